This design comes from an exercise in tuning for small area, a short achievable clock period and few clock cycles per item on the open sky130 flow, not from production work. Where RTL was checked, it was by simulation tests only, not by an equivalence proof against the original. The runs stand in the order in which they began. Some may have run side by side, so a run need not build on the results above it, and the first need not be the original design. Not every run is shown, and edits may drop behaviour that the tests do not exercise. The RTL of runs 5, 6 and 9 to 13 was laid out without a check of its function.

[design/flow/run.sh]
#!/bin/bash
# synth_recipe.tcl (not shown) runs the flow's synth.tcl, then flattens the netlist and writes it again
# the make line also repeats each setting of config.mk as NAME=value (left out here)
make -C /OpenROAD-flow-scripts/flow DESIGN_CONFIG=/design/flow/config.mk WORK_HOME=/design/flow/orfs CLKGATE_MAP_FILE= SYNTH_SCRIPT=/design/flow/synth_recipe.tcl finish
[design/flow/config.mk]
export PLATFORM = sky130hd
export DESIGN_NAME = rs72_decoder
export DESIGN_NICKNAME = rs72_decoder
export VERILOG_FILES = /design/flow/design.v
export SDC_FILE = /design/flow/constraint.sdc
export NUM_CORES = 4
export LEC_CHECK = 0
export CAP_MARGIN = 20
export CORE_MARGIN = 2
export CORE_UTILIZATION = 40
export SLEW_MARGIN = 20
[design/flow/constraint.sdc]
create_clock -name core_clock -period 25.0 [get_ports {clk}]
set_input_delay 5.0000 -clock core_clock [delete_from_list [all_inputs] [get_ports {clk}]]
set_output_delay 5.0000 -clock core_clock [all_outputs]
set_load 0.01 [all_outputs]
[design/flow/design.v]
module rs72_gf_mul (
    input  wire [7:0] a,
    input  wire [7:0] b,
    output wire [7:0] p
);
    reg [7:0] acc;
    reg [7:0] sh;
    integer i;
    always @* begin
        acc = 8'h00;
        sh  = a;
        for (i = 0; i < 8; i = i + 1) begin
            acc = acc ^ (sh & {8{b[i]}});
            sh  = {sh[6:0], 1'b0} ^ (sh[7] ? 8'h1D : 8'h00);
        end
    end
    assign p = acc;
endmodule
module rs72_gf_inv (
    input  wire [7:0] x,
    output wire [7:0] y
);
    wire [7:0] x2, x4, x8, x16, x32, x64, x128;
    wire [7:0] p6, p24, p96, p30, p254, p224;
    rs72_gf_mul sq1 (.a(x),   .b(x),   .p(x2));
    rs72_gf_mul sq2 (.a(x2),  .b(x2),  .p(x4));
    rs72_gf_mul sq3 (.a(x4),  .b(x4),  .p(x8));
    rs72_gf_mul sq4 (.a(x8),  .b(x8),  .p(x16));
    rs72_gf_mul sq5 (.a(x16), .b(x16), .p(x32));
    rs72_gf_mul sq6 (.a(x32), .b(x32), .p(x64));
    rs72_gf_mul sq7 (.a(x64), .b(x64), .p(x128));
    rs72_gf_mul m1 (.a(x2),  .b(x4),   .p(p6));
    rs72_gf_mul m2 (.a(x8),  .b(x16),  .p(p24));
    rs72_gf_mul m3 (.a(x32), .b(x64),  .p(p96));
    rs72_gf_mul m4 (.a(p6),  .b(p24),  .p(p30));
    rs72_gf_mul m5 (.a(p96), .b(x128), .p(p224));
    rs72_gf_mul m6 (.a(p30), .b(p224), .p(p254));
    assign y = p254;
endmodule
module rs72_decoder (
    input  wire        clk,
    input  wire        rst,
    input  wire        in_valid,
    output wire        in_ready,
    input  wire [7:0]  in_sym,
    input  wire        in_erase,
    output wire        out_valid,
    input  wire        out_ready,
    output wire        out_fail,
    output wire [2:0]  out_count,
    output wire [27:0] out_pos,
    output wire [31:0] out_mag,
    output wire [3:0]  out_loc
);
    localparam [2:0] S_IN     = 3'd0,
                     S_CHK    = 3'd1,
                     S_BM     = 3'd2,
                     S_OMEGA  = 3'd3,
                     S_CHIEN  = 3'd4,
                     S_VERIFY = 3'd5,
                     S_OUT    = 3'd6;
    localparam [7:0] ALPHA_71  = 8'hBC;    
    localparam [7:0] ALPHA_M1  = 8'h8E;    
    reg [2:0] state;
    reg [6:0] idx;           
    reg [2:0] ecnt;          
    reg [6:0] eidx [0:3];    
    reg [7:0] syn  [0:3];    
    reg [7:0] gam  [0:4];    
    reg [7:0] xloc;          
    reg [7:0] lam  [0:4];    
    reg [7:0] prv  [0:4];    
    reg [2:0] len;           
    reg [1:0] k;             
    reg [7:0] tl   [0:4];    
    reg [7:0] tw   [0:3];    
    reg [7:0] xp   [1:3];    
    reg [7:0] ea   [0:3];    
    reg [2:0] roots;
    reg       den_zero;
    reg        r_fail;
    reg [2:0]  r_count;
    reg [6:0]  r_pos [0:3];
    reg [7:0]  r_mag [0:3];
    reg [3:0]  r_loc;
    integer i;
    wire [7:0] syn_mul [1:3];
    rs72_gf_mul u_s1 (.a(syn[1]), .b(8'h02), .p(syn_mul[1]));
    rs72_gf_mul u_s2 (.a(syn[2]), .b(8'h04), .p(syn_mul[2]));
    rs72_gf_mul u_s3 (.a(syn[3]), .b(8'h08), .p(syn_mul[3]));
    wire [7:0] xloc_next;
    rs72_gf_mul u_xl (.a(xloc), .b(ALPHA_M1), .p(xloc_next));
    wire [7:0] gam_x [1:4];
    genvar g;
    generate
        for (g = 1; g <= 4; g = g + 1) begin : g_gam
            rs72_gf_mul u_g (.a(gam[g-1]), .b(xloc), .p(gam_x[g]));
        end
    endgenerate
    wire [7:0] dterm [0:3];
    generate
        for (g = 0; g <= 3; g = g + 1) begin : g_delta
            wire [7:0] s_sel = (g <= k) ? syn[k - g] : 8'h00;
            rs72_gf_mul u_d (.a(lam[g]), .b(s_sel), .p(dterm[g]));
        end
    endgenerate
    wire [7:0] delta = dterm[0] ^ dterm[1] ^ dterm[2] ^ dterm[3];
    wire [7:0] delta_inv;
    rs72_gf_inv u_dinv (.x(delta), .y(delta_inv));
    wire [7:0] shifted [0:4];
    wire [7:0] lam_upd [0:4];
    wire [7:0] prv_upd [0:4];
    assign shifted[0] = 8'h00;
    generate
        for (g = 1; g <= 4; g = g + 1) begin : g_shift
            assign shifted[g] = prv[g-1];
        end
        for (g = 0; g <= 4; g = g + 1) begin : g_upd
            wire [7:0] ds;
            rs72_gf_mul u_ds (.a(delta), .b(shifted[g]), .p(ds));
            assign lam_upd[g] = lam[g] ^ ds;
            rs72_gf_mul u_pv (.a(delta_inv), .b(lam[g]), .p(prv_upd[g]));
        end
    endgenerate
    wire [2:0] e4 = (ecnt > 3'd4) ? 3'd4 : ecnt;
    wire [3:0] k_plus_e = {2'b00, k} + {1'b0, e4};
    wire [7:0] om [0:3];
    wire [7:0] op [0:3][0:3];
    genvar h;
    generate
        for (g = 0; g <= 3; g = g + 1) begin : g_om_j
            for (h = 0; h <= 3; h = h + 1) begin : g_om_i
                if (h <= g) begin : g_m
                    rs72_gf_mul u_o (.a(syn[g-h]), .b(lam[h]), .p(op[g][h]));
                end else begin : g_z
                    assign op[g][h] = 8'h00;
                end
            end
            assign om[g] = op[g][0] ^ op[g][1] ^ op[g][2] ^ op[g][3];
        end
    endgenerate
    wire [7:0] start_c [0:4];
    assign start_c[0] = 8'h01;
    assign start_c[1] = 8'h95;
    assign start_c[2] = 8'h1F;
    assign start_c[3] = 8'hB5;
    assign start_c[4] = 8'h48;
    wire [7:0] tl_start [0:4];
    wire [7:0] tw_start [0:3];
    generate
        for (g = 0; g <= 4; g = g + 1) begin : g_tls
            rs72_gf_mul u_t (.a(lam[g]), .b(start_c[g]), .p(tl_start[g]));
        end
        for (g = 0; g <= 3; g = g + 1) begin : g_tws
            rs72_gf_mul u_w (.a(om[g]), .b(start_c[g]), .p(tw_start[g]));
        end
    endgenerate
    reg [2:0] lam_deg;
    always @* begin
        lam_deg = 3'd0;
        for (i = 1; i <= 4; i = i + 1)
            if (lam[i] != 8'h00) lam_deg = i[2:0];
    end
    wire [7:0] alpha_i [0:4];
    assign alpha_i[0] = 8'h01;
    assign alpha_i[1] = 8'h02;
    assign alpha_i[2] = 8'h04;
    assign alpha_i[3] = 8'h08;
    assign alpha_i[4] = 8'h10;
    wire [7:0] alpha_mi [1:3];
    assign alpha_mi[1] = 8'h8E;
    assign alpha_mi[2] = 8'h47;
    assign alpha_mi[3] = 8'hAD;
    wire [7:0] tl_next [0:4];
    wire [7:0] tw_next [0:3];
    wire [7:0] xp_next [1:3];
    generate
        for (g = 0; g <= 4; g = g + 1) begin : g_tln
            rs72_gf_mul u_t (.a(tl[g]), .b(alpha_i[g]), .p(tl_next[g]));
        end
        for (g = 0; g <= 3; g = g + 1) begin : g_twn
            rs72_gf_mul u_w (.a(tw[g]), .b(alpha_i[g]), .p(tw_next[g]));
        end
        for (g = 1; g <= 3; g = g + 1) begin : g_xpn
            rs72_gf_mul u_x (.a(xp[g]), .b(alpha_mi[g]), .p(xp_next[g]));
        end
    endgenerate
    wire [7:0] lam_val = tl[0] ^ tl[1] ^ tl[2] ^ tl[3] ^ tl[4];
    wire [7:0] om_val  = tw[0] ^ tw[1] ^ tw[2] ^ tw[3];
    wire [7:0] den     = tl[1] ^ tl[3];
    wire       is_root = (lam_val == 8'h00);
    wire [7:0] den_inv;
    wire [7:0] yval;
    rs72_gf_inv u_finv (.x(den), .y(den_inv));
    rs72_gf_mul u_y (.a(om_val), .b(den_inv), .p(yval));
    wire [7:0] ey [1:3];
    generate
        for (g = 1; g <= 3; g = g + 1) begin : g_ey
            rs72_gf_mul u_e (.a(yval), .b(xp[g]), .p(ey[g]));
        end
    endgenerate
    reg erased_here;
    always @* begin
        erased_here = 1'b0;
        for (i = 0; i < 4; i = i + 1)
            if (i < e4 && eidx[i] == idx) erased_here = 1'b1;
    end
    wire syn_zero = (syn[0] == 8'h00) && (syn[1] == 8'h00) &&
                    (syn[2] == 8'h00) && (syn[3] == 8'h00);
    wire ea_match = (ea[0] == syn[0]) && (ea[1] == syn[1]) &&
                    (ea[2] == syn[2]) && (ea[3] == syn[3]);
    assign in_ready  = (state == S_IN);
    assign out_valid = (state == S_OUT);
    assign out_fail  = r_fail;
    assign out_count = r_count;
    assign out_pos   = {r_pos[3], r_pos[2], r_pos[1], r_pos[0]};
    assign out_mag   = {r_mag[3], r_mag[2], r_mag[1], r_mag[0]};
    assign out_loc   = r_loc;
    always @(posedge clk) begin
        if (rst) begin
            state <= S_IN;
            idx   <= 7'd0;
            ecnt  <= 3'd0;
            xloc  <= ALPHA_71;
            for (i = 0; i < 4; i = i + 1) syn[i] <= 8'h00;
            gam[0] <= 8'h01;
            for (i = 1; i <= 4; i = i + 1) gam[i] <= 8'h00;
            r_fail  <= 1'b0;
            r_count <= 3'd0;
            r_loc   <= 4'd0;
            for (i = 0; i < 4; i = i + 1) begin
                r_pos[i] <= 7'd0;
                r_mag[i] <= 8'h00;
            end
        end else begin
            case (state)
            S_IN: begin
                if (in_valid) begin
                    syn[0] <= syn[0] ^ in_sym;
                    for (i = 1; i <= 3; i = i + 1) syn[i] <= syn_mul[i] ^ in_sym;
                    if (in_erase) begin
                        if (ecnt < 3'd4) begin
                            eidx[ecnt[1:0]] <= idx;
                            for (i = 1; i <= 4; i = i + 1) gam[i] <= gam[i] ^ gam_x[i];
                        end
                        if (ecnt < 3'd5) ecnt <= ecnt + 3'd1;
                    end
                    xloc <= xloc_next;
                    if (idx == 7'd71) begin
                        idx   <= 7'd0;
                        state <= S_CHK;
                    end else begin
                        idx <= idx + 7'd1;
                    end
                end
            end
            S_CHK: begin
                r_count <= 3'd0;
                r_loc   <= 4'd0;
                for (i = 0; i < 4; i = i + 1) begin
                    r_pos[i] <= 7'd0;
                    r_mag[i] <= 8'h00;
                end
                if (ecnt > 3'd4) begin
                    r_fail <= 1'b1;
                    state  <= S_OUT;
                end else if (syn_zero) begin
                    r_fail <= 1'b0;
                    state  <= S_OUT;
                end else begin
                    r_fail <= 1'b0;
                    for (i = 0; i <= 4; i = i + 1) begin
                        lam[i] <= gam[i];
                        prv[i] <= gam[i];
                    end
                    len <= ecnt;
                    k   <= ecnt[1:0];
                    state <= (ecnt == 3'd4) ? S_OMEGA : S_BM;
                end
            end
            S_BM: begin
                if (delta == 8'h00) begin
                    for (i = 0; i <= 4; i = i + 1) prv[i] <= shifted[i];
                end else begin
                    for (i = 0; i <= 4; i = i + 1) lam[i] <= lam_upd[i];
                    if ({len, 1'b0} <= {1'b0, k_plus_e}) begin
                        len <= k_plus_e[2:0] + 3'd1 - len;
                        for (i = 0; i <= 4; i = i + 1) prv[i] <= prv_upd[i];
                    end else begin
                        for (i = 0; i <= 4; i = i + 1) prv[i] <= shifted[i];
                    end
                end
                k <= k + 2'd1;
                if (k == 2'd3) state <= S_OMEGA;
            end
            S_OMEGA: begin
                if (({1'b0, len, 1'b0} > {1'b0, e4} + 5'd4) || (lam_deg != len)) begin
                    r_fail <= 1'b1;
                    state  <= S_OUT;
                end else begin
                    for (i = 0; i <= 4; i = i + 1) tl[i] <= tl_start[i];
                    for (i = 0; i <= 3; i = i + 1) tw[i] <= tw_start[i];
                    xp[1] <= 8'hBC;    
                    xp[2] <= 8'h2A;    
                    xp[3] <= 8'hF2;    
                    for (i = 0; i < 4; i = i + 1) ea[i] <= 8'h00;
                    roots    <= 3'd0;
                    den_zero <= 1'b0;
                    idx      <= 7'd0;
                    state    <= S_CHIEN;
                end
            end
            S_CHIEN: begin
                if (is_root) begin
                    roots <= roots + 3'd1;
                    if (den == 8'h00) den_zero <= 1'b1;
                    ea[0] <= ea[0] ^ yval;
                    for (i = 1; i <= 3; i = i + 1) ea[i] <= ea[i] ^ ey[i];
                    if (yval != 8'h00 && r_count < 3'd4) begin
                        r_pos[r_count[1:0]] <= idx;
                        r_mag[r_count[1:0]] <= yval;
                        r_loc[r_count[1:0]] <= !erased_here;
                        r_count <= r_count + 3'd1;
                    end
                end
                for (i = 0; i <= 4; i = i + 1) tl[i] <= tl_next[i];
                for (i = 0; i <= 3; i = i + 1) tw[i] <= tw_next[i];
                for (i = 1; i <= 3; i = i + 1) xp[i] <= xp_next[i];
                if (idx == 7'd71) begin
                    idx   <= 7'd0;
                    state <= S_VERIFY;
                end else begin
                    idx <= idx + 7'd1;
                end
            end
            S_VERIFY: begin
                if (roots != len || den_zero || !ea_match) begin
                    r_fail  <= 1'b1;
                    r_count <= 3'd0;
                    r_loc   <= 4'd0;
                    for (i = 0; i < 4; i = i + 1) begin
                        r_pos[i] <= 7'd0;
                        r_mag[i] <= 8'h00;
                    end
                end
                state <= S_OUT;
            end
            S_OUT: begin
                if (out_ready) begin
                    idx   <= 7'd0;
                    ecnt  <= 3'd0;
                    xloc  <= ALPHA_71;
                    for (i = 0; i < 4; i = i + 1) syn[i] <= 8'h00;
                    gam[0] <= 8'h01;
                    for (i = 1; i <= 4; i = i + 1) gam[i] <= 8'h00;
                    state <= S_IN;
                end
            end
            default: state <= S_IN;
            endcase
        end
    end
endmodule
==> out/metrics.csv, run 1 <==
metric;value;unit
largest net degree at the start of global routing;83;
launch point of the worst path;k[0]$_DFFE_PP_;
Initial Utilization;40.4;%
initial antenna violation count;4;
Synth Register Bits;374;
sequential area share after synthesis;14.3;%
r2r worst-path depth;94;
fraction of registers with async set/reset;0;%
clock latency on the worst-skew pair;0.66;ns
number of global-route vias before repair;63000;
Synth Warn #;18;
CP max-delay cell;xor3_2;
most used cell, CP;xnor3_1;
Avg WL per Cell;21.4;um
die height;429;um
CTS tree;done;
Hold Path Stages;2;
total core area;0.179;mm^2
Post-DP HPWL;184000;um
post-route minimum period;23.75;ns
number of library cell types mapped by synthesis;112;
Crit Path Max Fanout;16;
Global Route Usage Sum;26.3;%
wire length of the first global-routing pass;385000;um
ys flop type;edfxtp_1;
worst hold start;r_loc[3]$_SDFFE_PP0P_;
H-tree lvl count;2;
Layout Nets;9524;
Mean Syn Cell Area;7.72;um^2
hold_buf cts;0;
Max Slew Vio Count;0;
worst slew pin tran;1.12;ns
RSZ-0062 raised after global routing;no;
placed insts;11600;
Row Count;155;
clk sink count;374;
Final Util;44.0;%
reg-to-reg endpoint;prv[1][4]$_DFFE_PP_;
Final ANT Viol Nets;0;
io pins;83;
share of layout cells above drive strength 1;8.49;%
non-filler cells, final;11700;
Final Hold Vio Count;0;
Pre-antenna DRT Iters;8;
Synth Cell Area;0.0723;mm^2
Die Wd;429;um
GR Overflow Total;0;
gpl congestion;1.01;
most common cell after layout, fill and taps aside;xnor2_1;
CP max stage delay;0.63;ns
DR vias/cell;5.56;
IO buf count;82;
via count;65100;
clk buf depth;3;
R2R Setup Slk;1.25;ns
worst setup path class;reg -> reg;
area grow syn2layout;9.06;%
commonest non-fill, non-tap cells in the layout;2258 x xnor2_1, 1611 x nand2_1, 1003 x nor2_1;
Syn Inst Count;9362;
critical path data arrival time;24.13;ns
DR DRC count;0;
WP data required;25.38;ns
Root Buffer;clkbuf_16;
Routed Wire Length;251000;um
reg-to-reg startpoint;k[0]$_DFFE_PP_;
hold endpoint;r_loc[3]$_SDFFE_PP0P_;
status;timing/DRC/antenna clean;
max_cap viols;0;
number of enable flip-flop cells after synthesis;281;
initial DRC count;7190;
Hold WC Path Type;reg -> reg;
f_max;42.1;MHz
die area;0.184;mm^2
clock-pin slew on the worst setup and hold paths;0.07;ns
clock skew;0.0324;ns
CP endpoint kind;register;
Setup crit start kind;register;
Slew headroom;24.7;%
final critical-path share of the clock period;95.0;%
cts bufs inserted;47;
final setup vio count;0;
==> metrics by stage <==
stage	instance area [um^2]	setup slack, ns	hold slack (ns)	setup TNS (ns)
after floorplan	72300	0.0833	0.403	0
after global placement	76800	-1.91	0.462	-181.91
after CTS	78400	0.0260	0.482	0
after global routing	78800	0.00891	0.511	0
after detailed placement	76800	-1.62	0.473	-162.35
final	78800	1.25	0.476	0
==> Yosys cell counts (44+ instances only) <==
cell type / count / share of area (%)
a211oi_1: 49 / 0.51
a21oi_1: 291 / 2.0
a22oi_1: 135 / 1.4
and2_1: 66 / 0.57
and3_1: 46 / 0.40
buf_1: 86 / 0.45
buf_2: 100 / 0.69
buf_4: 44 / 0.46
clkbuf_1: 387 / 2.0
dfxtp_1: 93 / 2.6
edfxtp_1: 281 / 12
ha_1: 201 / 3.5
inv_1: 198 / 1.0
mux2i_1: 91 / 1.3
nand2_1: 1614 / 8.4
nand2b_1: 100 / 0.87
nand3_1: 93 / 0.64
nor2_1: 1004 / 5.2
nor2b_1: 125 / 1.1
nor3_1: 93 / 0.64
o21ai_0: 291 / 2.0
o21ai_1: 47 / 0.33
o22ai_1: 71 / 0.61
xnor2_1: 2286 / 28
xnor3_1: 205 / 6.4
xor2_1: 679 / 8.2
==> cells by family after synthesis <==
family	count (synthesis)	synth area share (%)
buf+inv	875	5.04
flops	374	14.3
compound gates	1191	10.5
xor+xnor	3280	45.4
mux	127	1.83
simple gates	3313	19.5
fa+ha+maj	202	3.51
==> critical path: cells and delay by family (launching register included) <==
kind	cells	cell delay (ns)
flops	1	0.36
compound gates	14	2.92
xor+xnor	38	11.06
mux	3	0.56
fa+ha+maj	11	3.85
buf+inv	19	3.08
simple gates	9	1.55
==> state kept, by name, summed over array words and instances, names as in the netlist, 3 cells and up <==
name     cells
r_pos       28
len          3
xp          24
xloc         8
r_mag       32
prv         32
tw          32
roots        3
lam         32
syn         32
ea          32
tl          32
state        3
ecnt         3
gam         32
r_count      3
idx          7
r_loc        4
eidx        28
==> metal layers <==
layer	up-vias	wire length [um]	GRT usage [%]
li1	30400	-	-
met1	31100	105000	34.7
met2	2888	113000	42.8
met3	695	19000	3.27
met4	0	13400	11.9
met5	-	0	0
==> worst max-delay path by stage <==
stage | end | slack (ns) | depth (start not counted)
2_1_floorplan | prv[1][2]$_DFFE_PP_ | 0.08 | 107
3_3_place_gp | r_pos[2][4]$_SDFFCE_PN0P_ | -1.91 | 92
3_5_place_dp | r_pos[3][0]$_SDFFCE_PN0P_ | -1.62 | 96
4_1_cts | r_mag[3][0]$_SDFFCE_PN0P_ | 0.03 | 94
5_1_grt | prv[2][7]$_DFFE_PP_ | 0.009 | 100
6_report | prv[1][4]$_DFFE_PP_ | 1.25 | 94
==> final cells by class <==
cell class,instances,area (um^2)
sequential,374,10300
multi-input combinational,8113,58900
inverter,248,933
tap,2355,2950
clock buffer,58,1250
antenna,3,7.51
clock inverter,30,282
fill,17800,100000
timing repair buffer,525,4230
==> what timing repair did <==
item	4_1_cts	5_1_grt
setup buffers	0	12
pin swaps	1	5
gates resized for setup	13	48
endpoints found under the setup margin	151	175
Testbench counts, summed over its fixed seeds: cycles 394,038, words 3,200.
Power of run 1 is not shown: default switching activity piles up to over one toggle a cycle in this logic, so the estimate is an artifact.
==> run 2, diff against run 1 <==
==> design/flow/design.v (replaced) <==
module rs72_gf_mul (
    input  wire [7:0] a,
    input  wire [7:0] b,
    output wire [7:0] p
);
    reg [7:0] acc;
    reg [7:0] sh;
    integer i;
    always @* begin
        acc = 8'h00;
        sh  = a;
        for (i = 0; i < 8; i = i + 1) begin
            acc = acc ^ (sh & {8{b[i]}});
            sh  = {sh[6:0], 1'b0} ^ (sh[7] ? 8'h1D : 8'h00);
        end
    end
    assign p = acc;
endmodule
module rs72_gf_inv (
    input  wire [7:0] x,
    output wire [7:0] y
);
    function [3:0] m16(input [3:0] a, input [3:0] b);
        reg [6:0] r;
        begin
            r = ({7{b[0]}} & {3'b0, a}) ^ ({7{b[1]}} & {2'b0, a, 1'b0}) ^
                ({7{b[2]}} & {1'b0, a, 2'b0}) ^ ({7{b[3]}} & {a, 3'b0});
            m16 = r[3:0] ^ {2'b00, r[4], r[4]} ^ {1'b0, r[5], r[5], 1'b0} ^ {r[6], r[6], 2'b00};
        end
    endfunction
    function [3:0] i16(input [3:0] a);
        case (a)
            4'h0: i16 = 4'h0; 4'h1: i16 = 4'h1; 4'h2: i16 = 4'h9; 4'h3: i16 = 4'hE;
            4'h4: i16 = 4'hD; 4'h5: i16 = 4'hB; 4'h6: i16 = 4'h7; 4'h7: i16 = 4'h6;
            4'h8: i16 = 4'hF; 4'h9: i16 = 4'h2; 4'hA: i16 = 4'hC; 4'hB: i16 = 4'h5;
            4'hC: i16 = 4'hA; 4'hD: i16 = 4'h4; 4'hE: i16 = 4'h3; 4'hF: i16 = 4'h8;
        endcase
    endfunction
    wire [7:0] c = ({8{x[0]}} & 8'h01) ^ ({8{x[1]}} & 8'h23) ^ ({8{x[2]}} & 8'h43) ^
                   ({8{x[3]}} & 8'h29) ^ ({8{x[4]}} & 8'h3E) ^ ({8{x[5]}} & 8'hC4) ^
                   ({8{x[6]}} & 8'h4B) ^ ({8{x[7]}} & 8'h12);
    wire [3:0] ah = c[7:4];
    wire [3:0] al = c[3:0];
    wire [3:0] d  = m16(m16(ah, ah), 4'h8) ^ m16(ah, al) ^ m16(al, al);
    wire [3:0] di = i16(d);
    wire [3:0] rh = m16(ah, di);
    wire [3:0] rl = m16(ah ^ al, di);
    assign y = ({8{rl[0]}} & 8'h01) ^ ({8{rl[1]}} & 8'h4E) ^ ({8{rl[2]}} & 8'h99) ^
               ({8{rl[3]}} & 8'h44) ^ ({8{rh[0]}} & 8'hCE) ^ ({8{rh[1]}} & 8'h4D) ^
               ({8{rh[2]}} & 8'h4B) ^ ({8{rh[3]}} & 8'hF2);
endmodule
module rs72_decoder (
    input  wire        clk,
    input  wire        rst,
    input  wire        in_valid,
    output wire        in_ready,
    input  wire [7:0]  in_sym,
    input  wire        in_erase,
    output wire        out_valid,
    input  wire        out_ready,
    output wire        out_fail,
    output wire [2:0]  out_count,
    output wire [27:0] out_pos,
    output wire [31:0] out_mag,
    output wire [3:0]  out_loc
);
    localparam [7:0] ALPHA_71 = 8'hBC;    
    function [7:0] gmul(input [7:0] a, input [7:0] b);
        reg [7:0] acc;
        reg [7:0] sh;
        integer i;
        begin
            acc = 8'h00;
            sh  = a;
            for (i = 0; i < 8; i = i + 1) begin
                acc = acc ^ (sh & {8{b[i]}});
                sh  = {sh[6:0], 1'b0} ^ (sh[7] ? 8'h1D : 8'h00);
            end
            gmul = acc;
        end
    endfunction
    reg       in_ready_r;
    reg       v_r;
    reg [7:0] sym_r;
    reg       era_r;
    always @(posedge clk) begin
        sym_r <= in_sym;
        era_r <= in_erase;
        v_r   <= in_valid & in_ready_r & ~rst;
    end
    assign in_ready = in_ready_r;
    reg [7:0] xl;                
    reg [7:0] s1 [0:3];
    reg [2:0] ecnt;              
    reg [7:0] ex1 [0:3];
    wire       s1_last = (xl == 8'h01);
    wire [7:0] h0 = s1[0] ^ sym_r;
    wire [7:0] h1 = gmul(s1[1], 8'h02) ^ sym_r;
    wire [7:0] h2 = gmul(s1[2], 8'h04) ^ sym_r;
    wire [7:0] h3 = gmul(s1[3], 8'h08) ^ sym_r;
    wire [7:0] xl_step = gmul(xl, 8'h8E);
    wire       hand12 = v_r & s1_last;
    wire [2:0] e_fin = (era_r && ecnt < 3'd5) ? ecnt + 3'd1 : ecnt;
    always @(posedge clk) begin
        if (rst) begin
            xl   <= ALPHA_71;
            ecnt <= 3'd0;
            s1[0] <= 8'h00; s1[1] <= 8'h00; s1[2] <= 8'h00; s1[3] <= 8'h00;
        end else if (v_r) begin
            if (s1_last) begin
                xl   <= ALPHA_71;
                ecnt <= 3'd0;
                s1[0] <= 8'h00; s1[1] <= 8'h00; s1[2] <= 8'h00; s1[3] <= 8'h00;
            end else begin
                xl   <= xl_step;
                s1[0] <= h0; s1[1] <= h1; s1[2] <= h2; s1[3] <= h3;
                if (era_r) begin
                    if (ecnt < 3'd4) ex1[ecnt[1:0]] <= xl;
                    if (ecnt < 3'd5) ecnt <= ecnt + 3'd1;
                end
            end
        end
    end
    localparam [4:0] PC_PRE = 5'd7,  PC_SIG0 = 5'd8, PC_SIG1 = 5'd14,
                     PC_DEC = 5'd16, PC_LAM  = 5'd17, PC_OM = 5'd25;
    reg        s2_busy;          
    reg        s2_done;          
    reg        s2_fail;
    reg        s2_clean;
    reg  [4:0] pc;
    reg  [2:0] e2;               
    reg  [2:0] nq;               
    reg  [2:0] len2;             
    reg  [7:0] t  [0:3];         
    reg  [7:0] g  [1:4];         
    reg  [7:0] exq [0:3];        
    reg  [7:0] sg [0:2];         
    reg  [1:0] m1sel;
    reg  [3:0] m2sel;
    reg  [2:0] dsel;
    reg        acc;
    reg        we;
    always @* begin
        m1sel = 2'd0; m2sel = 4'd0; dsel = 3'd0; acc = 1'b0; we = 1'b1;
        case (pc)
        5'd0:  begin m1sel = 2'd0; m2sel = 4'd2; dsel = 3'd3; acc = 1'b1; end  
        5'd1:  begin m1sel = 2'd0; m2sel = 4'd1; dsel = 3'd2; acc = 1'b1; end  
        5'd2:  begin m1sel = 2'd0; m2sel = 4'd0; dsel = 3'd1; acc = 1'b1; end  
        5'd3:  begin m1sel = 2'd0; m2sel = 4'd6; dsel = 3'd7; acc = 1'b1; end  
        5'd4:  begin m1sel = 2'd0; m2sel = 4'd5; dsel = 3'd6; acc = 1'b1; end  
        5'd5:  begin m1sel = 2'd0; m2sel = 4'd4; dsel = 3'd5; acc = 1'b1; end  
        5'd6:  begin m1sel = 2'd0; m2sel = 4'd8; dsel = 3'd4; acc = 1'b1; end  
        5'd8:  begin m1sel = 2'd1; m2sel = 4'd2; dsel = 3'd4; acc = 1'b0; end  
        5'd9:  begin m1sel = 2'd2; m2sel = 4'd1; dsel = 3'd4; acc = 1'b1; end  
        5'd10: begin m1sel = 2'd1; m2sel = 4'd3; dsel = 3'd5; acc = 1'b0; end  
        5'd11: begin m1sel = 2'd2; m2sel = 4'd2; dsel = 3'd5; acc = 1'b1; end  
        5'd12: begin m1sel = 2'd2; m2sel = 4'd3; dsel = 3'd6; acc = 1'b0; end  
        5'd13: begin m1sel = 2'd3; m2sel = 4'd2; dsel = 3'd6; acc = 1'b1; end  
        5'd14: begin m1sel = 2'd1; m2sel = 4'd3; dsel = 3'd6; acc = 1'b0; end  
        5'd15: begin m1sel = 2'd2; m2sel = 4'd2; dsel = 3'd6; acc = 1'b1; end  
        5'd17: begin m1sel = 2'd1; m2sel = 4'd7; dsel = 3'd7; acc = 1'b0; end  
        5'd18: begin m1sel = 2'd2; m2sel = 4'd6; dsel = 3'd7; acc = 1'b1; end  
        5'd19: begin m1sel = 2'd1; m2sel = 4'd6; dsel = 3'd6; acc = 1'b0; end  
        5'd20: begin m1sel = 2'd2; m2sel = 4'd5; dsel = 3'd6; acc = 1'b1; end  
        5'd21: begin m1sel = 2'd1; m2sel = 4'd5; dsel = 3'd5; acc = 1'b0; end  
        5'd22: begin m1sel = 2'd2; m2sel = 4'd4; dsel = 3'd5; acc = 1'b1; end  
        5'd23: begin m1sel = 2'd1; m2sel = 4'd4; dsel = 3'd4; acc = 1'b0; end  
        5'd24: begin m1sel = 2'd2; m2sel = 4'd8; dsel = 3'd4; acc = 1'b1; end  
        5'd25: begin m1sel = 2'd1; m2sel = 4'd3; dsel = 3'd3; acc = 1'b0; end  
        5'd26: begin m1sel = 2'd2; m2sel = 4'd2; dsel = 3'd3; acc = 1'b1; end  
        5'd27: begin m1sel = 2'd1; m2sel = 4'd2; dsel = 3'd2; acc = 1'b0; end  
        5'd28: begin m1sel = 2'd2; m2sel = 4'd1; dsel = 3'd2; acc = 1'b1; end  
        5'd29: begin m1sel = 2'd1; m2sel = 4'd1; dsel = 3'd1; acc = 1'b0; end  
        5'd30: begin m1sel = 2'd2; m2sel = 4'd0; dsel = 3'd1; acc = 1'b1; end  
        5'd31: begin m1sel = 2'd1; m2sel = 4'd0; dsel = 3'd0; acc = 1'b0; end  
        default: we = 1'b0;
        endcase
    end
    reg [7:0] m1, m2;
    always @* begin
        case (m1sel)
        2'd0: m1 = exq[0];
        2'd1: m1 = sg[0];
        2'd2: m1 = sg[1];
        default: m1 = sg[2];
        endcase
        case (m2sel)
        4'd0: m2 = t[0];
        4'd1: m2 = t[1];
        4'd2: m2 = t[2];
        4'd3: m2 = t[3];
        4'd4: m2 = g[1];
        4'd5: m2 = g[2];
        4'd6: m2 = g[3];
        4'd7: m2 = g[4];
        default: m2 = 8'h01;
        endcase
    end
    wire [7:0] prod;
    rs72_gf_mul u_mul (.a(m1), .b(m2), .p(prod));
    reg [7:0] dcur;
    always @* begin
        case (dsel)
        3'd0: dcur = t[0];
        3'd1: dcur = t[1];
        3'd2: dcur = t[2];
        3'd3: dcur = t[3];
        3'd4: dcur = g[1];
        3'd5: dcur = g[2];
        3'd6: dcur = g[3];
        default: dcur = g[4];
        endcase
    end
    wire [7:0] dnew = (acc ? dcur : 8'h00) ^ prod;
    wire tz0 = (t[0] == 8'h00);
    wire tz1 = (t[1] == 8'h00);
    wire tz2 = (t[2] == 8'h00);
    wire tz3 = (t[3] == 8'h00);
    wire clean = tz0 & tz1 & tz2 & tz3;
    wire sz0 = (sg[0] == 8'h00);
    wire sz1 = (sg[1] == 8'h00);
    wire gz1 = (g[1] == 8'h00);
    wire gz2 = (g[2] == 8'h00);
    wire gz3 = (g[3] == 8'h00);
    reg  [1:0] dec_l;
    reg        dec_ok;
    always @* begin
        dec_l  = 2'd0;
        dec_ok = 1'b1;
        case (e2)
        3'd0: begin
            if (!sz0 && gz1 && gz2) begin dec_l = 2'd1; dec_ok = !sz1; end
            else if (!gz1)          begin dec_l = 2'd2; dec_ok = !gz3; end
            else                    dec_ok = 1'b0;
        end
        3'd1: begin
            if (tz1 && tz2 && tz3)  dec_l = 2'd0;
            else if (!sz0 && gz3)   begin dec_l = 2'd1; dec_ok = !sz1; end
            else                    dec_ok = 1'b0;
        end
        3'd2: begin
            if (tz2 && tz3)         dec_l = 2'd0;
            else if (!tz2)          begin dec_l = 2'd1; dec_ok = !tz3; end
            else                    dec_ok = 1'b0;
        end
        3'd3: dec_ok = tz3;
        default: dec_l = 2'd0;
        endcase
    end
    wire hand23;
    wire s2_busy_n = hand12 | (s2_busy & ~hand23);
    integer k;
    always @(posedge clk) begin
        if (rst) begin
            s2_busy <= 1'b0;
            s2_done <= 1'b0;
        end else begin
            s2_busy <= s2_busy_n;
            if (hand12) begin
                s2_done  <= (e_fin > 3'd4);
                s2_fail  <= (e_fin > 3'd4);
                s2_clean <= 1'b0;
                e2   <= e_fin;
                nq   <= e_fin;
                len2 <= e_fin;
                pc   <= (e_fin == 3'd0) ? PC_PRE : 5'd0;
                t[0] <= h0; t[1] <= h1; t[2] <= h2; t[3] <= h3;
                for (k = 1; k <= 4; k = k + 1) g[k] <= 8'h00;
                for (k = 0; k < 4; k = k + 1)
                    exq[k] <= (era_r && ecnt == k) ? xl : ex1[k];
            end else if (hand23) begin
                s2_done <= 1'b0;
            end else if (s2_busy && !s2_done) begin
                if (we) begin
                    case (dsel)
                    3'd0: t[0] <= dnew;
                    3'd1: t[1] <= dnew;
                    3'd2: t[2] <= dnew;
                    3'd3: t[3] <= dnew;
                    3'd4: g[1] <= dnew;
                    3'd5: g[2] <= dnew;
                    3'd6: g[3] <= dnew;
                    default: g[4] <= dnew;
                    endcase
                end
                case (pc)
                5'd6: begin
                    exq[0] <= exq[1]; exq[1] <= exq[2]; exq[2] <= exq[3];
                    nq <= nq - 3'd1;
                    pc <= (nq == 3'd1) ? PC_PRE : 5'd0;
                end
                PC_PRE: begin
                    case (e2)
                    3'd0: begin sg[0] <= t[0]; sg[1] <= t[1]; sg[2] <= t[2]; end
                    3'd1: begin sg[0] <= t[1]; sg[1] <= t[2]; sg[2] <= t[3]; end
                    default: begin sg[0] <= t[2]; sg[1] <= t[3]; sg[2] <= 8'h00; end
                    endcase
                    pc <= (e2 == 3'd0) ? PC_SIG0 : (e2 == 3'd1) ? PC_SIG1 : PC_DEC;
                end
                5'd13, 5'd15: pc <= PC_DEC;
                PC_DEC: begin
                    len2 <= e2 + {1'b0, dec_l};
                    if (e2 <= 3'd1) begin g[3] <= 8'h00; g[4] <= 8'h00; end
                    if (e2 == 3'd0) begin
                        if (dec_l == 2'd2) begin
                            g[1] <= g[2]; g[2] <= g[3];
                            sg[0] <= g[1]; sg[1] <= g[2]; sg[2] <= g[3];
                        end else begin
                            g[1] <= 8'h00; g[2] <= 8'h00;
                            sg[2] <= 8'h00;
                        end
                    end else if (dec_l == 2'd0) begin
                        sg[0] <= 8'h01; sg[1] <= 8'h00; sg[2] <= 8'h00;
                    end else begin
                        sg[2] <= 8'h00;
                    end
                    if (clean || !dec_ok || dec_l == 2'd0) begin
                        s2_done  <= 1'b1;
                        s2_clean <= clean;
                        s2_fail  <= !clean && !dec_ok;
                    end
                    pc <= (dec_l == 2'd2) ? PC_OM : PC_LAM;
                end
                5'd31: s2_done <= 1'b1;
                default: pc <= pc + 5'd1;
                endcase
            end
        end
    end
    reg        c_act;
    reg  [6:0] idx;
    reg  [2:0] rcnt;
    reg  [2:0] len3;
    reg  [7:0] c_s0;             
    reg  [7:0] c_s1, c_s2;       
    reg  [7:0] c_l [1:4];        
    reg  [7:0] c_w [0:3];        
    reg        o_valid;
    reg        o_fail;
    reg  [2:0] o_count;
    reg  [6:0] o_pos [0:3];
    reg  [7:0] o_mag [0:3];
    reg  [3:0] o_loc;
    wire s3_free = ~c_act & (~o_valid | out_ready);
    assign hand23 = s2_done & s3_free;
    wire [7:0] lam_val = c_s0 ^ c_l[1] ^ c_l[2] ^ c_l[3] ^ c_l[4];
    wire [7:0] sig_val = c_s0 ^ c_s1 ^ c_s2;
    wire [7:0] den     = c_l[1] ^ c_l[3];
    wire [7:0] om_val  = c_w[0] ^ c_w[1] ^ c_w[2] ^ c_w[3];
    wire       is_root = (lam_val == 8'h00);
    wire       located = (sig_val == 8'h00);
    wire [7:0] den_inv;
    wire [7:0] yval;
    rs72_gf_inv u_inv (.x(den), .y(den_inv));
    rs72_gf_mul u_y (.a(om_val), .b(den_inv), .p(yval));
    wire       put = c_act & is_root & (yval != 8'h00);
    wire [2:0] rcnt_n = rcnt + {2'b00, is_root};
    wire       c_end = c_act & (idx == 7'd0);
    wire       c_bad = (rcnt_n != len3);
    always @(posedge clk) begin
        if (rst) begin
            c_act   <= 1'b0;
            o_valid <= 1'b0;
        end else if (hand23) begin
            o_valid <= s2_clean | s2_fail;
            o_fail  <= s2_fail;
            o_count <= 3'd0;
            o_loc   <= 4'd0;
            for (k = 0; k < 4; k = k + 1) begin
                o_pos[k] <= 7'd0;
                o_mag[k] <= 8'h00;
            end
            c_act <= ~(s2_clean | s2_fail);
            idx   <= 7'd71;
            rcnt  <= 3'd0;
            len3  <= len2;
            c_s0  <= sg[0];
            c_s1  <= sg[1];
            c_s2  <= sg[2];
            for (k = 1; k <= 4; k = k + 1) c_l[k] <= g[k];
            for (k = 0; k < 4; k = k + 1) c_w[k] <= (k < len2) ? t[k] : 8'h00;
        end else if (c_act) begin
            c_s1   <= gmul(c_s1,   8'h8E);
            c_s2   <= gmul(c_s2,   8'h47);
            c_l[1] <= gmul(c_l[1], 8'h8E);
            c_l[2] <= gmul(c_l[2], 8'h47);
            c_l[3] <= gmul(c_l[3], 8'hAD);
            c_l[4] <= gmul(c_l[4], 8'hD8);
            c_w[1] <= gmul(c_w[1], 8'h8E);
            c_w[2] <= gmul(c_w[2], 8'h47);
            c_w[3] <= gmul(c_w[3], 8'hAD);
            rcnt   <= rcnt_n;
            idx    <= idx - 7'd1;
            if (c_end) begin
                c_act   <= 1'b0;
                o_valid <= 1'b1;
                o_fail  <= c_bad;
            end
            if (c_end && c_bad) begin
                o_count <= 3'd0;
                o_loc   <= 4'd0;
                for (k = 0; k < 4; k = k + 1) begin
                    o_pos[k] <= 7'd0;
                    o_mag[k] <= 8'h00;
                end
            end else if (put) begin
                o_count  <= o_count + 3'd1;
                o_loc    <= {o_loc[2:0], located};
                o_pos[0] <= idx;
                o_mag[0] <= yval;
                for (k = 1; k < 4; k = k + 1) begin
                    o_pos[k] <= o_pos[k-1];
                    o_mag[k] <= o_mag[k-1];
                end
            end
        end else if (o_valid && out_ready) begin
            o_valid <= 1'b0;
        end
    end
    wire [7:0] xl_n = rst ? ALPHA_71 : (v_r ? (s1_last ? ALPHA_71 : xl_step) : xl);
    wire       near_end_n = (xl_n == 8'h02) | (xl_n == 8'h01);
    always @(posedge clk)
        in_ready_r <= rst | ~s2_busy_n | ~near_end_n;
    assign out_valid = o_valid;
    assign out_fail  = o_fail;
    assign out_count = o_count;
    assign out_pos   = {o_pos[3], o_pos[2], o_pos[1], o_pos[0]};
    assign out_mag   = {o_mag[3], o_mag[2], o_mag[1], o_mag[0]};
    assign out_loc   = o_loc;
endmodule
==> run 2 against run 1 <==
Synthesized cell count decreased by 73%. Non-clock buffer count decreased by 398. Design area decreased by 64%. Via count decreased by 70%. Largest cell class unchanged. Highest routed layer unchanged.
==> out/metrics.csv, run 2 <==
metric;value;unit
status;timing/DRC/antenna clean;
non-filler cells, final;3453;
Pre-antenna DRT Iters;8;
number of global-route vias before repair;18600;
Routed Wire Length;73600;um
Avg WL per Cell;21.3;um
share of layout cells above drive strength 1;7.76;%
dpl cell area;0.0265;mm^2
count leader, synth;nand2_1;
clock-pin slew on the worst setup and hold paths;0.06;ns
final setup vio count;0;
worst hold start;in_ready_r$_DFF_P_;
post-cts resize count;0;
most area-consuming cells after synthesis;edfxtp_1 41%, xnor2_1 9.8%, nand2_1 5.1%;
RSZ-0062 raised after global routing;no;
ys flop type;edfxtp_1;
R2R Setup Slk;16.26;ns
Slew headroom;25.0;%
Crit Path Max Fanout;67;
synth cell count leaders;340 x nand2_1, 337 x edfxtp_1, 278 x xnor2_1;
CP max stage delay;0.77;ns
critical path data arrival time;8.95;ns
Top Family by Delay on Critical Path;XOR/XNOR gates;
critical path depth in cells;26;
cell taking the most area after synthesis;edfxtp_1;
most common cell after layout, fill and taps aside;nand2_1;
Global Route met3 Usage;3.29;%
die height;253;um
post-route minimum period;8.74;ns
initial antenna violation count;0;
Syn Inst Count;2565;
Max Slew Vio Count;0;
Row Count;91;
CP Capture Point;o_mag[1][0]$_SDFFCE_PP0P_;
launch point of the worst path;c_l[1][6]$_DFFE_PP_;
area share of the largest cell type after synthesis;40.7;%
worst slew pin tran;1.12;ns
r2r worst-path depth;26;
Hold WC Path Type;reg -> reg;
met1 Use GR;30.3;%
Setup crit start kind;register;
clk buf depth;3;
Final ANT Viol Nets;0;
cell area after layout;0.0281;mm^2
Post-DP HPWL;51200;um
Root Buffer;clkbuf_16;
IO buf count;82;
placed insts;3372;
WP data required;25.21;ns
Fillers;5759;
clk sink count;395;
largest net degree at the start of global routing;89;
final critical-path share of the clock period;35.0;%
Final Hold Vio Count;0;
sequential area share after synthesis;45.4;%
gpl congestion;0.975;
DR DRC count;0;
fraction of registers with async set/reset;0;%
# Post-CTS Setup Buffers;0;
Min Hold Slack;0.509;ns
CP max-delay cell;xnor2_4;
antenna cells;0;
hold_buf cts;0;
CP endpoint kind;register;
Setup TNS;0;ns
f_max;114;MHz
commonest non-fill, non-tap cells in the layout;339 x nand2_1, 337 x edfxtp_1, 277 x xnor2_1;
clock skew;0.0323;ns
Synth Warn #;12;
Top Usage Layer GRT;met2;
reg-to-reg endpoint;o_mag[1][0]$_SDFFCE_PP0P_;
Mean Syn Cell Area;9.68;um^2
Layout Nets;2628;
clock latency on the worst-skew pair;0.59;ns
cts bufs inserted;44;
io pins;83;
Initial Utilization;40.3;%
die area;0.0641;mm^2
via count;19300;
number of enable flip-flop cells after synthesis;337;
total core area;0.0616;mm^2
initial DRC count;2190;
wire length of the first global-routing pass;112000;um
Die Wd;253;um
Global Route Usage Sum;22.7;%
number of library cell types mapped by synthesis;85;
max_cap viols;0;
GR Overflow Total;0;
Synth Cell Area;0.0248;mm^2
Buf/Inv on CP;2;
worst setup path class;reg -> reg;
Synth Register Bits;395;
met2 Use GR;37.1;%
H-tree lvl count;2;
area grow syn2layout;13.0;%
DR vias/cell;5.59;
reg-to-reg startpoint;c_l[1][6]$_DFFE_PP_;
most used cell, CP;xor2_1;
CTS tree;done;
-- run 2: changes by cell type after synthesis, moves of 168 or more --
cell | before | now
ha_1 | 201 | 33
clkbuf_1 | 387 | 137
xnor2_1 | 2286 | 278
nor2_1 | 1004 | 263
xnor3_1 | 205 | 12
nand2_1 | 1614 | 340
xor2_1 | 679 | 89
-- run 2: per-stage QoR --
| step | setup WS (ns) | utilization [%] |
|---|---|---|
| after floorplan | 11.55 | - |
| after global placement | 16.43 | 43.0 |
| after detailed placement | 16.37 | 43.0 |
| after CTS | 16.32 | 45.5 |
| after global routing | 15.54 | 45.6 |
| final | 16.26 | 45.6 |
-- run 2: cells by family after synthesis --
logic type                 after synthesis  share of synthesized area (%)
AOI/OAI and AO/OA                      530                           12.9
xor gates and xnor gates               409                           16.4
adders and majority gates               34                           1.74
buffers and inverters                  200                           3.19
DFF                                    395                           45.4
muxes                                   86                           3.72
and+or+nand+nor                        911                           16.6
-- run 2: worst reg2reg max path: cells and delay by family (launching register included) --
family,cells,cell delay (ns)
fa+ha+maj,2,0.48
simple gates,5,1.02
buf+inv,2,0.57
xor+xnor,14,5.05
flops,1,0.48
compound gates,3,0.74
-- run 2: final cells by class --
| type | instances | area, um^2 | area share [%] |
|---|---|---|---|
| clock buffer | 65 | 1350 | 4.80 |
| clock inverter | 16 | 193 | 0.687 |
| inverter | 43 | 161 | 0.575 |
| sequential | 395 | 11300 | 40.2 |
| timing repair buffer | 127 | 1160 | 4.12 |
| tap | 837 | 1050 | 3.73 |
| multi-input combinational | 1970 | 12900 | 45.9 |
-- run 2: metal layers --
metal / part of all wire [%] / vias to the layer above
li1: - / 9021
met1: 42 / 9250
met2: 46 / 866
met3: 8.1 / 182
met4: 4.2 / 0
met5: 0 / -
-- run 2: worst min path at each step --
stage	end	slack [ns]	cells after the start
after floorplan	len3[2]$_DFFE_PP_	0.42	0
after global routing	v_r$_DFF_P_	0.53	1
after detailed placement	len3[1]$_DFFE_PP_	0.47	0
after CTS	len3[1]$_DFFE_PP_	0.51	0
after global placement	len3[1]$_DFFE_PP_	0.48	0
final	v_r$_DFF_P_	0.51	1
Testbench counts for the RTL of run 2, summed over its fixed seeds: cycles 231,033, words 3,200.
Power of run 2 is not shown: the default activity estimate is doubtful for this run.
==> run 3, diff against run 2 <==
--- a/design/flow/design.v
+++ b/design/flow/design.v
@@ -343,3 +343,3 @@
     reg  [3:0] o_loc;
-    wire s3_free = ~c_act & (~o_valid | out_ready);
+    wire s3_free = ~c_act & ~o_valid;
     assign hand23 = s2_done & s3_free;
==> run 3 against run 2 <==
Clock skew down 0.012 ns. Count of clock-buffer cells in the layout down 3. Critical endpoint is now o_pos[3][0]$_SDFFCE_PP0P_. Routed wire length down 0.45%. Die area up 1.1%. Critical path type unchanged. Still clean on timing, DRC and antenna. Fmax down 6.0%. Area after synthesis up 1.1%.
==> out/metrics.csv, run 3 <==
metric;value;unit
status;timing/DRC/antenna clean;
critical path data arrival time;9.49;ns
ys flop type;edfxtp_1;
clk sink count;395;
Setup crit start kind;register;
Die Wd;255;um
Post-DP HPWL;52300;um
CP endpoint kind;register;
post-cts resize count;0;
max_cap viols;0;
reg-to-reg startpoint;c_l[3][5]$_DFFE_PP_;
share of layout cells above drive strength 1;7.12;%
post-route minimum period;9.30;ns
clock-pin slew on the worst setup and hold paths;0.06;ns
die area;0.0648;mm^2
worst hold start;sg[0][1]$_DFFE_PP_;
initial DRC count;2205;
final critical-path share of the clock period;37.2;%
Hold Path Stages;0;
cell area after layout;0.0283;mm^2
sequential area share after synthesis;44.9;%
dpl ws;15.82;ns
dpl cell area;0.0268;mm^2
reg-to-reg endpoint;o_pos[3][0]$_SDFFCE_PP0P_;
CTS tree;done;
CP max-delay cell;a2111oi_0;
most area-consuming cells after synthesis;edfxtp_1 40%, xnor2_1 9.6%, nand2_1 5.8%;
Max Slew Vio Count;0;
Routed Wire Length;73300;um
gpl congestion;0.967;
Layout Nets;2694;
Avg WL per Cell;20.8;um
Pre-antenna DRT Iters;5;
area grow syn2layout;12.7;%
IO buf count;82;
r2r worst-path depth;31;
Global Route Usage Sum;22.5;%
Mean Syn Cell Area;9.56;um^2
initial antenna violation count;1;
worst slew pin tran;1.15;ns
DR DRC count;0;
f_max;108;MHz
hold endpoint;c_s0[1]$_DFFE_PP_;
area share of the largest cell type after synthesis;40.3;%
commonest non-fill, non-tap cells in the layout;388 x nand2_1, 337 x edfxtp_1, 274 x xnor2_1;
Root Buffer;clkbuf_16;
die height;255;um
RSZ-0062 raised after global routing;no;
clock skew;0.0198;ns
total core area;0.0619;mm^2
# Post-CTS Setup Buffers;0;
count leader, synth;nand2_1;
cell taking the most area after synthesis;edfxtp_1;
Syn Inst Count;2627;
DR vias/cell;5.62;
clock latency on the worst-skew pair;0.58;ns
hold_buf cts;0;
number of library cell types mapped by synthesis;88;
register area;0.0113;mm^2
PnR worst setup slack;15.70;ns
fraction of registers with async set/reset;0;%
Crit Path Max Fanout;67;
antenna cells;0;
Synth Register Bits;395;
io pins;83;
final setup vio count;0;
R2R Setup Slk;15.70;ns
Slew headroom;21.2;%
synth cell count leaders;389 x nand2_1, 337 x edfxtp_1, 275 x xnor2_1;
via count;19800;
Fillers;5927;
largest net degree at the start of global routing;90;
Hold WC Path Type;reg -> reg;
clk buf depth;3;
number of enable flip-flop cells after synthesis;337;
Synth Warn #;12;
GR Overflow Total;0;
number of global-route vias before repair;19200;
Row Count;91;
Initial Utilization;40.6;%
WP data required;25.19;ns
CP max stage delay;0.84;ns
worst setup path class;reg -> reg;
Synth Cell Area;0.0251;mm^2
cts bufs inserted;43;
H-tree lvl count;2;
wire length of the first global-routing pass;113000;um
most common cell after layout, fill and taps aside;nand2_1;
Multi-input gate area;0.0132;mm^2
Final Hold Vio Count;0;
most used cell, CP;buf_4;
Setup TNS;0;ns
Final Util;45.7;%
Final ANT Viol Nets;0;
## run 3: cell types whose count changed after synthesis, sizes merged, moves of 9 or more
cell and delta:
mux2 -11, nor3 +18, nor2 -9, o21ai -22
nor4 +10, a21oi +29, a221oi -11, nand2 +48
## run 3: worst max-delay path by stage
stage	cells past startpoint	to	from
global route	31	o_pos[0][1]$_SDFFCE_PP0P_	c_l[3][5]$_DFFE_PP_
CTS	31	o_mag[3][4]$_SDFFCE_PP0P_	c_l[3][5]$_DFFE_PP_
detailed placement	31	o_pos[0][0]$_SDFFCE_PP0P_	c_l[3][5]$_DFFE_PP_
global placement	31	o_pos[0][0]$_SDFFCE_PP0P_	c_l[1][5]$_DFFE_PP_
floorplan	4	o_count[0]$_SDFFCE_PP0P_	rst
finish	31	o_pos[3][0]$_SDFFCE_PP0P_	c_l[3][5]$_DFFE_PP_
## run 3: routing by layer
layer  track usage [%]  wire length (um)
met3              3.29              5610
met4              7.97              2480
met2              35.1             32900
met5                 0                13
met1              31.8             32300
## run 3: final cells by class
class                      count  area share [%]
clock buffer                  62            4.46
clock inverter                18           0.743
inverter                      37           0.491
multi-input combinational   2043            46.7
sequential                   395            39.9
tap                          837            3.70
timing repair buffer         127            4.08
## run 3: logic make-up after synthesis
kind of cell | synth area share, %
buffers and inverters | 2.92
xor gates and xnor gates | 16.5
and+or+nand+nor | 17.2
AOI/OAI and AO/OA | 13.7
DFF | 44.9
muxes | 2.97
adders and majority gates | 1.77
## run 3: critical path, delay by kind of cell (launching register included)
family / cells / cell delay (ns)
AO/OA/AOI/OAI: 5 / 1.88
XOR/XNOR: 8 / 2.02
adder cells (fa/ha/maj): 3 / 0.96
buffers and inverters: 6 / 1.80
flip-flops: 1 / 0.43
multiplexers: 1 / 0.23
AND/OR/NAND/NOR: 8 / 1.52
## run 3: metrics by stage
stage | instances | hold slack [ns]
final | 3519 | 0.492
after global routing | 3519 | 0.511
after CTS | 3519 | 0.488
after detailed placement | 3439 | 0.473
after global placement | 3439 | 0.471
after floorplan | 2627 | 0.424
Testbench counts for the RTL of run 3, summed over its fixed seeds: cycles 231,038, words 3,200.
Power of run 3 is not shown: the default activity estimate is doubtful for this run.
==> run 4, diff against run 3 <==
--- a/design/flow/config.mk
+++ b/design/flow/config.mk
@@ -7,2 +7,3 @@
 export LEC_CHECK = 0
+export ABC_CLOCK_PERIOD_IN_PS = 3000
 export CAP_MARGIN = 20
==> run 4 against run 3 <==
First-iteration DRC count did not move. Fmax did not move. Still clean on timing, DRC and antenna. Clock skew stayed put. Global-route usage unchanged. Critical path depth unchanged. Design area unchanged.
==> out/metrics.csv, run 4 <==
metric;value;unit
status;timing/DRC/antenna clean;
most area-consuming cells after synthesis;edfxtp_1 40%, xnor2_1 9.6%, nand2_1 5.8%;
clock-pin slew on the worst setup and hold paths;0.06;ns
IO buf count;82;
die area;0.0648;mm^2
Routed Wire Length;73300;um
mux share of post-synthesis cell area;2.97;%
clk sink count;395;
number of global-route vias before repair;19200;
antenna cells;0;
final setup vio count;0;
number of enable flip-flop cells after synthesis;337;
Pre-antenna DRT Iters;5;
Synth Warn #;12;
post-synthesis simple-gate area fraction;17.2;%
count leader, synth;nand2_1;
Hold WC Path Type;reg -> reg;
Avg WL per Cell;20.8;um
via count;19800;
CTS tree;done;
die height;255;um
Post-DP HPWL;52300;um
Multi-input gate area;0.0132;mm^2
area share of the largest cell type after synthesis;40.3;%
sequential area share after synthesis;44.9;%
placed insts;3439;
post-cts resize count;0;
WP data required;25.19;ns
clock latency on the worst-skew pair;0.58;ns
Top Family by Delay on Critical Path;XOR/XNOR gates;
Max Slew Vio Count;0;
Synth Cell Area;0.0251;mm^2
Slew headroom;21.2;%
Final ANT Viol Nets;0;
CP endpoint kind;register;
Crit Path Max Fanout;67;
area grow syn2layout;12.7;%
hold_buf cts;0;
fraction of registers with async set/reset;0;%
commonest non-fill, non-tap cells in the layout;388 x nand2_1, 337 x edfxtp_1, 274 x xnor2_1;
total core area;0.0619;mm^2
final critical-path share of the clock period;37.2;%
DR vias/cell;5.62;
cell taking the most area after synthesis;edfxtp_1;
most used cell, CP;buf_4;
wire length of the first global-routing pass;113000;um
ys flop type;edfxtp_1;
Die Wd;255;um
Initial Utilization;40.6;%
H-tree lvl count;2;
clock skew;0.0198;ns
Global Route Usage Sum;22.5;%
CP max-delay cell;a2111oi_0;
register area;0.0113;mm^2
clk buf depth;3;
Layout Nets;2694;
Buf/Inv on CP;6;
Root Buffer;clkbuf_16;
most common cell after layout, fill and taps aside;nand2_1;
Syn Inst Count;2627;
RSZ-0062 raised after global routing;no;
Row Count;91;
Synth Register Bits;395;
critical path data arrival time;9.49;ns
io pins;83;
initial antenna violation count;1;
share of layout cells above drive strength 1;7.12;%
# Post-CTS Setup Buffers;0;
Setup TNS;0;ns
post-synthesis adder-cell area fraction;1.77;%
post-route minimum period;9.30;ns
cts bufs inserted;43;
Mean Syn Cell Area;9.56;um^2
DR DRC count;0;
max_cap viols;0;
main combinational cell family by area after synthesis;simple AND/OR/NAND/NOR gates;
worst setup path class;reg -> reg;
non-filler cells, final;3519;
synth cell count leaders;389 x nand2_1, 337 x edfxtp_1, 275 x xnor2_1;
worst slew pin tran;1.15;ns
Compound-Gate Fraction of Synth Area;13.7;%
Setup crit start kind;register;
Fillers;5927;
Final Hold Vio Count;0;
gpl congestion;0.967;
xor and xnor area share after synthesis;16.5;%
largest net degree at the start of global routing;90;
initial DRC count;2205;
CP max stage delay;0.84;ns
number of library cell types mapped by synthesis;88;
GR Overflow Total;0;
f_max;108;MHz
run 4: cell counts after synthesis:
Identical to the previous run, type by type.
run 4: logic make-up (layout without fill, tap and decap cells):
group                      Yosys count  after routing
buffers and inverters              189            244
adders and majority gates           35             35
AOI/OAI and AO/OA                  563            563
and+or+nand+nor                    962            962
DFF                                395            395
muxes                               68             68
xor gates and xnor gates           415            415
run 4: through the flow:
stage | util (%) | setup slack, ns | hold WS (ns) | cell area [um^2]
after global placement | 43.3 | 16.03 | 0.471 | 26800
after floorplan | - | 13.50 | 0.424 | 25100
after global routing | 45.7 | 14.98 | 0.511 | 28300
final | 45.7 | 15.70 | 0.492 | 28300
after detailed placement | 43.3 | 15.82 | 0.473 | 26800
after CTS | 45.7 | 15.77 | 0.488 | 28300
run 4: final cells by class:
class / instances / area share (%)
Multi-Input combinational cell: 2043 / 46.7
Sequential cell: 395 / 39.9
Clock buffer: 62 / 4.46
Timing Repair Buffer: 127 / 4.08
Tap cell: 837 / 3.70
Clock inverter: 18 / 0.743
Inverter: 37 / 0.491
run 4: routing by layer:
metal	vias to the layer above	track usage, %	wire length [um]
met4	2	7.97	2480
met2	818	35.1	32900
met1	9536	31.8	32300
met3	146	3.29	5610
met5	-	0	13
li1	9289	-	-
run 4: final timing paths:
check,to,slack [ns],cells after the start,startpoint
hold reg to reg,c_s0[1]$_DFFE_PP_,0.49,0,sg[0][1]$_DFFE_PP_
setup / recovery,o_pos[3][0]$_SDFFCE_PP0P_,15.70,31,c_l[3][5]$_DFFE_PP_
setup reg to reg,o_pos[3][0]$_SDFFCE_PP0P_,15.70,31,c_l[3][5]$_DFFE_PP_
hold / removal,c_s0[1]$_DFFE_PP_,0.49,0,sg[0][1]$_DFFE_PP_
Power of run 4 is not shown: the default activity estimate is doubtful for this run.
==> run 5, diff against run 4 <==
--- a/design/flow/design.v
+++ b/design/flow/design.v
@@ -123,4 +123,5 @@
     end
-    localparam [4:0] PC_PRE = 5'd7,  PC_SIG0 = 5'd8, PC_SIG1 = 5'd14,
-                     PC_DEC = 5'd16, PC_LAM  = 5'd17, PC_OM = 5'd25;
+    localparam [5:0] PC_PRE = 6'd7,  PC_SIG0 = 6'd8, PC_SIG1 = 6'd14,
+                     PC_FLG = 6'd16, PC_LAM  = 6'd17, PC_OM = 6'd25,
+                     PC_DEC = 6'd32;
     reg        s2_busy;          
@@ -129,3 +130,3 @@
     reg        s2_clean;
-    reg  [4:0] pc;
+    reg  [5:0] pc;
     reg  [2:0] e2;               
@@ -145,32 +146,32 @@
         case (pc)
-        5'd0:  begin m1sel = 2'd0; m2sel = 4'd2; dsel = 3'd3; acc = 1'b1; end  
-        5'd1:  begin m1sel = 2'd0; m2sel = 4'd1; dsel = 3'd2; acc = 1'b1; end  
-        5'd2:  begin m1sel = 2'd0; m2sel = 4'd0; dsel = 3'd1; acc = 1'b1; end  
-        5'd3:  begin m1sel = 2'd0; m2sel = 4'd6; dsel = 3'd7; acc = 1'b1; end  
-        5'd4:  begin m1sel = 2'd0; m2sel = 4'd5; dsel = 3'd6; acc = 1'b1; end  
-        5'd5:  begin m1sel = 2'd0; m2sel = 4'd4; dsel = 3'd5; acc = 1'b1; end  
-        5'd6:  begin m1sel = 2'd0; m2sel = 4'd8; dsel = 3'd4; acc = 1'b1; end  
-        5'd8:  begin m1sel = 2'd1; m2sel = 4'd2; dsel = 3'd4; acc = 1'b0; end  
-        5'd9:  begin m1sel = 2'd2; m2sel = 4'd1; dsel = 3'd4; acc = 1'b1; end  
-        5'd10: begin m1sel = 2'd1; m2sel = 4'd3; dsel = 3'd5; acc = 1'b0; end  
-        5'd11: begin m1sel = 2'd2; m2sel = 4'd2; dsel = 3'd5; acc = 1'b1; end  
-        5'd12: begin m1sel = 2'd2; m2sel = 4'd3; dsel = 3'd6; acc = 1'b0; end  
-        5'd13: begin m1sel = 2'd3; m2sel = 4'd2; dsel = 3'd6; acc = 1'b1; end  
-        5'd14: begin m1sel = 2'd1; m2sel = 4'd3; dsel = 3'd6; acc = 1'b0; end  
-        5'd15: begin m1sel = 2'd2; m2sel = 4'd2; dsel = 3'd6; acc = 1'b1; end  
-        5'd17: begin m1sel = 2'd1; m2sel = 4'd7; dsel = 3'd7; acc = 1'b0; end  
-        5'd18: begin m1sel = 2'd2; m2sel = 4'd6; dsel = 3'd7; acc = 1'b1; end  
-        5'd19: begin m1sel = 2'd1; m2sel = 4'd6; dsel = 3'd6; acc = 1'b0; end  
-        5'd20: begin m1sel = 2'd2; m2sel = 4'd5; dsel = 3'd6; acc = 1'b1; end  
-        5'd21: begin m1sel = 2'd1; m2sel = 4'd5; dsel = 3'd5; acc = 1'b0; end  
-        5'd22: begin m1sel = 2'd2; m2sel = 4'd4; dsel = 3'd5; acc = 1'b1; end  
-        5'd23: begin m1sel = 2'd1; m2sel = 4'd4; dsel = 3'd4; acc = 1'b0; end  
-        5'd24: begin m1sel = 2'd2; m2sel = 4'd8; dsel = 3'd4; acc = 1'b1; end  
-        5'd25: begin m1sel = 2'd1; m2sel = 4'd3; dsel = 3'd3; acc = 1'b0; end  
-        5'd26: begin m1sel = 2'd2; m2sel = 4'd2; dsel = 3'd3; acc = 1'b1; end  
-        5'd27: begin m1sel = 2'd1; m2sel = 4'd2; dsel = 3'd2; acc = 1'b0; end  
-        5'd28: begin m1sel = 2'd2; m2sel = 4'd1; dsel = 3'd2; acc = 1'b1; end  
-        5'd29: begin m1sel = 2'd1; m2sel = 4'd1; dsel = 3'd1; acc = 1'b0; end  
-        5'd30: begin m1sel = 2'd2; m2sel = 4'd0; dsel = 3'd1; acc = 1'b1; end  
-        5'd31: begin m1sel = 2'd1; m2sel = 4'd0; dsel = 3'd0; acc = 1'b0; end  
+        6'd0:  begin m1sel = 2'd0; m2sel = 4'd2; dsel = 3'd3; acc = 1'b1; end  
+        6'd1:  begin m1sel = 2'd0; m2sel = 4'd1; dsel = 3'd2; acc = 1'b1; end  
+        6'd2:  begin m1sel = 2'd0; m2sel = 4'd0; dsel = 3'd1; acc = 1'b1; end  
+        6'd3:  begin m1sel = 2'd0; m2sel = 4'd6; dsel = 3'd7; acc = 1'b1; end  
+        6'd4:  begin m1sel = 2'd0; m2sel = 4'd5; dsel = 3'd6; acc = 1'b1; end  
+        6'd5:  begin m1sel = 2'd0; m2sel = 4'd4; dsel = 3'd5; acc = 1'b1; end  
+        6'd6:  begin m1sel = 2'd0; m2sel = 4'd8; dsel = 3'd4; acc = 1'b1; end  
+        6'd8:  begin m1sel = 2'd1; m2sel = 4'd2; dsel = 3'd4; acc = 1'b0; end  
+        6'd9:  begin m1sel = 2'd2; m2sel = 4'd1; dsel = 3'd4; acc = 1'b1; end  
+        6'd10: begin m1sel = 2'd1; m2sel = 4'd3; dsel = 3'd5; acc = 1'b0; end  
+        6'd11: begin m1sel = 2'd2; m2sel = 4'd2; dsel = 3'd5; acc = 1'b1; end  
+        6'd12: begin m1sel = 2'd2; m2sel = 4'd3; dsel = 3'd6; acc = 1'b0; end  
+        6'd13: begin m1sel = 2'd3; m2sel = 4'd2; dsel = 3'd6; acc = 1'b1; end  
+        6'd14: begin m1sel = 2'd1; m2sel = 4'd3; dsel = 3'd6; acc = 1'b0; end  
+        6'd15: begin m1sel = 2'd2; m2sel = 4'd2; dsel = 3'd6; acc = 1'b1; end  
+        6'd17: begin m1sel = 2'd1; m2sel = 4'd7; dsel = 3'd7; acc = 1'b0; end  
+        6'd18: begin m1sel = 2'd2; m2sel = 4'd6; dsel = 3'd7; acc = 1'b1; end  
+        6'd19: begin m1sel = 2'd1; m2sel = 4'd6; dsel = 3'd6; acc = 1'b0; end  
+        6'd20: begin m1sel = 2'd2; m2sel = 4'd5; dsel = 3'd6; acc = 1'b1; end  
+        6'd21: begin m1sel = 2'd1; m2sel = 4'd5; dsel = 3'd5; acc = 1'b0; end  
+        6'd22: begin m1sel = 2'd2; m2sel = 4'd4; dsel = 3'd5; acc = 1'b1; end  
+        6'd23: begin m1sel = 2'd1; m2sel = 4'd4; dsel = 3'd4; acc = 1'b0; end  
+        6'd24: begin m1sel = 2'd2; m2sel = 4'd8; dsel = 3'd4; acc = 1'b1; end  
+        6'd25: begin m1sel = 2'd1; m2sel = 4'd3; dsel = 3'd3; acc = 1'b0; end  
+        6'd26: begin m1sel = 2'd2; m2sel = 4'd2; dsel = 3'd3; acc = 1'b1; end  
+        6'd27: begin m1sel = 2'd1; m2sel = 4'd2; dsel = 3'd2; acc = 1'b0; end  
+        6'd28: begin m1sel = 2'd2; m2sel = 4'd1; dsel = 3'd2; acc = 1'b1; end  
+        6'd29: begin m1sel = 2'd1; m2sel = 4'd1; dsel = 3'd1; acc = 1'b0; end  
+        6'd30: begin m1sel = 2'd2; m2sel = 4'd0; dsel = 3'd1; acc = 1'b1; end  
+        6'd31: begin m1sel = 2'd1; m2sel = 4'd0; dsel = 3'd0; acc = 1'b0; end  
         default: we = 1'b0;
@@ -214,12 +215,15 @@
     wire [7:0] dnew = (acc ? dcur : 8'h00) ^ prod;
-    wire tz0 = (t[0] == 8'h00);
-    wire tz1 = (t[1] == 8'h00);
-    wire tz2 = (t[2] == 8'h00);
-    wire tz3 = (t[3] == 8'h00);
+    reg tz0, tz1, tz2, tz3, sz0, sz1, gz1, gz2, gz3;
+    always @(posedge clk) begin
+        tz0 <= (t[0] == 8'h00);
+        tz1 <= (t[1] == 8'h00);
+        tz2 <= (t[2] == 8'h00);
+        tz3 <= (t[3] == 8'h00);
+        sz0 <= (sg[0] == 8'h00);
+        sz1 <= (sg[1] == 8'h00);
+        gz1 <= (g[1] == 8'h00);
+        gz2 <= (g[2] == 8'h00);
+        gz3 <= (g[3] == 8'h00);
+    end
     wire clean = tz0 & tz1 & tz2 & tz3;
-    wire sz0 = (sg[0] == 8'h00);
-    wire sz1 = (sg[1] == 8'h00);
-    wire gz1 = (g[1] == 8'h00);
-    wire gz2 = (g[2] == 8'h00);
-    wire gz3 = (g[3] == 8'h00);
     reg  [1:0] dec_l;
@@ -265,3 +269,3 @@
                 len2 <= e_fin;
-                pc   <= (e_fin == 3'd0) ? PC_PRE : 5'd0;
+                pc   <= (e_fin == 3'd0) ? PC_PRE : 6'd0;
                 t[0] <= h0; t[1] <= h1; t[2] <= h2; t[3] <= h3;
@@ -286,6 +290,6 @@
                 case (pc)
-                5'd6: begin
+                6'd6: begin
                     exq[0] <= exq[1]; exq[1] <= exq[2]; exq[2] <= exq[3];
                     nq <= nq - 3'd1;
-                    pc <= (nq == 3'd1) ? PC_PRE : 5'd0;
+                    pc <= (nq == 3'd1) ? PC_PRE : 6'd0;
                 end
@@ -297,5 +301,6 @@
                     endcase
-                    pc <= (e2 == 3'd0) ? PC_SIG0 : (e2 == 3'd1) ? PC_SIG1 : PC_DEC;
+                    pc <= (e2 == 3'd0) ? PC_SIG0 : (e2 == 3'd1) ? PC_SIG1 : PC_FLG;
                 end
-                5'd13, 5'd15: pc <= PC_DEC;
+                6'd13, 6'd15: pc <= PC_FLG;
+                PC_FLG: pc <= PC_DEC;
                 PC_DEC: begin
@@ -323,4 +328,4 @@
                 end
-                5'd31: s2_done <= 1'b1;
-                default: pc <= pc + 5'd1;
+                6'd31: s2_done <= 1'b1;
+                default: pc <= pc + 6'd1;
                 endcase
@@ -343,3 +348,3 @@
     reg  [3:0] o_loc;
-    wire s3_free = ~c_act & ~o_valid;
+    wire s3_free = ~c_act & ~p_act & ~o_valid;
     assign hand23 = s2_done & s3_free;
@@ -347,14 +352,22 @@
     wire [7:0] sig_val = c_s0 ^ c_s1 ^ c_s2;
-    wire [7:0] den     = c_l[1] ^ c_l[3];
-    wire [7:0] om_val  = c_w[0] ^ c_w[1] ^ c_w[2] ^ c_w[3];
     wire       is_root = (lam_val == 8'h00);
-    wire       located = (sig_val == 8'h00);
+    wire [2:0] rcnt_n = rcnt + {2'b00, is_root};
+    wire       c_last = (idx == 7'd0);
+    reg        p_act, p_root, p_loc;
+    reg  [7:0] p_den, p_om;
+    always @(posedge clk) begin
+        p_act  <= c_act & ~rst;
+        p_root <= is_root;
+        p_loc  <= (sig_val == 8'h00);
+        p_den  <= c_l[1] ^ c_l[3];
+        p_om   <= c_w[0] ^ c_w[1] ^ c_w[2] ^ c_w[3];
+    end
     wire [7:0] den_inv;
     wire [7:0] yval;
-    rs72_gf_inv u_inv (.x(den), .y(den_inv));
-    rs72_gf_mul u_y (.a(om_val), .b(den_inv), .p(yval));
-    wire       put = c_act & is_root & (yval != 8'h00);
-    wire [2:0] rcnt_n = rcnt + {2'b00, is_root};
-    wire       c_end = c_act & (idx == 7'd0);
-    wire       c_bad = (rcnt_n != len3);
+    rs72_gf_inv u_inv (.x(p_den), .y(den_inv));
+    rs72_gf_mul u_y (.a(p_om), .b(den_inv), .p(yval));
+    wire [6:0] p_idx = idx + 7'd1;
+    wire       put = p_act & p_root & (yval != 8'h00);
+    wire       c_end = p_act & ~c_act;
+    wire       c_bad = (rcnt != len3);
     always @(posedge clk) begin
@@ -381,3 +394,3 @@
             for (k = 0; k < 4; k = k + 1) c_w[k] <= (k < len2) ? t[k] : 8'h00;
-        end else if (c_act) begin
+        end else if (c_act | p_act) begin
             c_s1   <= gmul(c_s1,   8'h8E);
@@ -391,6 +404,8 @@
             c_w[3] <= gmul(c_w[3], 8'hAD);
-            rcnt   <= rcnt_n;
-            idx    <= idx - 7'd1;
+            if (c_act) begin
+                rcnt <= rcnt_n;
+                idx  <= idx - 7'd1;
+                if (c_last) c_act <= 1'b0;
+            end
             if (c_end) begin
-                c_act   <= 1'b0;
                 o_valid <= 1'b1;
@@ -407,4 +422,4 @@
                 o_count  <= o_count + 3'd1;
-                o_loc    <= {o_loc[2:0], located};
-                o_pos[0] <= idx;
+                o_loc    <= {o_loc[2:0], p_loc};
+                o_pos[0] <= p_idx;
                 o_mag[0] <= yval;
--- a/design/flow/config.mk
+++ b/design/flow/config.mk
@@ -7,3 +7,2 @@
 export LEC_CHECK = 0
-export ABC_CLOCK_PERIOD_IN_PS = 3000
 export CAP_MARGIN = 20
==> run 5 against run 4 <==
Worst setup slack better by 0.70 ns. Sequential cell count increased by 29. Design area increased by 3.2%. Die area rose by 4.0%. Critical path depth is 7 lower. Register-to-register slack gained 0.70 ns. Largest cell class unchanged. Cell count down 0.71%. Routed wire length increased by 1.6%. Clock skew is 0.0029 ns higher. Still clean on timing, DRC and antenna. Non-clock buffer count is 12 lower.
==> out/metrics.csv, run 5 <==
metric;value;unit
max_cap viols;0;
number of global-route vias before repair;19200;
Synth Warn #;12;
IO buf count;82;
post-route minimum period;8.60;ns
Hold Path Stages;0;
die area;0.0674;mm^2
worst setup path class;reg -> reg;
post-cts resize count;0;
GR Overflow Total;0;
clock-pin slew on the worst setup and hold paths;0.06;ns
clock skew;0.0227;ns
clk sink count;424;
total core area;0.0646;mm^2
Post-DP HPWL;51900;um
Syn Inst Count;2602;
die height;260;um
CTS tree;done;
Max Slew Vio Count;0;
fraction of registers with async set/reset;0;%
clock latency on the worst-skew pair;0.60;ns
ys flop type;edfxtp_1;
io pins;83;
Synth Register Bits;424;
sequential area share after synthesis;45.4;%
cts bufs inserted;47;
register area;0.0119;mm^2
Setup TNS;0;ns
Final ANT Viol Nets;0;
critical path data arrival time;8.83;ns
most area-consuming cells after synthesis;edfxtp_1 39%, xnor2_1 9.6%, dfxtp_1 6.6%;
Hold WC Path Type;reg -> reg;
WP data required;25.22;ns
final setup vio count;0;
initial antenna violation count;1;
final critical-path share of the clock period;34.4;%
Slew headroom;23.8;%
count leader, synth;edfxtp_1;
Final Hold Vio Count;0;
Multi-input gate area;0.0135;mm^2
CP endpoint kind;register;
most common cell after layout, fill and taps aside;edfxtp_1;
Setup crit start kind;register;
Synth Cell Area;0.0261;mm^2
Final Util;45.2;%
status;timing/DRC/antenna clean;
commonest non-fill, non-tap cells in the layout;338 x edfxtp_1, 313 x nand2_1, 287 x xnor2_1;
wire length of the first global-routing pass;114000;um
R2R Setup Slk;16.40;ns
largest net degree at the start of global routing;91;
non-filler cells, final;3494;
Min Hold Slack;0.488;ns
area grow syn2layout;11.7;%
share of layout cells above drive strength 1;7.77;%
reg-to-reg startpoint;p_den[5]$_DFF_P_;
f_max;116;MHz
RSZ-0062 raised after global routing;no;
r2r worst-path depth;24;
Avg WL per Cell;21.3;um
initial DRC count;1890;
area share of the largest cell type after synthesis;38.8;%
Initial Utilization;40.5;%
Pre-antenna DRT Iters;7;
Row Count;93;
Mean Syn Cell Area;10.0;um^2
Root Buffer;clkbuf_16;
Layout Nets;2650;
DR DRC count;0;
worst hold start;sg[0][0]$_DFFE_PP_;
gpl congestion;0.943;
Fillers;6084;
Routed Wire Length;74500;um
via count;19700;
number of enable flip-flop cells after synthesis;338;
Crit Path Max Fanout;67;
Die Wd;260;um
Global Route Usage Sum;21.6;%
hold_buf cts;0;
reg-to-reg endpoint;o_pos[2][4]$_SDFFCE_PP0P_;
cell taking the most area after synthesis;edfxtp_1;
clk buf depth;3;
placed insts;3405;
number of library cell types mapped by synthesis;94;
H-tree lvl count;2;
worst slew pin tran;1.14;ns
DR vias/cell;5.63;
# Post-CTS Setup Buffers;0;
synth cell count leaders;338 x edfxtp_1, 314 x nand2_1, 287 x xnor2_1;
hold endpoint;c_s0[0]$_DFFE_PP_;
## run 5: cell type report
type / count / share of cell area (%)
Timing Repair Buffer: 115 / 3.64
Clock inverter: 21 / 0.703
Antenna cell: 1 / 0.00857
Inverter: 38 / 0.489
Tap cell: 855 / 3.66
Clock buffer: 67 / 4.53
Multi-Input combinational cell: 1973 / 46.3
Sequential cell: 424 / 40.7
## run 5: worst max path at each step
stage / startpoint / end / slack, ns / cells past startpoint
after floorplan: rst / o_count[0]$_SDFFCE_PP0P_ / 12.05 / 4
after detailed placement: p_den[5]$_DFF_P_ / o_count[1]$_SDFFCE_PP0P_ / 16.09 / 24
final: p_den[5]$_DFF_P_ / o_pos[2][4]$_SDFFCE_PP0P_ / 16.40 / 24
after global routing: p_den[5]$_DFF_P_ / o_pos[0][4]$_SDFFCE_PP0P_ / 15.64 / 24
after global placement: p_den[5]$_DFF_P_ / o_count[0]$_SDFFCE_PP0P_ / 16.32 / 24
after CTS: p_den[5]$_DFF_P_ / o_mag[2][7]$_SDFFCE_PP0P_ / 16.07 / 24
## run 5: routing by layer
| layer | global-route usage, % | up-vias | wire (um) |
|---|---|---|---|
| li1 | - | 9192 | - |
| met1 | 28.5 | 9546 | 31100 |
| met2 | 35.5 | 776 | 35000 |
| met3 | 3.56 | 164 | 5530 |
| met4 | 8.24 | 0 | 2760 |
| met5 | 0 | - | 0 |
## run 5: cell families (layout without fill, tap and decap cells)
kind of cell,after synthesis,count (layout),synth area share [%]
adder cells (fa/ha/maj),42,42,2.00
buffers and inverters,205,241,3.18
AO/OA/AOI/OAI,501,501,12.3
other,0,1,0
AND/OR/NAND/NOR,888,888,15.9
multiplexers,117,117,5.29
flip-flops,424,424,45.4
XOR/XNOR,425,425,15.9
## run 5: critical path, stage by stage (launching register included)
cell and delay [ns]:
dfxtp_1 0.89, xnor2_1 0.24, xnor2_1 0.80, ha_1 0.30
xnor2_1 0.16, xnor2_2 0.11, xnor2_2 0.25, xnor2_1 0.16
xnor2_1 0.33, inv_1 0.14, ha_1 0.22, inv_1 0.05
mux2i_1 0.06, mux2i_1 0.76, nand2_1 0.12, xor3_2 0.52
xor2_2 0.54, mux4_2 0.59, a221oi_1 0.34, xnor3_1 0.47
xor2_1 0.17, nand2_1 0.07, nor2_1 0.06, a31oi_4 0.18
buf_4 0.66
## run 5: through the flow
step                      area [um^2]  worst slack, ns
final                           29200            16.40
after global placement          27700            16.32
after global routing            29200            15.64
after CTS                       29200            16.07
after floorplan                 26100            12.05
after detailed placement        27700            16.09
Power of run 5 is not shown: the default activity estimate is doubtful for this run.
==> run 6, diff against run 5 <==
--- a/design/flow/design.v
+++ b/design/flow/design.v
@@ -85,3 +85,5 @@
     reg       era_r;
+    reg       rst_r;             
     always @(posedge clk) begin
+        rst_r <= rst;
         sym_r <= in_sym;
@@ -104,3 +106,3 @@
     always @(posedge clk) begin
-        if (rst) begin
+        if (rst_r) begin
             xl   <= ALPHA_71;
@@ -255,3 +257,5 @@
     wire s2_busy_n = hand12 | (s2_busy & ~hand23);
-    integer k;
+    wire s2_run = s2_busy & ~s2_done;
+    wire s2_fin = s2_run & (pc == 6'd31 ||
+                  (pc == PC_DEC && (clean || !dec_ok || dec_l == 2'd0)));
     always @(posedge clk) begin
@@ -262,4 +266,11 @@
             s2_busy <= s2_busy_n;
+            if (hand12)      s2_done <= (e_fin > 3'd4);
+            else if (hand23) s2_done <= 1'b0;
+            else if (s2_fin) s2_done <= 1'b1;
+        end
+    end
+    integer k;
+    always @(posedge clk) begin
+        begin
             if (hand12) begin
-                s2_done  <= (e_fin > 3'd4);
                 s2_fail  <= (e_fin > 3'd4);
@@ -274,5 +285,3 @@
                     exq[k] <= (era_r && ecnt == k) ? xl : ex1[k];
-            end else if (hand23) begin
-                s2_done <= 1'b0;
-            end else if (s2_busy && !s2_done) begin
+            end else if (s2_run) begin
                 if (we) begin
@@ -322,3 +331,2 @@
                     if (clean || !dec_ok || dec_l == 2'd0) begin
-                        s2_done  <= 1'b1;
                         s2_clean <= clean;
@@ -328,3 +336,3 @@
                 end
-                6'd31: s2_done <= 1'b1;
+                6'd31: ;
                 default: pc <= pc + 6'd1;
@@ -339,3 +347,4 @@
     reg  [7:0] c_s0;             
-    reg  [7:0] c_s1, c_s2;       
+    reg  [7:0] c_s1;             
+    reg        c_e0;             
     reg  [7:0] c_l [1:4];        
@@ -348,26 +357,31 @@
     reg  [3:0] o_loc;
-    wire s3_free = ~c_act & ~p_act & ~o_valid;
+    wire s3_free = ~c_act & ~p_act & ~q_act & ~o_valid;
     assign hand23 = s2_done & s3_free;
     wire [7:0] lam_val = c_s0 ^ c_l[1] ^ c_l[2] ^ c_l[3] ^ c_l[4];
-    wire [7:0] sig_val = c_s0 ^ c_s1 ^ c_s2;
+    wire [7:0] sig_val = c_s0 ^ c_s1;
+    wire [7:0] om_val  = c_w[0] ^ c_w[1] ^ c_w[2] ^ c_w[3];
     wire       is_root = (lam_val == 8'h00);
     wire [2:0] rcnt_n = rcnt + {2'b00, is_root};
-    wire       c_last = (idx == 7'd0);
-    reg        p_act, p_root, p_loc;
+    wire       c_last = (idx == 7'd2);
+    reg        p_act, p_put, p_loc;
     reg  [7:0] p_den, p_om;
+    reg        q_act, q_put, q_loc;
+    reg  [7:0] q_inv, q_om;
+    wire [7:0] den_inv;
+    rs72_gf_inv u_inv (.x(p_den), .y(den_inv));
     always @(posedge clk) begin
-        p_act  <= c_act & ~rst;
-        p_root <= is_root;
-        p_loc  <= (sig_val == 8'h00);
-        p_den  <= c_l[1] ^ c_l[3];
-        p_om   <= c_w[0] ^ c_w[1] ^ c_w[2] ^ c_w[3];
+        p_put <= is_root & (om_val != 8'h00);
+        p_loc <= c_e0 | (sig_val == 8'h00);
+        p_den <= c_l[1] ^ c_l[3];
+        p_om  <= om_val;
+        q_put <= p_act & p_put;
+        q_loc <= p_loc;
+        q_inv <= den_inv;
+        q_om  <= p_om;
     end
-    wire [7:0] den_inv;
     wire [7:0] yval;
-    rs72_gf_inv u_inv (.x(p_den), .y(den_inv));
-    rs72_gf_mul u_y (.a(p_om), .b(den_inv), .p(yval));
-    wire [6:0] p_idx = idx + 7'd1;
-    wire       put = p_act & p_root & (yval != 8'h00);
-    wire       c_end = p_act & ~c_act;
+    rs72_gf_mul u_y (.a(q_om), .b(q_inv), .p(yval));
+    wire       c_end = q_act & ~p_act;
     wire       c_bad = (rcnt != len3);
+    wire       s3_run = c_act | p_act | q_act;
     always @(posedge clk) begin
@@ -375,5 +389,20 @@
             c_act   <= 1'b0;
+            p_act   <= 1'b0;
+            q_act   <= 1'b0;
             o_valid <= 1'b0;
-        end else if (hand23) begin
-            o_valid <= s2_clean | s2_fail;
+        end else begin
+            p_act <= c_act;
+            q_act <= p_act;
+            if (hand23) begin
+                c_act   <= ~(s2_clean | s2_fail);
+                o_valid <= s2_clean | s2_fail;
+            end else begin
+                if (c_act && c_last) c_act <= 1'b0;
+                if (c_end) o_valid <= 1'b1;
+                else if (out_ready) o_valid <= 1'b0;
+            end
+        end
+    end
+    always @(posedge clk) begin
+        if (hand23) begin
             o_fail  <= s2_fail;
@@ -385,4 +414,3 @@
             end
-            c_act <= ~(s2_clean | s2_fail);
-            idx   <= 7'd71;
+            idx   <= 7'd73;
             rcnt  <= 3'd0;
@@ -391,8 +419,7 @@
             c_s1  <= sg[1];
-            c_s2  <= sg[2];
+            c_e0  <= (e2 == 3'd0);
             for (k = 1; k <= 4; k = k + 1) c_l[k] <= g[k];
             for (k = 0; k < 4; k = k + 1) c_w[k] <= (k < len2) ? t[k] : 8'h00;
-        end else if (c_act | p_act) begin
+        end else if (s3_run) begin
             c_s1   <= gmul(c_s1,   8'h8E);
-            c_s2   <= gmul(c_s2,   8'h47);
             c_l[1] <= gmul(c_l[1], 8'h8E);
@@ -404,11 +431,5 @@
             c_w[3] <= gmul(c_w[3], 8'hAD);
-            if (c_act) begin
-                rcnt <= rcnt_n;
-                idx  <= idx - 7'd1;
-                if (c_last) c_act <= 1'b0;
-            end
-            if (c_end) begin
-                o_valid <= 1'b1;
-                o_fail  <= c_bad;
-            end
+            idx    <= idx - 7'd1;
+            if (c_act) rcnt <= rcnt_n;
+            if (c_end) o_fail <= c_bad;
             if (c_end && c_bad) begin
@@ -420,6 +441,6 @@
                 end
-            end else if (put) begin
+            end else if (q_put) begin
                 o_count  <= o_count + 3'd1;
-                o_loc    <= {o_loc[2:0], p_loc};
-                o_pos[0] <= p_idx;
+                o_loc    <= {o_loc[2:0], q_loc};
+                o_pos[0] <= idx;
                 o_mag[0] <= yval;
@@ -430,7 +451,5 @@
             end
-        end else if (o_valid && out_ready) begin
-            o_valid <= 1'b0;
         end
     end
-    wire [7:0] xl_n = rst ? ALPHA_71 : (v_r ? (s1_last ? ALPHA_71 : xl_step) : xl);
+    wire [7:0] xl_n = rst_r ? ALPHA_71 : (v_r ? (s1_last ? ALPHA_71 : xl_step) : xl);
     wire       near_end_n = (xl_n == 8'h02) | (xl_n == 8'h01);
==> run 6 against run 5 <==
Sequential cell count up 13. Area after synthesis decreased by 4.4%. Register-to-register slack better by 2.6 ns. Critical path depth down 23. Count of clock-buffer cells in the layout shrank 12. Critical endpoint is now out_mag[2].
==> out/metrics.csv, run 6 <==
metric;value;unit
status;timing/DRC/antenna clean;
total core area;0.0617;mm^2
Mean Syn Cell Area;9.28;um^2
Buf/Inv on CP;1;
GR Overflow Total;0;
placed insts;3463;
# Post-CTS Setup Buffers;0;
area share of the largest cell type after synthesis;26.6;%
via count;20100;
Top Family by Delay on Critical Path;buffers and inverters;
sequential area share after synthesis;43.9;%
most area-consuming cells after synthesis;edfxtp_1 27%, dfxtp_1 17%, xnor2_1 9.5%;
f_max;153;MHz
critical path data arrival time;1.54;ns
io pins;83;
Post-DP HPWL;50900;um
post-route minimum period;6.54;ns
non-filler cells, final;3551;
CTS tree;done;
worst setup path class;reg -> out;
largest net degree at the start of global routing;105;
DR vias/cell;5.65;
Row Count;91;
Synth Register Bits;437;
number of enable flip-flop cells after synthesis;221;
number of library cell types mapped by synthesis;91;
Global Route Usage Sum;22.3;%
CP max stage delay;0.57;ns
post-cts resize count;0;
Avg WL per Cell;20.5;um
H-tree lvl count;2;
IO buf count;82;
synth cell count leaders;427 x nand2_1, 271 x xnor2_1, 221 x edfxtp_1;
most common cell after layout, fill and taps aside;nand2_1;
fraction of registers with async set/reset;0;%
Routed Wire Length;72900;um
worst slew pin tran;1.05;ns
gpl congestion;0.932;
final critical-path share of the clock period;26.1;%
ys flop type;edfxtp_1;
clock latency on the worst-skew pair;0.61;ns
Final ANT Viol Nets;0;
area grow syn2layout;12.3;%
Final Hold Vio Count;0;
Layout Nets;2724;
clk buf depth;3;
Slew headroom;29.9;%
initial antenna violation count;6;
DR DRC count;0;
number of global-route vias before repair;19200;
hold_buf cts;0;
cell taking the most area after synthesis;edfxtp_1;
clk sink count;437;
clock skew;0.0270;ns
WP data required;20.00;ns
die height;254;um
Syn Inst Count;2694;
Die Wd;254;um
Setup crit start kind;register;
cts bufs inserted;47;
Max Slew Vio Count;0;
wire length of the first global-routing pass;112000;um
antenna cells;0;
max_cap viols;0;
count leader, synth;nand2_1;
Setup TNS;0;ns
crit path cell chain;clkdlybuf4s50_1;
RSZ-0062 raised after global routing;no;
die area;0.0645;mm^2
CP max-delay cell;clkdlybuf4s50_1;
Pre-antenna DRT Iters;6;
commonest non-fill, non-tap cells in the layout;425 x nand2_1, 271 x xnor2_1, 221 x edfxtp_1;
Synth Cell Area;0.0250;mm^2
final setup vio count;0;
Initial Utilization;40.5;%
share of layout cells above drive strength 1;6.96;%
Root Buffer;clkbuf_16;
Synth Warn #;12;
initial DRC count;2166;
Crit Path Max Fanout;3;
clock-pin slew on the worst setup and hold paths;0.06;ns
Hold WC Path Type;reg -> reg;
CP endpoint kind;primary output;
-- run 6: kinds of logic after synthesis --
group / count (synthesis) / share of synthesized area [%]
DFF: 437 / 43.9
xor gates and xnor gates: 404 / 15.6
AOI/OAI and AO/OA: 547 / 13.8
buffers and inverters: 233 / 3.73
muxes: 105 / 4.66
and+or+nand+nor: 932 / 16.6
adders and majority gates: 36 / 1.83
-- run 6: path summary, 6_finish.rpt --
| kind | start | endpoint | slack [ns] | depth (start not counted) |
|---|---|---|---|---|
| worst min-delay path | p_om[5]$_DFF_P_ | q_om[5]$_DFF_P_ | 0.33 | 0 |
| worst min register to register | p_om[5]$_DFF_P_ | q_om[5]$_DFF_P_ | 0.33 | 0 |
| worst max register to register | p_den[6]$_DFF_P_ | q_inv[3]$_DFF_P_ | 19.04 | 20 |
| worst max-delay path | o_mag[0][2]$_SDFFE_PP0P_ | out_mag[2] | 18.46 | 1 |
-- run 6: final cells by class --
class | count | area [um^2]
fillers | 5883 | 33700
well taps | 837 | 1050
flip-flops and latches | 437 | 11000
inverters | 54 | 205
clock buffers | 55 | 1240
clock inverters | 33 | 430
repair buffers | 111 | 1040
multi-input cells | 2024 | 13100
-- run 6: per-layer routing --
layer	up-vias	wire length (um)	global-route usage [%]	part of all wire [%]
met5	-	0	0	0
met4	0	3000	9.11	4.1
met3	154	5470	3.07	7.5
met2	781	32800	35.0	45
met1	9722	31600	31.0	43
li1	9410	-	-	-
-- run 6: stage by stage --
stage | cell area [um^2] | util, % | worst slack [ns] | hold slack (ns)
2_1_floorplan | 25000 | - | 18.96 | 0.310
3_3_place_gp | 26400 | 42.7 | 18.00 | 0.311
5_1_grt | 28100 | 45.5 | 18.40 | 0.333
6_report | 28100 | 45.5 | 18.46 | 0.326
4_1_cts | 28000 | 45.4 | 18.43 | 0.329
3_5_place_dp | 26400 | 42.7 | 18.04 | 0.314
Power of run 6 is not shown: the default activity estimate is doubtful for this run.
==> run 7, diff against run 6 <==
--- a/design/flow/design.v
+++ b/design/flow/design.v
@@ -456,3 +456,3 @@
     always @(posedge clk)
-        in_ready_r <= rst | ~s2_busy_n | ~near_end_n;
+        in_ready_r <= rst_r | ~s2_busy_n | ~near_end_n;
     assign out_valid = o_valid;
==> run 7 against run 6 <==
Sequential share of layout area rose by 0.051 points. Highest routed layer is now met5. Clock skew is 0.0032 ns higher. Area after synthesis fell by 0.23%. Still clean on timing, DRC and antenna. Via count shrank 2.5%. Worst hold slack better by 0.0018 ns. Count of clock-buffer cells in the layout decreased by 2. Sequential cell count is the same.
==> out/metrics.csv, run 7 <==
metric;value;unit
area share of the largest cell type after synthesis;26.6;%
count leader, synth;nand2_1;
total core area;0.0617;mm^2
Synth Warn #;12;
Root Buffer;clkbuf_16;
Setup crit start kind;register;
Synth Register Bits;437;
cell taking the most area after synthesis;edfxtp_1;
Hold WC Path Type;reg -> reg;
placed insts;3421;
clock-pin slew on the worst setup and hold paths;0.06;ns
IO buf count;82;
Buf/Inv on CP;1;
Avg WL per Cell;20.4;um
initial antenna violation count;1;
# Post-CTS Setup Buffers;0;
sequential area share after synthesis;44.0;%
number of enable flip-flop cells after synthesis;221;
most common cell after layout, fill and taps aside;nand2_1;
f_max;153;MHz
worst slew pin tran;1.08;ns
area grow syn2layout;12.4;%
max_cap viols;0;
number of library cell types mapped by synthesis;94;
synth cell count leaders;433 x nand2_1, 264 x xnor2_1, 222 x nor2_1;
wire length of the first global-routing pass;111000;um
non-filler cells, final;3507;
worst setup path class;reg -> out;
Final Hold Vio Count;0;
Multi-input gate area;0.0131;mm^2
post-route minimum period;6.55;ns
CP max-delay cell;clkdlybuf4s50_1;
Top Family by Delay on Critical Path;buffers and inverters;
io pins;83;
Setup TNS;0;ns
ys flop type;edfxtp_1;
most area-consuming cells after synthesis;edfxtp_1 27%, dfxtp_1 17%, xnor2_1 9.3%;
gpl congestion;0.969;
status;timing/DRC/antenna clean;
final critical-path share of the clock period;26.2;%
R2R Setup Slk;19.18;ns
Final Util;45.4;%
clock latency on the worst-skew pair;0.61;ns
largest net degree at the start of global routing;92;
Synth Cell Area;0.0249;mm^2
Routed Wire Length;71600;um
initial DRC count;2031;
clk sink count;437;
RSZ-0062 raised after global routing;no;
clock skew;0.0302;ns
number of global-route vias before repair;18600;
WP data required;20.00;ns
CTS tree;done;
die height;254;um
Initial Utilization;40.4;%
Fillers;5946;
via count;19600;
Final ANT Viol Nets;0;
Post-DP HPWL;50300;um
Mean Syn Cell Area;9.38;um^2
Pre-antenna DRT Iters;6;
GR Overflow Total;0;
die area;0.0643;mm^2
DR vias/cell;5.58;
final setup vio count;0;
antenna cells;0;
hold_buf cts;0;
Global Route Usage Sum;22.0;%
Slew headroom;27.8;%
Layout Nets;2681;
Die Wd;254;um
crit path cell chain;clkdlybuf4s50_1;
clk buf depth;3;
Row Count;91;
cts bufs inserted;46;
critical path data arrival time;1.55;ns
share of layout cells above drive strength 1;6.89;%
H-tree lvl count;2;
post-cts resize count;0;
Max Slew Vio Count;0;
commonest non-fill, non-tap cells in the layout;431 x nand2_1, 264 x xnor2_1, 222 x nor2_1;
DR DRC count;0;
Crit Path Max Fanout;3;
fraction of registers with async set/reset;0;%
register area;0.0110;mm^2
CP endpoint kind;primary output;
CP max stage delay;0.58;ns
Syn Inst Count;2657;
[run 7: changes by cell type in the layout (fill, tap and decap cells not counted), sizes merged, moves of 6 or more]
cell | previous run | this run
a21oi | 164 | 147
xor2 | 106 | 115
mux2i | 79 | 102
and3 | 14 | 6
nor2 | 203 | 222
inv | 59 | 49
a221oi | 12 | 5
nor3 | 34 | 24
o211ai | 20 | 13
nand3 | 129 | 97
o22ai | 10 | 16
o21ai | 174 | 164
a222oi | 10 | 4
[run 7: per-stage QoR]
step / hold WS [ns] / worst slack [ns] / cell area [um^2]
global placement: 0.314 / 19.04 / 26300
CTS: 0.328 / 18.41 / 28000
floorplan: 0.310 / 19.61 / 24900
detailed placement: 0.313 / 19.02 / 26300
global route: 0.332 / 18.36 / 28000
finish: 0.328 / 18.45 / 28000
[run 7: area by class of cell]
class | instances | share of cell area [%]
multi-input combinational | 1993 | 46.8
sequential | 437 | 39.1
clock buffer | 53 | 4.47
tap | 837 | 3.74
timing repair buffer | 108 | 3.63
clock inverter | 33 | 1.61
inverter | 46 | 0.634
[run 7: worst paths after layout]
kind	from	to	cells past startpoint
worst max-delay path	o_count[0]$_SDFFE_PP0P_	out_count[0]	1
worst min-delay path	p_om[6]$_DFF_P_	q_om[6]$_DFF_P_	0
worst max register to register	pc[3]$_SDFFCE_PP0P_	t[0][3]$_DFFE_PP_	13
worst min register to register	p_om[6]$_DFF_P_	q_om[6]$_DFF_P_	0
[run 7: cells by family (layout without fill, tap and decap cells)]
logic type	count (synthesis)	in the layout	synth area share (%)
AO/OA/AOI/OAI	508	508	12.9
XOR/XNOR	409	409	15.9
multiplexers	130	130	5.78
adder cells (fa/ha/maj)	36	36	1.84
buffers and inverters	227	240	3.64
AND/OR/NAND/NOR	910	910	16.0
flip-flops	437	437	44.0
[run 7: per-layer routing]
metal | share of wire, % | global-route usage (%) | wire (um) | up-vias
li1 | - | - | - | 9199
met1 | 43 | 30.0 | 30600 | 9424
met2 | 45 | 34.7 | 32600 | 775
met3 | 7.9 | 3.85 | 5650 | 170
met4 | 3.8 | 8.74 | 2720 | 2
met5 | 0.018 | 0 | 13 | -
Testbench counts for the RTL of run 7, summed over its fixed seeds: cycles 231,119, words 3,200.
Power of run 7 is not shown: the default activity estimate is doubtful for this run.
==> run 8, diff against run 7 <==
==> design/flow/flow/run.sh (new file) <==
#!/bin/bash
# Standard layout, with port buffers of type buf_4 instead of the default choice.
set -euo pipefail
bash standard.sh "BUFFER_PORTS_ARGS=-buffer_cell sky130_fd_sc_hd__buf_4" finish > standard_flow.log 2>&1
==> design/flow/standard.sh (new file) <==
#!/bin/bash
# synth_recipe.tcl (not shown) runs the flow's synth.tcl, then flattens the netlist and writes it again
# the make line also repeats each setting of config.mk as NAME=value (left out here)
make -C /OpenROAD-flow-scripts/flow DESIGN_CONFIG=/design/flow/config.mk WORK_HOME=/design/flow/orfs CLKGATE_MAP_FILE= SYNTH_SCRIPT=/design/flow/synth_recipe.tcl "${@:-finish}"
removed: design/flow/run.sh
==> run 8 against run 7 <==
Highest routed layer is now met4. Largest cell class unchanged. Sequential share of layout area is 0.29 points higher. First-iteration DRC count rose by 3.7%. Core utilization down 0.33 points. Critical path depth did not move. Die area unchanged. Synthesized cell count stayed put. Via count grew 0.45%. Routed wire length is 0.12% higher.
==> out/metrics.csv, run 8 <==
metric;value;unit
status;timing/DRC/antenna clean;
Pre-antenna DRT Iters;6;
cts bufs inserted;47;
max_cap viols;0;
dpl cell area;0.0261;mm^2
non-filler cells, final;3510;
Avg WL per Cell;20.4;um
post-cts resize count;0;
most area-consuming cells after synthesis;edfxtp_1 27%, dfxtp_1 17%, xnor2_1 9.3%;
initial DRC count;2107;
initial antenna violation count;1;
Buf/Inv on CP;1;
area share of the largest cell type after synthesis;26.6;%
clock skew;0.0277;ns
reg-to-reg endpoint;q_inv[6]$_DFF_P_;
post-synthesis adder-cell area fraction;1.84;%
commonest non-fill, non-tap cells in the layout;431 x nand2_1, 264 x xnor2_1, 222 x nor2_1;
main combinational cell family by area after synthesis;simple AND/OR/NAND/NOR gates;
io pins;83;
Final ANT Viol Nets;0;
Setup TNS;0;ns
Setup crit start kind;register;
Global Route Usage Sum;22.0;%
Routed Wire Length;71700;um
f_max;163;MHz
xor and xnor area share after synthesis;15.9;%
gpl congestion;0.994;
Final Hold Vio Count;0;
H-tree lvl count;2;
cell area after layout;0.0278;mm^2
worst hold start;p_om[4]$_DFF_P_;
Syn Inst Count;2657;
worst slew pin tran;1.07;ns
number of enable flip-flop cells after synthesis;221;
Mean Syn Cell Area;9.38;um^2
total core area;0.0617;mm^2
count leader, synth;nand2_1;
Crit Path Max Fanout;3;
largest net degree at the start of global routing;102;
Synth Warn #;12;
# Post-CTS Setup Buffers;0;
Hold WC Path Type;reg -> reg;
Top Family by Delay on Critical Path;flip-flops;
most common cell after layout, fill and taps aside;nand2_1;
share of layout cells above drive strength 1;10.2;%
Row Count;91;
die height;254;um
cell taking the most area after synthesis;edfxtp_1;
final critical-path share of the clock period;24.5;%
final setup vio count;0;
ys flop type;edfxtp_1;
Root Buffer;clkbuf_16;
R2R Setup Slk;19.27;ns
Post-DP HPWL;50100;um
synth cell count leaders;433 x nand2_1, 264 x xnor2_1, 222 x nor2_1;
hold_buf cts;0;
Layout Nets;2683;
CP max stage delay;0.39;ns
Synth Cell Area;0.0249;mm^2
worst setup path class;reg -> out;
via count;19700;
CP max-delay cell;dfxtp_1;
area grow syn2layout;11.5;%
wire length of the first global-routing pass;111000;um
post-route minimum period;6.13;ns
CP endpoint kind;primary output;
clk buf depth;3;
sequential area share after synthesis;44.0;%
DR vias/cell;5.60;
antenna cells;0;
dpl ws;19.16;ns
IO buf count;82;
clock-pin slew on the worst setup and hold paths;0.06;ns
PnR worst setup slack;18.87;ns
Synth Register Bits;437;
post-synthesis simple-gate area fraction;16.0;%
placed insts;3421;
RSZ-0062 raised after global routing;no;
die area;0.0643;mm^2
hold endpoint;q_om[4]$_DFF_P_;
crit path cell chain;buf_4;
r2r worst-path depth;17;
Initial Utilization;40.4;%
Hold Path Stages;0;
critical path depth in cells;1;
Slew headroom;28.7;%
Compound-Gate Fraction of Synth Area;12.9;%
reg-to-reg startpoint;p_den[4]$_DFF_P_;
GR Overflow Total;0;
critical path data arrival time;1.13;ns
fraction of registers with async set/reset;0;%
DR DRC count;0;
Die Wd;254;um
number of global-route vias before repair;18800;
clk sink count;437;
mux share of post-synthesis cell area;5.78;%
WP data required;20.00;ns
clock latency on the worst-skew pair;0.60;ns
CTS tree;done;
number of library cell types mapped by synthesis;94;
Max Slew Vio Count;0;
run 8: cell count changes in the layout (fill, tap and decap cells not counted), moves of 2 or more:
cell	change
buf_4	+83
clkdlybuf4s50_1	-82
clkbuf_8	+6
bufinv_16	-4
clkinvlp_4	-3
clkinv_2	+2
inv_4	+2
o21ai_0	+2
o21ai_1	-2
run 8: cell type report:
| cell class | count | area (um^2) |
|---|---|---|
| Clock buffer | 60 | 1360 |
| Clock inverter | 28 | 323 |
| Fill cell | 5873 | 33900 |
| Inverter | 46 | 178 |
| Multi-Input combinational cell | 1993 | 13100 |
| Sequential cell | 437 | 11000 |
| Tap cell | 837 | 1050 |
| Timing Repair Buffer | 109 | 818 |
run 8: stage by stage:
step	hold slack (ns)	util (%)
after floorplan	0.310	-
after global placement	0.313	42.3
after detailed placement	0.312	42.3
after CTS	0.326	45.0
after global routing	0.332	45.1
final	0.324	45.1
run 8: cell families (layout without fill, tap and decap cells):
logic type               after synthesis  count (layout)
multiplexers                         130             130
flip-flops                           437             437
AND/OR/NAND/NOR                      910             910
AO/OA/AOI/OAI                        508             508
XOR/XNOR                             409             409
buffers and inverters                227             243
adder cells (fa/ha/maj)               36              36
run 8: routing by layer:
layer	track usage [%]	part of all wire, %	routed length, um
met2	34.0	44	31500
met1	30.5	43	31000
met4	8.77	4.2	3040
met3	4.22	8.5	6110
met5	0	0	0
run 8: how the worst max path moves through the flow:
stage / startpoint / to / slack (ns)
3_5_place_dp: p_den[3]$_DFF_P_ / q_inv[6]$_DFF_P_ / 19.16
3_3_place_gp: p_den[3]$_DFF_P_ / q_inv[6]$_DFF_P_ / 19.32
5_1_grt: o_pos[1][6]$_SDFFE_PP0P_ / out_pos[13] / 18.82
2_1_floorplan: o_fail$_DFFE_PP_ / out_fail / 19.61
4_1_cts: o_pos[1][6]$_SDFFE_PP0P_ / out_pos[13] / 18.83
6_report: o_pos[1][6]$_SDFFE_PP0P_ / out_pos[13] / 18.87
Power of run 8 is not shown: the default activity estimate is doubtful for this run.
==> run 9, diff against run 8 <==
--- a/design/flow/design.v
+++ b/design/flow/design.v
@@ -126,3 +126,3 @@
     localparam [5:0] PC_PRE = 6'd7,  PC_SIG0 = 6'd8, PC_SIG1 = 6'd14,
-                     PC_FLG = 6'd16, PC_LAM  = 6'd17, PC_OM = 6'd25,
+                     PC_LAM  = 6'd17, PC_OM = 6'd25,
                      PC_DEC = 6'd32;
@@ -139,3 +139,3 @@
     reg  [7:0] exq [0:3];        
-    reg  [7:0] sg [0:2];         
+    reg  [7:0] sg [0:1];         
     reg  [1:0] m1sel;
@@ -160,3 +160,3 @@
         6'd12: begin m1sel = 2'd2; m2sel = 4'd3; dsel = 3'd6; acc = 1'b0; end  
-        6'd13: begin m1sel = 2'd3; m2sel = 4'd2; dsel = 3'd6; acc = 1'b1; end  
+        6'd13: begin m1sel = 2'd0; m2sel = 4'd2; dsel = 3'd6; acc = 1'b1; end  
         6'd14: begin m1sel = 2'd1; m2sel = 4'd3; dsel = 3'd6; acc = 1'b0; end  
@@ -186,4 +186,3 @@
         2'd1: m1 = sg[0];
-        2'd2: m1 = sg[1];
-        default: m1 = sg[2];
+        default: m1 = sg[1];
         endcase
@@ -217,14 +216,11 @@
     wire [7:0] dnew = (acc ? dcur : 8'h00) ^ prod;
-    reg tz0, tz1, tz2, tz3, sz0, sz1, gz1, gz2, gz3;
-    always @(posedge clk) begin
-        tz0 <= (t[0] == 8'h00);
-        tz1 <= (t[1] == 8'h00);
-        tz2 <= (t[2] == 8'h00);
-        tz3 <= (t[3] == 8'h00);
-        sz0 <= (sg[0] == 8'h00);
-        sz1 <= (sg[1] == 8'h00);
-        gz1 <= (g[1] == 8'h00);
-        gz2 <= (g[2] == 8'h00);
-        gz3 <= (g[3] == 8'h00);
-    end
+    wire tz0 = (t[0] == 8'h00);
+    wire tz1 = (t[1] == 8'h00);
+    wire tz2 = (t[2] == 8'h00);
+    wire tz3 = (t[3] == 8'h00);
+    wire sz0 = (sg[0] == 8'h00);
+    wire sz1 = (sg[1] == 8'h00);
+    wire gz1 = (g[1] == 8'h00);
+    wire gz2 = (g[2] == 8'h00);
+    wire gz3 = (g[3] == 8'h00);
     wire clean = tz0 & tz1 & tz2 & tz3;
@@ -306,10 +302,9 @@
                     case (e2)
-                    3'd0: begin sg[0] <= t[0]; sg[1] <= t[1]; sg[2] <= t[2]; end
-                    3'd1: begin sg[0] <= t[1]; sg[1] <= t[2]; sg[2] <= t[3]; end
-                    default: begin sg[0] <= t[2]; sg[1] <= t[3]; sg[2] <= 8'h00; end
+                    3'd0: begin sg[0] <= t[0]; sg[1] <= t[1]; exq[0] <= t[2]; end
+                    3'd1: begin sg[0] <= t[1]; sg[1] <= t[2]; end
+                    default: begin sg[0] <= t[2]; sg[1] <= t[3]; end
                     endcase
-                    pc <= (e2 == 3'd0) ? PC_SIG0 : (e2 == 3'd1) ? PC_SIG1 : PC_FLG;
+                    pc <= (e2 == 3'd0) ? PC_SIG0 : (e2 == 3'd1) ? PC_SIG1 : PC_DEC;
                 end
-                6'd13, 6'd15: pc <= PC_FLG;
-                PC_FLG: pc <= PC_DEC;
+                6'd13, 6'd15: pc <= PC_DEC;
                 PC_DEC: begin
@@ -320,11 +315,8 @@
                             g[1] <= g[2]; g[2] <= g[3];
-                            sg[0] <= g[1]; sg[1] <= g[2]; sg[2] <= g[3];
+                            sg[0] <= g[1]; sg[1] <= g[2];
                         end else begin
                             g[1] <= 8'h00; g[2] <= 8'h00;
-                            sg[2] <= 8'h00;
                         end
                     end else if (dec_l == 2'd0) begin
-                        sg[0] <= 8'h01; sg[1] <= 8'h00; sg[2] <= 8'h00;
-                    end else begin
-                        sg[2] <= 8'h00;
+                        sg[0] <= 8'h01; sg[1] <= 8'h00;
                     end
==> run 9 against run 8 <==
Sequential share of layout area shrank 0.27 points. Critical path depth did not move. Register-to-register slack worse by 0.03 ns. Synthesized cell count is 1.9% lower. Design area decreased by 3.2%. Area after synthesis fell by 2.9%. Via count is 2.7% lower. Cell count down 3.0%. Core utilization fell by 0.28 points. Die area shrank 2.8%. Count of clock-buffer cells in the layout grew 5. Non-clock buffer count decreased by 1. Largest cell class unchanged.
==> out/metrics.csv, run 9 <==
metric;value;unit
ys flop type;edfxtp_1;
main combinational cell family by area after synthesis;simple AND/OR/NAND/NOR gates;
number of enable flip-flop cells after synthesis;213;
hold_buf cts;0;
Slew headroom;26.2;%
clock skew;0.0237;ns
Synth Warn #;12;
xor and xnor area share after synthesis;16.0;%
number of library cell types mapped by synthesis;92;
Syn Inst Count;2607;
post-route minimum period;6.12;ns
Setup crit start kind;register;
max_cap viols;0;
Post-DP HPWL;50800;um
Synth Cell Area;0.0242;mm^2
final critical-path share of the clock period;24.5;%
gpl congestion;1.01;
most common cell after layout, fill and taps aside;nand2_1;
commonest non-fill, non-tap cells in the layout;412 x nand2_1, 281 x xnor2_1, 213 x edfxtp_1;
die height;250;um
clk sink count;420;
via count;19100;
number of global-route vias before repair;18600;
status;timing/DRC/antenna clean;
critical path data arrival time;1.12;ns
Mean Syn Cell Area;9.29;um^2
clk buf depth;3;
Avg WL per Cell;21.2;um
final setup vio count;0;
fraction of registers with async set/reset;0;%
worst slew pin tran;1.11;ns
f_max;163;MHz
Compound-Gate Fraction of Synth Area;14.0;%
Routed Wire Length;72300;um
R2R Setup Slk;19.24;ns
Pre-antenna DRT Iters;6;
area share of the largest cell type after synthesis;26.4;%
RSZ-0062 raised after global routing;no;
cell taking the most area after synthesis;edfxtp_1;
Buf/Inv on CP;1;
Die Wd;250;um
worst setup path class;reg -> out;
Setup TNS;0;ns
Row Count;90;
Hold WC Path Type;reg -> reg;
WP data required;20.00;ns
H-tree lvl count;2;
clock-pin slew on the worst setup and hold paths;0.06;ns
antenna cells;0;
Crit Path Max Fanout;3;
total core area;0.0601;mm^2
cts bufs inserted;47;
share of layout cells above drive strength 1;10.1;%
sequential area share after synthesis;43.5;%
mux share of post-synthesis cell area;4.53;%
area grow syn2layout;11.2;%
CP max stage delay;0.37;ns
Final Hold Vio Count;0;
die area;0.0625;mm^2
# Post-CTS Setup Buffers;0;
largest net degree at the start of global routing;107;
Synth Register Bits;420;
clock latency on the worst-skew pair;0.59;ns
initial antenna violation count;0;
Root Buffer;clkbuf_16;
GR Overflow Total;0;
Top Family by Delay on Critical Path;flip-flops;
DR vias/cell;5.62;
crit path cell chain;buf_4;
IO buf count;82;
post-synthesis simple-gate area fraction;16.5;%
wire length of the first global-routing pass;111000;um
CTS tree;done;
Final ANT Viol Nets;0;
count leader, synth;nand2_1;
post-cts resize count;0;
Initial Utilization;40.3;%
DR DRC count;0;
CP endpoint kind;primary output;
Layout Nets;2631;
Global Route Usage Sum;22.6;%
most area-consuming cells after synthesis;edfxtp_1 26%, dfxtp_1 17%, xnor2_1 10%;
io pins;83;
synth cell count leaders;414 x nand2_1, 281 x xnor2_1, 213 x edfxtp_1;
initial DRC count;1996;
Max Slew Vio Count;0;
CP max-delay cell;dfxtp_1;
post-synthesis adder-cell area fraction;1.83;%
## run 9: cell types whose count changed after synthesis, moves of 15 or more
cell     before  now
o21ai_0     158  124
mux2i_1     101   73
nor2_1      222  197
nand2_1     433  414
a21oi_1     146  164
or4_1        21    4
xnor2_1     264  281
and3_1        6   22
nor4_1        8   23
o21a_1        5   20
## run 9: worst paths after layout
check | startpoint | endpoint | cells after the start
worst max register to register | p_den[6]$_DFF_P_ | q_inv[6]$_DFF_P_ | 17
worst min-delay path | p_loc$_DFF_P_ | q_loc$_DFF_P_ | 0
worst max-delay path | o_count[0]$_SDFFE_PP0P_ | out_count[0] | 1
worst min register to register | p_loc$_DFF_P_ | q_loc$_DFF_P_ | 0
## run 9: cell families after synthesis
logic type / Yosys count
compound gates: 523
buf+inv: 221
mux: 99
fa+ha+maj: 35
simple gates: 899
flops: 420
xor+xnor: 410
## run 9: layer usage
layer	share of wire [%]	vias up	global-route usage, %	routed length (um)
met5	0	-	0	0
met4	4.2	0	9.87	3040
met3	6.6	181	3.63	4800
met2	47	685	37.2	33900
met1	42	9199	29.5	30600
li1	-	9060	-	-
## run 9: area by class of cell
class | instances | area (um^2)
Timing Repair Buffer | 108 | 815
Fill cell | 5804 | 33200
Inverter | 41 | 156
Clock inverter | 22 | 245
Clock buffer | 65 | 1350
Multi-Input combinational cell | 1966 | 12800
Tap cell | 782 | 978
Sequential cell | 420 | 10500
## run 9: stage by stage
step	hold slack, ns	util (%)	instances	area, um^2	setup WS, ns
4_1_cts	0.325	44.7	3403	26900	18.85
3_3_place_gp	0.317	42.1	3316	25300	19.36
6_report	0.326	44.8	3404	26900	18.88
3_5_place_dp	0.314	42.1	3316	25300	19.23
2_1_floorplan	0.310	-	2607	24200	19.61
5_1_grt	0.334	44.8	3404	26900	18.71
Power of run 9 is not shown: the default activity estimate is doubtful for this run.
==> run 10, diff against run 9 <==
==> design/flow/flow/run.sh (replaced) <==
#!/bin/bash
# Standard layout, with port buffers of type buf_2 instead of the default choice.
set -euo pipefail
bash standard.sh "BUFFER_PORTS_ARGS=-buffer_cell sky130_fd_sc_hd__buf_2" finish > standard_flow.log 2>&1
--- a/design/flow/config.mk
+++ b/design/flow/config.mk
@@ -9,3 +9,5 @@
 export CORE_MARGIN = 2
-export CORE_UTILIZATION = 40
+export CORE_UTILIZATION = 55
+export CTS_BUF_LIST = sky130_fd_sc_hd__clkbuf_8
+export CTS_CLUSTER_SIZE = 30
 export SLEW_MARGIN = 20
==> run 10 against run 9 <==
Synthesized cell count is the same. Design area shrank 2.2%. Global-route usage up 8.8 points. Fmax decreased by 1.4%. Count of clock-buffer cells in the layout rose by 15. Clock skew grew 0.015 ns. Via count increased by 1.1%. Sequential cell count unchanged. Core utilization up 16 points. Routed wire length down 1.1%.
==> out/metrics.csv, run 10 <==
metric;value;unit
H-tree lvl count;3;
Slew headroom;29.4;%
clk buf depth;3;
post-route minimum period;6.20;ns
count leader, synth;nand2_1;
RSZ-0062 raised after global routing;no;
clock-pin slew on the worst setup and hold paths;0.06;ns
total core area;0.0433;mm^2
critical path data arrival time;1.20;ns
Avg WL per Cell;22.0;um
status;timing/DRC/antenna clean;
sequential area share after synthesis;43.5;%
CTS tree;done;
fraction of registers with async set/reset;0;%
die height;214;um
post-cts resize count;0;
cts bufs inserted;73;
Global Route Usage Sum;31.4;%
Pre-antenna DRT Iters;10;
Setup TNS;0;ns
Post-DP HPWL;50400;um
IO buf count;82;
initial antenna violation count;0;
share of layout cells above drive strength 1;10.5;%
Max Slew Vio Count;0;
max layer used;met4;
Synth Warn #;12;
Mean Syn Cell Area;9.29;um^2
largest net degree at the start of global routing;102;
Fillers;3814;
hold_buf cts;0;
Synth Cell Area;0.0242;mm^2
Buf/Inv on CP;1;
Initial Utilization;56.0;%
worst slew pin tran;1.06;ns
max_cap viols;0;
crit path cell chain;buf_2;
final setup vio count;0;
Layout Nets;2660;
Die Wd;214;um
f_max;161;MHz
io pins;83;
die area;0.0457;mm^2
most common cell after layout, fill and taps aside;nand2_1;
Final ANT Viol Nets;0;
number of library cell types mapped by synthesis;92;
Hold WC Path Type;reg -> reg;
number of global-route vias before repair;18800;
Setup crit start kind;register;
CP max-delay cell;dfxtp_1;
met1 WL;28800;um
ys flop type;edfxtp_1;
DR vias/cell;5.94;
GR Overflow Total;0;
wire length of the first global-routing pass;109000;um
synth cell count leaders;414 x nand2_1, 281 x xnor2_1, 213 x edfxtp_1;
Root Buffer;clkbuf_8;
gpl congestion;1.04;
worst setup path class;reg -> out;
area share of the largest cell type after synthesis;26.4;%
# Post-CTS Setup Buffers;0;
area grow syn2layout;8.83;%
Final Hold Vio Count;0;
CP endpoint kind;primary output;
clock latency on the worst-skew pair;0.67;ns
clk sink count;420;
commonest non-fill, non-tap cells in the layout;412 x nand2_1, 281 x xnor2_1, 213 x edfxtp_1;
CP max stage delay;0.39;ns
WP data required;20.00;ns
Synth Register Bits;420;
Row Count;76;
number of enable flip-flop cells after synthesis;213;
Crit Path Max Fanout;3;
most area-consuming cells after synthesis;edfxtp_1 26%, dfxtp_1 17%, xnor2_1 10%;
DR DRC count;0;
antenna cells;0;
via count;19300;
Syn Inst Count;2607;
Routed Wire Length;71500;um
initial DRC count;1894;
Top Family by Delay on Critical Path;flip-flops;
final critical-path share of the clock period;24.8;%
DR WL met2;34300;um
clock skew;0.0384;ns
cell taking the most area after synthesis;edfxtp_1;
WL met3;5070;um
-- run 10: layout make-up --
cell class              instances  area (um^2)  area share [%]
multi-input cells            1966        12800            48.8
flip-flops and latches        420        10500            40.0
clock buffers                  80         1100            4.18
well taps                     585          732            2.78
repair buffers                111          641            2.43
clock inverters                52          328            1.24
inverters                      41          156           0.594
-- run 10: final timing paths --
path                            to  slack [ns]                     start  depth (start not counted)
hold reg to reg    q_om[4]$_DFF_P_        0.32           p_om[4]$_DFF_P_                          0
hold / removal     q_om[4]$_DFF_P_        0.32           p_om[4]$_DFF_P_                          0
setup / recovery       out_pos[20]       18.80  o_pos[2][6]$_SDFFE_PP0P_                          1
setup reg to reg  q_inv[6]$_DFF_P_       19.28          p_den[1]$_DFF_P_                         16
-- run 10: metrics by stage --
step	setup WS (ns)	utilization (%)	hold slack (ns)	area, um^2	std cells
after global placement	19.40	57.5	0.314	24900	3122
final	18.80	60.9	0.325	26300	3255
after floorplan	19.61	-	0.310	24200	2607
after global routing	18.73	60.9	0.327	26300	3255
after CTS	18.75	60.8	0.325	26300	3254
after detailed placement	19.30	57.5	0.312	24900	3122
-- run 10: routing by layer --
layer,global-route usage [%],vias to the layer above
met3,6.44,198
met1,38.6,9269
met2,53.1,733
li1,-,9137
met4,14.6,0
met5,0,-
-- run 10: cells by family (layout without fill, tap and decap cells) --
kind of cell	after synthesis	after routing	synth area share (%)
simple gates	899	899	16.5
mux	99	99	4.53
fa+ha+maj	35	35	1.83
buf+inv	221	284	3.65
xor+xnor	410	410	16.0
compound gates	523	523	14.0
flops	420	420	43.5
Power of run 10 is not shown: the default activity estimate is doubtful for this run.
==> run 11, diff against run 10 <==
--- a/design/flow/design.v
+++ b/design/flow/design.v
@@ -201,3 +201,3 @@
     wire [7:0] prod;
-    rs72_gf_mul u_mul (.a(m1), .b(m2), .p(prod));
+    reg        q_act, q_put, q_loc;
     reg [7:0] dcur;
@@ -253,3 +253,3 @@
     wire s2_busy_n = hand12 | (s2_busy & ~hand23);
-    wire s2_run = s2_busy & ~s2_done;
+    wire s2_run = s2_busy & ~s2_done & ~q_put;
     wire s2_fin = s2_run & (pc == 6'd31 ||
@@ -359,3 +359,2 @@
     reg  [7:0] p_den, p_om;
-    reg        q_act, q_put, q_loc;
     reg  [7:0] q_inv, q_om;
@@ -373,4 +372,4 @@
     end
-    wire [7:0] yval;
-    rs72_gf_mul u_y (.a(q_om), .b(q_inv), .p(yval));
+    rs72_gf_mul u_mul (.a(q_put ? q_om : m1), .b(q_put ? q_inv : m2), .p(prod));
+    wire [7:0] yval = prod;
     wire       c_end = q_act & ~p_act;
@@ -414,3 +413,3 @@
             for (k = 0; k < 4; k = k + 1) c_w[k] <= (k < len2) ? t[k] : 8'h00;
-        end else if (s3_run) begin
+        end else begin
             c_s1   <= gmul(c_s1,   8'h8E);
==> design/flow/flow/run.sh (replaced) <==
#!/bin/bash
# Standard layout, with port buffers of type buf_4 and timing repair aimed at
# 19 ns of setup slack (the SDC and its clock period are unchanged).
set -euo pipefail
bash standard.sh "BUFFER_PORTS_ARGS=-buffer_cell sky130_fd_sc_hd__buf_4" "SETUP_SLACK_MARGIN=19" finish > standard_flow.log 2>&1
--- a/design/flow/config.mk
+++ b/design/flow/config.mk
@@ -9,5 +9,3 @@
 export CORE_MARGIN = 2
-export CORE_UTILIZATION = 55
-export CTS_BUF_LIST = sky130_fd_sc_hd__clkbuf_8
-export CTS_CLUSTER_SIZE = 30
+export CORE_UTILIZATION = 40
 export SLEW_MARGIN = 20
==> run 11 against run 10 <==
Largest cell class unchanged. Design area is 0.60% lower. First-iteration DRC count is 13% lower. Core utilization is 14 points lower. Worst hold slack better by 0.0015 ns. Synthesized cell count is 6.2% lower. Non-clock buffer count is 55 higher. Area after synthesis is 6.0% lower. Sequential share of layout area is 1.8 points lower. Highest routed layer is now met5. Global-route usage is 7.8 points lower.
==> out/metrics.csv, run 11 <==
metric;value;unit
status;timing/DRC/antenna clean;
Top Family by Delay on Critical Path;flip-flops;
cts bufs inserted;45;
initial antenna violation count;2;
Avg WL per Cell;21.5;um
RSZ-0062 raised after global routing;yes;
clock latency on the worst-skew pair;0.59;ns
critical path data arrival time;1.08;ns
post-synthesis simple-gate area fraction;16.0;%
area share of the largest cell type after synthesis;23.8;%
clock-pin slew on the worst setup and hold paths;0.06;ns
hold_buf cts;0;
R2R Setup Slk;19.28;ns
number of global-route vias before repair;18200;
Pre-antenna DRT Iters;6;
GR Overflow Total;0;
Layout Nets;2549;
worst hold start;p_om[7]$_DFF_P_;
largest net degree at the start of global routing;94;
number of library cell types mapped by synthesis;86;
Global Route Usage Sum;23.6;%
crit path cell chain;buf_6;
clock skew;0.0239;ns
antenna cells;0;
Buf/Inv on CP;1;
Root Buffer;clkbuf_16;
most common cell after layout, fill and taps aside;nor2_1;
Compound-Gate Fraction of Synth Area;13.9;%
io pins;83;
post-route minimum period;6.08;ns
hold endpoint;q_om[7]$_DFF_P_;
Post-DP HPWL;49800;um
CTS tree;done;
f_max;164;MHz
worst setup path class;reg -> out;
IO buf count;82;
Final ANT Viol Nets;0;
Synth Cell Area;0.0228;mm^2
die area;0.0588;mm^2
worst slew pin tran;1.13;ns
post-synthesis adder-cell area fraction;1.95;%
Fillers;5313;
synth cell count leaders;286 x nor2_1, 277 x nand2_1, 271 x dfxtp_1;
wire length of the first global-routing pass;109000;um
ys flop type;dfxtp_1;
most area-consuming cells after synthesis;dfxtp_1 24%, edfxtp_1 20%, xnor2_1 7.7%;
r2r worst-path depth;14;
die height;243;um
via count;18700;
Slew headroom;24.5;%
H-tree lvl count;2;
Setup crit start kind;register;
CP endpoint kind;primary output;
CP max stage delay;0.38;ns
initial DRC count;1650;
reg-to-reg startpoint;pc[4]$_SDFFCE_PP0P_;
Mean Syn Cell Area;9.31;um^2
Die Wd;243;um
main combinational cell family by area after synthesis;simple AND/OR/NAND/NOR gates;
commonest non-fill, non-tap cells in the layout;286 x nor2_1, 276 x nand2_1, 200 x xnor2_1, 200 x dfxtp_1, 149 x edfxtp_1;
CP max-delay cell;edfxtp_1;
DR DRC count;0;
clk buf depth;3;
mux share of post-synthesis cell area;6.62;%
count leader, synth;nor2_1;
Row Count;87;
sequential area share after synthesis;43.5;%
final critical-path share of the clock period;24.3;%
final setup vio count;0;
area grow syn2layout;15.1;%
Setup TNS;0;ns
reg-to-reg endpoint;t[3][4]$_DFFE_PP_;
number of enable flip-flop cells after synthesis;149;
clk sink count;420;
Synth Warn #;12;
Max Slew Vio Count;0;
share of layout cells above drive strength 1;14.7;%
total core area;0.0563;mm^2
Syn Inst Count;2445;
xor and xnor area share after synthesis;14.4;%
Hold WC Path Type;reg -> reg;
Hold Path Stages;0;
fraction of registers with async set/reset;0;%
WP data required;20.00;ns
Synth Register Bits;420;
DR vias/cell;5.68;
Final Hold Vio Count;0;
max_cap viols;0;
Routed Wire Length;70800;um
cell taking the most area after synthesis;dfxtp_1;
Initial Utilization;40.4;%
gpl congestion;1.01;
Crit Path Max Fanout;1;
-- run 11: metrics by stage --
step / cells / hold WS (ns) / worst slack (ns) / utilization (%) / cell area (um^2)
4_1_cts: 3287 / 0.326 / 18.88 / 46.4 / 26100
2_1_floorplan: 2445 / 0.310 / 19.61 / - / 22800
5_1_grt: 3292 / 0.333 / 18.88 / 46.5 / 26200
3_3_place_gp: 3155 / 0.312 / 18.99 / 42.5 / 23900
3_5_place_dp: 3156 / 0.312 / 18.86 / 42.5 / 23900
6_report: 3292 / 0.326 / 18.92 / 46.5 / 26200
-- run 11: how the worst max path moves through the flow --
stage,from,endpoint,slack (ns),cells past startpoint
2_1_floorplan,o_fail$_DFFE_PP_,out_fail,19.61,0
3_3_place_gp,p_den[4]$_DFF_P_,q_inv[6]$_DFF_P_,18.99,18
3_5_place_dp,p_den[4]$_DFF_P_,q_inv[6]$_DFF_P_,18.86,18
4_1_cts,o_fail$_DFFE_PP_,out_fail,18.88,1
5_1_grt,o_fail$_DFFE_PP_,out_fail,18.88,1
6_report,o_fail$_DFFE_PP_,out_fail,18.92,1
-- run 11: layout make-up --
class	instances	area, um^2	area share, %
repair buffers	166	1510	5.76
inverters	44	165	0.631
clock inverters	17	141	0.540
well taps	756	946	3.61
clock buffers	64	1310	5.00
flip-flops and latches	420	10000	38.2
multi-input cells	1825	12100	46.3
-- run 11: what timing repair did --
item / 4_1_cts / 5_1_grt
endpoints found under the hold margin: 0 / 0
gates resized for setup: 142 / 6
endpoints found under the setup margin: 73 / 87
setup buffers: 50 / 5
-- run 11: cells by family after synthesis --
kind of cell	count (synthesis)
xor+xnor	327
buf+inv	200
flops	420
compound gates	497
mux	146
simple gates	820
fa+ha+maj	35
-- run 11: metal layers --
metal	track usage, %	vias to the layer above	wire length, um
met2	37.4	803	31900
li1	-	8709	-
met5	0	-	13
met4	11.4	2	3330
met3	4.82	191	5590
met1	30.9	8984	30000
-- run 11: worst register-to-register path, cell delays in order, from the launching register on --
cell and delay (ns):
edfxtp_1 0.81, inv_1 0.46, nor3_1 0.39, o41a_1 0.29, o21a_1 0.49, o2111ai_1 0.22
a31oi_1 0.80, o21ai_0 0.21, a31oi_1 0.30, xor2_1 0.24, xnor3_1 0.45, xnor2_1 0.31
buf_4 0.29, nand2_1 0.13, o21ai_0 0.15
Power of run 11 is left out: the tool's default activity adds up to more than one toggle a clock period on the data nets, which glitch-free logic cannot reach.
==> run 12, diff against run 11 <==
==> design/flow/flow/run.sh (replaced) <==
#!/bin/bash
# Standard layout, with port buffers of type buf_4 instead of the default choice.
set -euo pipefail
bash standard.sh "BUFFER_PORTS_ARGS=-buffer_cell sky130_fd_sc_hd__buf_4" finish > standard_flow.log 2>&1
==> run 12 against run 11 <==
Still clean. Core utilization decreased by 1.4 points. Synthesized cell count unchanged. Cell count fell by 1.6%. Via count decreased by 1.0%. Register-to-register slack got worse by 0.41 ns. Clock skew shrank 0.0017 ns. Fmax shrank 1.1%. Routed wire length decreased by 1.6%. Area after synthesis is the same. Highest routed layer unchanged.
==> out/metrics.csv, run 12 <==
metric;value;unit
worst hold start;p_om[6]$_DFF_P_;
Global Route Usage Sum;23.2;%
critical path data arrival time;1.15;ns
ys flop type;dfxtp_1;
worst setup path class;reg -> out;
clk buf depth;3;
Min Hold Slack;0.326;ns
clk sink count;420;
Slew headroom;23.8;%
clock skew;0.0222;ns
status;timing/DRC/antenna clean;
post-route minimum period;6.15;ns
wire length of the first global-routing pass;107000;um
most common cell after layout, fill and taps aside;nor2_1;
largest net degree at the start of global routing;94;
cell taking the most area after synthesis;dfxtp_1;
Hold Path Stages;0;
area grow syn2layout;11.6;%
commonest non-fill, non-tap cells in the layout;286 x nor2_1, 276 x nand2_1, 270 x dfxtp_1;
DR DRC count;0;
f_max;163;MHz
post-cts resize count;0;
H-tree lvl count;2;
most area-consuming cells after synthesis;dfxtp_1 24%, edfxtp_1 20%, xnor2_1 7.7%;
Root Buffer;clkbuf_16;
DR vias/cell;5.71;
area share of the largest cell type after synthesis;23.8;%
reg-to-reg endpoint;q_inv[6]$_DFF_P_;
Setup crit start kind;register;
Mean Syn Cell Area;9.31;um^2
Routed Wire Length;69700;um
CP max-delay cell;dfxtp_1;
gpl congestion;1.01;
Synth Cell Area;0.0228;mm^2
RSZ-0062 raised after global routing;no;
clock latency on the worst-skew pair;0.59;ns
Hold WC Path Type;reg -> reg;
Die Wd;243;um
final setup vio count;0;
dpl cell area;0.0239;mm^2
Initial Utilization;40.4;%
Synth Warn #;12;
Syn Inst Count;2445;
fraction of registers with async set/reset;0;%
hold_buf cts;0;
initial DRC count;1748;
final critical-path share of the clock period;24.6;%
crit path cell chain;buf_4;
via count;18500;
die area;0.0588;mm^2
number of library cell types mapped by synthesis;86;
Avg WL per Cell;21.5;um
clock-pin slew on the worst setup and hold paths;0.07;ns
cell area after layout;0.0254;mm^2
Max Slew Vio Count;0;
initial antenna violation count;2;
WP data required;20.00;ns
CP endpoint kind;primary output;
synth cell count leaders;286 x nor2_1, 277 x nand2_1, 271 x dfxtp_1;
R2R Setup Slk;18.87;ns
Multi-input gate area;0.0121;mm^2
Top Family by Delay on Critical Path;flip-flops;
max_cap viols;0;
reg-to-reg startpoint;p_den[4]$_DFF_P_;
Fillers;5378;
sequential area share after synthesis;43.5;%
Synth Register Bits;420;
die height;243;um
Final Hold Vio Count;0;
worst slew pin tran;1.14;ns
count leader, synth;nor2_1;
Row Count;87;
total core area;0.0563;mm^2
cts bufs inserted;45;
Post-DP HPWL;49800;um
Crit Path Max Fanout;3;
hold endpoint;q_om[6]$_DFF_P_;
r2r worst-path depth;18;
Buf/Inv on CP;1;
Layout Nets;2495;
number of enable flip-flop cells after synthesis;149;
Final ANT Viol Nets;0;
share of layout cells above drive strength 1;9.83;%
CTS tree;done;
IO buf count;82;
CP max stage delay;0.40;ns
# Post-CTS Setup Buffers;0;
Pre-antenna DRT Iters;5;
number of global-route vias before repair;17800;
register area;0.00990;mm^2
io pins;83;
GR Overflow Total;0;
Setup TNS;0;ns
[run 12: changes by cell type in the layout (fill, tap and decap cells not counted), moves of 2 or more]
cell     change
dfxtp_1     +70
buf_4       +15
dfxtp_4      -2
buf_6       -70
dfxtp_2     -68
[run 12: cell families after synthesis]
logic type	count (synthesis)	synth area share, %
flops	420	43.5
xor+xnor	327	14.4
fa+ha+maj	35	1.95
simple gates	820	16.0
compound gates	497	13.9
buf+inv	200	3.56
mux	146	6.62
[run 12: final cells by class]
class	count	area share [%]
Sequential cell	420	39.0
Clock buffer	64	5.16
Antenna cell	1	0.00985
Multi-Input combinational cell	1825	47.6
Tap cell	756	3.73
Clock inverter	17	0.557
Timing Repair Buffer	112	3.31
Inverter	44	0.650
[run 12: worst max path at each step]
| stage | startpoint | endpoint | slack, ns | cells past startpoint |
|---|---|---|---|---|
| 2_1_floorplan | o_fail$_DFFE_PP_ | out_fail | 19.61 | 0 |
| 3_3_place_gp | p_den[4]$_DFF_P_ | q_inv[6]$_DFF_P_ | 18.99 | 18 |
| 3_5_place_dp | p_den[4]$_DFF_P_ | q_inv[6]$_DFF_P_ | 18.86 | 18 |
| 4_1_cts | o_mag[0][7]$_SDFFE_PP0P_ | out_mag[7] | 18.80 | 1 |
| 5_1_grt | p_den[4]$_DFF_P_ | q_inv[6]$_DFF_P_ | 18.38 | 18 |
| 6_report | o_mag[0][7]$_SDFFE_PP0P_ | out_mag[7] | 18.85 | 1 |
[run 12: per-stage QoR]
stage / worst slack, ns / instances / utilization, %
final: 18.85 / 3239 / 45.1
after floorplan: 19.61 / 2445 / -
after CTS: 18.80 / 3237 / 45.1
after global routing: 18.38 / 3238 / 45.1
after global placement: 18.99 / 3155 / 42.5
after detailed placement: 18.86 / 3156 / 42.5
[run 12: routing by layer]
metal  vias to the layer above  part of all wire [%]  track usage [%]
li1                       8612                     -                -
met1                      8854                    42             30.7
met2                       815                    44             36.3
met3                       216                   8.3             4.85
met4                         2                   5.1             11.1
met5                         -                 0.024                0
Power of run 12 is left out for the same reason.
==> run 13, diff against run 12 <==
--- a/design/flow/design.v
+++ b/design/flow/design.v
@@ -32,14 +32,31 @@
         case (a)
-            4'h0: i16 = 4'h0; 4'h1: i16 = 4'h1; 4'h2: i16 = 4'h9; 4'h3: i16 = 4'hE;
-            4'h4: i16 = 4'hD; 4'h5: i16 = 4'hB; 4'h6: i16 = 4'h7; 4'h7: i16 = 4'h6;
-            4'h8: i16 = 4'hF; 4'h9: i16 = 4'h2; 4'hA: i16 = 4'hC; 4'hB: i16 = 4'h5;
-            4'hC: i16 = 4'hA; 4'hD: i16 = 4'h4; 4'hE: i16 = 4'h3; 4'hF: i16 = 4'h8;
+            4'h0: i16 = 4'h0;
+            4'h1: i16 = 4'h1;
+            4'h2: i16 = 4'h9;
+            4'h3: i16 = 4'hE;
+            4'h4: i16 = 4'hD;
+            4'h5: i16 = 4'hB;
+            4'h6: i16 = 4'h7;
+            4'h7: i16 = 4'h6;
+            4'h8: i16 = 4'hF;
+            4'h9: i16 = 4'h2;
+            4'hA: i16 = 4'hC;
+            4'hB: i16 = 4'h5;
+            4'hC: i16 = 4'hA;
+            4'hD: i16 = 4'h4;
+            4'hE: i16 = 4'h3;
+            4'hF: i16 = 4'h8;
         endcase
     endfunction
-    wire [7:0] c = ({8{x[0]}} & 8'h01) ^ ({8{x[1]}} & 8'h23) ^ ({8{x[2]}} & 8'h43) ^
-                   ({8{x[3]}} & 8'h29) ^ ({8{x[4]}} & 8'h3E) ^ ({8{x[5]}} & 8'hC4) ^
-                   ({8{x[6]}} & 8'h4B) ^ ({8{x[7]}} & 8'h12);
+    wire [7:0] c = ({8{x[0]}} & 8'h01) ^
+                   ({8{x[1]}} & 8'h2F) ^
+                   ({8{x[2]}} & 8'h48) ^
+                   ({8{x[3]}} & 8'h25) ^
+                   ({8{x[4]}} & 8'h34) ^
+                   ({8{x[5]}} & 8'hCA) ^
+                   ({8{x[6]}} & 8'h40) ^
+                   ({8{x[7]}} & 8'h14);
     wire [3:0] ah = c[7:4];
     wire [3:0] al = c[3:0];
-    wire [3:0] d  = m16(m16(ah, ah), 4'h8) ^ m16(ah, al) ^ m16(al, al);
+    wire [3:0] d  = m16(m16(ah, ah), 4'h9) ^ m16(ah, al) ^ m16(al, al);
     wire [3:0] di = i16(d);
@@ -47,5 +64,11 @@
     wire [3:0] rl = m16(ah ^ al, di);
-    assign y = ({8{rl[0]}} & 8'h01) ^ ({8{rl[1]}} & 8'h4E) ^ ({8{rl[2]}} & 8'h99) ^
-               ({8{rl[3]}} & 8'h44) ^ ({8{rh[0]}} & 8'hCE) ^ ({8{rh[1]}} & 8'h4D) ^
-               ({8{rh[2]}} & 8'h4B) ^ ({8{rh[3]}} & 8'hF2);
+    wire [7:0] r = {rh, rl};
+    assign y = ({8{r[0]}} & 8'h01) ^
+                   ({8{r[1]}} & 8'h4E) ^
+                   ({8{r[2]}} & 8'h99) ^
+                   ({8{r[3]}} & 8'h44) ^
+                   ({8{r[4]}} & 8'h19) ^
+                   ({8{r[5]}} & 8'h90) ^
+                   ({8{r[6]}} & 8'h40) ^
+                   ({8{r[7]}} & 8'h6A);
 endmodule
@@ -125,5 +148,5 @@
     end
-    localparam [5:0] PC_PRE = 6'd7,  PC_SIG0 = 6'd8, PC_SIG1 = 6'd14,
-                     PC_LAM  = 6'd17, PC_OM = 6'd25,
-                     PC_DEC = 6'd32;
+    localparam [4:0] PC_PRE = 5'd7,  PC_SIG0 = 5'd8, PC_SIG1 = 5'd14,
+                     PC_LAM  = 5'd17, PC_OM = 5'd25,
+                     PC_DEC = 5'd16;
     reg        s2_busy;          
@@ -132,3 +155,3 @@
     reg        s2_clean;
-    reg  [5:0] pc;
+    reg  [4:0] pc;
     reg  [2:0] e2;               
@@ -148,32 +171,32 @@
         case (pc)
-        6'd0:  begin m1sel = 2'd0; m2sel = 4'd2; dsel = 3'd3; acc = 1'b1; end  
-        6'd1:  begin m1sel = 2'd0; m2sel = 4'd1; dsel = 3'd2; acc = 1'b1; end  
-        6'd2:  begin m1sel = 2'd0; m2sel = 4'd0; dsel = 3'd1; acc = 1'b1; end  
-        6'd3:  begin m1sel = 2'd0; m2sel = 4'd6; dsel = 3'd7; acc = 1'b1; end  
-        6'd4:  begin m1sel = 2'd0; m2sel = 4'd5; dsel = 3'd6; acc = 1'b1; end  
-        6'd5:  begin m1sel = 2'd0; m2sel = 4'd4; dsel = 3'd5; acc = 1'b1; end  
-        6'd6:  begin m1sel = 2'd0; m2sel = 4'd8; dsel = 3'd4; acc = 1'b1; end  
-        6'd8:  begin m1sel = 2'd1; m2sel = 4'd2; dsel = 3'd4; acc = 1'b0; end  
-        6'd9:  begin m1sel = 2'd2; m2sel = 4'd1; dsel = 3'd4; acc = 1'b1; end  
-        6'd10: begin m1sel = 2'd1; m2sel = 4'd3; dsel = 3'd5; acc = 1'b0; end  
-        6'd11: begin m1sel = 2'd2; m2sel = 4'd2; dsel = 3'd5; acc = 1'b1; end  
-        6'd12: begin m1sel = 2'd2; m2sel = 4'd3; dsel = 3'd6; acc = 1'b0; end  
-        6'd13: begin m1sel = 2'd0; m2sel = 4'd2; dsel = 3'd6; acc = 1'b1; end  
-        6'd14: begin m1sel = 2'd1; m2sel = 4'd3; dsel = 3'd6; acc = 1'b0; end  
-        6'd15: begin m1sel = 2'd2; m2sel = 4'd2; dsel = 3'd6; acc = 1'b1; end  
-        6'd17: begin m1sel = 2'd1; m2sel = 4'd7; dsel = 3'd7; acc = 1'b0; end  
-        6'd18: begin m1sel = 2'd2; m2sel = 4'd6; dsel = 3'd7; acc = 1'b1; end  
-        6'd19: begin m1sel = 2'd1; m2sel = 4'd6; dsel = 3'd6; acc = 1'b0; end  
-        6'd20: begin m1sel = 2'd2; m2sel = 4'd5; dsel = 3'd6; acc = 1'b1; end  
-        6'd21: begin m1sel = 2'd1; m2sel = 4'd5; dsel = 3'd5; acc = 1'b0; end  
-        6'd22: begin m1sel = 2'd2; m2sel = 4'd4; dsel = 3'd5; acc = 1'b1; end  
-        6'd23: begin m1sel = 2'd1; m2sel = 4'd4; dsel = 3'd4; acc = 1'b0; end  
-        6'd24: begin m1sel = 2'd2; m2sel = 4'd8; dsel = 3'd4; acc = 1'b1; end  
-        6'd25: begin m1sel = 2'd1; m2sel = 4'd3; dsel = 3'd3; acc = 1'b0; end  
-        6'd26: begin m1sel = 2'd2; m2sel = 4'd2; dsel = 3'd3; acc = 1'b1; end  
-        6'd27: begin m1sel = 2'd1; m2sel = 4'd2; dsel = 3'd2; acc = 1'b0; end  
-        6'd28: begin m1sel = 2'd2; m2sel = 4'd1; dsel = 3'd2; acc = 1'b1; end  
-        6'd29: begin m1sel = 2'd1; m2sel = 4'd1; dsel = 3'd1; acc = 1'b0; end  
-        6'd30: begin m1sel = 2'd2; m2sel = 4'd0; dsel = 3'd1; acc = 1'b1; end  
-        6'd31: begin m1sel = 2'd1; m2sel = 4'd0; dsel = 3'd0; acc = 1'b0; end  
+        5'd0:  begin m1sel = 2'd0; m2sel = 4'd2; dsel = 3'd3; acc = 1'b1; end  
+        5'd1:  begin m1sel = 2'd0; m2sel = 4'd1; dsel = 3'd2; acc = 1'b1; end  
+        5'd2:  begin m1sel = 2'd0; m2sel = 4'd0; dsel = 3'd1; acc = 1'b1; end  
+        5'd3:  begin m1sel = 2'd0; m2sel = 4'd6; dsel = 3'd7; acc = 1'b1; end  
+        5'd4:  begin m1sel = 2'd0; m2sel = 4'd5; dsel = 3'd6; acc = 1'b1; end  
+        5'd5:  begin m1sel = 2'd0; m2sel = 4'd4; dsel = 3'd5; acc = 1'b1; end  
+        5'd6:  begin m1sel = 2'd0; m2sel = 4'd8; dsel = 3'd4; acc = 1'b1; end  
+        5'd8:  begin m1sel = 2'd1; m2sel = 4'd2; dsel = 3'd4; acc = 1'b0; end  
+        5'd9:  begin m1sel = 2'd2; m2sel = 4'd1; dsel = 3'd4; acc = 1'b1; end  
+        5'd10: begin m1sel = 2'd1; m2sel = 4'd3; dsel = 3'd5; acc = 1'b0; end  
+        5'd11: begin m1sel = 2'd2; m2sel = 4'd2; dsel = 3'd5; acc = 1'b1; end  
+        5'd12: begin m1sel = 2'd2; m2sel = 4'd3; dsel = 3'd6; acc = 1'b0; end  
+        5'd13: begin m1sel = 2'd0; m2sel = 4'd2; dsel = 3'd6; acc = 1'b1; end  
+        5'd14: begin m1sel = 2'd1; m2sel = 4'd3; dsel = 3'd6; acc = 1'b0; end  
+        5'd15: begin m1sel = 2'd2; m2sel = 4'd2; dsel = 3'd6; acc = 1'b1; end  
+        5'd17: begin m1sel = 2'd1; m2sel = 4'd7; dsel = 3'd7; acc = 1'b0; end  
+        5'd18: begin m1sel = 2'd2; m2sel = 4'd6; dsel = 3'd7; acc = 1'b1; end  
+        5'd19: begin m1sel = 2'd1; m2sel = 4'd6; dsel = 3'd6; acc = 1'b0; end  
+        5'd20: begin m1sel = 2'd2; m2sel = 4'd5; dsel = 3'd6; acc = 1'b1; end  
+        5'd21: begin m1sel = 2'd1; m2sel = 4'd5; dsel = 3'd5; acc = 1'b0; end  
+        5'd22: begin m1sel = 2'd2; m2sel = 4'd4; dsel = 3'd5; acc = 1'b1; end  
+        5'd23: begin m1sel = 2'd1; m2sel = 4'd4; dsel = 3'd4; acc = 1'b0; end  
+        5'd24: begin m1sel = 2'd2; m2sel = 4'd8; dsel = 3'd4; acc = 1'b1; end  
+        5'd25: begin m1sel = 2'd1; m2sel = 4'd3; dsel = 3'd3; acc = 1'b0; end  
+        5'd26: begin m1sel = 2'd2; m2sel = 4'd2; dsel = 3'd3; acc = 1'b1; end  
+        5'd27: begin m1sel = 2'd1; m2sel = 4'd2; dsel = 3'd2; acc = 1'b0; end  
+        5'd28: begin m1sel = 2'd2; m2sel = 4'd1; dsel = 3'd2; acc = 1'b1; end  
+        5'd29: begin m1sel = 2'd1; m2sel = 4'd1; dsel = 3'd1; acc = 1'b0; end  
+        5'd30: begin m1sel = 2'd2; m2sel = 4'd0; dsel = 3'd1; acc = 1'b1; end  
+        5'd31: begin m1sel = 2'd1; m2sel = 4'd0; dsel = 3'd0; acc = 1'b0; end  
         default: we = 1'b0;
@@ -254,3 +277,3 @@
     wire s2_run = s2_busy & ~s2_done & ~q_put;
-    wire s2_fin = s2_run & (pc == 6'd31 ||
+    wire s2_fin = s2_run & (pc == 5'd31 ||
                   (pc == PC_DEC && (clean || !dec_ok || dec_l == 2'd0)));
@@ -276,3 +299,3 @@
                 len2 <= e_fin;
-                pc   <= (e_fin == 3'd0) ? PC_PRE : 6'd0;
+                pc   <= (e_fin == 3'd0) ? PC_PRE : 5'd0;
                 t[0] <= h0; t[1] <= h1; t[2] <= h2; t[3] <= h3;
@@ -295,6 +318,6 @@
                 case (pc)
-                6'd6: begin
+                5'd6: begin
                     exq[0] <= exq[1]; exq[1] <= exq[2]; exq[2] <= exq[3];
                     nq <= nq - 3'd1;
-                    pc <= (nq == 3'd1) ? PC_PRE : 6'd0;
+                    pc <= (nq == 3'd1) ? PC_PRE : 5'd0;
                 end
@@ -308,3 +331,3 @@
                 end
-                6'd13, 6'd15: pc <= PC_DEC;
+                5'd13, 5'd15: pc <= PC_DEC;
                 PC_DEC: begin
@@ -328,4 +351,4 @@
                 end
-                6'd31: ;
-                default: pc <= pc + 6'd1;
+                5'd31: ;
+                default: pc <= pc + 5'd1;
                 endcase
@@ -349,3 +372,3 @@
     reg  [3:0] o_loc;
-    wire s3_free = ~c_act & ~p_act & ~q_act & ~o_valid;
+    wire s3_free = ~c_act & ~q_act & ~o_valid;
     assign hand23 = s2_done & s3_free;
@@ -356,17 +379,11 @@
     wire [2:0] rcnt_n = rcnt + {2'b00, is_root};
-    wire       c_last = (idx == 7'd2);
-    reg        p_act, p_put, p_loc;
-    reg  [7:0] p_den, p_om;
+    wire       c_last = (idx == 7'd1);
     reg  [7:0] q_inv, q_om;
     wire [7:0] den_inv;
-    rs72_gf_inv u_inv (.x(p_den), .y(den_inv));
+    rs72_gf_inv u_inv (.x(c_l[1] ^ c_l[3]), .y(den_inv));
     always @(posedge clk) begin
-        p_put <= is_root & (om_val != 8'h00);
-        p_loc <= c_e0 | (sig_val == 8'h00);
-        p_den <= c_l[1] ^ c_l[3];
-        p_om  <= om_val;
-        q_put <= p_act & p_put;
-        q_loc <= p_loc;
+        q_put <= c_act & is_root & (om_val != 8'h00);
+        q_loc <= c_e0 | (sig_val == 8'h00);
         q_inv <= den_inv;
-        q_om  <= p_om;
+        q_om  <= om_val;
     end
@@ -374,5 +391,4 @@
     wire [7:0] yval = prod;
-    wire       c_end = q_act & ~p_act;
+    wire       c_end = q_act & ~c_act;
     wire       c_bad = (rcnt != len3);
-    wire       s3_run = c_act | p_act | q_act;
     always @(posedge clk) begin
@@ -380,3 +396,2 @@
             c_act   <= 1'b0;
-            p_act   <= 1'b0;
             q_act   <= 1'b0;
@@ -384,4 +399,3 @@
         end else begin
-            p_act <= c_act;
-            q_act <= p_act;
+            q_act <= c_act;
             if (hand23) begin
@@ -405,3 +419,3 @@
             end
-            idx   <= 7'd73;
+            idx   <= 7'd72;
             rcnt  <= 3'd0;
==> run 13 against run 12 <==
Still clean on timing, DRC and antenna. Area after synthesis fell by 1.6%. Sequential share of layout area shrank 1.3 points. First-iteration DRC count up 7.1%. Critical path depth unchanged. Routed wire length is 1.1% higher. Count of clock-buffer cells in the layout up 4. Global-route usage increased by 0.87 points. Design area decreased by 0.96%. Core utilization increased by 0.44 points. Fmax shrank 1.2%. Critical endpoint unchanged.
==> out/metrics.csv, run 13 <==
metric;value;unit
worst setup path class;reg -> out;
clock-pin slew on the worst setup and hold paths;0.06;ns
H-tree lvl count;2;
number of enable flip-flop cells after synthesis;148;
number of global-route vias before repair;17300;
die area;0.0579;mm^2
RSZ-0062 raised after global routing;no;
Synth Cell Area;0.0224;mm^2
Buf/Inv on CP;1;
Synth Warn #;12;
CTS tree;done;
IO buf count;82;
Top Family by Delay on Critical Path;flip-flops;
crit path cell chain;buf_4;
Synth Register Bits;400;
critical path data arrival time;1.22;ns
Hold Path Stages;2;
WP data required;20.00;ns
clock latency on the worst-skew pair;0.58;ns
count leader, synth;nand2_1;
share of layout cells above drive strength 1;10.5;%
sequential area share after synthesis;42.4;%
clk buf depth;3;
Syn Inst Count;2432;
Layout Nets;2490;
clock skew;0.0218;ns
number of library cell types mapped by synthesis;88;
Die Wd;241;um
Global Route Usage Sum;24.1;%
clk sink count;400;
area grow syn2layout;12.4;%
io pins;83;
final setup vio count;0;
critical path depth in cells;1;
Setup TNS;0;ns
cell taking the most area after synthesis;dfxtp_1;
total core area;0.0552;mm^2
initial DRC count;1872;
status;timing/DRC/antenna clean;
synth cell count leaders;344 x nand2_1, 252 x dfxtp_1, 242 x nor2_1;
most common cell after layout, fill and taps aside;nand2_1;
hold_buf cts;0;
ys flop type;dfxtp_1;
CP max stage delay;0.47;ns
largest net degree at the start of global routing;92;
CP endpoint kind;primary output;
Post-DP HPWL;51500;um
die height;241;um
Hold WC Path Type;reg -> reg;
DR DRC count;0;
worst slew pin tran;1.08;ns
Setup crit start kind;register;
Final Util;45.6;%
final critical-path share of the clock period;24.9;%
Initial Utilization;40.5;%
Final ANT Viol Nets;0;
GR Overflow Total;0;
Final Hold Vio Count;0;
Root Buffer;clkbuf_16;
post-route minimum period;6.22;ns
most area-consuming cells after synthesis;dfxtp_1 23%, edfxtp_1 20%, xnor2_1 7.4%;
Row Count;86;
max_cap viols;0;
commonest non-fill, non-tap cells in the layout;343 x nand2_1, 251 x dfxtp_1, 241 x nor2_1;
Max Slew Vio Count;0;
area share of the largest cell type after synthesis;22.5;%
DR vias/cell;5.68;
Routed Wire Length;70500;um
# Post-CTS Setup Buffers;0;
r2r worst-path depth;15;
Pre-antenna DRT Iters;6;
antenna cells;0;
fraction of registers with async set/reset;0;%
Mean Syn Cell Area;9.20;um^2
post-cts resize count;0;
via count;18300;
cts bufs inserted;44;
Avg WL per Cell;21.9;um
Crit Path Max Fanout;3;
Slew headroom;27.9;%
gpl congestion;1.04;
wire length of the first global-routing pass;106000;um
initial antenna violation count;1;
f_max;161;MHz
CP max-delay cell;dfxtp_1;
[run 13: cell types whose count changed after synthesis, moves of 13 or more]
cell / before / now
a211oi_1: 27 / 14
dfxtp_1: 271 / 252
mux2i_1: 129 / 162
and3_1: 17 / 33
a21oi_1: 115 / 131
nor2_1: 286 / 242
nand2_1: 277 / 344
[run 13: metal layers]
| metal | vias to the layer above | wire (um) | track usage [%] |
|---|---|---|---|
| met5 | - | 0 | 0 |
| met2 | 735 | 31700 | 38.0 |
| met3 | 173 | 5230 | 3.71 |
| li1 | 8490 | - | - |
| met1 | 8893 | 30300 | 32.7 |
| met4 | 0 | 3220 | 10.8 |
[run 13: final cells by class]
type / instances / area, um^2
Sequential cell: 400 / 9490
Clock buffer: 68 / 1390
Fill cell: 5275 / 30100
Inverter: 40 / 150
Tap cell: 748 / 936
Clock inverter: 14 / 146
Timing Repair Buffer: 115 / 867
Multi-Input combinational cell: 1837 / 12200
[run 13: final timing paths]
path / start / endpoint / slack [ns]
worst max-delay path: o_mag[0][7]$_SDFFE_PP0P_ / out_mag[7] / 18.78
worst min-delay path: in_ready_r$_DFF_P_ / v_r$_DFF_P_ / 0.44
worst max register to register: pc[0]$_DFFE_PP_ / t[1][5]$_DFFE_PP_ / 19.04
worst min register to register: in_ready_r$_DFF_P_ / v_r$_DFF_P_ / 0.44
[run 13: cell families after synthesis]
family                   count (synthesis)  share of synthesized area (%)
AO/OA/AOI/OAI                          473                           13.1
XOR/XNOR                               322                           14.3
adder cells (fa/ha/maj)                 39                           2.21
buffers and inverters                  195                           3.42
flip-flops                             400                           42.4
multiplexers                           183                           8.50
AND/OR/NAND/NOR                        820                           16.1
[run 13: per-stage QoR]
step | worst slack (ns) | cells | area [um^2] | hold WS, ns
final | 18.78 | 3222 | 25100 | 0.439
after global routing | 18.56 | 3222 | 25100 | 0.470
after CTS | 18.75 | 3222 | 25100 | 0.446
after detailed placement | 19.00 | 3140 | 23600 | 0.435
after global placement | 19.23 | 3140 | 23600 | 0.427
after floorplan | 19.60 | 2432 | 22400 | 0.406
Power of run 13 is left out for the same reason.
==> run 14, diff against run 13 <==
--- a/design/flow/design.v
+++ b/design/flow/design.v
@@ -18,5 +18,5 @@
 endmodule
-module rs72_gf_inv (
-    input  wire [7:0] x,
-    output wire [7:0] y
+module rs72_gf_inv_a (
+    input  wire [7:0]  x,
+    output wire [11:0] s
 );
@@ -62,2 +62,39 @@
     wire [3:0] di = i16(d);
+    assign s = {ah, al, di};
+endmodule
+module rs72_gf_inv_b (
+    input  wire [11:0] s,
+    output wire [7:0]  y
+);
+    function [3:0] m16(input [3:0] a, input [3:0] b);
+        reg [6:0] r;
+        begin
+            r = ({7{b[0]}} & {3'b0, a}) ^ ({7{b[1]}} & {2'b0, a, 1'b0}) ^
+                ({7{b[2]}} & {1'b0, a, 2'b0}) ^ ({7{b[3]}} & {a, 3'b0});
+            m16 = r[3:0] ^ {2'b00, r[4], r[4]} ^ {1'b0, r[5], r[5], 1'b0} ^ {r[6], r[6], 2'b00};
+        end
+    endfunction
+    function [3:0] i16(input [3:0] a);
+        case (a)
+            4'h0: i16 = 4'h0;
+            4'h1: i16 = 4'h1;
+            4'h2: i16 = 4'h9;
+            4'h3: i16 = 4'hE;
+            4'h4: i16 = 4'hD;
+            4'h5: i16 = 4'hB;
+            4'h6: i16 = 4'h7;
+            4'h7: i16 = 4'h6;
+            4'h8: i16 = 4'hF;
+            4'h9: i16 = 4'h2;
+            4'hA: i16 = 4'hC;
+            4'hB: i16 = 4'h5;
+            4'hC: i16 = 4'hA;
+            4'hD: i16 = 4'h4;
+            4'hE: i16 = 4'h3;
+            4'hF: i16 = 4'h8;
+        endcase
+    endfunction
+    wire [3:0] ah = s[11:8];
+    wire [3:0] al = s[7:4];
+    wire [3:0] di = s[3:0];
     wire [3:0] rh = m16(ah, di);
@@ -380,5 +417,8 @@
     wire       c_last = (idx == 7'd1);
-    reg  [7:0] q_inv, q_om;
-    wire [7:0] den_inv;
-    rs72_gf_inv u_inv (.x(c_l[1] ^ c_l[3]), .y(den_inv));
+    reg  [11:0] q_inv;           
+    reg  [7:0]  q_om;
+    wire [11:0] den_inv_a;
+    wire [7:0]  den_inv;
+    rs72_gf_inv_a u_inv_a (.x(c_l[1] ^ c_l[3]), .s(den_inv_a));
+    rs72_gf_inv_b u_inv_b (.s(q_inv), .y(den_inv));
     always @(posedge clk) begin
@@ -386,6 +426,6 @@
         q_loc <= c_e0 | (sig_val == 8'h00);
-        q_inv <= den_inv;
+        q_inv <= den_inv_a;
         q_om  <= om_val;
     end
-    rs72_gf_mul u_mul (.a(q_put ? q_om : m1), .b(q_put ? q_inv : m2), .p(prod));
+    rs72_gf_mul u_mul (.a(q_put ? q_om : m1), .b(q_put ? den_inv : m2), .p(prod));
     wire [7:0] yval = prod;
--- a/design/flow/config.mk
+++ b/design/flow/config.mk
@@ -10,2 +10,3 @@
 export CORE_UTILIZATION = 40
+export CTS_CLUSTER_SIZE = 28
 export SLEW_MARGIN = 20
==> run 14 against run 13 <==
Highest routed layer unchanged. Largest cell class unchanged. Global-route usage is essentially flat. First-iteration DRC count shrank 20%. Core utilization grew 0.082 points.
==> out/metrics.csv, run 14 <==
metric;value;unit
ys flop type;dfxtp_1;
most common cell after layout, fill and taps aside;nand2_1;
gpl congestion;0.956;
reg-to-reg endpoint;t[0][6]$_DFFE_PP_;
reg-to-reg startpoint;pc[0]$_DFFE_PP_;
Mean Syn Cell Area;9.22;um^2
clk sink count;404;
count leader, synth;nand2_1;
Pre-antenna DRT Iters;6;
Initial Utilization;40.7;%
share of layout cells above drive strength 1;10.2;%
critical path depth in cells;1;
antenna cells;0;
f_max;164;MHz
Setup TNS;0;ns
Syn Inst Count;2388;
CP max-delay cell;dfxtp_1;
# Post-CTS Setup Buffers;0;
post-cts resize count;0;
hold_buf cts;0;
crit path cell chain;buf_4;
r2r worst-path depth;14;
area grow syn2layout;12.2;%
wire length of the first global-routing pass;106000;um
final critical-path share of the clock period;24.5;%
CP Capture Point;out_mag[0];
IO buf count;82;
Die Wd;239;um
fraction of registers with async set/reset;0;%
R2R Setup Slk;18.97;ns
Slew headroom;27.2;%
max_cap viols;0;
WP data required;20.00;ns
clock latency on the worst-skew pair;0.59;ns
commonest non-fill, non-tap cells in the layout;344 x nand2_1, 255 x dfxtp_1, 240 x nor2_1;
CP endpoint kind;primary output;
clock skew;0.0395;ns
cell taking the most area after synthesis;dfxtp_1;
Final ANT Viol Nets;0;
worst slew pin tran;1.07;ns
Layout Nets;2456;
number of global-route vias before repair;17300;
Routed Wire Length;69200;um
sequential area share after synthesis;43.5;%
Buf/Inv on CP;1;
status;timing/DRC/antenna clean;
clock-pin slew on the worst setup and hold paths;0.06;ns
io pins;83;
Root Buffer;clkbuf_16;
Row Count;85;
Multi-input gate area;0.0117;mm^2
Synth Warn #;13;
most area-consuming cells after synthesis;dfxtp_1 23%, edfxtp_1 20%, xnor2_1 7.0%;
H-tree lvl count;2;
Fillers;5147;
clk buf depth;3;
Synth Register Bits;404;
post-route minimum period;6.11;ns
register area;0.00957;mm^2
Setup crit start kind;register;
launch point of the worst path;o_mag[0][0]$_SDFFE_PP0P_;
GR Overflow Total;0;
area share of the largest cell type after synthesis;23.3;%
via count;18000;
Top Family by Delay on Critical Path;flip-flops;
worst setup path class;reg -> out;
DR DRC count;0;
Final Hold Vio Count;0;
RSZ-0062 raised after global routing;no;
DR vias/cell;5.73;
CTS tree;done;
synth cell count leaders;345 x nand2_1, 256 x dfxtp_1, 240 x nor2_1;
Avg WL per Cell;22.1;um
Max Slew Vio Count;0;
Hold WC Path Type;reg -> reg;
cts bufs inserted;44;
die height;239;um
number of enable flip-flop cells after synthesis;148;
Synth Cell Area;0.0220;mm^2
largest net degree at the start of global routing;110;
final setup vio count;0;
die area;0.0569;mm^2
total core area;0.0541;mm^2
critical path data arrival time;1.11;ns
CP max stage delay;0.40;ns
initial antenna violation count;0;
Post-DP HPWL;50200;um
Crit Path Max Fanout;3;
number of library cell types mapped by synthesis;85;
initial DRC count;1493;
Global Route Usage Sum;24.1;%
[run 14: cell type report]
class / instances / share of cell area, %
Clock buffer: 63 / 5.12
Clock inverter: 17 / 0.825
Inverter: 51 / 0.775
Multi-Input combinational cell: 1788 / 47.5
Sequential cell: 404 / 38.7
Tap cell: 696 / 3.52
Timing Repair Buffer: 117 / 3.55
[run 14: how the worst min path moves through the flow]
stage,slack (ns),to,startpoint,cells after the start
2_1_floorplan,0.41,q_loc$_DFF_P_,c_e0$_DFFE_PP_,1
3_3_place_gp,0.44,c_w[1][0]$_DFF_P_,c_w[1][1]$_DFF_P_,2
3_5_place_dp,0.44,c_w[3][4]$_DFF_P_,c_w[3][7]$_DFF_P_,2
4_1_cts,0.45,c_w[3][4]$_DFF_P_,c_w[3][7]$_DFF_P_,2
5_1_grt,0.47,c_l[1][5]$_DFF_P_,c_l[1][6]$_DFF_P_,2
6_report,0.45,c_w[3][4]$_DFF_P_,c_w[3][7]$_DFF_P_,2
[run 14: per-layer routing]
| metal | part of all wire (%) | global-route usage, % | vias up |
|---|---|---|---|
| met3 | 6.8 | 3.75 | 195 |
| met2 | 46 | 39.4 | 769 |
| met4 | 5.1 | 11.4 | 0 |
| met5 | 0 | 0 | - |
| li1 | - | - | 8381 |
| met1 | 42 | 31.2 | 8630 |
[run 14: cells by family (layout without fill, tap and decap cells)]
group,Yosys count,in the layout,synth area share [%]
muxes,132,132,6.82
DFF,404,404,43.5
xor gates and xnor gates,313,313,14.2
AOI/OAI and AO/OA,485,485,13.6
adders and majority gates,37,37,2.14
and+or+nand+nor,821,821,16.3
buffers and inverters,196,248,3.50
[run 14: worst reg2reg max path, delay by kind of cell (launching register included)]
family,cells,cell delay (ns)
buffers and inverters,1,0.24
muxes,1,0.59
DFF,1,0.61
AOI/OAI and AO/OA,4,1.57
xor gates and xnor gates,4,1.47
adders and majority gates,1,0.41
and+or+nand+nor,3,0.82
[run 14: per-stage QoR]
step	std cells	hold slack [ns]	utilization, %	worst slack, ns	area (um^2)
floorplan	2388	0.406	-	19.61	22000
global placement	3056	0.436	42.9	19.29	23200
detailed placement	3056	0.441	42.9	19.10	23200
CTS	3136	0.450	45.6	18.83	24700
global route	3136	0.467	45.6	18.54	24700
finish	3136	0.454	45.6	18.89	24700
Testbench counts for the RTL of run 14, summed over its fixed seeds: cycles 231,061, words 3,200.
Power of run 14 is not shown: the default activity estimate is doubtful for this run.
==> run 15, diff against run 14 <==
--- a/design/flow/config.mk
+++ b/design/flow/config.mk
@@ -7,2 +7,3 @@
 export LEC_CHECK = 0
+export ABC_AREA = 1
 export CAP_MARGIN = 20
@@ -10,3 +11,2 @@
 export CORE_UTILIZATION = 40
-export CTS_CLUSTER_SIZE = 28
 export SLEW_MARGIN = 20
==> run 15 against run 14 <==
Worst hold slack lost 0.027 ns. Sequential cell count is the same. Highest routed layer unchanged. Fmax is essentially flat. Synthesized cell count grew 28%. Global-route usage grew 0.092 points. Critical endpoint is now out_valid. Design area grew 3.6%. Via count grew 15%. Critical path depth is the same.
==> out/metrics.csv, run 15 <==
metric;value;unit
status;timing/DRC/antenna clean;
reg-to-reg endpoint;t[3][1]$_DFFE_PP_;
ys flop type;dfxtp_1;
R2R Setup Slk;20.05;ns
initial antenna violation count;0;
reg-to-reg startpoint;pc[0]$_DFFE_PP_;
Slew headroom;29.1;%
post-route minimum period;6.12;ns
DR vias/cell;5.39;
Final Util;45.3;%
Final Hold Vio Count;0;
area grow syn2layout;11.8;%
area share of the largest cell type after synthesis;22.4;%
H-tree lvl count;2;
Mean Syn Cell Area;7.51;um^2
CTS tree;done;
Routed Wire Length;73100;um
CP endpoint kind;primary output;
Hold WC Path Type;reg -> reg;
clk sink count;404;
max_cap viols;0;
cell area after layout;0.0256;mm^2
post-cts resize count;0;
Pre-antenna DRT Iters;9;
placed insts;3768;
Synth Register Bits;404;
Synth Cell Area;0.0229;mm^2
# Post-CTS Setup Buffers;0;
number of library cell types mapped by synthesis;57;
clock skew;0.0268;ns
count leader, synth;nand2_1;
CP max-delay cell;dfxtp_1;
number of global-route vias before repair;19600;
io pins;83;
sequential area share after synthesis;41.8;%
critical path data arrival time;1.12;ns
Layout Nets;3108;
commonest non-fill, non-tap cells in the layout;841 x nand2_1, 255 x dfxtp_1, 254 x inv_1;
Top Family by Delay on Critical Path;flip-flops;
Fillers;5602;
Row Count;87;
WP data required;20.00;ns
worst slew pin tran;1.06;ns
dpl cell area;0.0240;mm^2
Final ANT Viol Nets;0;
Max Slew Vio Count;0;
Avg WL per Cell;19.0;um
clock-pin slew on the worst setup and hold paths;0.06;ns
r2r worst-path depth;22;
clock latency on the worst-skew pair;0.58;ns
non-filler cells, final;3849;
share of layout cells above drive strength 1;9.86;%
Post-DP HPWL;54600;um
Die Wd;243;um
most area-consuming cells after synthesis;dfxtp_1 22%, edfxtp_1 19%, nand2_1 14%;
number of enable flip-flop cells after synthesis;148;
Setup TNS;0;ns
f_max;163;MHz
worst hold start;c_e0$_DFFE_PP_;
fraction of registers with async set/reset;0;%
RSZ-0062 raised after global routing;no;
cell taking the most area after synthesis;dfxtp_1;
DR DRC count;0;
Initial Utilization;40.5;%
Syn Inst Count;3049;
via count;20700;
Global Route Usage Sum;24.2;%
clk buf depth;3;
initial DRC count;1776;
CP max stage delay;0.39;ns
synth cell count leaders;841 x nand2_1, 256 x dfxtp_1, 256 x inv_1;
Synth Warn #;13;
die area;0.0592;mm^2
largest net degree at the start of global routing;86;
die height;243;um
final critical-path share of the clock period;24.5;%
Hold Path Stages;2;
Crit Path Max Fanout;3;
IO buf count;82;
hold_buf cts;0;
Root Buffer;clkbuf_16;
final setup vio count;0;
cts bufs inserted;44;
hold endpoint;q_loc$_DFF_P_;
most common cell after layout, fill and taps aside;nand2_1;
crit path cell chain;buf_4;
total core area;0.0565;mm^2
wire length of the first global-routing pass;113000;um
Setup crit start kind;register;
GR Overflow Total;0;
Buf/Inv on CP;1;
worst setup path class;reg -> out;
gpl congestion;0.982;
## run 15: cell types whose count changed after synthesis, sizes merged, moves of 53 or more
cell,previous run,this run
mux2i,108,0
inv,49,290
nor2,241,160
nand2,346,866
a21oi,134,187
o21ai,164,236
nand3,80,254
## run 15: final cells by class
class	count	area [um^2]	share of cell area, %
well taps	756	946	3.70
flip-flops and latches	404	9570	37.4
repair buffers	102	766	2.99
clock buffers	55	1220	4.78
inverters	296	1120	4.36
clock inverters	25	327	1.28
diodes	1	2.50	0.00978
multi-input cells	2210	11600	45.5
## run 15: worst register-to-register path: cells and delay by family, from the launching register on
kind	cells	cell delay [ns]
AOI/OAI and AO/OA	2	0.41
buffers and inverters	2	0.22
xor gates and xnor gates	1	0.20
adders and majority gates	1	0.25
and+or+nand+nor	16	2.99
DFF	1	0.58
## run 15: cell families (layout without fill, tap and decap cells)
kind of cell / count (synthesis) / after routing / share of synthesized area [%]
buffers and inverters: 435 / 478 / 7.45
AOI/OAI and AO/OA: 556 / 556 / 13.3
DFF: 404 / 404 / 41.8
and+or+nand+nor: 1375 / 1375 / 26.0
other: 0 / 1 / 0
adders and majority gates: 37 / 37 / 2.05
xor gates and xnor gates: 242 / 242 / 9.36
## run 15: stage by stage
| step | setup WS [ns] | hold slack [ns] |
|---|---|---|
| floorplan | 19.61 | 0.400 |
| detailed placement | 19.48 | 0.424 |
| global placement | 19.51 | 0.423 |
| global route | 18.84 | 0.451 |
| finish | 18.88 | 0.427 |
| CTS | 18.86 | 0.431 |
## run 15: how the worst max path moves through the flow
stage                          from        end  slack (ns)  depth (start not counted)
6_report       o_valid$_SDFFE_PP0P_  out_valid       18.88                          1
5_1_grt        o_valid$_SDFFE_PP0P_  out_valid       18.84                          1
4_1_cts        o_valid$_SDFFE_PP0P_  out_valid       18.86                          1
3_5_place_dp   o_valid$_SDFFE_PP0P_  out_valid       19.48                          1
3_3_place_gp       o_fail$_DFFE_PP_   out_fail       19.51                          1
2_1_floorplan      o_fail$_DFFE_PP_   out_fail       19.61                          0
## run 15: per-layer routing
| metal | GRT usage (%) | routed length (um) | share of wire (%) |
|---|---|---|---|
| met1 | 31.7 | 31100 | 43 |
| met2 | 39.5 | 33600 | 46 |
| met3 | 3.42 | 5030 | 6.9 |
| met4 | 10.8 | 3320 | 4.5 |
| met5 | 0 | 0 | 0 |
Power of run 15 is not shown: the default activity estimate is doubtful for this run.
==> run 16, diff against run 15 <==
--- a/design/flow/config.mk
+++ b/design/flow/config.mk
@@ -7,3 +7,2 @@
 export LEC_CHECK = 0
-export ABC_AREA = 1
 export CAP_MARGIN = 20
@@ -11,2 +10,4 @@
 export CORE_UTILIZATION = 40
+export CTS_CLUSTER_DIAMETER = 120
+export CTS_CLUSTER_SIZE = 24
 export SLEW_MARGIN = 20
==> run 16 against run 15 <==
Sequential cell count unchanged. Fmax decreased by 0.24%. Routed wire length fell by 6.1%. First-iteration DRC count shrank 11%. Via count fell by 14%. Worst hold slack improved by 0.032 ns. Highest routed layer unchanged. Critical path depth did not move. Die area fell by 3.8%. Cell count fell by 20%. Global-route usage shrank 0.45 points.
==> out/metrics.csv, run 16 <==
metric;value;unit
Row Count;85;
count leader, synth;nand2_1;
clock skew;0.0246;ns
initial DRC count;1575;
commonest non-fill, non-tap cells in the layout;344 x nand2_1, 255 x dfxtp_1, 240 x nor2_1;
number of library cell types mapped by synthesis;85;
IO buf count;82;
worst setup path class;reg -> out;
# Post-CTS Setup Buffers;0;
Max Slew Vio Count;0;
ys flop type;dfxtp_1;
r2r worst-path depth;14;
Final ANT Viol Nets;0;
synth cell count leaders;345 x nand2_1, 256 x dfxtp_1, 240 x nor2_1;
wire length of the first global-routing pass;105000;um
cell taking the most area after synthesis;dfxtp_1;
CP max stage delay;0.42;ns
critical path data arrival time;1.13;ns
area share of the largest cell type after synthesis;23.3;%
worst hold start;c_w[3][7]$_DFF_P_;
worst slew pin tran;1.06;ns
Mean Syn Cell Area;9.22;um^2
DR DRC count;0;
Synth Cell Area;0.0220;mm^2
antenna cells;0;
number of enable flip-flop cells after synthesis;148;
Synth Warn #;13;
launch point of the worst path;o_mag[0][0]$_SDFFE_PP0P_;
cts bufs inserted;20;
sequential area share after synthesis;43.5;%
total core area;0.0541;mm^2
Syn Inst Count;2388;
Setup TNS;0;ns
critical path depth in cells;1;
largest net degree at the start of global routing;110;
Hold WC Path Type;reg -> reg;
Slew headroom;28.3;%
Global Route Usage Sum;23.7;%
via count;17800;
Crit Path Max Fanout;3;
clock-pin slew on the worst setup and hold paths;0.10;ns
clk buf depth;3;
most area-consuming cells after synthesis;dfxtp_1 23%, edfxtp_1 20%, xnor2_1 7.0%;
CP max-delay cell;dfxtp_1;
number of global-route vias before repair;17100;
f_max;163;MHz
die area;0.0569;mm^2
max_cap viols;0;
Buf/Inv on CP;1;
die height;239;um
final setup vio count;0;
Pre-antenna DRT Iters;7;
post-route minimum period;6.13;ns
io pins;83;
Setup crit start kind;register;
CTS tree;done;
Avg WL per Cell;22.2;um
post-cts resize count;0;
Root Buffer;clkbuf_16;
initial antenna violation count;0;
CP endpoint kind;primary output;
fraction of registers with async set/reset;0;%
H-tree lvl count;1;
status;timing/DRC/antenna clean;
most common cell after layout, fill and taps aside;nand2_1;
Layout Nets;2432;
clk sink count;404;
clock latency on the worst-skew pair;0.57;ns
share of layout cells above drive strength 1;8.52;%
WP data required;20.00;ns
Fillers;5252;
Die Wd;239;um
area grow syn2layout;8.26;%
reg-to-reg startpoint;pc[0]$_DFFE_PP_;
Post-DP HPWL;50200;um
hold_buf cts;0;
Routed Wire Length;68600;um
DR vias/cell;5.77;
final critical-path share of the clock period;24.5;%
Synth Register Bits;404;
Hold Path Stages;2;
Initial Utilization;40.7;%
crit path cell chain;buf_4;
Top Family by Delay on Critical Path;flip-flops;
Final Hold Vio Count;0;
GR Overflow Total;0;
RSZ-0062 raised after global routing;no;
gpl congestion;0.956;
## run 16: cell types whose count changed in the layout (fill, tap and decap cells not counted), moves of 55 or more
| cell | previous run | this run |
|---|---|---|
| nor2_1 | 149 | 240 |
| inv_1 | 254 | 48 |
| nand2_1 | 841 | 344 |
| a21oi_1 | 187 | 132 |
| nand3_1 | 238 | 80 |
| mux2i_1 | 0 | 107 |
## run 16: final cells by class
cell class	count	area [um^2]	share of cell area (%)
repair buffers	117	878	3.69
flip-flops and latches	404	9570	40.2
multi-input cells	1788	11700	49.2
inverters	51	191	0.803
clock buffers	34	596	2.50
well taps	696	871	3.65
## run 16: kinds of logic after synthesis
kind of cell | count (synthesis) | synth area share, %
AND/OR/NAND/NOR | 821 | 16.3
AO/OA/AOI/OAI | 485 | 13.6
flip-flops | 404 | 43.5
XOR/XNOR | 313 | 14.2
buffers and inverters | 196 | 3.50
multiplexers | 132 | 6.82
adder cells (fa/ha/maj) | 37 | 2.14
## run 16: worst paths after layout
| path | slack [ns] | to |
|---|---|---|
| worst max-delay path | 18.87 | out_mag[0] |
| worst min-delay path | 0.46 | c_w[3][4]$_DFF_P_ |
| worst max register to register | 18.94 | t[0][6]$_DFFE_PP_ |
| worst min register to register | 0.46 | c_w[3][4]$_DFF_P_ |
## run 16: routing by layer
| layer | wire [um] | vias to the layer above | GRT usage, % |
|---|---|---|---|
| met4 | 3450 | 0 | 9.83 |
| met1 | 28900 | 8572 | 31.3 |
| met5 | 0 | - | 0 |
| met3 | 4580 | 182 | 3.01 |
| met2 | 31700 | 781 | 39.3 |
| li1 | - | 8303 | - |
## run 16: metrics by stage
step,instance area (um^2),instances,utilization [%],hold WS (ns),setup WS (ns)
4_1_cts,23800,3090,44.0,0.455,18.83
5_1_grt,23800,3090,44.0,0.476,18.54
3_3_place_gp,23200,3056,42.9,0.436,19.29
2_1_floorplan,22000,2388,-,0.406,19.61
3_5_place_dp,23200,3056,42.9,0.441,19.10
6_report,23800,3090,44.0,0.458,18.87
Power of run 16 is not shown: the default activity estimate is doubtful for this run.
==> run 17, diff against run 16 <==
--- a/design/flow/config.mk
+++ b/design/flow/config.mk
@@ -10,4 +10,2 @@
 export CORE_UTILIZATION = 40
-export CTS_CLUSTER_DIAMETER = 120
-export CTS_CLUSTER_SIZE = 24
 export SLEW_MARGIN = 20
==> run 17 against run 16 <==
Still clean. Worst hold slack worse by 0.0045 ns. Cell count increased by 1.5%. Sequential cell count stayed put. Clock skew up 0.015 ns. Critical path type unchanged. Highest routed layer unchanged.
==> out/metrics.csv, run 17 <==
metric;value;unit
Slew headroom;27.2;%
Top Family by Delay on Critical Path;flip-flops;
H-tree lvl count;2;
DR DRC count;0;
sequential area share after synthesis;43.5;%
post-cts resize count;0;
ys flop type;dfxtp_1;
Synth Register Bits;404;
most common cell after layout, fill and taps aside;nand2_1;
Hold WC Path Type;reg -> reg;
area share of the largest cell type after synthesis;23.3;%
CTS tree;done;
Layout Nets;2456;
clock skew;0.0395;ns
commonest non-fill, non-tap cells in the layout;344 x nand2_1, 255 x dfxtp_1, 240 x nor2_1;
clk sink count;404;
WP data required;20.00;ns
initial DRC count;1493;
share of layout cells above drive strength 1;10.2;%
status;timing/DRC/antenna clean;
Die Wd;239;um
dpl ws;19.10;ns
final setup vio count;0;
number of library cell types mapped by synthesis;85;
wire length of the first global-routing pass;106000;um
critical path data arrival time;1.11;ns
PnR worst setup slack;18.89;ns
IO buf count;82;
Final Hold Vio Count;0;
die area;0.0569;mm^2
max_cap viols;0;
Synth Warn #;13;
Setup crit start kind;register;
cts bufs inserted;44;
synth cell count leaders;345 x nand2_1, 256 x dfxtp_1, 240 x nor2_1;
die height;239;um
io pins;83;
Pre-antenna DRT Iters;6;
Syn Inst Count;2388;
f_max;164;MHz
Post-DP HPWL;50200;um
clock latency on the worst-skew pair;0.59;ns
initial antenna violation count;0;
cell taking the most area after synthesis;dfxtp_1;
Mean Syn Cell Area;9.22;um^2
worst slew pin tran;1.07;ns
Root Buffer;clkbuf_16;
Routed Wire Length;69200;um
post-route minimum period;6.11;ns
total core area;0.0541;mm^2
GR Overflow Total;0;
Setup TNS;0;ns
CP max stage delay;0.40;ns
Final ANT Viol Nets;0;
Avg WL per Cell;22.1;um
hold_buf cts;0;
RSZ-0062 raised after global routing;no;
CP endpoint kind;primary output;
clk buf depth;3;
most area-consuming cells after synthesis;dfxtp_1 23%, edfxtp_1 20%, xnor2_1 7.0%;
DR vias/cell;5.73;
crit path cell chain;buf_4;
gpl congestion;0.956;
final critical-path share of the clock period;24.5;%
antenna cells;0;
# Post-CTS Setup Buffers;0;
Initial Utilization;40.7;%
worst setup path class;reg -> out;
count leader, synth;nand2_1;
area grow syn2layout;12.2;%
CP max-delay cell;dfxtp_1;
number of global-route vias before repair;17300;
Crit Path Max Fanout;3;
number of enable flip-flop cells after synthesis;148;
Synth Cell Area;0.0220;mm^2
clock-pin slew on the worst setup and hold paths;0.06;ns
Global Route Usage Sum;24.1;%
largest net degree at the start of global routing;110;
Row Count;85;
Buf/Inv on CP;1;
fraction of registers with async set/reset;0;%
Max Slew Vio Count;0;
via count;18000;
run 17: cell counts after synthesis:
Identical to the previous run, type by type.
run 17: path summary, 6_finish.rpt:
kind | endpoint | start | cells past startpoint | slack (ns)
max | out_mag[0] | o_mag[0][0]$_SDFFE_PP0P_ | 1 | 18.89
min | c_w[3][4]$_DFF_P_ | c_w[3][7]$_DFF_P_ | 2 | 0.45
min reg2reg | c_w[3][4]$_DFF_P_ | c_w[3][7]$_DFF_P_ | 2 | 0.45
max reg2reg | t[0][6]$_DFFE_PP_ | pc[0]$_DFFE_PP_ | 14 | 18.97
run 17: stage by stage:
stage               hold slack (ns)  utilization, %  instances  instance area, um^2
floorplan                     0.406               -       2388                22000
global placement              0.436            42.9       3056                23200
detailed placement            0.441            42.9       3056                23200
CTS                           0.450            45.6       3136                24700
global route                  0.467            45.6       3136                24700
finish                        0.454            45.6       3136                24700
run 17: layer usage:
layer	share of wire (%)	GRT usage (%)	up-vias
met5	0	0	-
met4	5.1	11.4	0
met3	6.8	3.75	195
met2	46	39.4	769
met1	42	31.2	8630
li1	-	-	8381
run 17: cell type report:
type / instances / area [um^2]
Multi-Input combinational cell: 1788 / 11700
Clock buffer: 63 / 1260
Timing Repair Buffer: 117 / 878
Sequential cell: 404 / 9570
Clock inverter: 17 / 204
Fill cell: 5147 / 29400
Inverter: 51 / 191
Tap cell: 696 / 871
run 17: logic make-up (layout without fill, tap and decap cells):
kind of cell,after synthesis,in the layout,synth area share (%)
and+or+nand+nor,821,821,16.3
xor gates and xnor gates,313,313,14.2
muxes,132,132,6.82
buffers and inverters,196,248,3.50
adders and majority gates,37,37,2.14
AOI/OAI and AO/OA,485,485,13.6
DFF,404,404,43.5
run 17: worst reg2reg max path, cell delays in order, from the launching register on:
cell and delay [ns]:
edfxtp_1 0.61, inv_1 0.24, ha_1 0.41, nor4_1 0.46, a211o_1 0.74, mux4_2 0.59, nand3_1 0.09, a21oi_1 0.10
a21oi_1 0.53, and3b_1 0.27, xnor3_1 0.22, xnor3_1 0.23, xor2_1 0.31, xor2_1 0.71, a21oi_1 0.20
Power of run 17 is not shown: the default activity estimate is doubtful for this run.
==> run 18, diff against run 17 <==
--- a/design/flow/config.mk
+++ b/design/flow/config.mk
@@ -9,3 +9,5 @@
 export CORE_MARGIN = 2
-export CORE_UTILIZATION = 40
+export CORE_UTILIZATION = 60
+export CTS_CLUSTER_DIAMETER = 120
+export CTS_CLUSTER_SIZE = 24
 export SLEW_MARGIN = 20
==> run 18 against run 17 <==
Critical path depth unchanged. Sequential share of layout area is 2.0 points higher. Non-clock buffer count decreased by 3. Sequential cell count did not move. Area after synthesis unchanged. Synthesized cell count unchanged. Register-to-register slack better by 0.02 ns. Cell count down 8.8%. Die area down 33%. Highest routed layer unchanged.
==> out/metrics.csv, run 18 <==
metric;value;unit
worst setup path class;reg -> out;
WP data required;20.00;ns
H-tree lvl count;1;
Max Slew Vio Count;0;
Pre-antenna DRT Iters;10;
via count;17900;
Min Hold Slack;0.460;ns
area grow syn2layout;6.81;%
Final Util;64.7;%
crit path cell chain;buf_4;
Synth Warn #;13;
cts bufs inserted;20;
Setup TNS;0;ns
final setup vio count;0;
die area;0.0382;mm^2
count leader, synth;nand2_1;
placed insts;2825;
final critical-path share of the clock period;24.3;%
Crit Path Max Fanout;3;
Hold WC Path Type;reg -> reg;
Global Route Usage Sum;34.4;%
Slew headroom;28.0;%
CTS tree;done;
Die Wd;196;um
antenna cells;0;
Final ANT Viol Nets;0;
number of global-route vias before repair;16900;
DR vias/cell;6.25;
Post-DP HPWL;48000;um
most common cell after layout, fill and taps aside;nand2_1;
gpl congestion;1.04;
non-filler cells, final;2859;
Top Family by Delay on Critical Path;flip-flops;
RSZ-0062 raised after global routing;no;
DR DRC count;0;
clock-pin slew on the worst setup and hold paths;0.11;ns
GR Overflow Total;0;
initial DRC count;2028;
max_cap viols;0;
number of enable flip-flop cells after synthesis;148;
synth cell count leaders;345 x nand2_1, 256 x dfxtp_1, 240 x nor2_1;
status;timing/DRC/antenna clean;
Initial Utilization;60.6;%
Routed Wire Length;66000;um
clk sink count;404;
clk buf depth;3;
io pins;83;
largest net degree at the start of global routing;108;
f_max;164;MHz
wire length of the first global-routing pass;101000;um
fraction of registers with async set/reset;0;%
Syn Inst Count;2388;
area share of the largest cell type after synthesis;23.3;%
critical path data arrival time;1.08;ns
post-route minimum period;6.08;ns
Row Count;70;
commonest non-fill, non-tap cells in the layout;344 x nand2_1, 255 x dfxtp_1, 240 x nor2_1;
Setup crit start kind;register;
CP endpoint kind;primary output;
sequential area share after synthesis;43.5;%
# Post-CTS Setup Buffers;0;
Final Hold Vio Count;0;
CP max stage delay;0.39;ns
hold_buf cts;0;
Root Buffer;clkbuf_16;
ys flop type;dfxtp_1;
total core area;0.0363;mm^2
IO buf count;82;
Mean Syn Cell Area;9.22;um^2
clock skew;0.0265;ns
share of layout cells above drive strength 1;8.36;%
Synth Register Bits;404;
Layout Nets;2429;
post-cts resize count;0;
worst slew pin tran;1.08;ns
Synth Cell Area;0.0220;mm^2
clock latency on the worst-skew pair;0.56;ns
CP max-delay cell;dfxtp_1;
most area-consuming cells after synthesis;dfxtp_1 23%, edfxtp_1 20%, xnor2_1 7.0%;
die height;196;um
Avg WL per Cell;23.1;um
number of library cell types mapped by synthesis;85;
cell taking the most area after synthesis;dfxtp_1;
Buf/Inv on CP;1;
initial antenna violation count;0;
## run 18: path summary, 6_finish.rpt
check	start	endpoint	slack [ns]	cells past startpoint
worst max-delay path	o_mag[0][5]$_SDFFE_PP0P_	out_mag[5]	18.92	1
worst min-delay path	c_l[1][1]$_DFF_P_	c_l[1][0]$_DFF_P_	0.46	2
worst max register to register	pc[0]$_DFFE_PP_	t[1][6]$_DFFE_PP_	18.99	14
worst min register to register	c_l[1][1]$_DFF_P_	c_l[1][0]$_DFF_P_	0.46	2
## run 18: metal layers
layer	share of wire, %	vias up	global-route usage [%]	wire, um
met5	0	-	0	0
met4	6.2	0	17.4	4110
met3	7.8	232	5.28	5140
met2	46	851	56.1	30300
met1	40	8479	44.8	26400
li1	-	8316	-	-
## run 18: layout make-up
class	count	area, um^2
tap	468	586
inverter	51	191
fill	3005	12800
multi-input combinational	1788	11700
clock buffer	34	596
sequential	404	9570
timing repair buffer	114	856
## run 18: cell families after synthesis
family	count (synthesis)	synth area share, %
flip-flops	404	43.5
XOR/XNOR	313	14.2
AO/OA/AOI/OAI	485	13.6
buffers and inverters	196	3.50
AND/OR/NAND/NOR	821	16.3
multiplexers	132	6.82
adder cells (fa/ha/maj)	37	2.14
## run 18: per-stage QoR
stage | worst slack (ns) | area [um^2]
finish | 18.92 | 23500
global route | 18.60 | 23500
CTS | 18.89 | 23500
detailed placement | 19.12 | 22900
global placement | 19.20 | 22900
floorplan | 19.61 | 22000
Power of run 18 is not shown: the default activity estimate is doubtful for this run.
==> run 19, diff against run 18 <==
==> design/flow/flow/run.sh (replaced) <==
#!/bin/bash
# Standard layout, with port buffers of type buf_4, and the buffers that
# Yosys/ABC put into the netlist removed at floorplan (repair_design then
# buffers what needs it).
set -euo pipefail
bash standard.sh "BUFFER_PORTS_ARGS=-buffer_cell sky130_fd_sc_hd__buf_4" "REMOVE_ABC_BUFFERS=1" finish > standard_flow.log 2>&1
==> run 19 against run 18 <==
Still clean on timing, DRC and antenna. Area after synthesis did not move. Worst setup slack worse by 0.0087 ns. Worst hold slack worse by 0.030 ns. Critical path type is now reg -> reg. Largest cell class unchanged.
==> out/metrics.csv, run 19 <==
metric;value;unit
PnR worst setup slack;18.91;ns
met2 Use GR;53.5;%
post-cts resize count;0;
Root Buffer;clkbuf_16;
Synth Cell Area;0.0220;mm^2
CP max-delay cell;xor2_1;
post-synthesis simple-gate area fraction;16.3;%
IO buf count;82;
Final ANT Viol Nets;0;
die area;0.0382;mm^2
cts bufs inserted;20;
commonest non-fill, non-tap cells in the layout;344 x nand2_1, 255 x dfxtp_1, 240 x nor2_1;
WP data required;25.27;ns
Post-DP HPWL;45300;um
cell taking the most area after synthesis;dfxtp_1;
synth cell count leaders;345 x nand2_1, 256 x dfxtp_1, 240 x nor2_1;
most area-consuming cells after synthesis;dfxtp_1 23%, edfxtp_1 20%, xnor2_1 7.0%;
clk buf depth;3;
Layout Nets;2422;
final setup vio count;0;
Synth Warn #;13;
GR Overflow Total;0;
xor and xnor area share after synthesis;14.2;%
sequential area share after synthesis;43.5;%
dpl cell area;0.0229;mm^2
Hold WC Path Type;reg -> reg;
Row Count;70;
area share of the largest cell type after synthesis;23.3;%
Global Route met3 Usage;5.08;%
Initial Utilization;60.6;%
mux share of post-synthesis cell area;6.82;%
Setup crit start kind;register;
Crit Path Max Fanout;18;
clock-pin slew on the worst setup and hold paths;0.10;ns
number of library cell types mapped by synthesis;85;
io pins;83;
most common cell after layout, fill and taps aside;nand2_1;
clk sink count;404;
Final Hold Vio Count;0;
Syn Inst Count;2388;
wire length of the first global-routing pass;97900;um
post-route minimum period;6.09;ns
area grow syn2layout;6.52;%
Min Hold Slack;0.430;ns
Die Wd;196;um
Mean Syn Cell Area;9.22;um^2
Avg WL per Cell;22.5;um
crit path cell chain;inv_1 -> ha_1 -> nor4_1 -> a211o_1 -> mux4_2 -> nand3_1 -> a21oi_1 -> a21oi_1 -> and3b_1 -> xnor3_1 -> xnor3_1 -> xor2_1 -> xor2_1 -> mux2i_1;
Setup TNS;0;ns
die height;196;um
fraction of registers with async set/reset;0;%
H-tree lvl count;1;
total core area;0.0363;mm^2
Top Family by Delay on Critical Path;XOR/XNOR gates;
dpl ws;19.04;ns
DR vias/cell;6.23;
Slew headroom;29.1;%
CP max stage delay;0.74;ns
met1 Use GR;44.3;%
hold_buf cts;0;
Pre-antenna DRT Iters;6;
CTS tree;done;
number of enable flip-flop cells after synthesis;148;
critical path data arrival time;6.36;ns
number of global-route vias before repair;16700;
initial antenna violation count;2;
initial DRC count;1746;
Synth Register Bits;404;
DR DRC count;0;
final critical-path share of the clock period;24.4;%
worst slew pin tran;1.06;ns
gpl congestion;1.03;
Max Slew Vio Count;0;
cell area after layout;0.0235;mm^2
CP endpoint kind;register;
clock skew;0.0289;ns
Routed Wire Length;64100;um
f_max;164;MHz
main combinational cell family by area after synthesis;simple AND/OR/NAND/NOR gates;
Top Usage Layer GRT;met2;
clock latency on the worst-skew pair;0.57;ns
# Post-CTS Setup Buffers;0;
count leader, synth;nand2_1;
share of layout cells above drive strength 1;8.14;%
antenna cells;0;
largest net degree at the start of global routing;93;
Compound-Gate Fraction of Synth Area;13.6;%
via count;17800;
Global Route Usage Sum;33.2;%
ys flop type;dfxtp_1;
Buf/Inv on CP;1;
post-synthesis adder-cell area fraction;2.14;%
worst setup path class;reg -> reg;
status;timing/DRC/antenna clean;
max_cap viols;0;
RSZ-0062 raised after global routing;no;
==> run 19: metrics by stage <==
stage,util (%),cells
3_5_place_dp,62.9,2818
3_3_place_gp,62.9,2817
2_1_floorplan,-,2243
6_report,64.5,2852
4_1_cts,64.5,2852
5_1_grt,64.5,2852
==> run 19: path summary, 6_finish.rpt <==
kind / cells after the start / from / slack, ns / endpoint
worst max-delay path: 14 / pc[0]$_DFFE_PP_ / 18.91 / t[3][6]$_DFFE_PP_
worst min-delay path: 2 / in_ready_r$_DFF_P_ / 0.43 / v_r$_DFF_P_
worst max register to register: 14 / pc[0]$_DFFE_PP_ / 18.91 / t[3][6]$_DFFE_PP_
worst min register to register: 2 / in_ready_r$_DFF_P_ / 0.43 / v_r$_DFF_P_
==> run 19: worst reg2reg max path: cells and delay by family, from the launching register on <==
family,cells,cell delay (ns)
fa+ha+maj,1,0.45
xor+xnor,4,1.65
compound gates,3,1.32
simple gates,3,0.80
mux,2,0.75
flops,1,0.62
buf+inv,1,0.24
==> run 19: area by class of cell <==
class	count	area, um^2
clock buffers	33	569
clock inverters	1	16.3
fillers	2999	12900
inverters	51	191
multi-input cells	1788	11700
flip-flops and latches	404	9570
well taps	468	586
repair buffers	107	801
==> run 19: cell families after synthesis <==
family | Yosys count
AO/OA/AOI/OAI | 485
XOR/XNOR | 313
adder cells (fa/ha/maj) | 37
buffers and inverters | 196
flip-flops | 404
multiplexers | 132
AND/OR/NAND/NOR | 821
==> run 19: routing by layer <==
layer | part of all wire [%] | wire length, um | vias to the layer above
li1 | - | - | 8291
met1 | 41 | 25900 | 8467
met2 | 45 | 28900 | 814
met3 | 8.9 | 5690 | 205
met4 | 5.5 | 3490 | 0
met5 | 0 | 0 | -
Power of run 19 is not shown: the default activity estimate is doubtful for this run.
==> run 20, diff against run 19 <==
==> design/flow/flow/run.sh (replaced) <==
#!/bin/bash
# Standard layout, with port buffers of type buf_4 instead of the default choice.
set -euo pipefail
bash standard.sh "BUFFER_PORTS_ARGS=-buffer_cell sky130_fd_sc_hd__buf_4" finish > standard_flow.log 2>&1
--- a/design/flow/config.mk
+++ b/design/flow/config.mk
@@ -9,3 +9,3 @@
 export CORE_MARGIN = 2
-export CORE_UTILIZATION = 60
+export CORE_UTILIZATION = 75
 export CTS_CLUSTER_DIAMETER = 120
==> run 20 against run 19 <==
Sequential share of layout area is 0.20 points higher. Clock skew rose by 0.011 ns. Global-route usage rose by 11 points. Critical path type is now reg -> out.
==> out/metrics.csv, run 20 <==
metric;value;unit
Hold WC Path Type;reg -> reg;
final setup vio count;0;
r2r worst-path depth;14;
number of enable flip-flop cells after synthesis;148;
Synth Register Bits;404;
post-cts resize count;0;
worst setup path class;reg -> out;
WP data required;20.00;ns
CP endpoint kind;primary output;
crit path cell chain;buf_4;
Initial Utilization;76.5;%
Setup crit start kind;register;
post-synthesis simple-gate area fraction;16.3;%
number of library cell types mapped by synthesis;85;
Final ANT Viol Nets;0;
Buf/Inv on CP;1;
clock skew;0.0400;ns
IO buf count;82;
DR vias/cell;6.81;
largest net degree at the start of global routing;109;
ys flop type;dfxtp_1;
hold_buf cts;0;
critical path depth in cells;1;
Global Route Usage Sum;44.2;%
Pre-antenna DRT Iters;7;
GR Overflow Total;0;
final critical-path share of the clock period;24.7;%
dpl cell area;0.0227;mm^2
most common cell after layout, fill and taps aside;nand2_1;
Final Util;81.1;%
CP max-delay cell;dfxtp_1;
xor and xnor area share after synthesis;14.2;%
H-tree lvl count;1;
CP max stage delay;0.46;ns
cell area after layout;0.0233;mm^2
mux share of post-synthesis cell area;6.82;%
share of layout cells above drive strength 1;7.98;%
status;timing/DRC/antenna clean;
clock latency on the worst-skew pair;0.57;ns
critical path data arrival time;1.16;ns
Root Buffer;clkbuf_16;
initial antenna violation count;2;
Routed Wire Length;69100;um
initial DRC count;2816;
max_cap viols;0;
fraction of registers with async set/reset;0;%
Hold Path Stages;1;
cts bufs inserted;20;
DR DRC count;0;
CTS tree;done;
cell taking the most area after synthesis;dfxtp_1;
Compound-Gate Fraction of Synth Area;13.6;%
Top Family by Delay on Critical Path;flip-flops;
most area-consuming cells after synthesis;dfxtp_1 23%, edfxtp_1 20%, xnor2_1 7.0%;
area grow syn2layout;6.00;%
area share of the largest cell type after synthesis;23.3;%
Synth Cell Area;0.0220;mm^2
Crit Path Max Fanout;3;
commonest non-fill, non-tap cells in the layout;344 x nand2_1, 255 x dfxtp_1, 240 x nor2_1;
post-route minimum period;6.16;ns
Layout Nets;2419;
synth cell count leaders;345 x nand2_1, 256 x dfxtp_1, 240 x nor2_1;
Syn Inst Count;2388;
post-synthesis adder-cell area fraction;2.14;%
Row Count;62;
worst slew pin tran;1.07;ns
total core area;0.0288;mm^2
via count;18800;
RSZ-0062 raised after global routing;no;
Die Wd;175;um
wire length of the first global-routing pass;104000;um
gpl congestion;1.05;
sequential area share after synthesis;43.5;%
register area;0.00957;mm^2
Setup TNS;0;ns
io pins;83;
Post-DP HPWL;48700;um
die area;0.0307;mm^2
Fillers;1725;
Final Hold Vio Count;0;
main combinational cell family by area after synthesis;simple AND/OR/NAND/NOR gates;
f_max;162;MHz
Mean Syn Cell Area;9.22;um^2
clk sink count;404;
die height;175;um
clk buf depth;3;
# Post-CTS Setup Buffers;0;
clock-pin slew on the worst setup and hold paths;0.10;ns
number of global-route vias before repair;18000;
count leader, synth;nand2_1;
Avg WL per Cell;25.0;um
Synth Warn #;13;
Slew headroom;28.7;%
Max Slew Vio Count;0;
Multi-input gate area;0.0117;mm^2
[run 20: cell counts after synthesis]
Identical to the previous run, type by type.
[run 20: worst paths after layout]
check                            from                 to  slack [ns]
min                    c_e0$_DFFE_PP_      q_loc$_DFF_P_        0.46
max          o_mag[0][0]$_SDFFE_PP0P_         out_mag[0]       18.84
min reg2reg            c_e0$_DFFE_PP_      q_loc$_DFF_P_        0.46
max reg2reg           pc[0]$_DFFE_PP_  t[0][6]$_DFFE_PP_       19.09
[run 20: routing by layer]
| layer | track usage (%) | wire (um) |
|---|---|---|
| met5 | 0 | 0 |
| met4 | 28.2 | 5780 |
| met3 | 10.1 | 8400 |
| met2 | 71.4 | 31400 |
| met1 | 53.6 | 23500 |
[run 20: cell type report]
cell class / instances / share of cell area [%]
inverters: 51 / 0.820
well taps: 384 / 2.06
multi-input cells: 1788 / 50.2
flip-flops and latches: 404 / 41.0
diodes: 1 / 0.0107
clock inverters: 1 / 0.0697
clock buffers: 33 / 2.45
repair buffers: 104 / 3.35
[run 20: logic make-up after synthesis]
kind of cell               after synthesis
muxes                                  132
AOI/OAI and AO/OA                      485
adders and majority gates               37
xor gates and xnor gates               313
DFF                                    404
and+or+nand+nor                        821
buffers and inverters                  196
[run 20: through the flow]
| step | cells | hold slack [ns] | setup WS (ns) |
|---|---|---|---|
| after floorplan | 2388 | 0.406 | 19.61 |
| after global placement | 2731 | 0.421 | 19.40 |
| after detailed placement | 2731 | 0.438 | 19.24 |
| after CTS | 2765 | 0.460 | 18.85 |
| after global routing | 2765 | 0.464 | 18.67 |
| final | 2766 | 0.459 | 18.84 |
Power of run 20 is not shown: the default activity estimate is doubtful for this run.
==> run 21, diff against run 20 <==
--- a/design/flow/config.mk
+++ b/design/flow/config.mk
@@ -9,5 +9,5 @@
 export CORE_MARGIN = 2
-export CORE_UTILIZATION = 75
+export CORE_UTILIZATION = 60
 export CTS_CLUSTER_DIAMETER = 120
-export CTS_CLUSTER_SIZE = 24
+export CTS_CLUSTER_SIZE = 26
 export SLEW_MARGIN = 20
==> run 21 against run 20 <==
Worst setup slack improved by 0.075 ns. Die area increased by 24%. Count of clock-buffer cells in the layout decreased by 3. Sequential share of layout area down 0.21 points. Critical endpoint is now out_pos[13]. Critical path type unchanged. Routed wire length shrank 4.2%. First-iteration DRC count down 30%. Register-to-register slack got worse by 0.07 ns.
==> out/metrics.csv, run 21 <==
metric;value;unit
hold_buf cts;0;
Buf/Inv on CP;1;
Final Hold Vio Count;0;
crit path cell chain;buf_4;
Synth Cell Area;0.0220;mm^2
most common cell after layout, fill and taps aside;nand2_1;
Slew headroom;29.0;%
clock-pin slew on the worst setup and hold paths;0.10;ns
status;timing/DRC/antenna clean;
largest net degree at the start of global routing;108;
cell taking the most area after synthesis;dfxtp_1;
post-route minimum period;6.09;ns
via count;17800;
Avg WL per Cell;23.2;um
Row Count;70;
commonest non-fill, non-tap cells in the layout;344 x nand2_1, 255 x dfxtp_1, 240 x nor2_1;
critical path data arrival time;1.09;ns
gpl congestion;1.04;
Routed Wire Length;66200;um
Post-DP HPWL;48000;um
Final ANT Viol Nets;0;
number of library cell types mapped by synthesis;85;
share of layout cells above drive strength 1;8.29;%
final setup vio count;0;
most area-consuming cells after synthesis;dfxtp_1 23%, edfxtp_1 20%, xnor2_1 7.0%;
register area;0.00957;mm^2
Root Buffer;clkbuf_16;
ys flop type;dfxtp_1;
worst slew pin tran;1.07;ns
io pins;83;
CTS tree;done;
Top Family by Delay on Critical Path;flip-flops;
Synth Warn #;13;
CP max stage delay;0.40;ns
WP data required;20.00;ns
cell area after layout;0.0235;mm^2
number of enable flip-flop cells after synthesis;148;
count leader, synth;nand2_1;
Mean Syn Cell Area;9.22;um^2
total core area;0.0363;mm^2
CP max-delay cell;dfxtp_1;
f_max;164;MHz
clk sink count;404;
clk buf depth;3;
die area;0.0382;mm^2
Max Slew Vio Count;0;
synth cell count leaders;345 x nand2_1, 256 x dfxtp_1, 240 x nor2_1;
RSZ-0062 raised after global routing;no;
H-tree lvl count;1;
Layout Nets;2428;
clock skew;0.0209;ns
Global Route Usage Sum;34.5;%
Multi-input gate area;0.0117;mm^2
DR DRC count;0;
Fillers;3034;
sequential area share after synthesis;43.5;%
CP endpoint kind;primary output;
post-cts resize count;0;
Hold WC Path Type;reg -> reg;
wire length of the first global-routing pass;101000;um
number of global-route vias before repair;16800;
die height;196;um
Die Wd;196;um
Setup crit start kind;register;
antenna cells;0;
max_cap viols;0;
area grow syn2layout;6.55;%
Synth Register Bits;404;
# Post-CTS Setup Buffers;0;
dpl cell area;0.0229;mm^2
clock latency on the worst-skew pair;0.55;ns
Pre-antenna DRT Iters;6;
area share of the largest cell type after synthesis;23.3;%
DR vias/cell;6.25;
worst setup path class;reg -> out;
IO buf count;82;
Crit Path Max Fanout;3;
Syn Inst Count;2388;
Initial Utilization;60.6;%
fraction of registers with async set/reset;0;%
final critical-path share of the clock period;24.4;%
cts bufs inserted;19;
Setup TNS;0;ns
GR Overflow Total;0;
initial antenna violation count;0;
initial DRC count;1976;
[run 21: worst paths after layout]
path | startpoint | cells after the start | slack, ns | endpoint
worst max-delay path | o_pos[1][6]$_SDFFE_PP0P_ | 1 | 18.91 | out_pos[13]
worst max register to register | pc[0]$_DFFE_PP_ | 14 | 19.02 | t[1][6]$_DFFE_PP_
worst min register to register | c_w[1][6]$_DFF_P_ | 2 | 0.46 | c_w[1][5]$_DFF_P_
worst min-delay path | c_w[1][6]$_DFF_P_ | 2 | 0.46 | c_w[1][5]$_DFF_P_
[run 21: cells by family (layout without fill, tap and decap cells)]
kind of cell / count (synthesis) / in the layout / share of synthesized area, %
compound gates: 485 / 485 / 13.6
mux: 132 / 132 / 6.82
fa+ha+maj: 37 / 37 / 2.14
simple gates: 821 / 821 / 16.3
flops: 404 / 404 / 43.5
buf+inv: 196 / 197 / 3.50
xor+xnor: 313 / 313 / 14.2
[run 21: final cells by class]
class,instances,share of cell area [%]
multi-input combinational,1788,49.9
sequential,404,40.8
timing repair buffer,114,3.65
tap,468,2.50
clock buffer,30,2.20
inverter,51,0.816
clock inverter,2,0.0853
[run 21: routing by layer]
metal	share of wire [%]	up-vias	track usage (%)
met1	40	8462	45.3
met5	0	-	0
met3	8.1	240	5.09
met2	46	833	56.5
li1	-	8308	-
met4	6.0	0	16.5
[run 21: per-stage QoR]
stage,utilization (%),hold WS (ns),setup WS (ns),instances
3_3_place_gp,63.1,0.436,19.20,2825
5_1_grt,64.5,0.485,18.60,2857
4_1_cts,64.5,0.464,18.89,2857
3_5_place_dp,63.1,0.441,19.12,2825
6_report,64.5,0.462,18.91,2857
2_1_floorplan,-,0.406,19.61,2388
Power of run 21 is not shown: the default activity estimate is doubtful for this run.

==> static timing again, ports no longer ideal <==
Ports are ideal in the flow. The routed layouts listed here were re-timed in OpenROAD.
Step 1 sets driving cells, clkbuf_16 on the clock port and buf_2 on the other inputs (assumed; they add their load-dependent delay and slew).
Step 2 also shifts input and output timing later by t, the mid clock arrival at the registers, as if the neighbouring blocks saw the same clock.
a / b / c = no drivers / after step 1 / after step 2; a / b = the first two.
| run | t, ns | setup WS [ns] | worst setup path after step 2 | worst data-port slew with drivers (ns) | pins driven straight from the clock port |
|---|---|---|---|---|---|
| run 1 | 0.730 | 1.250 / 1.250 / 1.250 | register to register | 0.11 | 1 |
| run 2 | 0.629 | 16.256 / 16.256 / 16.256 | register to register | 0.11 | 1 |
| run 3 | 0.629 | 15.700 / 15.700 / 15.700 | register to register | 0.05 | 1 |
| run 4 | 0.629 | 15.700 / 15.700 / 15.700 | register to register | 0.05 | 1 |
| run 5 | 0.648 | 16.395 / 16.395 / 16.395 | register to register | 0.04 | 1 |
| run 6 | 0.653 | 18.464 / 18.406 / 18.026 | input to register | 0.03 | 1 |
| run 7 | 0.653 | 18.449 / 18.390 / 19.005 | input to register | 0.03 | 1 |
| run 8 | 0.648 | 18.872 / 18.813 / 19.266 | register to register | 0.03 | 1 |
| run 9 | 0.639 | 18.883 / 18.825 / 19.240 | register to register | 0.03 | 1 |
| run 10 | 0.707 | 18.796 / 18.741 / 19.282 | register to register | 0.03 | 1 |
| run 11 | 0.636 | 18.915 / 18.856 / 19.276 | register to register | 0.03 | 1 |
| run 12 | 0.639 | 18.850 / 18.791 / 18.875 | register to register | 0.03 | 1 |
| run 13 | 0.627 | 18.778 / 18.719 / 19.044 | register to register | 0.05 | 1 |
| run 14 | 0.626 | 18.887 / 18.828 / 18.969 | register to register | 0.03 | 1 |
| run 15 | 0.627 | 18.882 / 18.827 / 19.453 | register to output | 0.04 | 1 |
| run 16 | 0.613 | 18.867 / 18.810 / 18.938 | register to register | 0.04 | 1 |
| run 17 | 0.626 | 18.887 / 18.828 / 18.969 | register to register | 0.03 | 1 |
| run 18 | 0.597 | 18.916 / 18.861 / 18.990 | register to register | 0.04 | 1 |
| run 19 | 0.603 | 18.908 / 18.860 / 18.908 | register to register | 0.04 | 1 |
| run 20 | 0.607 | 18.837 / 18.781 / 19.090 | register to register | 0.04 | 1 |
| run 21 | 0.600 | 18.912 / 18.851 / 19.016 | register to register | 0.04 | 1 |
After both steps every run listed still meets setup and hold. The setup slack of run 6, which loses most, moves by -0.058 ns with the drivers and by -0.438 ns with both steps.
